Source: an optimization exercise on an open RTL-to-GDS flow (aim: small area, a short achievable clock period and few clock cycles per item). Production flows keep margins and buffers that such runs may drop.
Where RTL was checked, it was by simulation tests only, not by an equivalence proof against the original.
The runs stand in the order in which they began. Some may have run side by side, so a run need not build on the results above it, and the first need not be the original design.
Not every run is shown, and edits may drop behaviour that the tests do not exercise.
The RTL of run 2 was laid out without a check of its function.

## config.mk

```make
export PLATFORM = sky130hd
export DESIGN_NAME = line_factor
export DESIGN_NICKNAME = line_factor
export VERILOG_FILES = /design/flow/design.v
export SDC_FILE = /design/flow/constraint.sdc
export NUM_CORES = 4
export LEC_CHECK = 0
export CAP_MARGIN = 20
export CORE_MARGIN = 2
export CORE_UTILIZATION = 40
export SLEW_MARGIN = 20
```

## constraint.sdc

```tcl
create_clock -name core_clock -period 10.0 [get_ports {clk}]
set_input_delay 2.0000 -clock core_clock [delete_from_list [all_inputs] [get_ports {clk}]]
set_output_delay 2.0000 -clock core_clock [all_outputs]
set_load 0.01 [all_outputs]
```

## design.v

```verilog
`timescale 1ns/1ps
module line_factor (
    input  wire        clk,
    input  wire        rst,
    input  wire        req_valid,
    output wire        req_ready,
    input  wire [3:0]  req_phase,
    input  wire        req_norm_en,
    input  wire [31:0] req_exp_ref,
    input  wire [31:0] req_exp_meas,
    input  wire [17:0] req_norm_min,
    input  wire [17:0] req_norm_max,
    input  wire        req_drift_upd,
    input  wire        req_drift_first,
    input  wire [17:0] req_drift_mean,
    input  wire [3:0]  req_drift_shift,
    input  wire [17:0] req_drift_ref,
    input  wire [5:0]  req_drift_range,
    output wire        rsp_valid,
    input  wire        rsp_ready,
    output wire [17:0] rsp_ratio,
    output wire        rsp_norm_clamp,
    output wire [17:0] rsp_drift,
    output wire        rsp_drift_clamp
);
    localparam [2:0] S_IDLE   = 3'd0,
                     S_FILTER = 3'd1,
                     S_DIV_R  = 3'd2,
                     S_DIV_Q  = 3'd3,
                     S_RESP   = 3'd4;
    localparam integer NW = 50;    
    localparam integer DW = 33;    
    reg [2:0] state;
    reg [3:0]  phase;
    reg        norm_en;
    reg [31:0] exp_ref, exp_meas;
    reg [17:0] norm_min, norm_max;
    reg        drift_upd, drift_first;
    reg [17:0] drift_mean;
    reg [3:0]  drift_shift;
    reg [17:0] drift_ref;
    reg [5:0]  drift_range;
    reg [16*26-1:0] m_state;
    reg [16*18-1:0] q_state;
    wire [25:0] m_old = m_state[phase*26 +: 26];
    wire [17:0] q_old = q_state[phase*18 +: 18];
    wire signed [26:0] m_delta = $signed({1'b0, drift_mean, 8'd0}) - $signed({1'b0, m_old});
    wire signed [26:0] m_step  = m_delta >>> drift_shift;
    wire [25:0] m_filt  = m_old + m_step[25:0];
    wire [25:0] m_next  = drift_first ? {drift_mean, 8'd0} : m_filt;
    reg [25:0] m_new;
    wire [23:0] lim_lo_tab [0:63];
    wire [23:0] lim_hi_tab [0:63];
    genvar g;
    generate
        for (g = 0; g < 64; g = g + 1) begin : g_lim
            assign lim_lo_tab[g] = (24'd65536 * (24'd100 - g) + 24'd50) / 24'd100;
            assign lim_hi_tab[g] = (24'd65536 * (24'd100 + g) + 24'd50) / 24'd100;
        end
    endgenerate
    wire [23:0] lim_lo_full = lim_lo_tab[drift_range];
    wire [23:0] lim_hi_full = lim_hi_tab[drift_range];
    reg  [17:0] lim_lo, lim_hi;
    reg [NW-1:0] dv_nq;      
    reg [DW:0]   dv_rem;
    reg [DW-1:0] dv_den;
    reg [5:0]    dv_cnt;
    wire [DW:0]   dv_trial = {dv_rem[DW-1:0], dv_nq[NW-1]};
    wire          dv_ge    = dv_trial >= {1'b0, dv_den};
    wire [DW:0]   dv_diff  = dv_trial - {1'b0, dv_den};
    wire [NW-1:0] dv_quot  = {dv_nq[NW-2:0], dv_ge};    
    reg [17:0] r_res;
    reg        r_clamp;
    reg [17:0] q_res;
    reg        q_clamp;
    reg [17:0] r_sel;
    reg        r_sel_clamp;
    always @(*) begin
        r_sel       = dv_quot[17:0];
        r_sel_clamp = 1'b0;
        if (!norm_en) begin
            r_sel = 18'd65536;
        end else if (exp_meas == 32'd0) begin
            r_sel       = norm_max;
            r_sel_clamp = 1'b1;
        end else if (dv_quot < {32'd0, norm_min}) begin
            r_sel       = norm_min;
            r_sel_clamp = 1'b1;
        end else if (dv_quot > {32'd0, norm_max}) begin
            r_sel       = norm_max;
            r_sel_clamp = 1'b1;
        end
    end
    reg [17:0] q_sel;
    reg        q_sel_clamp;
    always @(*) begin
        q_sel       = dv_quot[17:0];
        q_sel_clamp = 1'b0;
        if (m_new == 26'd0) begin
            q_sel       = lim_hi;
            q_sel_clamp = 1'b1;
        end else if (dv_quot < {32'd0, lim_lo}) begin
            q_sel       = lim_lo;
            q_sel_clamp = 1'b1;
        end else if (dv_quot > {32'd0, lim_hi}) begin
            q_sel       = lim_hi;
            q_sel_clamp = 1'b1;
        end
    end
    assign req_ready       = (state == S_IDLE);
    assign rsp_valid       = (state == S_RESP);
    assign rsp_ratio       = r_res;
    assign rsp_norm_clamp  = r_clamp;
    assign rsp_drift       = q_res;
    assign rsp_drift_clamp = q_clamp;
    integer i;
    always @(posedge clk) begin
        if (rst) begin
            state <= S_IDLE;
            for (i = 0; i < 16; i = i + 1) begin
                m_state[i*26 +: 26] <= 26'd0;
                q_state[i*18 +: 18] <= 18'd65536;
            end
        end else begin
            case (state)
                S_IDLE: begin
                    if (req_valid) begin
                        phase       <= req_phase;
                        norm_en     <= req_norm_en;
                        exp_ref     <= req_exp_ref;
                        exp_meas    <= req_exp_meas;
                        norm_min    <= req_norm_min;
                        norm_max    <= req_norm_max;
                        drift_upd   <= req_drift_upd;
                        drift_first <= req_drift_first;
                        drift_mean  <= req_drift_mean;
                        drift_shift <= req_drift_shift;
                        drift_ref   <= req_drift_ref;
                        drift_range <= req_drift_range;
                        state       <= S_FILTER;
                    end
                end
                S_FILTER: begin
                    m_new  <= m_next;
                    lim_lo <= lim_lo_full[17:0];
                    lim_hi <= lim_hi_full[17:0];
                    dv_nq  <= {1'b0, exp_ref, 17'd0} + {18'd0, exp_meas};
                    dv_den <= {exp_meas, 1'b0};
                    dv_rem <= {(DW+1){1'b0}};
                    dv_cnt <= NW[5:0];
                    state  <= S_DIV_R;
                end
                S_DIV_R: begin
                    dv_nq  <= dv_quot;
                    dv_rem <= dv_ge ? dv_diff : dv_trial;
                    dv_cnt <= dv_cnt - 6'd1;
                    if (dv_cnt == 6'd1) begin
                        r_res   <= r_sel;
                        r_clamp <= r_sel_clamp;
                        dv_nq  <= {8'd0, drift_ref, 24'd0} + {25'd0, m_new[25:1]};
                        dv_den <= {7'd0, m_new};
                        dv_rem <= {(DW+1){1'b0}};
                        dv_cnt <= NW[5:0];
                        state  <= S_DIV_Q;
                    end
                end
                S_DIV_Q: begin
                    dv_nq  <= dv_quot;
                    dv_rem <= dv_ge ? dv_diff : dv_trial;
                    dv_cnt <= dv_cnt - 6'd1;
                    if (dv_cnt == 6'd1) begin
                        if (drift_upd) begin
                            q_res   <= q_sel;
                            q_clamp <= q_sel_clamp;
                            m_state[phase*26 +: 26] <= m_new;
                            q_state[phase*18 +: 18] <= q_sel;
                        end else begin
                            q_res   <= q_old;
                            q_clamp <= 1'b0;
                        end
                        state <= S_RESP;
                    end
                end
                S_RESP: begin
                    if (rsp_ready)
                        state <= S_IDLE;
                end
                default: state <= S_IDLE;
            endcase
        end
    end
endmodule
```

## run.sh

```bash
#!/bin/bash
# synth_recipe.tcl (not shown) runs the flow's synth.tcl, then flattens the netlist and writes it again
# the make line also repeats each setting of config.mk as NAME=value (left out here)
make -C /OpenROAD-flow-scripts/flow DESIGN_CONFIG=/design/flow/config.mk WORK_HOME=/design/flow/orfs CLKGATE_MAP_FILE= SYNTH_SCRIPT=/design/flow/synth_recipe.tcl finish
```

==> results.yml, run 1 <==
critical_path:
  critical_path_arrival_ns: 9.32
  r2r_cells: 31
  slowest_delay_ns: 0.76
  cp_slowest_cell: "a2111oi_0"
  start_kind: "flip-flop"
  crit_type: "reg2reg"
  path_delay_family: "compound AO/OA/AOI/OAI gates"
  path_buf_inv: 3
  worst-path-stages: 31
  crit_fanout: 63
  critPathRequiredTime_ns: 10.48
  end_kind: "flip-flop"
layout:
  final_layout_size_suffix_gt1_share_pct: 12.0
  final_cells: 9205
  final_util_pct: 45.9
  nNetsFinal: 7378
  syn2layout_area_growth_pct: 14.2
  postLayoutCellArea_mm2: 0.0716
placement:
  gp_congestion: 1.13
  dp_hpwl_um: 221000
  placed_cell_area_mm2: 0.0673
  dpl.cell_count: 8965
  port_buffers: 196
synthesis:
  yosysMostFrequentCell: "nor2_1"
  synthesis.area_mm2: 0.0627
  ys_types: 102
  synth_common_cells: "962 x nor2_1, 793 x nand2_1, 707 x dfxtp_1, 466 x a21oi_1, 428 x o21ai_0"
  async_flop_share_pct: 0
  yosys.area.top_type: "dfxtp_1"
  synth-edff-count: 371
  synthTopCellsByArea: "dfxtp_1 23%, edfxtp_1 18%, mux4_2 8.4%, nor2_1 5.8%, nand2_1 4.8%"
  netlist_instances: 6984
  ys_ff_latch: 1078
  synth_top_area_share_pct: 22.6
  avgSynthCellArea_um2: 8.97
  synthFlopType: "dfxtp_1"
  yosysSeqAreaShare_pct: 40.4
  yosys_warnings: 1
  synth.net_count: 7330
clock_network:
  clockRootBuffer: "clkbuf_16"
  clkTransAtPathRegs_ns: 0.07
  cts_resized: 0
  hold_buffers: 0
  cts_tree: "done"
  clk-insertion-delay-late_ns: 0.81
  clock-sinks: 1078
  cts_setup_buffers: 0
  numCtsBuffers: 120
  h-tree-depth: 3
  clock_path_buffers: 3
routing:
  drc: 0
  drt_iter0_drc: 9940
  wire_per_inst_um: 33.2
  drtAntennaViolNets: 0
  viasPerCell: 6.72
  wl_um: 306000
  first_pass_iters: 9
  vias: 61836
timing:
  clock_skew_ns: 0.0733
  clock.fmax_mhz: 113
  finalSetupTns_ns: 0
  rsz0062_at_grt: "no"
  slew_headroom_pct: 11.6
  hold_viol: 0
  tightest_slew_ns: 1.33
  setup_viol: 0
  post-route-period-util_pct: 88.4
  fin_crit_ns: 8.84
  slew_violations: 0
grt:
  grt_pass1_vias: 56622
  grtUsageTotal_pct: 36.9
  overflow: 0
  grt_max_degree: 224
  grt_first_pass_wirelength_um: 425000
  antenna_found_initial: 24
floorplan:
  start_util_pct: 40.2
  dieWidth_um: 400
  rows: 145
  die_h_um: 400
  core_area_mm2: 0.156
  die_area_mm2: 0.160
  ios: 197
min_path:
  hp-class: "reg2reg"
  hold_depth: 2
outcome:
  status: "complete, no violations"
flow_run:
  drv_cap: 0
[layer usage]
layer / vias up / part of all wire [%] / track usage, %
li1: 26108 / - / -
met1: 30191 / 39 / 49.1
met2: 4554 / 41 / 52.9
met3: 961 / 13 / 11.9
met4: 22 / 6.2 / 19.9
met5: - / 0.059 / 0.272
[worst min-delay path: cells and delay by family (launching register included)]
family	cells	cell delay, ns
flops	1	0.31
simple gates	1	0.05
compound gates	1	0.05
[final timing paths]
path	startpoint	to	slack [ns]
worst min register to register	q_state[168]	q_state[168]	0.46
worst max register to register	phase[0]	m_new[25]	1.16
worst min-delay path	q_state[168]	q_state[168]	0.46
worst max-delay path	phase[0]	m_new[25]	1.16
[metrics by stage]
stage          hold slack (ns)  setup slack (ns)
2_1_floorplan            0.420            0.0702
3_3_place_gp             0.438              1.39
3_5_place_dp             0.445              1.37
4_1_cts                  0.459              1.31
5_1_grt                  0.475             0.375
6_report                 0.463              1.16
[sequential cells by signal, indices dropped and copies added (netlist names), 26 cells and up]
signal	flops
exp_meas	32
q_state	288
m_state	416
m_new	26
exp_ref	32
dv_rem	33
dv_den	33
dv_nq	50
[layout by cell type (no fill, tap or decap), types with 24 or more instances in the layout]
cell,Yosys,layout
nor4_1,34,33
inv_1,229,226
a211oi_1,42,41
a31oi_1,64,64
nor3_1,144,140
and2_1,29,29
nand3_1,183,183
dfxtp_1,707,707
nand2_1,793,793
a21oi_1,466,460
o211ai_1,71,71
clkbuf_16,0,124
mux4_2,233,233
o221ai_1,38,38
xnor2_1,77,73
edfxtp_1,371,371
clkinv_2,0,24
o21a_1,30,30
a221oi_1,31,31
nand2b_1,37,37
o32ai_1,50,47
o22ai_1,144,136
ha_1,185,182
a32oi_1,43,43
mux2_2,65,65
nor2_1,962,938
nand4_1,29,29
nor2b_1,34,32
xor2_1,51,46
and3_1,28,27
buf_4,4,203
mux2i_1,124,121
clkdlybuf4s50_1,0,195
o21ai_0,428,426
a22oi_1,381,380
a21o_1,67,67
[logic make-up (layout without fill, tap and decap cells)]
kind of cell	count (synthesis)	in the layout	share of synthesized area, %
mux	429	429	11.8
fa+ha+maj	189	189	3.82
flops	1078	1078	40.4
xor+xnor	128	128	1.79
other cells	0	16	0
compound gates	2082	2082	21.7
simple gates	2356	2356	16.0
buf+inv	722	869	4.48
[cell type report]
type | instances | area, µm²
fillers | 14890 | 84300
multi-input cells | 5184 | 35000
flip-flops and latches | 1078 | 25300
repair buffers | 409 | 3650
clock buffers | 160 | 3390
well taps | 2058 | 2570
inverters | 239 | 901
clock inverters | 61 | 729
diodes | 16 | 40.0
Testbench counts, summed over its fixed seeds: cycles 247,200, items 2,400.
Power of run 1 is not shown: the default activity estimate is doubtful for this run.
==> run 2, diff against run 1 <==
==> design.v (replaced) <==
`timescale 1ns/1ps
module line_factor #(
    parameter integer K = 1          
) (
    input  wire        clk,
    input  wire        rst,
    input  wire        req_valid,
    output wire        req_ready,
    input  wire [3:0]  req_phase,
    input  wire        req_norm_en,
    input  wire [31:0] req_exp_ref,
    input  wire [31:0] req_exp_meas,
    input  wire [17:0] req_norm_min,
    input  wire [17:0] req_norm_max,
    input  wire        req_drift_upd,
    input  wire        req_drift_first,
    input  wire [17:0] req_drift_mean,
    input  wire [3:0]  req_drift_shift,
    input  wire [17:0] req_drift_ref,
    input  wire [5:0]  req_drift_range,
    output wire        rsp_valid,
    input  wire        rsp_ready,
    output wire [17:0] rsp_ratio,
    output wire        rsp_norm_clamp,
    output wire [17:0] rsp_drift,
    output wire        rsp_drift_clamp
);
    localparam integer NOPS = 18;                  
    localparam integer S    = (NOPS + K - 1) / K;  
    localparam integer FD   = S + 3;               
    localparam integer CAP  = FD + 1;              
    localparam integer CW   = 6;
    reg           rdy_r;
    reg  [CW-1:0] cnt;
    wire          acc  = req_valid & rdy_r;
    wire          take;
    wire [CW-1:0] cnt_inc = cnt + 1'b1;
    wire [CW-1:0] cnt_dec = cnt - 1'b1;
    wire          rdy_inc = (cnt_inc < CAP);
    wire          rdy_eq  = (cnt < CAP);
    wire          rdy_dec = (cnt_dec < CAP);
    always @(posedge clk) begin
        if (rst) begin
            cnt   <= {CW{1'b0}};
            rdy_r <= 1'b1;
        end else begin
            case ({acc, take})
                2'b10:   begin cnt <= cnt_inc; rdy_r <= rdy_inc; end
                2'b01:   begin cnt <= cnt_dec; rdy_r <= rdy_dec; end
                default: begin cnt <= cnt;     rdy_r <= rdy_eq;  end
            endcase
        end
    end
    assign req_ready = rdy_r;
    reg [25:0] m_st [0:15];
    reg [16:0] q_st [0:15];
    reg        a_v;
    reg [3:0]  a_phase;
    reg        a_norm_en;
    reg [31:0] a_ref, a_meas;
    reg [17:0] a_min, a_max;
    reg        a_upd, a_first;
    reg [17:0] a_mean;
    reg [3:0]  a_shift;
    reg [17:0] a_dref;
    reg [5:0]  a_range;
    reg [25:0] a_mold;
    wire [25:0] m_new;
    reg        p_v     [0:S];
    reg [3:0]  p_phase [0:S];
    reg        p_upd   [0:S];
    reg [25:0] p_qd    [0:S];    
    always @(posedge clk) begin
        if (rst) a_v <= 1'b0;
        else     a_v <= acc;
        a_phase   <= req_phase;
        a_norm_en <= req_norm_en;
        a_ref     <= req_exp_ref;
        a_meas    <= req_exp_meas;
        a_min     <= req_norm_min;
        a_max     <= req_norm_max;
        a_upd     <= req_drift_upd;
        a_first   <= req_drift_first;
        a_mean    <= req_drift_mean;
        a_shift   <= req_drift_shift;
        a_dref    <= req_drift_ref;
        a_range   <= req_drift_range;
        if (a_v && a_upd && a_phase == req_phase)
            a_mold <= m_new;
        else if (p_v[0] && p_upd[0] && p_phase[0] == req_phase)
            a_mold <= p_qd[0];
        else
            a_mold <= m_st[req_phase];
    end
    wire [25:0] x_in   = {a_mean, 8'd0};
    wire [25:0] lmask  = ~(26'h3ffffff << a_shift);
    wire        f_brw  = (a_mold & lmask) > (x_in & lmask);
    wire [25:0] t_ms   = ~(a_mold >> a_shift);
    wire [25:0] t_xs   = x_in >> a_shift;
    wire [25:0] cs_s   = a_mold ^ t_ms ^ t_xs;
    wire [25:0] cs_c   = (a_mold & t_ms) | (a_mold & t_xs) | (t_ms & t_xs);
    wire [25:0] m_filt = cs_s + {cs_c[24:0], ~f_brw};
    assign      m_new  = a_first ? x_in : m_filt;
    wire [32:0] sx     = {1'b0, a_ref} + {18'd0, a_meas[31:17]};    
    reg [32:0] p_rw    [0:S];    
    reg [31:0] p_rd    [0:S];    
    reg [17:0] p_rnq   [0:S];    
    reg [17:0] p_rmin  [0:S];    
    reg [17:0] p_rmax  [0:S];
    reg        p_ltmin [0:S];    
    reg        p_gtmin [0:S];    
    reg        p_ltmax [0:S];
    reg        p_gtmax [0:S];
    reg        p_nc    [0:S];    
    reg [25:0] p_qw    [0:S];
    reg [16:0] p_qnq   [0:S];
    reg        p_qovf  [0:S];
    reg        p_qzero [0:S];
    reg [5:0]  p_range [0:S];
    reg [17:0] s0_dref;
    reg        s0_mz;      
    always @(posedge clk) begin
        if (rst) p_v[0] <= 1'b0;
        else     p_v[0] <= a_v;
        p_phase[0] <= a_phase;
        p_upd[0]   <= a_upd;
        p_rw[0]    <= {1'b0, sx[32:1]};
        p_rd[0]    <= a_meas;
        p_rnq[0]   <= {sx[0], a_meas[16:0]};
        p_rmin[0]  <= a_norm_en ? a_min : 18'd65536;
        p_rmax[0]  <= a_max;
        p_ltmin[0] <= ~a_norm_en;
        p_gtmin[0] <= 1'b0;
        p_ltmax[0] <= 1'b0;
        p_gtmax[0] <= 1'b0;
        p_nc[0]    <= ~a_norm_en;
        s0_mz      <= (a_meas == 32'd0);
        p_qd[0]    <= m_new;
        p_qnq[0]   <= m_new[17:1];
        p_range[0] <= a_range;
        s0_dref    <= a_dref;
    end
    genvar gs, gk;
    generate
        for (gs = 0; gs < S; gs = gs + 1) begin : g_st
            wire [32:0] rw   [0:K];
            wire [17:0] rnq  [0:K];
            wire [17:0] rmin [0:K];
            wire [17:0] rmax [0:K];
            wire        ltmin[0:K];
            wire        gtmin[0:K];
            wire        ltmax[0:K];
            wire        gtmax[0:K];
            wire [25:0] qw   [0:K];
            wire [16:0] qnq  [0:K];
            wire        qovf [0:K];
            wire        qzero;
            assign rw[0]    = p_rw[gs];
            assign rnq[0]   = p_rnq[gs];
            assign rmin[0]  = p_rmin[gs];
            assign rmax[0]  = p_rmax[gs];
            assign ltmin[0] = p_ltmin[gs];
            assign ltmax[0] = p_ltmax[gs];
            if (gs == 0) begin : g_rovf
                wire big = (p_rw[0][32:1] >= p_rd[0]) | s0_mz;
                assign gtmin[0] = big & ~p_nc[0];
                assign gtmax[0] = big & ~p_nc[0];
            end else begin : g_rnovf
                assign gtmin[0] = p_gtmin[gs];
                assign gtmax[0] = p_gtmax[gs];
            end
            assign qnq[0]   = p_qnq[gs];
            if (gs == 0) begin : g_first
                assign qw[0]   = {1'b0, s0_dref, 7'd0} + {18'd0, p_qd[0][25:18]};
                assign qovf[0] = 1'b0;
                assign qzero   = (p_qd[0] == 26'd0);
            end else begin : g_rest
                assign qw[0]   = p_qw[gs];
                assign qovf[0] = p_qovf[gs];
                assign qzero   = p_qzero[gs];
            end
            for (gk = 0; gk < K; gk = gk + 1) begin : g_op
                localparam integer OP = gs * K + gk;
                if (OP < NOPS) begin : g_do
                    wire [33:0] rdf  = {1'b0, rw[gk]} - {2'b00, p_rd[gs]};
                    wire        rge  = ~rdf[33];
                    wire [31:0] rsel = rge ? rdf[31:0] : rw[gk][31:0];
                    wire        mnb  = rmin[gk][17];
                    wire        mxb  = rmax[gk][17];
                    wire        eqmn = ~ltmin[gk] & ~gtmin[gk];
                    wire        eqmx = ~ltmax[gk] & ~gtmax[gk];
                    assign ltmin[gk+1] = ltmin[gk] | (eqmn & ~rge & mnb);
                    assign gtmin[gk+1] = gtmin[gk] | (eqmn & rge & ~mnb);
                    assign ltmax[gk+1] = ltmax[gk] | (eqmx & ~rge & mxb);
                    assign gtmax[gk+1] = gtmax[gk] | (eqmx & rge & ~mxb);
                    wire        obit = ltmin[gk+1] ? mnb : gtmax[gk+1] ? mxb : rge;
                    assign rw[gk+1]   = {rsel, rnq[gk][17]};
                    assign rnq[gk+1]  = {rnq[gk][16:0], obit};
                    assign rmin[gk+1] = {rmin[gk][16:0], 1'b0};
                    assign rmax[gk+1] = {rmax[gk][16:0], 1'b0};
                    if (OP == 0) begin : g_q0
                        assign qovf[gk+1] = (qw[gk] >= p_qd[gs]);
                        assign qw[gk+1]   = qw[gk];
                        assign qnq[gk+1]  = qnq[gk];
                    end else begin : g_qn
                        wire [26:0] qt   = {qw[gk], qnq[gk][16]};
                        wire [27:0] qdf  = {1'b0, qt} - {2'b00, p_qd[gs]};
                        wire        qge  = ~qdf[27];
                        assign qw[gk+1]   = qge ? qdf[25:0] : qt[25:0];
                        assign qnq[gk+1]  = {qnq[gk][15:0], qge};
                        assign qovf[gk+1] = qovf[gk];
                    end
                end else begin : g_pass
                    assign rw[gk+1]    = rw[gk];
                    assign rnq[gk+1]   = rnq[gk];
                    assign rmin[gk+1]  = rmin[gk];
                    assign rmax[gk+1]  = rmax[gk];
                    assign ltmin[gk+1] = ltmin[gk];
                    assign gtmin[gk+1] = gtmin[gk];
                    assign ltmax[gk+1] = ltmax[gk];
                    assign gtmax[gk+1] = gtmax[gk];
                    assign qw[gk+1]    = qw[gk];
                    assign qnq[gk+1]   = qnq[gk];
                    assign qovf[gk+1]  = qovf[gk];
                end
            end
            always @(posedge clk) begin
                if (rst) p_v[gs+1] <= 1'b0;
                else     p_v[gs+1] <= p_v[gs];
                p_phase[gs+1] <= p_phase[gs];
                p_upd[gs+1]   <= p_upd[gs];
                p_rw[gs+1]    <= rw[K];
                p_rd[gs+1]    <= p_rd[gs];
                p_rnq[gs+1]   <= rnq[K];
                p_rmin[gs+1]  <= rmin[K];
                p_rmax[gs+1]  <= rmax[K];
                p_ltmin[gs+1] <= ltmin[K];
                p_gtmin[gs+1] <= gtmin[K];
                p_ltmax[gs+1] <= ltmax[K];
                p_gtmax[gs+1] <= gtmax[K];
                p_nc[gs+1]    <= p_nc[gs];
                p_qw[gs+1]    <= qw[K];
                p_qd[gs+1]    <= p_qd[gs];
                p_qnq[gs+1]   <= qnq[K];
                p_qovf[gs+1]  <= qovf[K];
                p_qzero[gs+1] <= qzero;
                if (gs + 1 < S) p_range[gs+1] <= p_range[gs];
            end
        end
    endgenerate
    wire        f_v     = p_v[S];
    wire [3:0]  f_phase = p_phase[S];
    wire        f_upd   = p_upd[S];
    wire [17:0] r_sel   = p_rnq[S];
    wire        r_sel_c = (p_ltmin[S] | p_gtmax[S]) & ~p_nc[S];
    wire [16:0] qf      = p_qnq[S];
    reg [16:0] lo_tab;
    reg [16:0] lim_lo;
    reg [17:0] lim_hi;
    always @(posedge clk) begin
        lim_lo <= lo_tab;
        lim_hi <= 18'd131072 - {1'b0, lo_tab};
    end
    always @(*) begin
        case (p_range[S-1])
            6'd0: lo_tab = 17'd65536;
            6'd1: lo_tab = 17'd64881;
            6'd2: lo_tab = 17'd64225;
            6'd3: lo_tab = 17'd63570;
            6'd4: lo_tab = 17'd62915;
            6'd5: lo_tab = 17'd62259;
            6'd6: lo_tab = 17'd61604;
            6'd7: lo_tab = 17'd60948;
            6'd8: lo_tab = 17'd60293;
            6'd9: lo_tab = 17'd59638;
            6'd10: lo_tab = 17'd58982;
            6'd11: lo_tab = 17'd58327;
            6'd12: lo_tab = 17'd57672;
            6'd13: lo_tab = 17'd57016;
            6'd14: lo_tab = 17'd56361;
            6'd15: lo_tab = 17'd55706;
            6'd16: lo_tab = 17'd55050;
            6'd17: lo_tab = 17'd54395;
            6'd18: lo_tab = 17'd53740;
            6'd19: lo_tab = 17'd53084;
            6'd20: lo_tab = 17'd52429;
            6'd21: lo_tab = 17'd51773;
            6'd22: lo_tab = 17'd51118;
            6'd23: lo_tab = 17'd50463;
            6'd24: lo_tab = 17'd49807;
            6'd25: lo_tab = 17'd49152;
            6'd26: lo_tab = 17'd48497;
            6'd27: lo_tab = 17'd47841;
            6'd28: lo_tab = 17'd47186;
            6'd29: lo_tab = 17'd46531;
            6'd30: lo_tab = 17'd45875;
            6'd31: lo_tab = 17'd45220;
            6'd32: lo_tab = 17'd44564;
            6'd33: lo_tab = 17'd43909;
            6'd34: lo_tab = 17'd43254;
            6'd35: lo_tab = 17'd42598;
            6'd36: lo_tab = 17'd41943;
            6'd37: lo_tab = 17'd41288;
            6'd38: lo_tab = 17'd40632;
            6'd39: lo_tab = 17'd39977;
            6'd40: lo_tab = 17'd39322;
            6'd41: lo_tab = 17'd38666;
            6'd42: lo_tab = 17'd38011;
            6'd43: lo_tab = 17'd37356;
            6'd44: lo_tab = 17'd36700;
            6'd45: lo_tab = 17'd36045;
            6'd46: lo_tab = 17'd35389;
            6'd47: lo_tab = 17'd34734;
            6'd48: lo_tab = 17'd34079;
            6'd49: lo_tab = 17'd33423;
            6'd50: lo_tab = 17'd32768;
            6'd51: lo_tab = 17'd32113;
            6'd52: lo_tab = 17'd31457;
            6'd53: lo_tab = 17'd30802;
            6'd54: lo_tab = 17'd30147;
            6'd55: lo_tab = 17'd29491;
            6'd56: lo_tab = 17'd28836;
            6'd57: lo_tab = 17'd28180;
            6'd58: lo_tab = 17'd27525;
            6'd59: lo_tab = 17'd26870;
            6'd60: lo_tab = 17'd26214;
            6'd61: lo_tab = 17'd25559;
            6'd62: lo_tab = 17'd24904;
            6'd63: lo_tab = 17'd24248;
            default: lo_tab = 17'd65536;
        endcase
    end
    reg [16:0] q_sel;
    reg        q_sel_c;
    always @(*) begin
        q_sel   = qf;
        q_sel_c = 1'b0;
        if (p_qzero[S] || p_qovf[S]) begin
            q_sel   = lim_hi[16:0];
            q_sel_c = 1'b1;
        end else if (qf < lim_lo) begin
            q_sel   = lim_lo;
            q_sel_c = 1'b1;
        end else if ({1'b0, qf} > lim_hi) begin
            q_sel   = lim_hi[16:0];
            q_sel_c = 1'b1;
        end
    end
    wire [16:0] q_out   = f_upd ? q_sel : q_st[f_phase];
    wire        q_out_c = f_upd & q_sel_c;
    wire [36:0] f_data  = {q_out_c, q_out, r_sel_c, r_sel};
    integer i;
    always @(posedge clk) begin
        if (rst) begin
            for (i = 0; i < 16; i = i + 1) begin
                m_st[i] <= 26'd0;
                q_st[i] <= 17'd65536;
            end
        end else begin
            if (p_v[0] && p_upd[0])
                m_st[p_phase[0]] <= p_qd[0];
            if (f_v && f_upd)
                q_st[f_phase] <= q_sel;
        end
    end
    reg          o_v;
    reg [36:0]   o_data;
    reg [36:0]   fifo [0:FD-1];
    reg [CW-1:0] f_rp, f_wp, f_cnt;
    wire         f_empty = (f_cnt == {CW{1'b0}});
    wire [CW-1:0] f_cnt_inc = f_cnt + 1'b1;
    wire [CW-1:0] f_cnt_dec = f_cnt - 1'b1;
    assign take = o_v & rsp_ready;
    wire   o_free = ~o_v | rsp_ready;
    wire   pop    = o_free & ~f_empty;
    wire   push   = f_v & ~(o_free & f_empty);
    always @(posedge clk) begin
        if (rst) begin
            o_v   <= 1'b0;
            f_rp  <= {CW{1'b0}};
            f_wp  <= {CW{1'b0}};
            f_cnt <= {CW{1'b0}};
        end else begin
            if (o_free) begin
                o_v <= ~f_empty | f_v;
                if (!f_empty) o_data <= fifo[f_rp];
                else          o_data <= f_data;
            end
            if (push)
                f_wp <= (f_wp == FD - 1) ? {CW{1'b0}} : f_wp + 1'b1;
            if (pop)
                f_rp <= (f_rp == FD - 1) ? {CW{1'b0}} : f_rp + 1'b1;
            case ({push, pop})
                2'b10:   f_cnt <= f_cnt_inc;
                2'b01:   f_cnt <= f_cnt_dec;
                default: f_cnt <= f_cnt;
            endcase
        end
    end
    always @(posedge clk)
        if (f_v) fifo[f_wp] <= f_data;
    assign rsp_valid       = o_v;
    assign rsp_ratio       = o_data[17:0];
    assign rsp_norm_clamp  = o_data[18];
    assign rsp_drift       = {1'b0, o_data[35:19]};
    assign rsp_drift_clamp = o_data[36];
endmodule
--- a/config.mk
+++ b/config.mk
@@ -6,6 +6,8 @@
 export NUM_CORES = 4
 export LEC_CHECK = 0
+export ABC_CLOCK_PERIOD_IN_PS = 3000
 export CAP_MARGIN = 20
 export CORE_MARGIN = 2
-export CORE_UTILIZATION = 40
+export CORE_UTILIZATION = 55
+export SETUP_SLACK_MARGIN = 5
 export SLEW_MARGIN = 20
==> run 2 against run 1 <==
- still clean on timing, DRC and antenna
- utilization grew 16 points
- flip-flop and latch count grew 3769
- non-clock buffer count shrank 49
- final cell count grew to 2.5 times the previous value
- count of clock-buffer cells in the layout grew 488
- die area grew 130%
- design area grew to 3.2 times the previous value
- clock skew shrank 0.020 ns
- worst hold slack lost 0.17 ns
- wire length grew 52%
- critical path type unchanged
- highest routed layer unchanged
==> results.yml, run 2 <==
outcome:
  status: "complete, no violations"
timing:
  clock.fmax_mhz: 211
  setup_viol: 0
  slew_headroom_pct: 16.2
  fin_crit_ns: 4.74
  tightest_slew_ns: 1.23
  fin_ws_ns: 5.26
  slew_violations: 0
  clock_skew_ns: 0.0530
  hold_viol: 0
  finalSetupTns_ns: 0
  rsz0062_at_grt: "no"
  post-route-period-util_pct: 47.4
layout:
  final_common_cell: "dfxtp_1"
  nNetsFinal: 19474
  nFillCells: 29261
  final_layout_size_suffix_gt1_share_pct: 10.4
  largest-register: "fifo"
  syn2layout_area_growth_pct: 12.4
  layout_common_cells: "3332 x dfxtp_1, 1502 x edfxtp_1, 1367 x inv_1"
  reg.largest.list: "fifo x777, p_rw x545, p_qw x442"
  largest_register_ff_count: 777
synthesis:
  avgSynthCellArea_um2: 11.3
  synth-edff-count: 1502
  synthTopCellsByArea: "dfxtp_1 33%, edfxtp_1 22%, ha_1 7.3%, mux4_2 5.1%, a21oi_1 3.0%"
  synthesis.area_mm2: 0.201
  synth.net_count: 19229
  yosys.area.top_type: "dfxtp_1"
  yosys_warnings: 20
  synthFlopType: "dfxtp_1"
  synth_top_area_share_pct: 33.3
  yosysMostFrequentCell: "dfxtp_1"
  netlist_instances: 17832
  ys_types: 106
  synth_common_cells: "3345 x dfxtp_1, 1502 x edfxtp_1, 1368 x inv_1, 1260 x nor2_1, 1189 x a21oi_1"
  async_flop_share_pct: 0
  yosysSeqAreaShare_pct: 55.8
  ys_ff_latch: 4847
floorplan:
  core_area_mm2: 0.363
  ios: 197
  start_util_pct: 55.4
  rows: 221
  die_area_mm2: 0.370
  dieWidth_um: 608
  die_h_um: 608
routing:
  viasPerCell: 5.60
  wl_um: 465000
  drt_iter0_drc: 9789
  vias: 130394
  drtAntennaViolNets: 0
  drc: 0
  wire_per_inst_um: 20.0
  first_pass_iters: 6
grt:
  use_met2_pct: 39.4
  grt_busiest_layer: "met2"
  use_met3_pct: 3.03
  grt_first_pass_wirelength_um: 724000
  grt_max_degree: 96
  grtUsageTotal_pct: 24.6
  overflow: 0
  antenna_found_initial: 10
  use_met1_pct: 35.4
  grt_pass1_vias: 126736
critical_path:
  crit_type: "reg2reg"
  r2r_start: "a_shift[2]"
  start_kind: "flip-flop"
  path_delay_family: "compound AO/OA/AOI/OAI gates"
  r2r_cells: 26
  cpMostUsedCell: "o21a_1"
  end_kind: "flip-flop"
  critPathRequiredTime_ns: 10.93
  reg2reg_to: "a_mold[12]"
  slowest_delay_ns: 0.40
  cp_slowest_cell: "dfxtp_4"
  crit_fanout: 20
  rrSetupSlack_ns: 5.26
  path_buf_inv: 3
  critical_path_arrival_ns: 5.67
clock_network:
  clockRootBuffer: "clkbuf_16"
  h-tree-depth: 5
  hold_buffers: 0
  clk-insertion-delay-late_ns: 1.00
  clock_path_buffers: 4
  cts_tree: "done"
  numCtsBuffers: 485
  clkTransAtPathRegs_ns: 0.06
  clock-sinks: 4847
placement:
  dp_slack_ns: 3.88
  gp_congestion: 0.886
  port_buffers: 195
  dp_hpwl_um: 324000
min_path:
  min_from: "p_range[8][4]"
  hp-class: "reg2reg"
  min_to: "p_range[9][4]"
  hold_depth: 0
flow_run:
  drv_cap: 0
-- run 2: cell count changes after synthesis, sizes merged, moves of 295 or more --
cell    previous run  this run
a21o              67       370
a21oi            467      1191
a22oi            383        10
dfxtp            707      3345
edfxtp           371      1502
ha               185      1179
inv              235      1369
nand2            793      1188
nor2             965      1260
nor3             148       511
o21ai            450      1057
xnor2             77       465
-- run 2: stage by stage --
step,util (%),instance area (µm²),cells,hold slack (ns)
6_report,62.2,226000,23288,0.295
5_1_grt,62.2,226000,23284,0.305
4_1_cts,62.1,226000,23274,0.294
3_5_place_dp,57.4,208000,22373,0.312
3_3_place_gp,57.4,208000,22370,0.310
2_1_floorplan,-,201000,17832,0.310
-- run 2: kinds of logic (layout without fill, tap and decap cells) --
family / count (synthesis) / count (layout) / share of synthesized area, %
mux: 791 / 791 / 6.93
flops: 4847 / 4847 / 55.8
buf+inv: 2004 / 2661 / 3.83
compound gates: 3945 / 3945 / 12.4
fa+ha+maj: 1240 / 1240 / 7.95
simple gates: 4197 / 4197 / 9.64
other cells: 1 / 6 / 0.00187
xor+xnor: 807 / 807 / 3.52
-- run 2: worst max path at each step --
| stage | startpoint | to | slack (ns) | cells after the start |
|---|---|---|---|---|
| after floorplan | rst | m_st[13][0] | 4.89 | 5 |
| after CTS | a_shift[2] | a_mold[24] | 5.01 | 26 |
| final | a_shift[2] | a_mold[12] | 5.26 | 26 |
| after global routing | a_shift[0] | a_mold[25] | 5.00 | 21 |
| after detailed placement | a_shift[1] | a_mold[24] | 3.88 | 25 |
| after global placement | a_shift[3] | a_mold[24] | 3.84 | 23 |
-- run 2: timing repair --
item,4_1_cts,5_1_grt
pin swaps,2,9
endpoints found under the setup margin,36,19
cloned,1,4
resized for setup,31,30
setup buffers,1,5
-- run 2: per-layer routing --
| metal | up-vias | share of wire (%) |
|---|---|---|
| met5 | - | 0.0028 |
| met2 | 3233 | 45 |
| li1 | 64166 | - |
| met1 | 62305 | 47 |
| met3 | 688 | 5.5 |
| met4 | 2 | 2.6 |
-- run 2: worst reg2reg max path: stages (launching register included) --
cell	delay [ns]
dfxtp_4	0.40
buf_12	0.15
clkinvlp_4	0.14
buf_12	0.19
nand2_4	0.12
nand3_1	0.09
ha_1	0.32
nor2b_1	0.13
o21a_1	0.16
o21a_1	0.16
o21ai_1	0.13
nand2b_1	0.08
a21oi_1	0.16
nor2b_1	0.07
o32ai_1	0.15
ha_2	0.31
fa_1	0.24
a21o_1	0.17
a21oi_4	0.07
a22o_4	0.27
nor3b_1	0.21
o21a_1	0.18
nor2_1	0.06
xor2_1	0.15
o21ai_0	0.38
nor2_1	0.10
a21oi_1	0.13
-- run 2: layout make-up --
type,instances,area (µm²),share of cell area (%)
clock inverter,251,3400,1.51
multi-input combinational,10981,82000,36.3
tap,4794,6000,2.66
inverter,1402,5280,2.34
antenna,5,12.5,0.00554
timing repair buffer,360,3390,1.50
clock buffer,648,13700,6.06
sequential,4847,112000,49.6
Power of run 2 is not shown: the default activity estimate is doubtful for this run.
==> run 3, diff against run 2 <==
==> design.v (replaced) <==
`timescale 1ns/1ps
module line_factor (
    input  wire        clk,
    input  wire        rst,
    input  wire        req_valid,
    output wire        req_ready,
    input  wire [3:0]  req_phase,
    input  wire        req_norm_en,
    input  wire [31:0] req_exp_ref,
    input  wire [31:0] req_exp_meas,
    input  wire [17:0] req_norm_min,
    input  wire [17:0] req_norm_max,
    input  wire        req_drift_upd,
    input  wire        req_drift_first,
    input  wire [17:0] req_drift_mean,
    input  wire [3:0]  req_drift_shift,
    input  wire [17:0] req_drift_ref,
    input  wire [5:0]  req_drift_range,
    output wire        rsp_valid,
    input  wire        rsp_ready,
    output wire [17:0] rsp_ratio,
    output wire        rsp_norm_clamp,
    output wire [17:0] rsp_drift,
    output wire        rsp_drift_clamp
);
    localparam integer S    = 17;                  
    localparam integer FD   = S + 4;               
    localparam integer CAP  = FD + 1;              
    reg           rdy_r;
    reg [CAP-1:0] c_t;
    wire          acc  = req_valid & rdy_r;
    wire          take;
    always @(posedge clk) begin
        if (rst) begin
            c_t   <= {CAP{1'b0}};
            rdy_r <= 1'b1;
        end else begin
            case ({acc, take})
                2'b10:   begin c_t <= {c_t[CAP-2:0], 1'b1}; rdy_r <= ~c_t[CAP-2]; end
                2'b01:   begin c_t <= {1'b0, c_t[CAP-1:1]}; rdy_r <= 1'b1;        end
                default: begin                              rdy_r <= ~c_t[CAP-1]; end
            endcase
        end
    end
    assign req_ready = rdy_r;
    reg [25:0] m_st [0:15];
    reg [16:0] q_st [0:15];
    reg [15:0] m_ok, q_ok;
    reg        a_v;
    reg [3:0]  a_phase;
    reg        a_norm_en;
    reg [32:0] a_sx;
    reg [31:0] a_meas;
    reg [17:0] a_min, a_max;
    reg        a_upd, a_first;
    reg [17:0] a_mean;
    reg [3:0]  a_shift;
    reg [17:0] a_dref;
    reg [5:0]  a_range;
    reg [25:0] a_mold;
    wire [25:0] m_new;
    reg        p_v     [0:S];
    reg [3:0]  p_phase [0:S];
    reg        p_upd   [0:S];
    reg [25:0] p_qd    [0:S];    
    wire [25:0] m_rd = m_st[req_phase] & {26{m_ok[req_phase]}};
    wire        fwd_a = a_v & a_upd & (a_phase == req_phase);
    wire        fwd_0 = p_v[0] & p_upd[0] & (p_phase[0] == req_phase);
    wire [25:0] x_in;
    wire [25:0] m_f0, m_f1;
    wire        f_brw;
    wire        sel_f0 = fwd_a & ~a_first & f_brw;
    wire        sel_f1 = fwd_a & ~a_first & ~f_brw;
    wire [25:0] m_oth  = fwd_a ? x_in : fwd_0 ? p_qd[0] : m_rd;
    always @(posedge clk) begin
        if (rst) a_v <= 1'b0;
        else     a_v <= acc;
        a_phase   <= req_phase;
        a_norm_en <= req_norm_en;
        a_sx      <= {1'b0, req_exp_ref} + {18'd0, req_exp_meas[31:17]};
        a_meas    <= req_exp_meas;
        a_min     <= req_norm_min;
        a_max     <= req_norm_max;
        a_upd     <= req_drift_upd;
        a_first   <= req_drift_first;
        a_mean    <= req_drift_mean;
        a_shift   <= req_drift_shift;
        a_dref    <= req_drift_ref;
        a_range   <= req_drift_range;
        a_mold    <= ({26{sel_f0}} & m_f0) | ({26{sel_f1}} & m_f1) |
                     ({26{~(fwd_a & ~a_first)}} & m_oth);
    end
    assign      x_in   = {a_mean, 8'd0};
    wire [25:0] lmask  = ~(26'h3ffffff << a_shift);
    assign      f_brw  = (a_mold & lmask) > (x_in & lmask);
    wire [25:0] t_ms   = ~(a_mold >> a_shift);
    wire [25:0] t_xs   = x_in >> a_shift;
    wire [25:0] cs_s   = a_mold ^ t_ms ^ t_xs;
    wire [25:0] cs_c   = (a_mold & t_ms) | (a_mold & t_xs) | (t_ms & t_xs);
    assign      m_f0   = cs_s + {cs_c[24:0], 1'b0};
    assign      m_f1   = cs_s + {cs_c[24:0], 1'b1};
    assign      m_new  = a_first ? x_in : f_brw ? m_f0 : m_f1;
    wire        r_big  = ({1'b0, a_sx[32:2]} >= a_meas) | (a_meas == 32'd0);
    wire [33:0] r_u17  = {2'b00, a_sx[32:1]} - {2'b00, a_meas};
    wire        r_q17  = ~r_u17[33];
    wire [17:0] r_min0 = a_norm_en ? a_min : 18'd65536;
    wire        c_ltmn = ~a_norm_en;
    wire        c_gtmn = a_norm_en & r_big;
    wire        c_gtmx = a_norm_en & r_big;
    wire        c_eqmn = ~c_ltmn & ~c_gtmn;
    wire        c_eqmx = ~c_gtmx;
    wire        n_ltmn = c_ltmn | (c_eqmn & ~r_q17 & r_min0[17]);
    wire        n_gtmn = c_gtmn | (c_eqmn & r_q17 & ~r_min0[17]);
    wire        n_ltmx = c_eqmx & ~r_q17 & a_max[17];
    wire        n_gtmx = c_gtmx | (c_eqmx & r_q17 & ~a_max[17]);
    wire        r_ob17 = n_ltmn ? r_min0[17] : n_gtmx ? a_max[17] : r_q17;
    reg [33:0] p_rw    [0:S];    
    reg        p_rq    [0:S];    
    reg [31:0] p_rd    [0:S];    
    reg [17:0] p_rnq   [0:S];    
    reg [17:0] p_rmin  [0:S];    
    reg [17:0] p_rmax  [0:S];
    reg        p_ltmin [0:S];    
    reg        p_gtmin [0:S];    
    reg        p_ltmax [0:S];
    reg        p_gtmax [0:S];
    reg        p_nc    [0:S];    
    reg [26:0] p_qw    [0:S];    
    reg        p_qq    [0:S];    
    reg [16:0] p_qnq   [0:S];    
    reg        p_qovf  [0:S];
    reg        p_qzero [0:S];
    reg [5:0]  p_range [0:S];
    reg [17:0] s0_dref;
    always @(posedge clk) begin
        if (rst) p_v[0] <= 1'b0;
        else     p_v[0] <= a_v;
        p_phase[0] <= a_phase;
        p_upd[0]   <= a_upd;
        p_rw[0]    <= {r_u17[32:0], a_sx[0]};
        p_rq[0]    <= r_q17;
        p_rd[0]    <= a_meas;
        p_rnq[0]   <= {a_meas[16:0], r_ob17};
        p_rmin[0]  <= {r_min0[16:0], 1'b0};
        p_rmax[0]  <= {a_max[16:0], 1'b0};
        p_ltmin[0] <= n_ltmn;
        p_gtmin[0] <= n_gtmn;
        p_ltmax[0] <= n_ltmx;
        p_gtmax[0] <= n_gtmx;
        p_nc[0]    <= ~a_norm_en;
        p_qd[0]    <= m_new;
        p_qnq[0]   <= m_new[17:1];
        p_range[0] <= a_range;
        s0_dref    <= a_dref;
    end
    genvar gs;
    generate
        for (gs = 0; gs < S; gs = gs + 1) begin : g_st
            wire [33:0] rw    = p_rw[gs];
            wire        rq    = p_rq[gs];
            wire [33:0] radd  = rq ? ~{2'b00, p_rd[gs]} : {2'b00, p_rd[gs]};
            wire [34:0] rsum  = {rw, 1'b1} + {radd, rq};
            wire        rge   = ~rsum[34];
            wire        mnb   = p_rmin[gs][17];
            wire        mxb   = p_rmax[gs][17];
            wire        eqmn  = ~p_ltmin[gs] & ~p_gtmin[gs];
            wire        eqmx  = ~p_ltmax[gs] & ~p_gtmax[gs];
            wire        ltmin = p_ltmin[gs] | (eqmn & ~rge & mnb);
            wire        gtmin = p_gtmin[gs] | (eqmn & rge & ~mnb);
            wire        ltmax = p_ltmax[gs] | (eqmx & ~rge & mxb);
            wire        gtmax = p_gtmax[gs] | (eqmx & rge & ~mxb);
            wire        obit  = ltmin ? mnb : gtmax ? mxb : rge;
            wire [26:0] qw_n;
            wire        qge;
            wire        qovf;
            wire        qzero;
            if (gs == 0) begin : g_q0
                wire [25:0] md  = p_qd[0];
                wire [27:0] ox  = {3'b000, s0_dref, 7'd0};
                wire [27:0] oy  = {20'd0, md[25:18]};
                wire [27:0] oz  = ~{2'b00, md};
                wire [27:0] os  = ox ^ oy ^ oz;
                wire [27:0] oc  = (ox & oy) | (ox & oz) | (oy & oz);
                wire [27:0] osm = os + {oc[26:0], 1'b1};
                wire [27:0] fx  = {2'b00, s0_dref, 7'd0, md[17]};
                wire [27:0] fy  = {19'd0, md[25:18], 1'b0};
                wire [27:0] fs  = fx ^ fy ^ oz;
                wire [27:0] fc  = (fx & fy) | (fx & oz) | (fy & oz);
                wire [27:0] fsm = fs + {fc[26:0], 1'b1};
                assign qovf  = ~osm[27];
                assign qge   = ~fsm[27];
                assign qw_n  = fsm[26:0];
                assign qzero = (md == 26'd0);
            end else begin : g_qn
                wire [27:0] qt   = {p_qw[gs], p_qnq[gs][16]};
                wire [27:0] qadd = p_qq[gs] ? ~{2'b00, p_qd[gs]} : {2'b00, p_qd[gs]};
                wire [28:0] qsum = {qt, 1'b1} + {qadd, p_qq[gs]};
                assign qge   = ~qsum[28];
                assign qw_n  = qsum[27:1];
                assign qovf  = p_qovf[gs];
                assign qzero = p_qzero[gs];
            end
            always @(posedge clk) begin
                if (rst) p_v[gs+1] <= 1'b0;
                else     p_v[gs+1] <= p_v[gs];
                p_phase[gs+1] <= p_phase[gs];
                p_upd[gs+1]   <= p_upd[gs];
                p_rw[gs+1]    <= {rsum[33:1], p_rnq[gs][17]};
                p_rq[gs+1]    <= rge;
                p_rd[gs+1]    <= p_rd[gs];
                p_rnq[gs+1]   <= {p_rnq[gs][16:0], obit};
                p_rmin[gs+1]  <= {p_rmin[gs][16:0], 1'b0};
                p_rmax[gs+1]  <= {p_rmax[gs][16:0], 1'b0};
                p_ltmin[gs+1] <= ltmin;
                p_gtmin[gs+1] <= gtmin;
                p_ltmax[gs+1] <= ltmax;
                p_gtmax[gs+1] <= gtmax;
                p_nc[gs+1]    <= p_nc[gs];
                p_qw[gs+1]    <= qw_n;
                p_qq[gs+1]    <= qge;
                p_qd[gs+1]    <= p_qd[gs];
                p_qnq[gs+1]   <= {p_qnq[gs][15:0], qge};
                p_qovf[gs+1]  <= qovf;
                p_qzero[gs+1] <= qzero;
                if (gs + 1 < S) p_range[gs+1] <= p_range[gs];
            end
        end
    endgenerate
    wire [16:0] qf = p_qnq[S];
    reg [16:0] lo_tab;
    reg [16:0] lim_lo;
    reg [17:0] lim_hi;
    always @(posedge clk) begin
        lim_lo <= lo_tab;
        lim_hi <= 18'd131072 - {1'b0, lo_tab};
    end
    always @(*) begin
        case (p_range[S-1])
            6'd0: lo_tab = 17'd65536;
            6'd1: lo_tab = 17'd64881;
            6'd2: lo_tab = 17'd64225;
            6'd3: lo_tab = 17'd63570;
            6'd4: lo_tab = 17'd62915;
            6'd5: lo_tab = 17'd62259;
            6'd6: lo_tab = 17'd61604;
            6'd7: lo_tab = 17'd60948;
            6'd8: lo_tab = 17'd60293;
            6'd9: lo_tab = 17'd59638;
            6'd10: lo_tab = 17'd58982;
            6'd11: lo_tab = 17'd58327;
            6'd12: lo_tab = 17'd57672;
            6'd13: lo_tab = 17'd57016;
            6'd14: lo_tab = 17'd56361;
            6'd15: lo_tab = 17'd55706;
            6'd16: lo_tab = 17'd55050;
            6'd17: lo_tab = 17'd54395;
            6'd18: lo_tab = 17'd53740;
            6'd19: lo_tab = 17'd53084;
            6'd20: lo_tab = 17'd52429;
            6'd21: lo_tab = 17'd51773;
            6'd22: lo_tab = 17'd51118;
            6'd23: lo_tab = 17'd50463;
            6'd24: lo_tab = 17'd49807;
            6'd25: lo_tab = 17'd49152;
            6'd26: lo_tab = 17'd48497;
            6'd27: lo_tab = 17'd47841;
            6'd28: lo_tab = 17'd47186;
            6'd29: lo_tab = 17'd46531;
            6'd30: lo_tab = 17'd45875;
            6'd31: lo_tab = 17'd45220;
            6'd32: lo_tab = 17'd44564;
            6'd33: lo_tab = 17'd43909;
            6'd34: lo_tab = 17'd43254;
            6'd35: lo_tab = 17'd42598;
            6'd36: lo_tab = 17'd41943;
            6'd37: lo_tab = 17'd41288;
            6'd38: lo_tab = 17'd40632;
            6'd39: lo_tab = 17'd39977;
            6'd40: lo_tab = 17'd39322;
            6'd41: lo_tab = 17'd38666;
            6'd42: lo_tab = 17'd38011;
            6'd43: lo_tab = 17'd37356;
            6'd44: lo_tab = 17'd36700;
            6'd45: lo_tab = 17'd36045;
            6'd46: lo_tab = 17'd35389;
            6'd47: lo_tab = 17'd34734;
            6'd48: lo_tab = 17'd34079;
            6'd49: lo_tab = 17'd33423;
            6'd50: lo_tab = 17'd32768;
            6'd51: lo_tab = 17'd32113;
            6'd52: lo_tab = 17'd31457;
            6'd53: lo_tab = 17'd30802;
            6'd54: lo_tab = 17'd30147;
            6'd55: lo_tab = 17'd29491;
            6'd56: lo_tab = 17'd28836;
            6'd57: lo_tab = 17'd28180;
            6'd58: lo_tab = 17'd27525;
            6'd59: lo_tab = 17'd26870;
            6'd60: lo_tab = 17'd26214;
            6'd61: lo_tab = 17'd25559;
            6'd62: lo_tab = 17'd24904;
            6'd63: lo_tab = 17'd24248;
            default: lo_tab = 17'd65536;
        endcase
    end
    reg [16:0] q_sel;
    reg        q_sel_c;
    always @(*) begin
        q_sel   = qf;
        q_sel_c = 1'b0;
        if (p_qzero[S] || p_qovf[S]) begin
            q_sel   = lim_hi[16:0];
            q_sel_c = 1'b1;
        end else if (qf < lim_lo) begin
            q_sel   = lim_lo;
            q_sel_c = 1'b1;
        end else if ({1'b0, qf} > lim_hi) begin
            q_sel   = lim_hi[16:0];
            q_sel_c = 1'b1;
        end
    end
    reg        e_v, e_upd, e_qc, e_rc;
    reg [3:0]  e_phase;
    reg [16:0] e_q;
    reg [17:0] e_r;
    always @(posedge clk) begin
        if (rst) e_v <= 1'b0;
        else     e_v <= p_v[S];
        e_phase <= p_phase[S];
        e_upd   <= p_upd[S];
        e_q     <= q_sel;
        e_qc    <= q_sel_c;
        e_r     <= p_rnq[S];
        e_rc    <= (p_ltmin[S] | p_gtmax[S]) & ~p_nc[S];
    end
    wire        f_v     = e_v;
    wire [16:0] q_rd    = q_ok[e_phase] ? q_st[e_phase] : 17'd65536;
    wire [16:0] q_out   = e_upd ? e_q : q_rd;
    wire        q_out_c = e_upd & e_qc;
    wire [36:0] f_data  = {q_out_c, q_out, e_rc, e_r};
    always @(posedge clk) begin
        if (p_v[0] && p_upd[0])
            m_st[p_phase[0]] <= p_qd[0];
        if (e_v && e_upd)
            q_st[e_phase] <= e_q;
    end
    always @(posedge clk) begin
        if (rst) begin
            m_ok <= 16'd0;
            q_ok <= 16'd0;
        end else begin
            if (p_v[0] && p_upd[0])
                m_ok[p_phase[0]] <= 1'b1;
            if (e_v && e_upd)
                q_ok[e_phase] <= 1'b1;
        end
    end
    reg          o_v;
    reg [36:0]   o_data;
    reg [36:0]   fifo [0:FD-1];
    reg [FD-1:0] f_rp, f_wp, f_t;
    wire         f_empty = ~f_t[0];
    assign take = o_v & rsp_ready;
    wire   o_free = ~o_v | rsp_ready;
    wire   pop    = o_free & ~f_empty;
    wire   push   = f_v & ~(o_free & f_empty);
    reg [36:0] f_head;
    integer k;
    always @(*) begin
        f_head = 37'd0;
        for (k = 0; k < FD; k = k + 1)
            f_head = f_head | (fifo[k] & {37{f_rp[k]}});
    end
    always @(posedge clk) begin
        if (rst) begin
            o_v  <= 1'b0;
            f_rp <= {{(FD-1){1'b0}}, 1'b1};
            f_wp <= {{(FD-1){1'b0}}, 1'b1};
            f_t  <= {FD{1'b0}};
        end else begin
            if (o_free) begin
                o_v <= ~f_empty | f_v;
                if (!f_empty) o_data <= f_head;
                else          o_data <= f_data;
            end
            if (push) f_wp <= {f_wp[FD-2:0], f_wp[FD-1]};
            if (pop)  f_rp <= {f_rp[FD-2:0], f_rp[FD-1]};
            case ({push, pop})
                2'b10:   f_t <= {f_t[FD-2:0], 1'b1};
                2'b01:   f_t <= {1'b0, f_t[FD-1:1]};
                default: ;
            endcase
        end
    end
    always @(posedge clk)
        for (k = 0; k < FD; k = k + 1)
            if (f_v && f_wp[k]) fifo[k] <= f_data;
    assign rsp_valid       = o_v;
    assign rsp_ratio       = o_data[17:0];
    assign rsp_norm_clamp  = o_data[18];
    assign rsp_drift       = {1'b0, o_data[35:19]};
    assign rsp_drift_clamp = o_data[36];
endmodule
==> flow/run.sh (new file) <==
#!/bin/bash
set -euo pipefail
bash standard.sh SETUP_SLACK_MARGIN=6.3 finish > flow_make.log 2>&1
==> standard.sh (new file) <==
#!/bin/bash
# synth_recipe.tcl (not shown) runs the flow's synth.tcl, then flattens the netlist and writes it again
# the make line also repeats each setting of config.mk as NAME=value (left out here)
make -C /OpenROAD-flow-scripts/flow DESIGN_CONFIG=/design/flow/config.mk WORK_HOME=/design/flow/orfs CLKGATE_MAP_FILE= SYNTH_SCRIPT=/design/flow/synth_recipe.tcl "${@:-finish}"
--- a/config.mk
+++ b/config.mk
@@ -6,8 +6,6 @@
 export NUM_CORES = 4
 export LEC_CHECK = 0
-export ABC_CLOCK_PERIOD_IN_PS = 3000
 export CAP_MARGIN = 20
 export CORE_MARGIN = 2
 export CORE_UTILIZATION = 55
-export SETUP_SLACK_MARGIN = 5
 export SLEW_MARGIN = 20
removed: run.sh
==> run 3 against run 2 <==
- sequential share of layout area grew 0.36 points
- first-iteration DRC count fell by 12%
- non-clock buffer count is 281 higher
- critical endpoint is now a_mold[19]
- design area is 0.30% lower
- synthesized cell count is 11% lower
- utilization increased by 1.7 points
- final cell count is 6.4% lower
==> results.yml, run 3 <==
synthesis:
  yosys_warnings: 23
  async_flop_share_pct: 0
  avgSynthCellArea_um2: 12.2
  synth_common_cells: "3365 x dfxtp_1, 1502 x edfxtp_1, 1256 x ha_1, 1236 x xor2_1, 1094 x a21oi_1"
  ys_types: 95
  synthTopCellsByArea: "dfxtp_1 35%, edfxtp_1 23%, ha_1 8.1%, xor2_1 5.6%, xnor2_1 3.4%"
  yosysSeqAreaShare_pct: 57.8
  yosysMostFrequentCell: "dfxtp_1"
  ys_ff_latch: 4867
  synthesis.area_mm2: 0.195
  netlist_instances: 15938
  synthFlopType: "dfxtp_1"
  synth-edff-count: 1502
  synth.net_count: 17384
  yosys.area.top_type: "dfxtp_1"
  synth_top_area_share_pct: 34.6
grt:
  grt_first_pass_wirelength_um: 678000
  grt_pass1_vias: 120867
  grt_max_degree: 84
  overflow: 0
  grtUsageTotal_pct: 23.7
  antenna_found_initial: 13
timing:
  slew_violations: 0
  fin_crit_ns: 4.53
  hold_viol: 0
  post-route-period-util_pct: 45.3
  slew_headroom_pct: 33.3
  rsz0062_at_grt: "yes"
  tightest_slew_ns: 1.00
  clock_skew_ns: 0.0730
  setup_viol: 0
  finalSetupTns_ns: 0
  clock.fmax_mhz: 221
floorplan:
  ios: 197
  core_area_mm2: 0.352
  start_util_pct: 55.2
  die_h_um: 599
  dieWidth_um: 599
  rows: 218
  die_area_mm2: 0.359
routing:
  wl_met2_um: 210000
  drt_iter0_drc: 8622
  routed.top_layer: "met4"
  first_pass_iters: 6
  wl_met3_um: 23200
  vias: 121408
  wire_per_inst_um: 20.4
  wl_um: 444000
  viasPerCell: 5.57
  drt-met1-wl_um: 199000
  drtAntennaViolNets: 0
  drc: 0
placement:
  port_buffers: 195
  dp_hpwl_um: 283000
  gp_congestion: 0.861
critical_path:
  reg2reg_to: "a_mold[19]"
  crit_fanout: 7
  start_kind: "flip-flop"
  end_kind: "flip-flop"
  r2r_start: "a_shift[0]"
  critical_path_arrival_ns: 5.46
  critPathRequiredTime_ns: 10.93
  r2r_cells: 23
  crit_path_start: "a_shift[0]"
  crit_type: "reg2reg"
  endpoint: "a_mold[19]"
  rrSetupSlack_ns: 5.47
layout:
  reg.largest.list: "fifo x777, p_rw x562, p_qw x432"
  nFillCells: 26801
  largest-register: "fifo"
  layout_common_cells: "3319 x dfxtp_1, 1502 x edfxtp_1, 1233 x ha_1"
  final_layout_size_suffix_gt1_share_pct: 12.5
  nNetsFinal: 18090
  largest_register_ff_count: 777
  syn2layout_area_growth_pct: 15.7
  final_common_cell: "dfxtp_1"
clock_network:
  numCtsBuffers: 481
  clkTransAtPathRegs_ns: 0.06
  cts_tree: "done"
  clk-insertion-delay-late_ns: 1.00
  h-tree-depth: 5
  clockRootBuffer: "clkbuf_16"
  clock-sinks: 4867
  clock_path_buffers: 4
min_path:
  hp-class: "reg2reg"
outcome:
  status: "complete, no violations"
flow_run:
  drv_cap: 0
## run 3: cell types whose count changed in the layout (fill, tap and decap cells not counted), sizes merged, moves of 182 or more
cell   previous run  this run
mux4            454       239
xnor2           465       747
nor2           1260       845
xor2            342      1236
mux2            224        19
o21ai          1057       551
nor3            511       182
a21o            370       552
nand2          1188       638
inv            1390       533
buf             165       430
## run 3: logic make-up (layout without fill, tap and decap cells)
logic type	Yosys count	after routing	synth area share [%]
XOR/XNOR	1983	1983	8.92
other	1	5	0.00193
flip-flops	4867	4867	57.8
buffers and inverters	936	2059	1.84
AO/OA/AOI/OAI	3673	3674	12.6
multiplexers	385	385	3.53
adder cells (fa/ha/maj)	1289	1289	8.41
AND/OR/NAND/NOR	2804	2804	6.95
## run 3: repair_timing
action	CTS	global route
hold buffers	0	0
setup buffers	78	164
resized for setup	467	327
pin swaps	75	146
endpoints found under the setup margin	381	271
cloned	21	21
## run 3: cell type report
type / count / area, µm² / share of cell area, %
Clock inverter: 246 / 2880 / 1.28
Inverter: 515 / 1950 / 0.867
Timing Repair inverter: 2 / 10.0 / 0.00445
Tap cell: 4730 / 5920 / 2.63
Sequential cell: 4867 / 113000 / 50.0
Clock buffer: 655 / 13800 / 6.13
Multi-Input combinational cell: 10136 / 81300 / 36.1
Antenna cell: 4 / 10.0 / 0.00445
Timing Repair Buffer: 641 / 6690 / 2.97
## run 3: per-stage QoR
stage                     util [%]  hold slack [ns]  setup WS (ns)  area [µm²]  std cells
after global routing          63.9            0.296           5.24      225000      21794
after floorplan                  -            0.310           5.71      195000      15938
after detailed placement      57.5            0.312           4.24      203000      20606
final                         63.9            0.291           5.47      225000      21796
after CTS                     63.0            0.285           5.49      222000      21606
after global placement        57.5            0.309           4.36      203000      20606
## run 3: worst min-delay path by stage
stage	startpoint	to	slack (ns)	cells after the start
floorplan	p_phase[17][0]	e_phase[0]	0.31	0
global placement	p_phase[17][0]	e_phase[0]	0.31	0
detailed placement	p_phase[2][3]	p_phase[3][3]	0.31	0
CTS	p_rmax[1][10]	p_rmax[2][11]	0.28	0
global route	p_rnq[7][2]	p_rnq[8][3]	0.30	0
finish	p_rmax[1][10]	p_rmax[2][11]	0.29	0
## run 3: per-layer routing
layer  up-vias  GRT usage (%)
li1      59143              -
met1     58188           32.4
met4         0           6.44
met5         -              0
met3       772           2.78
met2      3305           39.9
## run 3: worst max-delay path, cell delays in order, from the launching register on
cell      delay, ns
dfxtp_4        0.37
buf_12         0.15
buf_16         0.15
buf_12         0.14
mux2i_2        0.16
a21oi_2        0.21
mux2i_4        0.14
mux2_2         0.31
fa_1           0.51
inv_1          0.07
ha_4           0.27
nand2_1        0.10
nand2b_1       0.10
a21o_1         0.24
a221oi_4       0.37
a21oi_4        0.13
o31ai_4        0.24
buf_4          0.16
buf_6          0.10
o21bai_4       0.06
xnor2_2        0.13
o21ai_1        0.17
nor2_1         0.07
a21oi_1        0.13
Testbench counts for the RTL of run 3, summed over its fixed seeds: cycles 2,568, items 2,400.
Power of run 3 is not shown: the default activity estimate is doubtful for this run.
==> run 4, diff against run 3 <==
==> run.sh (new file) <==
#!/bin/bash
# synth_recipe.tcl (not shown) runs the flow's synth.tcl, then flattens the netlist and writes it again
# the make line also repeats each setting of config.mk as NAME=value (left out here)
make -C /OpenROAD-flow-scripts/flow DESIGN_CONFIG=/design/flow/config.mk WORK_HOME=/design/flow/orfs CLKGATE_MAP_FILE= SYNTH_SCRIPT=/design/flow/synth_recipe.tcl finish
--- a/config.mk
+++ b/config.mk
@@ -9,3 +9,4 @@
 export CORE_MARGIN = 2
 export CORE_UTILIZATION = 55
+export SETUP_SLACK_MARGIN = 5
 export SLEW_MARGIN = 20
removed: flow/run.sh
removed: standard.sh
==> run 4 against run 3 <==
- now fails the layout checks on antenna violations
- design area is 2.6% lower
- worst hold slack improved by 0.0056 ns
- first-iteration DRC count fell by 3.7%
- global-route usage fell by 0.18 points
- fmax fell by 6.2%
- sequential share of layout area increased by 1.3 points
- utilization shrank 1.7 points
- final cell count down 1.3%
- critical path type unchanged
==> results.yml, run 4 <==
critical_path:
  slowest_delay_ns: 0.54
  critPathRequiredTime_ns: 10.88
  start_kind: "flip-flop"
  r2r_cells: 20
  worst-path-stages: 20
  end_kind: "flip-flop"
  cp_slowest_cell: "fa_1"
  path_buf_inv: 4
  path_delay_family: "compound AO/OA/AOI/OAI gates"
  crit_path_cell_trace: "buf_12 > inv_1 > buf_8 > mux2i_1 > a21oi_1 > fa_1 > inv_1 > ha_2 > fa_1 > a21o_1 > a21oi_2 > o21ai_2 > a221oi_2 > a21oi_2 > nor3_2 > o21ai_1 > a31oi_1 > xnor2_1 > o21ai_0 > o21a_1"
  crit_type: "reg2reg"
  crit_fanout: 44
  critical_path_arrival_ns: 5.71
synthesis:
  netlist_instances: 15938
  synthTopCellsByArea: "dfxtp_1 35%, edfxtp_1 23%, ha_1 8.1%, xor2_1 5.6%, xnor2_1 3.4%"
  synthesis.area_mm2: 0.195
  ys_ff_latch: 4867
  synth_top_area_share_pct: 34.6
  ys_types: 95
  yosys_warnings: 23
  avgSynthCellArea_um2: 12.2
  synth.net_count: 17384
  synthFlopType: "dfxtp_1"
  async_flop_share_pct: 0
  synth-edff-count: 1502
  yosys.area.top_type: "dfxtp_1"
  yosysSeqAreaShare_pct: 57.8
  yosysMostFrequentCell: "dfxtp_1"
  synth_common_cells: "3365 x dfxtp_1, 1502 x edfxtp_1, 1256 x ha_1, 1236 x xor2_1, 1094 x a21oi_1"
grt:
  grt_max_degree: 95
  overflow: 0
  grt_first_pass_wirelength_um: 672000
  grt_pass1_vias: 120764
  antenna_found_initial: 8
  grtUsageTotal_pct: 23.5
min_path:
  hold_depth: 0
  hp-class: "reg2reg"
floorplan:
  rows: 218
  core_area_mm2: 0.352
  die_h_um: 599
  start_util_pct: 55.2
  die_area_mm2: 0.359
  dieWidth_um: 599
  ios: 197
clock_network:
  h-tree-depth: 5
  cts_tree: "done"
  clk-insertion-delay-late_ns: 0.99
  clock-sinks: 4867
  numCtsBuffers: 475
  clockRootBuffer: "clkbuf_16"
  clkTransAtPathRegs_ns: 0.06
  clock_path_buffers: 4
routing:
  wire_per_inst_um: 20.1
  vias: 120436
  drt_iter0_drc: 8303
  first_pass_iters: 6
  viasPerCell: 5.60
  drtAntennaViolNets: 1
  drc: 0
  wl_um: 432000
layout:
  register_area_mm2: 0.113
  reg.largest.list: "fifo x777, p_rw x562, p_qw x432"
  final_common_cell: "dfxtp_1"
  largest-register: "fifo"
  final_util_pct: 62.2
  nFillCells: 27408
  syn2layout_area_growth_pct: 12.7
  largest_register_ff_count: 777
  nNetsFinal: 17808
  layout_common_cells: "3322 x dfxtp_1, 1502 x edfxtp_1, 1254 x ha_1"
  multi_input_area_mm2: 0.0789
  final_layout_size_suffix_gt1_share_pct: 8.53
timing:
  tightest_slew_ns: 1.13
  slew_violations: 0
  hold_viol: 0
  whs_ns: 0.297
  fin_crit_ns: 4.83
  post-route-period-util_pct: 48.3
  rsz0062_at_grt: "yes"
  clock.fmax_mhz: 207
  setup_viol: 0
  finalSetupTns_ns: 0
  slew_headroom_pct: 24.4
  clock_skew_ns: 0.0765
outcome:
  status: "complete, but fails checks"
  failed_checks: "antenna violations"
placement:
  gp_congestion: 0.878
  dp_hpwl_um: 286000
  port_buffers: 195
flow_run:
  drv_cap: 0
-- run 4: cell counts after synthesis --
No cell type changed its count.
-- run 4: final timing paths --
| kind | from | endpoint | slack [ns] |
|---|---|---|---|
| setup / recovery | a_shift[2] | a_mold[25] | 5.17 |
| hold reg to reg | p_rmax[9][15] | p_rmax[10][16] | 0.30 |
| hold / removal | p_rmax[9][15] | p_rmax[10][16] | 0.30 |
| setup reg to reg | a_shift[2] | a_mold[25] | 5.17 |
-- run 4: logic make-up after synthesis --
kind of cell	Yosys count	share of synthesized area, %
AO/OA/AOI/OAI	3673	12.6
XOR/XNOR	1983	8.92
adder cells (fa/ha/maj)	1289	8.41
buffers and inverters	936	1.84
flip-flops	4867	57.8
multiplexers	385	3.53
other	1	0.00193
AND/OR/NAND/NOR	2804	6.95
-- run 4: final cells by class --
cell class / instances / share of cell area, %
antenna: 7 / 0.00799
inverter: 515 / 0.883
clock buffer: 654 / 6.13
tap: 4730 / 2.70
multi-input combinational: 10135 / 36.0
clock inverter: 233 / 1.47
sequential: 4867 / 51.3
timing repair buffer: 368 / 1.56
-- run 4: per-stage QoR --
step / setup slack, ns / area (µm²) / std cells
after CTS: 5.01 / 219000 / 21494
after global routing: 4.94 / 219000 / 21503
final: 5.17 / 219000 / 21509
after detailed placement: 3.96 / 202000 / 20600
after global placement: 4.00 / 202000 / 20598
after floorplan: 5.02 / 195000 / 15938
-- run 4: timing repair --
| action | CTS | global route |
|---|---|---|
| resized for setup | 25 | 32 |
| pin swaps | 3 | 7 |
| gates cloned | 3 | 1 |
| setup endpoints to repair | 29 | 18 |
| hold buffers | 0 | 0 |
| setup buffers | 4 | 7 |
-- run 4: per-layer routing --
metal	global-route usage [%]	part of all wire (%)	vias to the layer above	routed length, µm
met4	6.86	2.9	2	12700
met5	0	0.0030	-	13
li1	-	-	58597	-
met3	3.31	5.5	793	23700
met1	30.5	43	57921	186000
met2	40.8	49	3123	209000
Power of run 4 is not shown: the default activity estimate is doubtful for this run.
==> run 5, diff against run 4 <==
--- a/design.v
+++ b/design.v
@@ -25,5 +25,5 @@
 );
     localparam integer S    = 17;                  
-    localparam integer FD   = S + 4;               
+    localparam integer FD   = S + 5;               
     localparam integer CAP  = FD + 1;              
     reg           rdy_r;
@@ -50,27 +50,27 @@
     reg [3:0]  a_phase;
     reg        a_norm_en;
-    reg [32:0] a_sx;
-    reg [31:0] a_meas;
+    reg [31:0] a_ref, a_meas;
     reg [17:0] a_min, a_max;
     reg        a_upd, a_first;
     reg [17:0] a_mean;
-    reg [3:0]  a_shift;
+    reg [15:0] a_soh;      
+    reg [25:0] a_xs;       
+    reg [14:0] a_lmask;    
     reg [17:0] a_dref;
     reg [5:0]  a_range;
-    reg [25:0] a_mold;
-    wire [25:0] m_new;
+    reg [25:0] a_ma, a_mb;  
     reg        p_v     [0:S];
     reg [3:0]  p_phase [0:S];
     reg        p_upd   [0:S];
     reg [25:0] p_qd    [0:S];    
-    wire [25:0] m_rd = m_st[req_phase] & {26{m_ok[req_phase]}};
+    reg        b_v;
+    reg [3:0]  b_phase;
+    reg        b_upd;
+    reg [25:0] b_ma, b_mb;
+    wire [25:0] m_rd  = m_st[req_phase] & {26{m_ok[req_phase]}};
     wire        fwd_a = a_v & a_upd & (a_phase == req_phase);
+    wire        fwd_b = b_v & b_upd & (b_phase == req_phase);
     wire        fwd_0 = p_v[0] & p_upd[0] & (p_phase[0] == req_phase);
-    wire [25:0] x_in;
-    wire [25:0] m_f0, m_f1;
-    wire        f_brw;
-    wire        sel_f0 = fwd_a & ~a_first & f_brw;
-    wire        sel_f1 = fwd_a & ~a_first & ~f_brw;
-    wire [25:0] m_oth  = fwd_a ? x_in : fwd_0 ? p_qd[0] : m_rd;
+    wire [25:0] n_ma, n_mb;      
     always @(posedge clk) begin
         if (rst) a_v <= 1'b0;
@@ -78,5 +78,5 @@
         a_phase   <= req_phase;
         a_norm_en <= req_norm_en;
-        a_sx      <= {1'b0, req_exp_ref} + {18'd0, req_exp_meas[31:17]};
+        a_ref     <= req_exp_ref;
         a_meas    <= req_exp_meas;
         a_min     <= req_norm_min;
@@ -85,34 +85,96 @@
         a_first   <= req_drift_first;
         a_mean    <= req_drift_mean;
-        a_shift   <= req_drift_shift;
+        a_soh     <= 16'd1 << req_drift_shift;
+        a_xs      <= {req_drift_mean, 8'd0} >> req_drift_shift;
+        a_lmask   <= ~(15'h7fff << req_drift_shift);
         a_dref    <= req_drift_ref;
         a_range   <= req_drift_range;
-        a_mold    <= ({26{sel_f0}} & m_f0) | ({26{sel_f1}} & m_f1) |
-                     ({26{~(fwd_a & ~a_first)}} & m_oth);
+        if (fwd_a) begin
+            a_ma <= n_ma;
+            a_mb <= n_mb;
+        end else if (fwd_b) begin
+            a_ma <= b_ma;
+            a_mb <= b_mb;
+        end else begin
+            a_ma <= fwd_0 ? p_qd[0] : m_rd;
+            a_mb <= 26'd0;
+        end
+    end
+    wire [25:0] x_in = {a_mean, 8'd0};
+    reg  [25:0] a_sh, b_sh;    
+    reg  [25:0] k_pos;         
+    reg         c_s;
+    integer     j;
+    wire [16:0] f_low = {1'b0, a_ma[15:0]} + {1'b0, a_mb[15:0]};
+    wire [15:0] f_cin = f_low[15:0] ^ a_ma[15:0] ^ a_mb[15:0];    
+    wire [26:0] f_all = {1'b0, a_ma} + {1'b0, a_mb};
+    wire        f_k   = f_all[26];
+    wire        f_brw = (f_low[14:0] & a_lmask) > (x_in[14:0] & a_lmask);
+    always @(*) begin
+        a_sh  = 26'd0;
+        b_sh  = 26'd0;
+        k_pos = 26'd0;
+        c_s   = 1'b0;
+        for (j = 0; j < 16; j = j + 1) begin
+            a_sh = a_sh | ((a_ma >> j) & {26{a_soh[j]}});
+            b_sh = b_sh | ((a_mb >> j) & {26{a_soh[j]}});
+            c_s  = c_s | (f_cin[j] & a_soh[j]);
+        end
+        for (j = 1; j < 16; j = j + 1)
+            k_pos[26 - j] = a_soh[j];
+    end
+    wire [25:0] l1_s = a_ma ^ a_mb ^ a_xs;
+    wire [25:0] l1_c = (a_ma & a_mb) | (a_ma & a_xs) | (a_mb & a_xs);
+    wire [25:0] l1_d = {l1_c[24:0], 1'b0};
+    wire [25:0] l2_o = ~a_sh;
+    wire [25:0] l2_s = l1_s ^ l1_d ^ l2_o;
+    wire [25:0] l2_c = (l1_s & l1_d) | (l1_s & l2_o) | (l1_d & l2_o);
+    wire [25:0] l2_d = {l2_c[24:0], 1'b0};
+    wire [25:0] l3_o = ~b_sh;
+    wire [25:0] l3_s = l2_s ^ l2_d ^ l3_o;
+    wire [25:0] l3_c = (l2_s & l2_d) | (l2_s & l3_o) | (l2_d & l3_o);
+    wire [25:0] l3_d = {l3_c[24:0], ~c_s};
+    wire [25:0] l4_o = k_pos & {26{f_k}};
+    wire [25:0] l4_s = l3_s ^ l3_d ^ l4_o;
+    wire [25:0] l4_c = (l3_s & l3_d) | (l3_s & l4_o) | (l3_d & l4_o);
+    assign n_ma = a_first ? x_in : l4_s;
+    assign n_mb = a_first ? 26'd0 : {l4_c[24:0], ~f_brw};
+    wire [32:0] a_sx = {1'b0, a_ref} + {18'd0, a_meas[31:17]};    
+    reg        b_norm_en;
+    reg [32:0] b_sx;
+    reg [31:0] b_meas;
+    reg [17:0] b_min, b_max;
+    reg [17:0] b_dref;
+    reg [5:0]  b_range;
+    always @(posedge clk) begin
+        if (rst) b_v <= 1'b0;
+        else     b_v <= a_v;
+        b_phase   <= a_phase;
+        b_upd     <= a_upd;
+        b_ma      <= n_ma;
+        b_mb      <= n_mb;
+        b_norm_en <= a_norm_en;
+        b_sx      <= a_sx;
+        b_meas    <= a_meas;
+        b_min     <= a_min;
+        b_max     <= a_max;
+        b_dref    <= a_dref;
+        b_range   <= a_range;
     end
-    assign      x_in   = {a_mean, 8'd0};
-    wire [25:0] lmask  = ~(26'h3ffffff << a_shift);
-    assign      f_brw  = (a_mold & lmask) > (x_in & lmask);
-    wire [25:0] t_ms   = ~(a_mold >> a_shift);
-    wire [25:0] t_xs   = x_in >> a_shift;
-    wire [25:0] cs_s   = a_mold ^ t_ms ^ t_xs;
-    wire [25:0] cs_c   = (a_mold & t_ms) | (a_mold & t_xs) | (t_ms & t_xs);
-    assign      m_f0   = cs_s + {cs_c[24:0], 1'b0};
-    assign      m_f1   = cs_s + {cs_c[24:0], 1'b1};
-    assign      m_new  = a_first ? x_in : f_brw ? m_f0 : m_f1;
-    wire        r_big  = ({1'b0, a_sx[32:2]} >= a_meas) | (a_meas == 32'd0);
-    wire [33:0] r_u17  = {2'b00, a_sx[32:1]} - {2'b00, a_meas};
+    wire [25:0] m_new = b_ma + b_mb;
+    wire        r_big  = ({1'b0, b_sx[32:2]} >= b_meas) | (b_meas == 32'd0);
+    wire [33:0] r_u17  = {2'b00, b_sx[32:1]} - {2'b00, b_meas};
     wire        r_q17  = ~r_u17[33];
-    wire [17:0] r_min0 = a_norm_en ? a_min : 18'd65536;
-    wire        c_ltmn = ~a_norm_en;
-    wire        c_gtmn = a_norm_en & r_big;
-    wire        c_gtmx = a_norm_en & r_big;
+    wire [17:0] r_min0 = b_norm_en ? b_min : 18'd65536;
+    wire        c_ltmn = ~b_norm_en;
+    wire        c_gtmn = b_norm_en & r_big;
+    wire        c_gtmx = b_norm_en & r_big;
     wire        c_eqmn = ~c_ltmn & ~c_gtmn;
     wire        c_eqmx = ~c_gtmx;
     wire        n_ltmn = c_ltmn | (c_eqmn & ~r_q17 & r_min0[17]);
     wire        n_gtmn = c_gtmn | (c_eqmn & r_q17 & ~r_min0[17]);
-    wire        n_ltmx = c_eqmx & ~r_q17 & a_max[17];
-    wire        n_gtmx = c_gtmx | (c_eqmx & r_q17 & ~a_max[17]);
-    wire        r_ob17 = n_ltmn ? r_min0[17] : n_gtmx ? a_max[17] : r_q17;
+    wire        n_ltmx = c_eqmx & ~r_q17 & b_max[17];
+    wire        n_gtmx = c_gtmx | (c_eqmx & r_q17 & ~b_max[17]);
+    wire        r_ob17 = n_ltmn ? r_min0[17] : n_gtmx ? b_max[17] : r_q17;
     reg [33:0] p_rw    [0:S];    
     reg        p_rq    [0:S];    
@@ -135,22 +197,22 @@
     always @(posedge clk) begin
         if (rst) p_v[0] <= 1'b0;
-        else     p_v[0] <= a_v;
-        p_phase[0] <= a_phase;
-        p_upd[0]   <= a_upd;
-        p_rw[0]    <= {r_u17[32:0], a_sx[0]};
+        else     p_v[0] <= b_v;
+        p_phase[0] <= b_phase;
+        p_upd[0]   <= b_upd;
+        p_rw[0]    <= {r_u17[32:0], b_sx[0]};
         p_rq[0]    <= r_q17;
-        p_rd[0]    <= a_meas;
-        p_rnq[0]   <= {a_meas[16:0], r_ob17};
+        p_rd[0]    <= b_meas;
+        p_rnq[0]   <= {b_meas[16:0], r_ob17};
         p_rmin[0]  <= {r_min0[16:0], 1'b0};
-        p_rmax[0]  <= {a_max[16:0], 1'b0};
+        p_rmax[0]  <= {b_max[16:0], 1'b0};
         p_ltmin[0] <= n_ltmn;
         p_gtmin[0] <= n_gtmn;
         p_ltmax[0] <= n_ltmx;
         p_gtmax[0] <= n_gtmx;
-        p_nc[0]    <= ~a_norm_en;
+        p_nc[0]    <= ~b_norm_en;
         p_qd[0]    <= m_new;
         p_qnq[0]   <= m_new[17:1];
-        p_range[0] <= a_range;
-        s0_dref    <= a_dref;
+        p_range[0] <= b_range;
+        s0_dref    <= b_dref;
     end
     genvar gs;
==> flow/run.sh (new file) <==
#!/bin/bash
set -euo pipefail
bash standard.sh SETUP_SLACK_MARGIN=6.3 finish > flow_make.log 2>&1
==> standard.sh (new file) <==
#!/bin/bash
# synth_recipe.tcl (not shown) runs the flow's synth.tcl, then flattens the netlist and writes it again
# the make line also repeats each setting of config.mk as NAME=value (left out here)
make -C /OpenROAD-flow-scripts/flow DESIGN_CONFIG=/design/flow/config.mk WORK_HOME=/design/flow/orfs CLKGATE_MAP_FILE= SYNTH_SCRIPT=/design/flow/synth_recipe.tcl "${@:-finish}"
--- a/config.mk
+++ b/config.mk
@@ -8,5 +8,6 @@
 export CAP_MARGIN = 20
 export CORE_MARGIN = 2
-export CORE_UTILIZATION = 55
-export SETUP_SLACK_MARGIN = 5
+export CORE_UTILIZATION = 50
+export CTS_CLUSTER_DIAMETER = 100
+export CTS_CLUSTER_SIZE = 24
 export SLEW_MARGIN = 20
removed: run.sh
==> run 5 against run 4 <==
- the run now finishes clean
- largest cell class unchanged
- synthesized area up 6.3%
- synthesized cell count up 6.8%
- setup slack better by 0.58 ns
- sequential share of layout area is 1.1 points higher
- critical path type unchanged
- count of clock-buffer cells in the layout shrank 323
- via count up 3.4%
- critical endpoint is now a_mb[0]
==> results.yml, run 5 <==
routing:
  wire_per_inst_um: 19.9
  first_pass_iters: 8
  wl_met3_um: 21000
  wl_um: 456000
  routed.top_layer: "met5"
  drt_iter0_drc: 9144
  drtAntennaViolNets: 0
  viasPerCell: 5.43
  drt-met1-wl_um: 201000
  wl_met2_um: 219000
  drc: 0
  vias: 124591
placement:
  dpl.cell_count: 22350
  gp_congestion: 0.832
  port_buffers: 195
  dp_hpwl_um: 294000
grt:
  grt_pass1_vias: 121670
  grt_max_degree: 96
  grtUsageTotal_pct: 20.9
  grt_first_pass_wirelength_um: 695000
  antenna_found_initial: 12
  overflow: 0
timing:
  slew_headroom_pct: 29.0
  finalSetupTns_ns: 0
  clock_skew_ns: 0.0699
  clock.fmax_mhz: 236
  tightest_slew_ns: 1.06
  rsz0062_at_grt: "yes"
  hold_viol: 0
  post-route-period-util_pct: 42.4
  slew_violations: 0
  fin_crit_ns: 4.24
  setup_viol: 0
layout:
  register_area_mm2: 0.119
  largest-register: "fifo"
  multi_input_area_mm2: 0.0857
  nNetsFinal: 18891
  final_cells: 22932
  final_util_pct: 55.0
  largest_register_ff_count: 814
  reg.largest.list: "fifo x814, p_rw x562, p_qw x432"
  nFillCells: 34772
  syn2layout_area_growth_pct: 9.80
  final_layout_size_suffix_gt1_share_pct: 8.85
  layout_common_cells: "3546 x dfxtp_1, 1539 x edfxtp_1, 1281 x ha_1"
  final_common_cell: "dfxtp_1"
synthesis:
  yosysSeqAreaShare_pct: 57.5
  avgSynthCellArea_um2: 12.1
  synthesis.area_mm2: 0.207
  synth.net_count: 18576
  netlist_instances: 17027
  yosysMostFrequentCell: "dfxtp_1"
  synthTopCellsByArea: "dfxtp_1 35%, edfxtp_1 22%, ha_1 7.8%, xor2_1 5.4%, xnor2_1 3.3%"
  ys_ff_latch: 5170
  ys_types: 109
  yosys_warnings: 23
  synth_top_area_share_pct: 35.1
  synthFlopType: "dfxtp_1"
  synth-edff-count: 1539
  async_flop_share_pct: 0
  yosys.area.top_type: "dfxtp_1"
  synth_common_cells: "3631 x dfxtp_1, 1539 x edfxtp_1, 1297 x ha_1, 1274 x xor2_1, 1073 x a21oi_1"
floorplan:
  dieWidth_um: 647
  start_util_pct: 50.1
  ios: 197
  core_area_mm2: 0.413
  die_h_um: 647
  rows: 236
  die_area_mm2: 0.419
critical_path:
  rrSetupSlack_ns: 5.76
  critPathRequiredTime_ns: 10.83
  end_kind: "flip-flop"
  crit_fanout: 3
  crit_type: "reg2reg"
  start_kind: "flip-flop"
  critical_path_arrival_ns: 5.08
flow_run:
  drv_cap: 0
clock_network:
  clkTransAtPathRegs_ns: 0.10
  numCtsBuffers: 242
  clock-sinks: 5170
  hold_buffers: 0
  h-tree-depth: 4
  clock_path_buffers: 4
  cts_tree: "done"
  clk-insertion-delay-late_ns: 0.99
  clockRootBuffer: "clkbuf_16"
min_path:
  hp-class: "reg2reg"
outcome:
  status: "complete, no violations"
run 5: per-stage QoR:
stage                     setup WS [ns]  instance area (µm²)  hold WS [ns]
after floorplan                    5.99               207000         0.310
after global placement             4.23               215000         0.310
after detailed placement           4.20               215000         0.312
after CTS                          5.74               224000         0.286
after global routing               5.55               227000         0.300
final                              5.76               227000         0.292
run 5: path summary, 6_finish.rpt:
path                 startpoint            end  cells after the start
hold / removal    p_rmax[3][14]  p_rmax[4][15]                      0
setup / recovery        a_ma[0]        a_mb[0]                     21
setup reg to reg        a_ma[0]        a_mb[0]                     21
hold reg to reg   p_rmax[3][14]  p_rmax[4][15]                      0
run 5: cell families (layout without fill, tap and decap cells):
family | after synthesis | after routing | synth area share (%)
AOI/OAI and AO/OA | 3893 | 3893 | 12.8
and+or+nand+nor | 2948 | 2950 | 6.86
DFF | 5170 | 5170 | 57.5
other | 1 | 5 | 0.00181
xor gates and xnor gates | 2051 | 2051 | 8.70
muxes | 377 | 377 | 3.23
adders and majority gates | 1392 | 1392 | 8.77
buffers and inverters | 1195 | 1620 | 2.19
run 5: worst max-delay path, cell delays in order (launching register included):
cell and delay, ns:
dfxtp_4 0.39, ha_4 0.17, fa_2 0.34, a21o_1 0.18, a21oi_2 0.14, o21bai_1 0.08, a21o_1 0.22, a21oi_4 0.19
o21ai_4 0.08, nor2_2 0.16, o21ai_1 0.08, xor2_1 0.17, and2_4 0.16, ha_4 0.26, nand4_1 0.10, a221oi_2 0.19
nand4_1 0.10, a221o_1 0.26, a221o_1 0.27, a221oi_2 0.21, nor2_2 0.13, o31ai_1 0.22
run 5: routing by layer:
| metal | global-route usage [%] | vias up |
|---|---|---|
| li1 | - | 61756 |
| met1 | 27.6 | 59133 |
| met2 | 36.2 | 2892 |
| met3 | 2.17 | 808 |
| met4 | 6.34 | 2 |
| met5 | 0 | - |
run 5: what timing repair did:
action / CTS / global route
setup buffers: 56 / 137
endpoints found under the setup margin: 443 / 302
gates resized for setup: 411 / 332
gates cloned: 11 / 18
pin swaps: 55 / 163
run 5: final cells by class:
| type | instances | area share, % |
|---|---|---|
| Sequential cell | 5170 | 52.4 |
| Timing Repair Buffer | 617 | 2.67 |
| Timing Repair inverter | 2 | 0.00441 |
| Antenna cell | 4 | 0.00441 |
| Multi-Input combinational cell | 10664 | 37.8 |
| Clock inverter | 25 | 0.172 |
| Clock buffer | 331 | 2.85 |
| Tap cell | 5474 | 3.02 |
| Inverter | 645 | 1.07 |
Testbench counts for the RTL of run 5, summed over its fixed seeds: cycles 2,576, items 2,400.
Power of run 5 is not shown: the default activity estimate is doubtful for this run.
==> run 6, diff against run 5 <==
==> run.sh (new file) <==
#!/bin/bash
# synth_recipe.tcl (not shown) runs the flow's synth.tcl, then flattens the netlist and writes it again
# the make line also repeats each setting of config.mk as NAME=value (left out here)
make -C /OpenROAD-flow-scripts/flow DESIGN_CONFIG=/design/flow/config.mk WORK_HOME=/design/flow/orfs CLKGATE_MAP_FILE= SYNTH_SCRIPT=/design/flow/synth_recipe.tcl finish
--- a/config.mk
+++ b/config.mk
@@ -11,3 +11,4 @@
 export CTS_CLUSTER_DIAMETER = 100
 export CTS_CLUSTER_SIZE = 24
+export SETUP_SLACK_MARGIN = 5
 export SLEW_MARGIN = 20
removed: flow/run.sh
removed: standard.sh
==> run 6 against run 5 <==
- still clean
- die area stayed put
- clock skew is 0.013 ns higher
- sequential share of layout area is 1.2 points higher
- non-clock buffer count is 221 lower
- via count is 0.66% lower
- critical path depth is 13 lower
- critical endpoint is now f_t[0]
- highest routed layer unchanged
==> results.yml, run 6 <==
outcome:
  status: "complete, no violations"
timing:
  tightest_slew_ns: 1.12
  finalSetupTns_ns: 0
  rsz0062_at_grt: "no"
  clock.fmax_mhz: 212
  slew_violations: 0
  whs_ns: 0.298
  post-route-period-util_pct: 47.3
  hold_viol: 0
  fin_crit_ns: 4.73
  slew_headroom_pct: 25.6
  setup_viol: 0
  clock_skew_ns: 0.0833
clock_network:
  clk-insertion-delay-late_ns: 1.01
  clock-sinks: 5170
  clockRootBuffer: "clkbuf_16"
  numCtsBuffers: 241
  cts_tree: "done"
  hold_buffers: 0
  clkTransAtPathRegs_ns: 0.10
  h-tree-depth: 4
  clock_path_buffers: 4
layout:
  nNetsFinal: 18665
  multi_input_area_mm2: 0.0836
  final_layout_size_suffix_gt1_share_pct: 5.57
  nFillCells: 35439
  reg.largest.list: "fifo x814, p_rw x562, p_qw x432"
  syn2layout_area_growth_pct: 7.37
  layout_common_cells: "3563 x dfxtp_1, 1539 x edfxtp_1, 1296 x ha_1"
  largest_register_ff_count: 814
  register_area_mm2: 0.119
  largest-register: "fifo"
  final_cells: 22698
  final_common_cell: "dfxtp_1"
routing:
  wire_per_inst_um: 19.8
  drt_iter0_drc: 9082
  first_pass_iters: 8
  viasPerCell: 5.45
  drtAntennaViolNets: 0
  drc: 0
  wl_um: 449000
  vias: 123769
critical_path:
  critPathRequiredTime_ns: 10.93
  r2r_start: "a_ma[19]"
  r2r_cells: 14
  crit_path_start: "rsp_ready"
  crit_type: "in2reg"
  reg2reg_to: "a_ma[23]"
  start_kind: "input port"
  rrSetupSlack_ns: 5.27
  end_kind: "flip-flop"
  critical_path_arrival_ns: 5.65
  crit_fanout: 44
  endpoint: "f_t[0]"
grt:
  grt_pass1_vias: 121234
  antenna_found_initial: 14
  use_met3_pct: 2.39
  use_met2_pct: 36.3
  grtUsageTotal_pct: 21.0
  overflow: 0
  grt_first_pass_wirelength_um: 698000
  use_met1_pct: 27.7
  grt_max_degree: 93
  grt_busiest_layer: "met2"
synthesis:
  synthFlopType: "dfxtp_1"
  synth.net_count: 18576
  yosysMostFrequentCell: "dfxtp_1"
  synthesis.area_mm2: 0.207
  synth_top_area_share_pct: 35.1
  ys_types: 109
  synthTopCellsByArea: "dfxtp_1 35%, edfxtp_1 22%, ha_1 7.8%, xor2_1 5.4%, xnor2_1 3.3%"
  yosys_warnings: 23
  avgSynthCellArea_um2: 12.1
  synth-edff-count: 1539
  yosys.area.top_type: "dfxtp_1"
  async_flop_share_pct: 0
  synth_common_cells: "3631 x dfxtp_1, 1539 x edfxtp_1, 1297 x ha_1, 1274 x xor2_1, 1073 x a21oi_1"
  ys_ff_latch: 5170
  netlist_instances: 17027
  yosysSeqAreaShare_pct: 57.5
placement:
  dpl.cell_count: 22344
  dp_hpwl_um: 298000
  gp_congestion: 0.837
  port_buffers: 195
floorplan:
  start_util_pct: 50.1
  die_area_mm2: 0.419
  ios: 197
  rows: 236
  core_area_mm2: 0.413
  die_h_um: 647
  dieWidth_um: 647
flow_run:
  drv_cap: 0
min_path:
  hp-class: "reg2reg"
  hold_depth: 0
-- run 6: worst min path at each step --
stage,start,slack [ns],to
finish,p_rnq[15][8],0.30,p_rnq[16][9]
global route,p_nc[9],0.31,p_nc[10]
CTS,p_nc[9],0.29,p_nc[10]
detailed placement,a_max[7],0.31,b_max[7]
global placement,p_qnq[5][4],0.31,p_qnq[6][5]
floorplan,a_dref[0],0.31,b_dref[0]
-- run 6: final cells by class --
class | count | area share, %
flip-flops and latches | 5170 | 53.6
multi-input cells | 10662 | 37.6
well taps | 5474 | 3.08
clock buffers | 329 | 2.91
repair buffers | 396 | 1.56
inverters | 645 | 1.09
clock inverters | 19 | 0.122
diodes | 3 | 0.00338
-- run 6: worst max-delay path: stages --
cell and delay (ns):
clkdlybuf4s50_1 0.42, nor2b_1 0.64, nand2b_1 0.77, inv_1 0.59, ha_1 0.46, buf_4 0.37, nor2_1 0.11, a221oi_1 0.26
-- run 6: through the flow --
step	worst slack, ns	utilization (%)	instance area [µm²]
floorplan	5.39	-	207000
global placement	4.26	52.2	215000
detailed placement	4.24	52.2	215000
CTS	5.08	53.8	222000
global route	5.04	53.8	222000
finish	5.27	53.8	222000
-- run 6: metal layers --
metal  vias up  share of wire (%)
met3       833                4.7
met1     58760                 44
met2      2920                 48
met4         2                3.3
li1      61254                  -
met5         -             0.0033
-- run 6: repair_timing --
action / in CTS / in global routing
endpoints found under the setup margin: 0 / 12
setup buffers: 0 / 3
hold endpoints to repair: 0 / 0
resized for setup: 0 / 14
-- run 6: cell families after synthesis --
kind of cell	count (synthesis)	synth area share (%)
simple gates	2948	6.86
mux	377	3.23
buf+inv	1195	2.19
flops	5170	57.5
fa+ha+maj	1392	8.77
other cells	1	0.00181
xor+xnor	2051	8.70
compound gates	3893	12.8
Power of run 6 is not shown: the default activity estimate is doubtful for this run.
==> run 7, diff against run 6 <==
--- a/design.v
+++ b/design.v
@@ -25,21 +25,12 @@
 );
     localparam integer S    = 17;                  
-    localparam integer FD   = S + 5;               
-    localparam integer CAP  = FD + 1;              
+    localparam integer D    = S + 3;               
+    localparam integer L    = D + 2;               
     reg           rdy_r;
-    reg [CAP-1:0] c_t;
     wire          acc  = req_valid & rdy_r;
-    wire          take;
+    wire          rdy_nx;
     always @(posedge clk) begin
-        if (rst) begin
-            c_t   <= {CAP{1'b0}};
-            rdy_r <= 1'b1;
-        end else begin
-            case ({acc, take})
-                2'b10:   begin c_t <= {c_t[CAP-2:0], 1'b1}; rdy_r <= ~c_t[CAP-2]; end
-                2'b01:   begin c_t <= {1'b0, c_t[CAP-1:1]}; rdy_r <= 1'b1;        end
-                default: begin                              rdy_r <= ~c_t[CAP-1]; end
-            endcase
-        end
+        if (rst) rdy_r <= 1'b1;
+        else     rdy_r <= rdy_nx;
     end
     assign req_ready = rdy_r;
@@ -106,9 +97,15 @@
     reg         c_s;
     integer     j;
-    wire [16:0] f_low = {1'b0, a_ma[15:0]} + {1'b0, a_mb[15:0]};
-    wire [15:0] f_cin = f_low[15:0] ^ a_ma[15:0] ^ a_mb[15:0];    
+    wire [14:0] f_am  = a_ma[14:0] & a_lmask;
+    wire [14:0] f_bm  = a_mb[14:0] & a_lmask;
+    wire [14:0] f_xm  = x_in[14:0] & a_lmask;
+    wire [15:0] f_low = {1'b0, f_am} + {1'b0, f_bm};
+    wire [15:0] f_cin = {f_low[15:1], 1'b0};                      
+    reg  [15:0] f_2s;                                             
+    wire [16:0] f_w0  = {2'b00, f_xm} - {2'b00, f_am} - {2'b00, f_bm};
+    wire [16:0] f_w1  = {2'b00, f_xm} + {1'b0, f_2s} - {2'b00, f_am} - {2'b00, f_bm};
     wire [26:0] f_all = {1'b0, a_ma} + {1'b0, a_mb};
     wire        f_k   = f_all[26];
-    wire        f_brw = (f_low[14:0] & a_lmask) > (x_in[14:0] & a_lmask);
+    wire        f_brw = c_s ? f_w1[16] : f_w0[16];
     always @(*) begin
         a_sh  = 26'd0;
@@ -123,4 +120,5 @@
         for (j = 1; j < 16; j = j + 1)
             k_pos[26 - j] = a_soh[j];
+        f_2s = a_soh;
     end
     wire [25:0] l1_s = a_ma ^ a_mb ^ a_xs;
@@ -420,42 +418,39 @@
     reg          o_v;
     reg [36:0]   o_data;
-    reg [36:0]   fifo [0:FD-1];
-    reg [FD-1:0] f_rp, f_wp, f_t;
-    wire         f_empty = ~f_t[0];
-    assign take = o_v & rsp_ready;
-    wire   o_free = ~o_v | rsp_ready;
-    wire   pop    = o_free & ~f_empty;
-    wire   push   = f_v & ~(o_free & f_empty);
-    reg [36:0] f_head;
+    reg [36:0]   rg_d [0:L-1];
+    reg [4:0]    rg_s [0:L-1];
+    reg [L-1:0]  rg_v;
+    reg [4:0]    hd_seq, tl_seq;
+    wire   rg_empty = ~|rg_v;
+    wire   o_free   = ~o_v | rsp_ready;
+    wire   hd_here  = rg_v[L-1] & (rg_s[L-1] == hd_seq);
+    wire   pop      = o_free & hd_here;
+    wire   direct   = o_free & rg_empty & f_v;
+    wire   push     = f_v & ~direct;
+    assign take   = o_v & rsp_ready;
+    assign rdy_nx = ~(push | (rg_v[L-1] & ~pop));
     integer k;
-    always @(*) begin
-        f_head = 37'd0;
-        for (k = 0; k < FD; k = k + 1)
-            f_head = f_head | (fifo[k] & {37{f_rp[k]}});
+    always @(posedge clk) begin
+        for (k = 1; k < L; k = k + 1) begin
+            rg_d[k] <= rg_d[k-1];
+            rg_s[k] <= rg_s[k-1];
+        end
+        rg_d[0] <= f_v ? f_data : rg_d[L-1];
+        rg_s[0] <= f_v ? tl_seq : rg_s[L-1];
+        if (o_free) o_data <= hd_here ? rg_d[L-1] : f_data;
     end
     always @(posedge clk) begin
         if (rst) begin
-            o_v  <= 1'b0;
-            f_rp <= {{(FD-1){1'b0}}, 1'b1};
-            f_wp <= {{(FD-1){1'b0}}, 1'b1};
-            f_t  <= {FD{1'b0}};
+            o_v    <= 1'b0;
+            rg_v   <= {L{1'b0}};
+            hd_seq <= 5'd0;
+            tl_seq <= 5'd0;
         end else begin
-            if (o_free) begin
-                o_v <= ~f_empty | f_v;
-                if (!f_empty) o_data <= f_head;
-                else          o_data <= f_data;
-            end
-            if (push) f_wp <= {f_wp[FD-2:0], f_wp[FD-1]};
-            if (pop)  f_rp <= {f_rp[FD-2:0], f_rp[FD-1]};
-            case ({push, pop})
-                2'b10:   f_t <= {f_t[FD-2:0], 1'b1};
-                2'b01:   f_t <= {1'b0, f_t[FD-1:1]};
-                default: ;
-            endcase
+            if (o_free) o_v <= pop | direct;
+            rg_v   <= {rg_v[L-2:0], push | (rg_v[L-1] & ~pop)};
+            if (pop)  hd_seq <= hd_seq + 5'd1;
+            if (push) tl_seq <= tl_seq + 5'd1;
         end
     end
-    always @(posedge clk)
-        for (k = 0; k < FD; k = k + 1)
-            if (f_v && f_wp[k]) fifo[k] <= f_data;
     assign rsp_valid       = o_v;
     assign rsp_ratio       = o_data[17:0];
==> flow/run.sh (new file) <==
#!/bin/bash
set -euo pipefail
bash standard.sh SETUP_SLACK_MARGIN=6.4 finish > flow_make.log 2>&1
==> standard.sh (new file) <==
#!/bin/bash
# synth_recipe.tcl (not shown) runs the flow's synth.tcl, then flattens the netlist and writes it again
# the make line also repeats each setting of config.mk as NAME=value (left out here)
make -C /OpenROAD-flow-scripts/flow DESIGN_CONFIG=/design/flow/config.mk WORK_HOME=/design/flow/orfs CLKGATE_MAP_FILE= SYNTH_SCRIPT=/design/flow/synth_recipe.tcl "${@:-finish}"
--- a/config.mk
+++ b/config.mk
@@ -11,4 +11,3 @@
 export CTS_CLUSTER_DIAMETER = 100
 export CTS_CLUSTER_SIZE = 24
-export SETUP_SLACK_MARGIN = 5
 export SLEW_MARGIN = 20
removed: run.sh
==> run 7 against run 6 <==
- sequential share of layout area decreased by 2.5 points
- highest routed layer unchanged
- synthesized cell count is 4.2% lower
- flip-flop and latch count rose by 53
- final cell count fell by 2.1%
- register-to-register slack better by 0.88 ns
- still clean
- critical path depth grew 6
- first-iteration DRC count is 27% lower
==> results.yml, run 7 <==
critical_path:
  critPathRequiredTime_ns: 10.86
  rrSetupSlack_ns: 6.16
  end_kind: "flip-flop"
  crit_fanout: 18
  r2r_start: "a_ma[14]"
  start_kind: "flip-flop"
  reg2reg_to: "a_ma[0]"
  critical_path_arrival_ns: 4.70
  r2r_cells: 14
  crit_type: "reg2reg"
clock_network:
  clockRootBuffer: "clkbuf_16"
  h-tree-depth: 4
  numCtsBuffers: 244
  clock_path_buffers: 4
  clock-sinks: 5223
  cts_tree: "done"
  hold_buffers: 0
  clkTransAtPathRegs_ns: 0.09
  clk-insertion-delay-late_ns: 1.00
synthesis:
  async_flop_share_pct: 0
  yosysSeqAreaShare_pct: 57.1
  ys_types: 108
  synth_top_area_share_pct: 46.0
  synthFlopType: "dfxtp_1"
  synthesis.area_mm2: 0.196
  synth_common_cells: "4498 x dfxtp_1, 1362 x ha_1, 1303 x xor2_1, 1036 x a21oi_1, 800 x nor2_1"
  synth.net_count: 17949
  netlist_instances: 16315
  synthTopCellsByArea: "dfxtp_1 46%, edfxtp_1 11%, ha_1 8.7%, xor2_1 5.8%, xnor2_1 3.3%"
  yosys.area.top_type: "dfxtp_1"
  yosysMostFrequentCell: "dfxtp_1"
  ys_ff_latch: 5223
  yosys_warnings: 25
  avgSynthCellArea_um2: 12.0
  synth-edff-count: 725
grt:
  use_met2_pct: 31.5
  grtUsageTotal_pct: 18.8
  grt_busiest_layer: "met2"
  grt_pass1_vias: 112978
  antenna_found_initial: 12
  grt_first_pass_wirelength_um: 606000
  use_met1_pct: 25.3
  overflow: 0
  use_met3_pct: 2.37
  grt_max_degree: 87
min_path:
  hold_depth: 0
  min_from: "rg_d[12][35]"
  hp-class: "reg2reg"
  min_to: "rg_d[13][35]"
layout:
  largest-register: "rg_d"
  final_common_cell: "dfxtp_1"
  largest_register_ff_count: 814
  layout_common_cells: "4416 x dfxtp_1, 1319 x ha_1, 1293 x xor2_1"
  nNetsFinal: 18553
  syn2layout_area_growth_pct: 12.1
  final_layout_size_suffix_gt1_share_pct: 12.0
  reg.largest.list: "rg_d x814, p_rw x562, p_qw x432"
timing:
  rsz0062_at_grt: "yes"
  hold_viol: 0
  clock.fmax_mhz: 260
  tightest_slew_ns: 1.06
  slew_headroom_pct: 29.4
  whs_ns: 0.293
  post-route-period-util_pct: 38.4
  slew_violations: 0
  finalSetupTns_ns: 0
  fin_crit_ns: 3.84
  clock_skew_ns: 0.0587
  setup_viol: 0
floorplan:
  die_h_um: 630
  dieWidth_um: 630
  die_area_mm2: 0.396
  core_area_mm2: 0.389
  ios: 197
  start_util_pct: 50.3
  rows: 229
outcome:
  status: "complete, no violations"
routing:
  drt_iter0_drc: 6667
  wl_um: 389000
  drc: 0
  viasPerCell: 5.20
  first_pass_iters: 7
  wire_per_inst_um: 17.5
  vias: 115503
  drtAntennaViolNets: 0
flow_run:
  drv_cap: 0
placement:
  gp_congestion: 0.863
  port_buffers: 195
  dp_hpwl_um: 259000
==> run 7: cell count changes after synthesis, sizes merged, moves of 89 or more <==
cell,before,now
dfxtp,3631,4498
edfxtp,1539,725
a221oi,247,100
a22o,204,68
clkbuf,400,282
nand2,711,622
==> run 7: worst max-delay path, stage by stage, from the launching register on <==
cell	delay [ns]
dfxtp_1	0.37
buf_8	0.23
nand2_2	0.15
ha_4	0.29
a21o_1	0.20
a221o_1	0.33
a221oi_2	0.17
o311ai_1	0.15
a221o_1	0.33
a2111oi_4	0.21
nand4_1	0.20
a211oi_4	0.36
ha_1	0.30
nor2b_4	0.13
mux2_2	0.28
==> run 7: final cells by class <==
| type | count | area [µm²] |
|---|---|---|
| Timing Repair Buffer | 777 | 7840 |
| Clock inverter | 27 | 443 |
| Fill cell | 32836 | 170000 |
| Antenna cell | 2 | 5.00 |
| Tap cell | 5197 | 6500 |
| Sequential cell | 5223 | 112000 |
| Clock buffer | 315 | 6400 |
| Timing Repair inverter | 1 | 5.00 |
| Inverter | 623 | 2350 |
| Multi-Input combinational cell | 10049 | 83700 |
==> run 7: through the flow <==
stage	cell area, µm²	cells	setup slack [ns]	utilization (%)
detailed placement	204000	21452	4.14	52.4
global route	219000	22213	6.06	56.3
global placement	204000	21449	4.18	52.4
CTS	216000	22048	6.17	55.4
floorplan	196000	16315	5.99	-
finish	219000	22214	6.16	56.3
==> run 7: logic make-up (layout without fill, tap and decap cells) <==
kind of cell,after synthesis,after routing,synth area share [%]
AO/OA/AOI/OAI,3390,3391,11.5
XOR/XNOR,2051,2051,9.19
adder cells (fa/ha/maj),1477,1477,9.88
buffers and inverters,1045,1743,2.03
flip-flops,5223,5223,57.1
multiplexers,370,370,3.39
other,1,3,0.00192
AND/OR/NAND/NOR,2758,2759,6.84
==> run 7: per-layer routing <==
metal  up-vias  part of all wire (%)
li1      58357                     -
met1     54267                    46
met2      2234                    46
met3       643                   4.5
met4         2                   3.1
met5         -                0.0033
==> run 7: worst max-delay path by stage <==
stage                      start           to
floorplan           req_phase[0]      a_ma[0]
global placement    req_phase[3]      a_ma[0]
detailed placement  req_phase[3]      a_ma[0]
CTS                      a_ma[0]      a_ma[0]
global route             p_rq[1]  p_rnq[2][0]
finish                  a_ma[14]      a_ma[0]
==> run 7: timing repair <==
action	in CTS	in global routing
pin swaps	250	324
endpoints found under the setup margin	530	334
gates resized for setup	783	456
cloned	22	20
setup buffers	232	143
hold endpoints to repair	0	0
Testbench counts for the RTL of run 7, summed over its fixed seeds: cycles 2,576, items 2,400.
Power of run 7 is not shown: the default activity estimate is doubtful for this run.
==> run 8, diff against run 7 <==
--- a/design.v
+++ b/design.v
@@ -50,5 +50,7 @@
     reg [17:0] a_dref;
     reg [5:0]  a_range;
-    reg [25:0] a_ma, a_mb;  
+    reg [25:0] a_mrd;       
+    reg        a_mok;       
+    reg        a_f1, a_f2, a_f3;    
     reg        p_v     [0:S];
     reg [3:0]  p_phase [0:S];
@@ -59,8 +61,4 @@
     reg        b_upd;
     reg [25:0] b_ma, b_mb;
-    wire [25:0] m_rd  = m_st[req_phase] & {26{m_ok[req_phase]}};
-    wire        fwd_a = a_v & a_upd & (a_phase == req_phase);
-    wire        fwd_b = b_v & b_upd & (b_phase == req_phase);
-    wire        fwd_0 = p_v[0] & p_upd[0] & (p_phase[0] == req_phase);
     wire [25:0] n_ma, n_mb;      
     always @(posedge clk) begin
@@ -81,15 +79,13 @@
         a_dref    <= req_drift_ref;
         a_range   <= req_drift_range;
-        if (fwd_a) begin
-            a_ma <= n_ma;
-            a_mb <= n_mb;
-        end else if (fwd_b) begin
-            a_ma <= b_ma;
-            a_mb <= b_mb;
-        end else begin
-            a_ma <= fwd_0 ? p_qd[0] : m_rd;
-            a_mb <= 26'd0;
-        end
+        a_mrd     <= m_st[req_phase];
+        a_mok     <= m_ok[req_phase];
+        a_f1      <= a_v & a_upd & (a_phase == req_phase);
+        a_f2      <= b_v & b_upd & (b_phase == req_phase);
+        a_f3      <= p_v[0] & p_upd[0] & (p_phase[0] == req_phase);
     end
+    wire [25:0] a_ma = a_f1 ? b_ma : a_f2 ? p_qd[0] : a_f3 ? p_qd[1] :
+                       (a_mrd & {26{a_mok}});
+    wire [25:0] a_mb = a_f1 ? b_mb : 26'd0;
     wire [25:0] x_in = {a_mean, 8'd0};
     reg  [25:0] a_sh, b_sh;    
@@ -226,9 +222,13 @@
             wire        eqmn  = ~p_ltmin[gs] & ~p_gtmin[gs];
             wire        eqmx  = ~p_ltmax[gs] & ~p_gtmax[gs];
-            wire        ltmin = p_ltmin[gs] | (eqmn & ~rge & mnb);
-            wire        gtmin = p_gtmin[gs] | (eqmn & rge & ~mnb);
-            wire        ltmax = p_ltmax[gs] | (eqmx & ~rge & mxb);
-            wire        gtmax = p_gtmax[gs] | (eqmx & rge & ~mxb);
-            wire        obit  = ltmin ? mnb : gtmax ? mxb : rge;
+            wire        ltmin0 = p_ltmin[gs] | (eqmn & mnb);
+            wire        gtmax1 = p_gtmax[gs] | (eqmx & ~mxb);
+            wire        ob0    = ltmin0 ? mnb : p_gtmax[gs] ? mxb : 1'b0;
+            wire        ob1    = p_ltmin[gs] ? mnb : gtmax1 ? mxb : 1'b1;
+            wire        ltmin = rge ? p_ltmin[gs] : ltmin0;
+            wire        gtmin = rge ? (p_gtmin[gs] | (eqmn & ~mnb)) : p_gtmin[gs];
+            wire        ltmax = rge ? p_ltmax[gs] : (p_ltmax[gs] | (eqmx & mxb));
+            wire        gtmax = rge ? gtmax1 : p_gtmax[gs];
+            wire        obit  = rge ? ob1 : ob0;
             wire [26:0] qw_n;
             wire        qge;
==> run 8 against run 7 <==
- still clean on timing, DRC and antenna
- fmax down 6.9%
- worst hold slack improved by 0.0085 ns
- register-to-register slack got worse by 0.28 ns
- first-iteration DRC count grew 3.5%
- critical path depth increased by 4
- clock skew decreased by 0.014 ns
- design area decreased by 1.1%
- synthesized cell count shrank 0.83%
- wire length is 0.69% higher
- synthesized area is 0.48% lower
- count of clock-buffer cells in the layout grew 16
==> results.yml, run 8 <==
synthesis:
  synthTopCellsByArea: "dfxtp_1 46%, edfxtp_1 11%, ha_1 8.7%, xor2_1 5.7%, xnor2_1 3.5%"
  synthesis.area_mm2: 0.195
  netlist_instances: 16179
  synth-edff-count: 725
  yosysSeqAreaShare_pct: 57.2
  ys_ff_latch: 5201
  synth_common_cells: "4476 x dfxtp_1, 1362 x ha_1, 1258 x xor2_1, 1009 x a21oi_1, 786 x xnor2_1"
  yosys_warnings: 25
  ys_types: 104
  yosys.area.top_type: "dfxtp_1"
  synth.net_count: 17813
  async_flop_share_pct: 0
  synth_top_area_share_pct: 46.0
  yosysMostFrequentCell: "dfxtp_1"
  synthFlopType: "dfxtp_1"
  avgSynthCellArea_um2: 12.0
critical_path:
  path_buf_inv: 1
  critPathRequiredTime_ns: 10.82
  crit_fanout: 7
  cp_slowest_cell: "fa_2"
  slowest_delay_ns: 0.42
  crit_type: "reg2reg"
  path_delay_family: "compound AO/OA/AOI/OAI gates"
  crit_path_cell_trace: "nor2b_4 > a221oi_4 > o31ai_4 > buf_4 > ha_4 > a21o_1 > a21o_1 > a21o_1 > a21o_1 > a21o_1 > a21o_1 > a21o_1 > a211oi_2 > nor3b_4 > or2_4 > and2_4 > fa_2 > mux2_4"
  cpMostUsedCell: "a21o_1"
  end_kind: "flip-flop"
  start_kind: "flip-flop"
  critical_path_arrival_ns: 4.95
floorplan:
  dieWidth_um: 628
  rows: 229
  die_area_mm2: 0.395
  start_util_pct: 50.1
  core_area_mm2: 0.389
  ios: 197
  die_h_um: 628
clock_network:
  cts_tree: "done"
  numCtsBuffers: 262
  clockRootBuffer: "clkbuf_16"
  hold_buffers: 0
  clock-sinks: 5201
  clkTransAtPathRegs_ns: 0.10
  clk-insertion-delay-late_ns: 0.94
  h-tree-depth: 5
  clock_path_buffers: 4
timing:
  hold_viol: 0
  slew_headroom_pct: 31.9
  fin_ws_ns: 5.87
  fin_crit_ns: 4.13
  clock.fmax_mhz: 242
  setup_viol: 0
  tightest_slew_ns: 1.01
  clock_skew_ns: 0.0443
  finalSetupTns_ns: 0
  slew_violations: 0
  rsz0062_at_grt: "yes"
  post-route-period-util_pct: 41.3
placement:
  dpl.cell_count: 21292
  gp_congestion: 0.855
  dp_hpwl_um: 266000
  dp_slack_ns: 4.97
  port_buffers: 195
outcome:
  status: "complete, no violations"
layout:
  nFillCells: 33093
  final_common_cell: "dfxtp_1"
  reg.largest.list: "rg_d x814, p_rw x562, p_qw x432"
  final_layout_size_suffix_gt1_share_pct: 10.5
  syn2layout_area_growth_pct: 11.4
  register_area_mm2: 0.112
  final_cells: 22000
  nNetsFinal: 18322
  multi_input_area_mm2: 0.0828
  largest_register_ff_count: 814
  layout_common_cells: "4422 x dfxtp_1, 1334 x ha_1, 1249 x xor2_1"
  largest-register: "rg_d"
routing:
  wl_um: 391000
  first_pass_iters: 7
  vias: 114161
  viasPerCell: 5.19
  drc: 0
  drt_iter0_drc: 6901
  wire_per_inst_um: 17.8
  drtAntennaViolNets: 0
min_path:
  hp-class: "reg2reg"
grt:
  grt_max_degree: 87
  grt_first_pass_wirelength_um: 611000
  grtUsageTotal_pct: 19.0
  antenna_found_initial: 12
  overflow: 0
  grt_pass1_vias: 112496
flow_run:
  drv_cap: 0
run 8: cell types whose count changed after synthesis, sizes merged, moves of 26 or more:
cell    before   now
a21oi     1042  1011
nand2b     178   134
nand2      622   586
xnor2      748   786
inv        623   588
a221o       11    48
xor2      1303  1258
o31ai       84    58
and2        65   101
mux2        96    68
o21ai      490   534
a22oi      131   102
o21bai     148   227
nor2b      230   204
run 8: repair_timing:
item,CTS,global route
setup buffers,103,200
pin swaps,131,247
setup endpoints to repair,377,313
gates resized for setup,570,364
gates cloned,13,13
run 8: final cells by class:
cell class                      instances  share of cell area, %
Tap cell                             5197                   3.00
Clock inverter                         41                  0.247
Inverter                              591                   1.03
Antenna cell                            7                0.00807
Timing Repair Buffer                  665                   2.97
Sequential cell                      5201                   51.4
Clock buffer                          331                   3.23
Multi-Input combinational cell       9967                   38.1
run 8: logic make-up (layout without fill, tap and decap cells):
| family | after synthesis | after routing | synth area share, % |
|---|---|---|---|
| DFF | 5201 | 5201 | 57.2 |
| other | 1 | 8 | 0.00193 |
| and+or+nand+nor | 2607 | 2609 | 6.45 |
| adders and majority gates | 1477 | 1477 | 9.93 |
| buffers and inverters | 1013 | 1628 | 1.97 |
| xor gates and xnor gates | 2044 | 2044 | 9.19 |
| muxes | 355 | 355 | 3.35 |
| AOI/OAI and AO/OA | 3481 | 3481 | 11.9 |
run 8: worst paths after layout:
kind | startpoint | to | slack [ns] | depth (start not counted)
hold / removal | p_rmin[6][14] | p_rmin[7][15] | 0.30 | 0
hold reg to reg | p_rmin[6][14] | p_rmin[7][15] | 0.30 | 0
setup / recovery | a_f3 | b_ma[22] | 5.87 | 18
setup reg to reg | a_f3 | b_ma[22] | 5.87 | 18
run 8: through the flow:
| stage | cell area, µm² | hold WS, ns | util (%) |
|---|---|---|---|
| 2_1_floorplan | 195000 | 0.310 | - |
| 3_3_place_gp | 203000 | 0.310 | 52.3 |
| 3_5_place_dp | 203000 | 0.312 | 52.3 |
| 4_1_cts | 213000 | 0.291 | 54.9 |
| 5_1_grt | 217000 | 0.306 | 55.8 |
| 6_report | 217000 | 0.301 | 55.9 |
run 8: worst reg2reg max path: cells and delay by family, from the launching register on:
| kind | cells | cell delay (ns) |
|---|---|---|
| fa+ha+maj | 2 | 0.62 |
| mux | 1 | 0.27 |
| flops | 1 | 0.40 |
| buf+inv | 1 | 0.18 |
| compound gates | 10 | 1.70 |
| simple gates | 4 | 0.85 |
run 8: routing by layer:
layer	part of all wire (%)	GRT usage, %	vias up	wire length, µm
met1	45	25.4	53144	178000
met3	4.7	2.74	748	18200
met4	3.6	6.18	4	13900
met2	46	31.8	2350	182000
met5	0.0066	0	-	26
li1	-	-	57915	-
Testbench counts for the RTL of run 8, summed over its fixed seeds: cycles 2,576, items 2,400.
Power of run 8 is not shown: the default activity estimate is doubtful for this run.
==> run 9, diff against run 8 <==
--- a/config.mk
+++ b/config.mk
@@ -8,5 +8,5 @@
 export CAP_MARGIN = 20
 export CORE_MARGIN = 2
-export CORE_UTILIZATION = 50
+export CORE_UTILIZATION = 60
 export CTS_CLUSTER_DIAMETER = 100
 export CTS_CLUSTER_SIZE = 24
==> run 9 against run 8 <==
- critical path depth shrank 2
- critical path type unchanged
- final cell count decreased by 4.1%
- setup slack worse by 0.033 ns
- wire length up 4.2%
- global-route usage grew 4.7 points
- clock skew grew 0.049 ns
- via count rose by 3.5%
- utilization rose by 11 points
- largest cell class unchanged
==> results.yml, run 9 <==
placement:
  dp_hpwl_um: 278000
  placed_cell_area_mm2: 0.202
  port_buffers: 195
  gp_congestion: 0.898
synthesis:
  synthFlopType: "dfxtp_1"
  ys_types: 104
  synth.net_count: 17813
  yosysSeqAreaShare_pct: 57.2
  yosysMostFrequentCell: "dfxtp_1"
  avgSynthCellArea_um2: 12.0
  ys_ff_latch: 5201
  yosys.area.top_type: "dfxtp_1"
  synthTopCellsByArea: "dfxtp_1 46%, edfxtp_1 11%, ha_1 8.7%, xor2_1 5.7%, xnor2_1 3.5%"
  synth-edff-count: 725
  yosys_warnings: 25
  async_flop_share_pct: 0
  netlist_instances: 16179
  synthesis.area_mm2: 0.195
  synth_common_cells: "4476 x dfxtp_1, 1362 x ha_1, 1258 x xor2_1, 1009 x a21oi_1, 786 x xnor2_1"
  synth_top_area_share_pct: 46.0
clock_network:
  numCtsBuffers: 240
  clock_path_buffers: 4
  hold_buffers: 0
  h-tree-depth: 4
  clk-insertion-delay-late_ns: 1.00
  clkTransAtPathRegs_ns: 0.10
  clockRootBuffer: "clkbuf_16"
  clock-sinks: 5201
  cts_tree: "done"
flow_run:
  drv_cap: 0
critical_path:
  critPathRequiredTime_ns: 10.77
  critical_path_arrival_ns: 4.94
  start_kind: "flip-flop"
  path_delay_family: "adder cells"
  cp_slowest_cell: "fa_1"
  crit_fanout: 5
  end_kind: "flip-flop"
  crit_path_start: "a_mok"
  slowest_delay_ns: 0.59
  cpMostUsedCell: "buf_6"
  path_buf_inv: 5
  crit_path_cell_trace: "nor2b_4 > buf_6 > buf_6 > buf_6 > buf_16 > a221o_1 > o21ai_2 > o21ai_4 > buf_12 > a22o_1 > a221oi_2 > nand4_1 > fa_1 > fa_2 > fa_2 > o21ai_1"
  r2r_start: "a_mok"
  crit_type: "reg2reg"
min_path:
  min_from: "p_nc[7]"
  hp-class: "reg2reg"
grt:
  grt_pass1_vias: 117481
  overflow: 0
  antenna_found_initial: 7
  grt_max_degree: 87
  grt_first_pass_wirelength_um: 637000
  grtUsageTotal_pct: 23.7
layout:
  multi_input_area_mm2: 0.0832
  syn2layout_area_growth_pct: 10.8
  nFillCells: 23763
  layout_common_cells: "4418 x dfxtp_1, 1325 x ha_1, 1246 x xor2_1"
  nNetsFinal: 18318
  postLayoutCellArea_mm2: 0.216
  final_common_cell: "dfxtp_1"
  largest-register: "rg_d"
  register_area_mm2: 0.112
  largest_register_ff_count: 814
  final_layout_size_suffix_gt1_share_pct: 10.6
  reg.largest.list: "rg_d x814, p_rw x562, p_qw x432"
timing:
  post-route-period-util_pct: 41.6
  slew_headroom_pct: 29.6
  clock_skew_ns: 0.0935
  setup_viol: 0
  slew_violations: 0
  fin_crit_ns: 4.16
  rsz0062_at_grt: "yes"
  clock.fmax_mhz: 240
  tightest_slew_ns: 1.06
  finalSetupTns_ns: 0
  hold_viol: 0
floorplan:
  dieWidth_um: 574
  die_h_um: 574
  core_area_mm2: 0.323
  ios: 197
  rows: 209
  start_util_pct: 60.2
  die_area_mm2: 0.329
routing:
  first_pass_iters: 8
  drc: 0
  viasPerCell: 5.60
  wire_per_inst_um: 19.3
  vias: 118180
  wl_um: 408000
  drtAntennaViolNets: 0
  drt_iter0_drc: 8570
outcome:
  status: "complete, no violations"
==> run 9: kinds of logic (layout without fill, tap and decap cells) <==
family          count (synthesis)  count (layout)  share of synthesized area (%)
buf+inv                      1013            1595                           1.97
xor+xnor                     2044            2044                           9.19
other cells                     1               8                        0.00193
mux                           355             355                           3.35
fa+ha+maj                    1477            1477                           9.93
flops                        5201            5201                           57.2
simple gates                 2607            2608                           6.45
compound gates               3481            3483                           11.9
==> run 9: per-stage QoR <==
| stage | instances | utilization (%) | hold slack (ns) | setup slack (ns) |
|---|---|---|---|---|
| 2_1_floorplan | 16179 | - | 0.310 | 6.14 |
| 3_3_place_gp | 20405 | 62.4 | 0.309 | 4.93 |
| 3_5_place_dp | 20405 | 62.4 | 0.312 | 4.80 |
| 4_1_cts | 20868 | 65.5 | 0.246 | 5.89 |
| 5_1_grt | 21090 | 66.7 | 0.265 | 5.78 |
| 6_report | 21096 | 66.7 | 0.243 | 5.84 |
==> run 9: timing repair <==
action / in CTS / in global routing
endpoints found under the setup margin: 406 / 318
setup buffers: 125 / 204
pin swaps: 143 / 285
cloned: 16 / 17
resized for setup: 641 / 406
==> run 9: worst paths after layout <==
check / cells past startpoint / endpoint / slack, ns
worst max-delay path: 16 / b_ma[12] / 5.84
worst min-delay path: 0 / p_nc[8] / 0.24
worst max register to register: 16 / b_ma[12] / 5.84
worst min register to register: 0 / p_nc[8] / 0.24
==> run 9: final cells by class <==
cell class	count	share of cell area, %
sequential	5201	51.7
tap	4325	2.51
clock inverter	18	0.139
inverter	591	1.04
clock buffer	304	2.91
antenna	7	0.00811
timing repair buffer	682	3.21
multi-input combinational	9968	38.5
==> run 9: layer usage <==
| layer | vias to the layer above | share of wire (%) | track usage (%) |
|---|---|---|---|
| li1 | 57832 | - | - |
| met1 | 56266 | 45 | 32.5 |
| met2 | 3228 | 46 | 39.1 |
| met3 | 854 | 5.0 | 2.71 |
| met4 | 0 | 3.8 | 8.33 |
| met5 | - | 0 | 0 |
Power of run 9 is not shown: the default activity estimate is doubtful for this run.
==> run 10, diff against run 9 <==
--- a/design.v
+++ b/design.v
@@ -52,5 +52,8 @@
     reg [25:0] a_mrd;       
     reg        a_mok;       
-    reg        a_f1, a_f2, a_f3;    
+    reg        a_f1;        
+    reg        a_fpre;      
+    reg [25:0] a_pre;
+    wire [25:0] m_new;           
     reg        p_v     [0:S];
     reg [3:0]  p_phase [0:S];
@@ -82,11 +85,13 @@
         a_mok     <= m_ok[req_phase];
         a_f1      <= a_v & a_upd & (a_phase == req_phase);
-        a_f2      <= b_v & b_upd & (b_phase == req_phase);
-        a_f3      <= p_v[0] & p_upd[0] & (p_phase[0] == req_phase);
+        a_fpre    <= (b_v & b_upd & (b_phase == req_phase)) |
+                     (p_v[0] & p_upd[0] & (p_phase[0] == req_phase));
+        a_pre     <= (b_v & b_upd & (b_phase == req_phase)) ? m_new : p_qd[0];
     end
-    wire [25:0] a_ma = a_f1 ? b_ma : a_f2 ? p_qd[0] : a_f3 ? p_qd[1] :
-                       (a_mrd & {26{a_mok}});
-    wire [25:0] a_mb = a_f1 ? b_mb : 26'd0;
     wire [25:0] x_in = {a_mean, 8'd0};
+    wire        a_lp = a_f1 & ~a_first;
+    wire [25:0] a_ma = a_first ? x_in : a_f1 ? b_ma : a_fpre ? a_pre :
+                       (a_mrd & {26{a_mok}});
+    wire [25:0] a_mb = b_mb & {26{a_lp}};
     reg  [25:0] a_sh, b_sh;    
     reg  [25:0] k_pos;         
@@ -101,6 +106,21 @@
     wire [16:0] f_w0  = {2'b00, f_xm} - {2'b00, f_am} - {2'b00, f_bm};
     wire [16:0] f_w1  = {2'b00, f_xm} + {1'b0, f_2s} - {2'b00, f_am} - {2'b00, f_bm};
-    wire [26:0] f_all = {1'b0, a_ma} + {1'b0, a_mb};
-    wire        f_k   = f_all[26];
+    reg  [25:0] k_g [0:5];
+    reg  [25:0] k_p [0:5];
+    integer     kl, ki;
+    always @(*) begin
+        k_g[0] = b_ma & b_mb;
+        k_p[0] = b_ma ^ b_mb;
+        for (kl = 0; kl < 5; kl = kl + 1)
+            for (ki = 0; ki < 26; ki = ki + 1)
+                if (ki >= (1 << kl)) begin
+                    k_g[kl+1][ki] = k_g[kl][ki] | (k_p[kl][ki] & k_g[kl][ki - (1 << kl)]);
+                    k_p[kl+1][ki] = k_p[kl][ki] & k_p[kl][ki - (1 << kl)];
+                end else begin
+                    k_g[kl+1][ki] = k_g[kl][ki];
+                    k_p[kl+1][ki] = k_p[kl][ki];
+                end
+    end
+    wire        f_k   = a_lp & k_g[5][25];
     wire        f_brw = c_s ? f_w1[16] : f_w0[16];
     always @(*) begin
@@ -132,6 +152,6 @@
     wire [25:0] l4_s = l3_s ^ l3_d ^ l4_o;
     wire [25:0] l4_c = (l3_s & l3_d) | (l3_s & l4_o) | (l3_d & l4_o);
-    assign n_ma = a_first ? x_in : l4_s;
-    assign n_mb = a_first ? 26'd0 : {l4_c[24:0], ~f_brw};
+    assign n_ma = l4_s;
+    assign n_mb = {l4_c[24:0], ~f_brw};
     wire [32:0] a_sx = {1'b0, a_ref} + {18'd0, a_meas[31:17]};    
     reg        b_norm_en;
@@ -156,8 +176,8 @@
         b_range   <= a_range;
     end
-    wire [25:0] m_new = b_ma + b_mb;
+    assign m_new = b_ma + b_mb;
     wire        r_big  = ({1'b0, b_sx[32:2]} >= b_meas) | (b_meas == 32'd0);
-    wire [33:0] r_u17  = {2'b00, b_sx[32:1]} - {2'b00, b_meas};
-    wire        r_q17  = ~r_u17[33];
+    wire [32:0] r_u17  = {1'b0, b_sx[32:1]} - {1'b0, b_meas};    
+    wire        r_q17  = ~r_u17[32];
     wire [17:0] r_min0 = b_norm_en ? b_min : 18'd65536;
     wire        c_ltmn = ~b_norm_en;
@@ -171,5 +191,5 @@
     wire        n_gtmx = c_gtmx | (c_eqmx & r_q17 & ~b_max[17]);
     wire        r_ob17 = n_ltmn ? r_min0[17] : n_gtmx ? b_max[17] : r_q17;
-    reg [33:0] p_rw    [0:S];    
+    reg [32:0] p_rw    [0:S];    
     reg        p_rq    [0:S];    
     reg [31:0] p_rd    [0:S];    
@@ -182,5 +202,5 @@
     reg        p_gtmax [0:S];
     reg        p_nc    [0:S];    
-    reg [26:0] p_qw    [0:S];    
+    reg [25:0] p_qw    [0:S];    
     reg        p_qq    [0:S];    
     reg [16:0] p_qnq   [0:S];    
@@ -194,5 +214,5 @@
         p_phase[0] <= b_phase;
         p_upd[0]   <= b_upd;
-        p_rw[0]    <= {r_u17[32:0], b_sx[0]};
+        p_rw[0]    <= {r_u17[31:0], b_sx[0]};
         p_rq[0]    <= r_q17;
         p_rd[0]    <= b_meas;
@@ -213,9 +233,9 @@
     generate
         for (gs = 0; gs < S; gs = gs + 1) begin : g_st
-            wire [33:0] rw    = p_rw[gs];
+            wire [32:0] rw    = p_rw[gs];
             wire        rq    = p_rq[gs];
-            wire [33:0] radd  = rq ? ~{2'b00, p_rd[gs]} : {2'b00, p_rd[gs]};
-            wire [34:0] rsum  = {rw, 1'b1} + {radd, rq};
-            wire        rge   = ~rsum[34];
+            wire [32:0] radd  = rq ? ~{1'b0, p_rd[gs]} : {1'b0, p_rd[gs]};
+            wire [33:0] rsum  = {rw, 1'b1} + {radd, rq};
+            wire        rge   = ~rsum[33];
             wire        mnb   = p_rmin[gs][17];
             wire        mxb   = p_rmax[gs][17];
@@ -231,5 +251,5 @@
             wire        gtmax = rge ? gtmax1 : p_gtmax[gs];
             wire        obit  = rge ? ob1 : ob0;
-            wire [26:0] qw_n;
+            wire [25:0] qw_n;
             wire        qge;
             wire        qovf;
@@ -249,13 +269,13 @@
                 wire [27:0] fsm = fs + {fc[26:0], 1'b1};
                 assign qovf  = ~osm[27];
-                assign qge   = ~fsm[27];
-                assign qw_n  = fsm[26:0];
+                assign qge   = ~fsm[26];
+                assign qw_n  = fsm[25:0];
                 assign qzero = (md == 26'd0);
             end else begin : g_qn
-                wire [27:0] qt   = {p_qw[gs], p_qnq[gs][16]};
-                wire [27:0] qadd = p_qq[gs] ? ~{2'b00, p_qd[gs]} : {2'b00, p_qd[gs]};
-                wire [28:0] qsum = {qt, 1'b1} + {qadd, p_qq[gs]};
-                assign qge   = ~qsum[28];
-                assign qw_n  = qsum[27:1];
+                wire [26:0] qt   = {p_qw[gs], p_qnq[gs][16]};
+                wire [26:0] qadd = p_qq[gs] ? ~{1'b0, p_qd[gs]} : {1'b0, p_qd[gs]};
+                wire [27:0] qsum = {qt, 1'b1} + {qadd, p_qq[gs]};
+                assign qge   = ~qsum[27];
+                assign qw_n  = qsum[26:1];
                 assign qovf  = p_qovf[gs];
                 assign qzero = p_qzero[gs];
@@ -266,5 +286,5 @@
                 p_phase[gs+1] <= p_phase[gs];
                 p_upd[gs+1]   <= p_upd[gs];
-                p_rw[gs+1]    <= {rsum[33:1], p_rnq[gs][17]};
+                p_rw[gs+1]    <= {rsum[32:1], p_rnq[gs][17]};
                 p_rq[gs+1]    <= rge;
                 p_rd[gs+1]    <= p_rd[gs];
--- a/config.mk
+++ b/config.mk
@@ -8,5 +8,5 @@
 export CAP_MARGIN = 20
 export CORE_MARGIN = 2
-export CORE_UTILIZATION = 60
+export CORE_UTILIZATION = 50
 export CTS_CLUSTER_DIAMETER = 100
 export CTS_CLUSTER_SIZE = 24
==> run 10 against run 9 <==
- worst hold slack gained 0.059 ns
- first-iteration DRC count fell by 20%
- flip-flop and latch count is 8 lower
- largest cell class unchanged
- still clean on timing, DRC and antenna
==> results.yml, run 10 <==
layout:
  reg.largest.list: "rg_d x814, p_rw x545"
  largest_register_ff_count: 814
  layout_common_cells: "4410 x dfxtp_1, 1285 x ha_1, 1232 x xor2_1"
  nFillCells: 32485
  nNetsFinal: 18117
  final_layout_size_suffix_gt1_share_pct: 10.8
  multi_input_area_mm2: 0.0804
  final_util_pct: 55.7
  largest-register: "rg_d"
  syn2layout_area_growth_pct: 11.2
  register_area_mm2: 0.111
  final_common_cell: "dfxtp_1"
placement:
  port_buffers: 195
  dp_hpwl_um: 257000
  gp_congestion: 0.875
clock_network:
  clk-insertion-delay-late_ns: 0.98
  clock_path_buffers: 4
  clockRootBuffer: "clkbuf_16"
  h-tree-depth: 4
  clock-sinks: 5193
  clkTransAtPathRegs_ns: 0.10
  hold_buffers: 0
  numCtsBuffers: 244
  cts_tree: "done"
routing:
  drc: 0
  drtAntennaViolNets: 0
  viasPerCell: 5.20
  drt-met1-wl_um: 176000
  wl_met2_um: 175000
  wl_um: 380000
  routed.top_layer: "met5"
  wire_per_inst_um: 17.5
  first_pass_iters: 7
  drt_iter0_drc: 6841
  wl_met3_um: 16400
  vias: 112759
critical_path:
  crit_path_start: "a_fpre"
  crit_path_cell_trace: "buf_12 > nand3b_1 > a311oi_4 > nand2_2 > fa_2 > ha_2 > ha_1 > nand2_1 > o21bai_1 > a21o_1 > a21o_1 > a21o_1 > a21oi_2 > o21ai_1 > a31o_2 > a21oi_2 > xnor2_1 > mux2_4"
  slowest_delay_ns: 0.56
  cp_slowest_cell: "fa_2"
  r2r_cells: 18
  critical_path_arrival_ns: 4.77
  rrSetupSlack_ns: 6.07
  r2r_start: "a_fpre"
  crit_fanout: 9
  end_kind: "flip-flop"
  reg2reg_to: "b_mb[0]"
  crit_type: "reg2reg"
  critPathRequiredTime_ns: 10.84
  start_kind: "flip-flop"
  cpMostUsedCell: "a21o_1"
synthesis:
  synthFlopType: "dfxtp_1"
  yosys_warnings: 27
  synth-edff-count: 725
  synth.net_count: 17552
  yosysSeqAreaShare_pct: 57.7
  synth_common_cells: "4468 x dfxtp_1, 1306 x ha_1, 1235 x xor2_1, 1070 x a21oi_1, 783 x xnor2_1"
  yosysMostFrequentCell: "dfxtp_1"
  avgSynthCellArea_um2: 12.1
  synthTopCellsByArea: "dfxtp_1 46%, edfxtp_1 11%, ha_1 8.5%, xor2_1 5.6%, xnor2_1 3.6%"
  synthesis.area_mm2: 0.193
  async_flop_share_pct: 0
  ys_types: 96
  ys_ff_latch: 5193
  synth_top_area_share_pct: 46.4
  netlist_instances: 15975
  yosys.area.top_type: "dfxtp_1"
timing:
  tightest_slew_ns: 1.10
  hold_viol: 0
  clock_skew_ns: 0.0517
  rsz0062_at_grt: "yes"
  clock.fmax_mhz: 254
  finalSetupTns_ns: 0
  fin_crit_ns: 3.93
  slew_violations: 0
  setup_viol: 0
  slew_headroom_pct: 26.3
  post-route-period-util_pct: 39.3
grt:
  grt_max_degree: 87
  antenna_found_initial: 11
  grtUsageTotal_pct: 18.7
  grt_pass1_vias: 110151
  overflow: 0
  grt_first_pass_wirelength_um: 593000
outcome:
  status: "complete, no violations"
min_path:
  min_from: "p_qnq[12][7]"
  min_to: "p_qnq[13][8]"
  hp-class: "reg2reg"
  hold_depth: 0
flow_run:
  drv_cap: 0
floorplan:
  rows: 228
  die_area_mm2: 0.391
  die_h_um: 625
  ios: 197
  dieWidth_um: 625
  core_area_mm2: 0.385
  start_util_pct: 50.1
run 10: cell count changes in the layout (fill, tap and decap cells not counted), moves of 33 or more:
cell and change:
nor2b_1 -33, a21oi_2 +33, a221o_1 -37, buf_4 +63, ha_1 -40, o21bai_1 -50
run 10: routing by layer:
| layer | vias to the layer above | GRT usage, % |
|---|---|---|
| met3 | 709 | 2.27 |
| met5 | - | 0 |
| li1 | 57159 | - |
| met1 | 52707 | 25.5 |
| met4 | 2 | 5.78 |
| met2 | 2182 | 30.9 |
run 10: worst max-delay path: cells and delay by family, from the launching register on:
family	cells	cell delay, ns
multiplexers	1	0.26
AND/OR/NAND/NOR	3	0.42
AO/OA/AOI/OAI	9	1.61
XOR/XNOR	1	0.07
flip-flops	1	0.37
adder cells (fa/ha/maj)	3	0.95
buffers and inverters	1	0.14
run 10: through the flow:
step	hold WS, ns	instances	instance area (µm²)	setup WS, ns
finish	0.302	21698	214000	6.07
global route	0.301	21696	214000	5.92
CTS	0.304	21469	211000	6.06
detailed placement	0.312	20979	201000	5.00
global placement	0.310	20979	201000	5.05
floorplan	0.310	15975	193000	6.00
run 10: layout make-up:
| class | count | share of cell area, % |
|---|---|---|
| antenna | 3 | 0.00350 |
| clock buffer | 314 | 3.01 |
| clock inverter | 27 | 0.202 |
| inverter | 600 | 1.06 |
| multi-input combinational | 9770 | 37.5 |
| sequential | 5193 | 51.9 |
| tap | 5060 | 2.95 |
| timing repair buffer | 731 | 3.32 |
run 10: repair_timing:
| action | CTS | global route |
|---|---|---|
| pin swaps | 124 | 307 |
| hold endpoints to repair | 0 | 0 |
| setup buffers | 137 | 206 |
| gates resized for setup | 521 | 402 |
| gates cloned | 12 | 20 |
| setup endpoints to repair | 338 | 260 |
run 10: worst max-delay path by stage:
stage                         end  slack, ns  cells after the start
after CTS                 b_mb[0]       6.06                     19
after global routing      b_mb[0]       5.92                     17
final                     b_mb[0]       6.07                     18
after detailed placement  b_mb[0]       5.00                     17
after global placement    b_mb[0]       5.05                     17
after floorplan           b_mb[0]       6.00                     20
run 10: kinds of logic after synthesis:
kind of cell    synth area share [%]
simple gates                    6.49
flops                           57.7
fa+ha+maj                       9.66
mux                             3.39
xor+xnor                        9.20
buf+inv                         1.99
compound gates                  11.6
other cells                  0.00195
Testbench counts for the RTL of run 10, summed over its fixed seeds: cycles 2,576, items 2,400.
Power of run 10 is not shown: the default activity estimate is doubtful for this run.
==> run 11, diff against run 10 <==
--- a/design.v
+++ b/design.v
@@ -65,4 +65,12 @@
     reg [25:0] b_ma, b_mb;
     wire [25:0] n_ma, n_mb;      
+    wire [15:0] ph_oh = 16'd1 << req_phase;
+    reg  [25:0] m_rd;
+    integer     pk;
+    always @(*) begin
+        m_rd = 26'd0;
+        for (pk = 0; pk < 16; pk = pk + 1)
+            m_rd = m_rd | (m_st[pk] & {26{ph_oh[pk]}});
+    end
     always @(posedge clk) begin
         if (rst) a_v <= 1'b0;
@@ -82,6 +90,6 @@
         a_dref    <= req_drift_ref;
         a_range   <= req_drift_range;
-        a_mrd     <= m_st[req_phase];
-        a_mok     <= m_ok[req_phase];
+        a_mrd     <= m_rd;
+        a_mok     <= |(m_ok & ph_oh);
         a_f1      <= a_v & a_upd & (a_phase == req_phase);
         a_fpre    <= (b_v & b_upd & (b_phase == req_phase)) |
@@ -469,6 +477,6 @@
             if (o_free) o_v <= pop | direct;
             rg_v   <= {rg_v[L-2:0], push | (rg_v[L-1] & ~pop)};
-            if (pop)  hd_seq <= hd_seq + 5'd1;
-            if (push) tl_seq <= tl_seq + 5'd1;
+            if (pop | direct) hd_seq <= hd_seq + 5'd1;
+            if (f_v)  tl_seq <= tl_seq + 5'd1;
         end
     end
==> run 11 against run 10 <==
- final cell count increased by 0.27%
- flip-flop and latch count stayed put
- first-iteration DRC count increased by 6.9%
- setup slack worse by 0.066 ns
- highest routed layer is now met4
- synthesized area shrank 0.64%
- worst hold slack lost 0.040 ns
- register-to-register slack worse by 0.07 ns
- synthesized cell count grew 0.19%
- critical endpoint unchanged
- global-route usage up 0.68 points
- still clean on timing, DRC and antenna
==> results.yml, run 11 <==
clock_network:
  clkTransAtPathRegs_ns: 0.09
  clock-sinks: 5193
  clock_path_buffers: 4
  cts_tree: "done"
  clockRootBuffer: "clkbuf_16"
  numCtsBuffers: 242
  clk-insertion-delay-late_ns: 1.02
  h-tree-depth: 4
timing:
  setup_viol: 0
  post-route-period-util_pct: 40.0
  rsz0062_at_grt: "yes"
  fin_crit_ns: 4.00
  slew_violations: 0
  hold_viol: 0
  slew_headroom_pct: 24.6
  clock.fmax_mhz: 250
  finalSetupTns_ns: 0
  tightest_slew_ns: 1.13
  clock_skew_ns: 0.0899
critical_path:
  rrSetupSlack_ns: 6.00
  r2r_cells: 17
  endpoint: "b_mb[0]"
  crit_type: "reg2reg"
  end_kind: "flip-flop"
  crit_fanout: 10
  crit_path_start: "a_fpre"
  critPathRequiredTime_ns: 10.78
  reg2reg_to: "b_mb[0]"
  critical_path_arrival_ns: 4.78
  start_kind: "flip-flop"
  r2r_start: "a_fpre"
layout:
  final_layout_size_suffix_gt1_share_pct: 10.4
  final_common_cell: "dfxtp_1"
  nNetsFinal: 18190
  largest_register_ff_count: 814
  reg.largest.list: "rg_d x814, p_rw x545"
  largest-register: "rg_d"
  syn2layout_area_growth_pct: 11.8
  postLayoutCellArea_mm2: 0.214
  layout_common_cells: "4413 x dfxtp_1, 1278 x ha_1, 1255 x xor2_1"
grt:
  grt_max_degree: 87
  grt_pass1_vias: 111036
  use_met1_pct: 26.2
  grtUsageTotal_pct: 19.3
  grt_first_pass_wirelength_um: 607000
  overflow: 0
  antenna_found_initial: 11
  use_met3_pct: 2.37
  use_met2_pct: 31.9
  grt_busiest_layer: "met2"
routing:
  wire_per_inst_um: 18.2
  wl_um: 395000
  first_pass_iters: 7
  drt_iter0_drc: 7313
  viasPerCell: 5.25
  drtAntennaViolNets: 0
  drc: 0
  vias: 114309
placement:
  dp_hpwl_um: 261000
  gp_congestion: 0.886
  placed_cell_area_mm2: 0.200
  port_buffers: 195
synthesis:
  synth_comb_area_leader: "compound AO/OA/AOI/OAI gates"
  yosys.area_share.simple_pct: 6.72
  yosys_warnings: 27
  synth_top_area_share_pct: 46.7
  yosys.area_share.xor_xnor_pct: 9.16
  synth_common_cells: "4468 x dfxtp_1, 1306 x ha_1, 1267 x xor2_1, 1043 x a21oi_1, 774 x nor2_1"
  synth_compound_area_share_pct: 12.7
  ys_ff_latch: 5193
  yosys.area.top_type: "dfxtp_1"
  synth-edff-count: 725
  netlist_instances: 16006
  synthesis.area_mm2: 0.192
  yosysSeqAreaShare_pct: 58.1
  yosysMostFrequentCell: "dfxtp_1"
  async_flop_share_pct: 0
  synthFlopType: "dfxtp_1"
  avgSynthCellArea_um2: 12.0
  synth.net_count: 17583
  synthAdderAreaFrac_pct: 9.72
  synth_mux_area_share_pct: 1.83
  synthTopCellsByArea: "dfxtp_1 47%, edfxtp_1 11%, ha_1 8.5%, xor2_1 5.8%, xnor2_1 3.4%"
  ys_types: 103
min_path:
  hp-class: "reg2reg"
floorplan:
  ios: 197
  core_area_mm2: 0.382
  dieWidth_um: 623
  start_util_pct: 50.2
  rows: 227
  die_h_um: 623
  die_area_mm2: 0.388
flow_run:
  drv_cap: 0
outcome:
  status: "complete, no violations"
## run 11: cell families (layout without fill, tap and decap cells)
logic type / Yosys count / in the layout
and+or+nand+nor: 2621 / 2630
other: 1 / 13
DFF: 5193 / 5193
xor gates and xnor gates: 2002 / 2002
buffers and inverters: 930 / 1619
AOI/OAI and AO/OA: 3617 / 3620
muxes: 222 / 222
adders and majority gates: 1420 / 1420
## run 11: final cells by class
type | count | area, µm²
Fill cell | 32468 | 168000
Sequential cell | 5193 | 111000
Multi-Input combinational cell | 9895 | 80200
Timing Repair Buffer | 757 | 7560
Clock buffer | 314 | 6390
Tap cell | 5038 | 6300
Inverter | 524 | 1980
Clock inverter | 24 | 350
Antenna cell | 12 | 30.0
## run 11: worst max-delay path, stage by stage, from the launching register on
cell and delay (ns):
dfxtp_4 0.36, buf_12 0.14, nand3b_1 0.22, a311oi_4 0.39, and2_4 0.21, inv_2 0.05, fa_1 0.47, ha_1 0.30
ha_1 0.28, a21oi_2 0.14, nor2b_1 0.06, o211ai_1 0.34, a21oi_2 0.10, o31a_1 0.25, o21ai_1 0.11, a21oi_1 0.09
xnor2_1 0.18, mux2i_1 0.10
## run 11: repair_timing
action / 4_1_cts / 5_1_grt
setup endpoints to repair: 353 / 235
resized for setup: 611 / 399
pin swaps: 155 / 263
setup buffers: 157 / 227
gates cloned: 28 / 20
hold buffers: 0 / 0
hold endpoints to repair: 0 / 0
## run 11: per-layer routing
layer	part of all wire, %	vias up	wire length, µm
met4	3.8	0	14900
met2	46	2513	182000
met5	0	-	0
met1	45	53559	179000
li1	-	57531	-
met3	4.8	706	19000
## run 11: worst min-delay path by stage
stage                             start             end  slack [ns]  depth (start not counted)
after floorplan               a_dref[0]       b_dref[0]        0.31                          0
after global placement       rg_s[6][0]      rg_s[7][0]        0.31                          0
after detailed placement  p_rmax[9][10]  p_rmax[10][11]        0.31                          0
after CTS                 p_rmin[0][15]   p_rmin[1][16]        0.25                          0
after global routing      p_rmin[0][15]   p_rmin[1][16]        0.26                          0
final                      p_qnq[12][4]    p_qnq[13][5]        0.26                          0
## run 11: through the flow
stage / cells / util, % / hold slack [ns] / worst slack (ns)
2_1_floorplan: 16006 / - / 0.310 / 6.14
3_3_place_gp: 20975 / 52.3 / 0.310 / 4.95
3_5_place_dp: 20975 / 52.3 / 0.312 / 4.92
4_1_cts: 21498 / 55.1 / 0.254 / 5.95
5_1_grt: 21752 / 56.1 / 0.265 / 5.86
6_report: 21757 / 56.1 / 0.262 / 6.00
Testbench counts for the RTL of run 11, summed over its fixed seeds: cycles 2,576, items 2,400.
Power of run 11 is not shown: the default activity estimate is doubtful for this run.
==> run 12, diff against run 11 <==
--- a/config.mk
+++ b/config.mk
@@ -10,4 +10,4 @@
 export CORE_UTILIZATION = 50
 export CTS_CLUSTER_DIAMETER = 100
-export CTS_CLUSTER_SIZE = 24
+export CTS_CLUSTER_SIZE = 28
 export SLEW_MARGIN = 20
==> run 12 against run 11 <==
- critical endpoint is now b_ma[6]
- die area did not move
- sequential share of layout area barely moved
- count of clock-buffer cells in the layout fell by 29
- setup slack got worse by 0.089 ns
- non-clock buffer count rose by 12
- flip-flop and latch count did not move
- largest cell class unchanged
- worst hold slack improved by 0.025 ns
- synthesized area did not move
- fmax fell by 2.2%
==> results.yml, run 12 <==
clock_network:
  clockRootBuffer: "clkbuf_16"
  numCtsBuffers: 215
  clkTransAtPathRegs_ns: 0.11
  clock-sinks: 5193
  clk-insertion-delay-late_ns: 0.96
  h-tree-depth: 4
  hold_buffers: 0
  clock_path_buffers: 4
  cts_tree: "done"
synthesis:
  synthesis.area_mm2: 0.192
  yosysSeqAreaShare_pct: 58.1
  synth-edff-count: 725
  netlist_instances: 16006
  synthFlopType: "dfxtp_1"
  async_flop_share_pct: 0
  synthTopCellsByArea: "dfxtp_1 47%, edfxtp_1 11%, ha_1 8.5%, xor2_1 5.8%, xnor2_1 3.4%"
  ys_ff_latch: 5193
  yosys_warnings: 27
  avgSynthCellArea_um2: 12.0
  ys_types: 103
  yosysMostFrequentCell: "dfxtp_1"
  yosys.area.top_type: "dfxtp_1"
  synth_top_area_share_pct: 46.7
  synth.net_count: 17583
  synth_common_cells: "4468 x dfxtp_1, 1306 x ha_1, 1267 x xor2_1, 1043 x a21oi_1, 774 x nor2_1"
critical_path:
  crit_type: "reg2reg"
  r2r_cells: 18
  path_buf_inv: 8
  critical_path_arrival_ns: 4.87
  path_delay_family: "adder cells"
  start_kind: "flip-flop"
  crit_path_start: "a_fpre"
  cp_slowest_cell: "fa_2"
  cpMostUsedCell: "buf_12"
  end_kind: "flip-flop"
  critPathRequiredTime_ns: 10.79
  r2r_start: "a_fpre"
  crit_path_cell_trace: "buf_12 > nor2b_4 > buf_12 > buf_12 > buf_4 > buf_8 > a22oi_2 > a21oi_4 > buf_6 > buf_4 > a22o_1 > a221oi_2 > and3_1 > nand3_2 > fa_1 > inv_1 > fa_2 > ha_2"
  worst-path-stages: 18
  slowest_delay_ns: 0.53
  crit_fanout: 8
layout:
  layout_common_cells: "4411 x dfxtp_1, 1264 x ha_1, 1258 x xor2_1"
  largest_register_ff_count: 814
  largest-register: "rg_d"
  syn2layout_area_growth_pct: 11.8
  final_common_cell: "dfxtp_1"
  reg.largest.list: "rg_d x814, p_rw x545"
  nNetsFinal: 18177
  final_layout_size_suffix_gt1_share_pct: 10.6
timing:
  post-route-period-util_pct: 40.9
  fin_crit_ns: 4.09
  hold_viol: 0
  tightest_slew_ns: 1.15
  clock.fmax_mhz: 245
  finalSetupTns_ns: 0
  slew_headroom_pct: 23.2
  rsz0062_at_grt: "yes"
  clock_skew_ns: 0.0809
  setup_viol: 0
  slew_violations: 0
floorplan:
  start_util_pct: 50.2
  core_area_mm2: 0.382
  dieWidth_um: 623
  die_area_mm2: 0.388
  rows: 227
  ios: 197
  die_h_um: 623
min_path:
  min_from: "p_rmin[0][15]"
  hold_depth: 0
  hp-class: "reg2reg"
grt:
  overflow: 0
  grtUsageTotal_pct: 19.3
  antenna_found_initial: 11
  grt_pass1_vias: 110961
  grt_max_degree: 87
  grt_first_pass_wirelength_um: 608000
routing:
  drc: 0
  vias: 114399
  drt_iter0_drc: 7386
  wl_um: 396000
  drtAntennaViolNets: 0
  first_pass_iters: 7
  viasPerCell: 5.26
  wire_per_inst_um: 18.2
placement:
  dp_hpwl_um: 261000
  port_buffers: 195
  gp_congestion: 0.886
outcome:
  status: "complete, no violations"
flow_run:
  drv_cap: 0
run 12: area by class of cell:
type / instances / area, µm²
clock inverter: 33 / 548
inverter: 524 / 1980
tap: 5038 / 6300
timing repair buffer: 769 / 7770
antenna: 11 / 27.5
multi-input combinational: 9897 / 80400
clock buffer: 285 / 5800
sequential: 5193 / 111000
fill: 32464 / 168000
run 12: per-layer routing:
metal / up-vias / track usage (%) / wire (µm)
met5: - / 0 / 0
met1: 53662 / 26.1 / 180000
met4: 0 / 7.03 / 15400
li1: 57499 / - / -
met3: 730 / 2.41 / 18900
met2: 2508 / 31.9 / 182000
run 12: cells by family after synthesis:
logic type                 share of synthesized area (%)
DFF                                                 58.1
adders and majority gates                           9.72
AOI/OAI and AO/OA                                   12.7
buffers and inverters                               1.84
xor gates and xnor gates                            9.16
muxes                                               1.83
other                                            0.00196
and+or+nand+nor                                     6.72
run 12: stage by stage:
| step | std cells | hold WS [ns] | util (%) | cell area [µm²] | setup slack, ns |
|---|---|---|---|---|---|
| floorplan | 16006 | 0.310 | - | 192000 | 6.14 |
| global placement | 20975 | 0.310 | 52.3 | 200000 | 4.95 |
| detailed placement | 20975 | 0.312 | 52.3 | 200000 | 4.92 |
| CTS | 21493 | 0.270 | 55.0 | 210000 | 5.99 |
| global route | 21746 | 0.280 | 56.1 | 214000 | 5.80 |
| finish | 21750 | 0.287 | 56.1 | 214000 | 5.91 |
run 12: final timing paths:
path | to | slack [ns]
max | b_ma[6] | 5.91
min | p_rmin[1][16] | 0.29
max reg2reg | b_ma[6] | 5.91
min reg2reg | p_rmin[1][16] | 0.29
run 12: repair_timing:
item                                    in CTS  in global routing
pin swaps                                  147                259
setup buffers                              170                223
endpoints found under the setup margin     354                237
gates cloned                                30                 23
resized for setup                          618                441
Power of run 12 is not shown: the default activity estimate is doubtful for this run.
==> run 13, diff against run 12 <==
--- a/design.v
+++ b/design.v
@@ -65,12 +65,4 @@
     reg [25:0] b_ma, b_mb;
     wire [25:0] n_ma, n_mb;      
-    wire [15:0] ph_oh = 16'd1 << req_phase;
-    reg  [25:0] m_rd;
-    integer     pk;
-    always @(*) begin
-        m_rd = 26'd0;
-        for (pk = 0; pk < 16; pk = pk + 1)
-            m_rd = m_rd | (m_st[pk] & {26{ph_oh[pk]}});
-    end
     always @(posedge clk) begin
         if (rst) a_v <= 1'b0;
@@ -90,6 +82,6 @@
         a_dref    <= req_drift_ref;
         a_range   <= req_drift_range;
-        a_mrd     <= m_rd;
-        a_mok     <= |(m_ok & ph_oh);
+        a_mrd     <= m_st[req_phase];
+        a_mok     <= m_ok[req_phase];
         a_f1      <= a_v & a_upd & (a_phase == req_phase);
         a_fpre    <= (b_v & b_upd & (b_phase == req_phase)) |
@@ -477,6 +469,6 @@
             if (o_free) o_v <= pop | direct;
             rg_v   <= {rg_v[L-2:0], push | (rg_v[L-1] & ~pop)};
-            if (pop | direct) hd_seq <= hd_seq + 5'd1;
-            if (f_v)  tl_seq <= tl_seq + 5'd1;
+            if (pop)  hd_seq <= hd_seq + 5'd1;
+            if (push) tl_seq <= tl_seq + 5'd1;
         end
     end
==> flow/run.sh (replaced) <==
#!/bin/bash
set -euo pipefail
bash standard.sh SETUP_SLACK_MARGIN=6.2 finish > flow_make.log 2>&1
--- a/config.mk
+++ b/config.mk
@@ -10,4 +10,4 @@
 export CORE_UTILIZATION = 50
 export CTS_CLUSTER_DIAMETER = 100
-export CTS_CLUSTER_SIZE = 28
+export CTS_CLUSTER_SIZE = 24
 export SLEW_MARGIN = 20
==> run 13 against run 12 <==
- register-to-register slack hardly changed
- design area is 1.1% lower
- critical endpoint is now b_mb[0]
- die area is 0.64% higher
- first-iteration DRC count is 15% lower
- synthesized area is 0.65% higher
- count of clock-buffer cells in the layout is 27 higher
- worst hold slack better by 0.0096 ns
- highest routed layer unchanged
==> results.yml, run 13 <==
synthesis:
  synth_common_cells: "4468 x dfxtp_1, 1306 x ha_1, 1235 x xor2_1, 1070 x a21oi_1, 783 x xnor2_1"
  synth_top_area_share_pct: 46.4
  synthesis.area_mm2: 0.193
  yosys.area_share.xor_xnor_pct: 9.20
  synth-edff-count: 725
  yosys.area_share.simple_pct: 6.49
  yosys.area.top_type: "dfxtp_1"
  synth_compound_area_share_pct: 11.6
  ys_types: 96
  synth_comb_area_leader: "compound AO/OA/AOI/OAI gates"
  synthTopCellsByArea: "dfxtp_1 46%, edfxtp_1 11%, ha_1 8.5%, xor2_1 5.6%, xnor2_1 3.6%"
  avgSynthCellArea_um2: 12.1
  async_flop_share_pct: 0
  synth.net_count: 17552
  ys_ff_latch: 5193
  yosysMostFrequentCell: "dfxtp_1"
  synthFlopType: "dfxtp_1"
  netlist_instances: 15975
  yosys_warnings: 27
  yosysSeqAreaShare_pct: 57.7
  synthAdderAreaFrac_pct: 9.66
  synth_mux_area_share_pct: 3.39
critical_path:
  critPathRequiredTime_ns: 10.85
  end_kind: "flip-flop"
  crit_path_start: "a_fpre"
  slowest_delay_ns: 0.40
  path_delay_family: "compound AO/OA/AOI/OAI gates"
  crit_fanout: 7
  crit_path_cell_trace: "buf_16 > nand3b_1 > a311oi_4 > nand2_2 > inv_2 > ha_4 > inv_2 > fa_2 > buf_4 > xnor2_1 > a221o_1 > a31o_2 > a221oi_2 > nand3_2 > a2111oi_4 > and4_4 > mux2_2"
  path_buf_inv: 4
  cpMostUsedCell: "inv_2"
  r2r_start: "a_fpre"
  crit_type: "reg2reg"
  start_kind: "flip-flop"
  cp_slowest_cell: "dfxtp_4"
  critical_path_arrival_ns: 4.93
timing:
  clock_skew_ns: 0.0700
  rsz0062_at_grt: "yes"
  tightest_slew_ns: 1.01
  slew_headroom_pct: 32.6
  hold_viol: 0
  whs_ns: 0.297
  setup_viol: 0
  post-route-period-util_pct: 40.8
  fin_crit_ns: 4.08
  clock.fmax_mhz: 245
  finalSetupTns_ns: 0
  slew_violations: 0
layout:
  postLayoutCellArea_mm2: 0.212
  syn2layout_area_growth_pct: 9.91
  final_layout_size_suffix_gt1_share_pct: 8.74
  layout_common_cells: "4424 x dfxtp_1, 1297 x ha_1, 1232 x xor2_1"
  reg.largest.list: "rg_d x814, p_rw x545"
  largest_register_ff_count: 814
  nNetsFinal: 17959
  final_cells: 21540
  final_common_cell: "dfxtp_1"
  largest-register: "rg_d"
routing:
  wire_per_inst_um: 17.3
  vias: 111577
  drc: 0
  drtAntennaViolNets: 0
  wl_um: 372000
  viasPerCell: 5.18
  first_pass_iters: 9
  drt_iter0_drc: 6273
placement:
  port_buffers: 195
  dp_hpwl_um: 255000
  dpl.cell_count: 20980
  gp_congestion: 0.853
  placed_cell_area_mm2: 0.201
floorplan:
  start_util_pct: 50.1
  die_area_mm2: 0.391
  core_area_mm2: 0.385
  rows: 228
  ios: 197
  dieWidth_um: 625
  die_h_um: 625
grt:
  grt_max_degree: 67
  antenna_found_initial: 5
  overflow: 0
  grt_pass1_vias: 108973
  grt_first_pass_wirelength_um: 588000
  grtUsageTotal_pct: 18.5
clock_network:
  clock-sinks: 5193
  clk-insertion-delay-late_ns: 0.99
  h-tree-depth: 4
  clkTransAtPathRegs_ns: 0.11
  hold_buffers: 0
  clockRootBuffer: "clkbuf_16"
  numCtsBuffers: 243
  cts_tree: "done"
  clock_path_buffers: 4
flow_run:
  drv_cap: 0
outcome:
  status: "complete, no violations"
min_path:
  hp-class: "reg2reg"
  min_from: "p_phase[14][3]"
[run 13: cell type report]
cell class | instances | area [µm²]
fill | 32754 | 173000
sequential | 5193 | 111000
multi-input combinational | 9773 | 79600
clock buffer | 312 | 6350
tap | 5060 | 6330
timing repair buffer | 571 | 5580
inverter | 600 | 2260
clock inverter | 25 | 380
antenna | 6 | 15.0
[run 13: worst reg2reg max path, delay by kind of cell (launching register included)]
kind                     cells  cell delay (ns)
multiplexers                 1             0.32
AND/OR/NAND/NOR              4             0.73
buffers and inverters        4             0.42
XOR/XNOR                     1             0.11
adder cells (fa/ha/maj)      2             0.53
AO/OA/AOI/OAI                5             1.45
flip-flops                   1             0.40
[run 13: logic make-up after synthesis]
family / after synthesis
AO/OA/AOI/OAI: 3384
XOR/XNOR: 2021
adder cells (fa/ha/maj): 1420
buffers and inverters: 1013
flip-flops: 5193
multiplexers: 361
other: 1
AND/OR/NAND/NOR: 2582
[run 13: final timing paths]
kind,end,slack [ns],cells after the start
worst max register to register,b_mb[0],5.92,17
worst min register to register,p_phase[15][3],0.30,0
worst max-delay path,b_mb[0],5.92,17
worst min-delay path,p_phase[15][3],0.30,0
[run 13: routing by layer]
| layer | track usage (%) | vias up | wire length (µm) |
|---|---|---|---|
| met5 | 0 | - | 0 |
| met4 | 5.77 | 0 | 11300 |
| met3 | 2.15 | 628 | 16000 |
| met2 | 30.0 | 2150 | 167000 |
| met1 | 25.8 | 51956 | 178000 |
| li1 | - | 56843 | - |
[run 13: metrics by stage]
| stage | setup slack [ns] | utilization [%] |
|---|---|---|
| after global placement | 4.77 | 52.2 |
| after detailed placement | 4.77 | 52.2 |
| after CTS | 5.95 | 54.5 |
| final | 5.92 | 55.1 |
| after global routing | 5.77 | 55.1 |
| after floorplan | 5.99 | - |
[run 13: timing repair]
action / CTS / global route
gates resized for setup: 284 / 272
endpoints found under the setup margin: 257 / 203
setup buffers: 104 / 93
gates cloned: 8 / 12
pin swaps: 79 / 142
Testbench counts for the RTL of run 13, summed over its fixed seeds: cycles 2,576, items 2,400.
Power of run 13 is not shown: the default activity estimate is doubtful for this run.
==> run 14, diff against run 13 <==
==> flow/run.sh (replaced) <==
#!/bin/bash
set -euo pipefail
bash standard.sh SETUP_SLACK_MARGIN=6.0 finish > flow_make.log 2>&1
==> run 14 against run 13 <==
- register-to-register slack got worse by 0.04 ns
- still clean
- first-iteration DRC count rose by 7.7%
- utilization decreased by 0.51 points
- die area unchanged
- final cell count shrank 0.58%
- fmax is 1.0% lower
- synthesized area stayed put
==> results.yml, run 14 <==
outcome:
  status: "complete, no violations"
floorplan:
  start_util_pct: 50.1
  die_area_mm2: 0.391
  ios: 197
  dieWidth_um: 625
  rows: 228
  die_h_um: 625
  core_area_mm2: 0.385
timing:
  rsz0062_at_grt: "yes"
  slew_violations: 0
  hold_viol: 0
  finalSetupTns_ns: 0
  clock.fmax_mhz: 242
  clock_skew_ns: 0.0891
  setup_viol: 0
  tightest_slew_ns: 1.09
  fin_crit_ns: 4.12
  post-route-period-util_pct: 41.2
  slew_headroom_pct: 27.3
routing:
  wl_um: 367000
  drc: 0
  vias: 111596
  first_pass_iters: 7
  wire_per_inst_um: 17.1
  drtAntennaViolNets: 0
  viasPerCell: 5.21
  drt_iter0_drc: 6759
placement:
  gp_congestion: 0.875
  dp_hpwl_um: 255000
  port_buffers: 195
synthesis:
  synthesis.area_mm2: 0.193
  synth-edff-count: 725
  async_flop_share_pct: 0
  ys_ff_latch: 5193
  synthFlopType: "dfxtp_1"
  yosysMostFrequentCell: "dfxtp_1"
  netlist_instances: 15975
  synth_common_cells: "4468 x dfxtp_1, 1306 x ha_1, 1235 x xor2_1, 1070 x a21oi_1, 783 x xnor2_1"
  synth.net_count: 17552
  yosysSeqAreaShare_pct: 57.7
  synthTopCellsByArea: "dfxtp_1 46%, edfxtp_1 11%, ha_1 8.5%, xor2_1 5.6%, xnor2_1 3.6%"
  synth_top_area_share_pct: 46.4
  avgSynthCellArea_um2: 12.1
  yosys_warnings: 27
  ys_types: 96
  yosys.area.top_type: "dfxtp_1"
critical_path:
  start_kind: "flip-flop"
  crit_type: "reg2reg"
  worst-path-stages: 17
  crit_fanout: 12
  path_buf_inv: 2
  r2r_cells: 17
  crit_path_cell_trace: "buf_12 > nand3b_1 > a311oi_1 > buf_4 > nand2_2 > fa_1 > ha_1 > ha_1 > a21o_1 > a21o_1 > a21o_1 > a21oi_2 > o21ai_1 > a31o_2 > a21oi_2 > xnor2_1 > mux2_4"
  slowest_delay_ns: 0.47
  cp_slowest_cell: "fa_1"
  critPathRequiredTime_ns: 10.84
  critical_path_arrival_ns: 4.97
  cpMostUsedCell: "a21o_1"
  end_kind: "flip-flop"
  path_delay_family: "compound AO/OA/AOI/OAI gates"
grt:
  grt_max_degree: 62
  grt_pass1_vias: 109918
  grt_first_pass_wirelength_um: 584000
  grtUsageTotal_pct: 18.3
  antenna_found_initial: 8
  overflow: 0
flow_run:
  drv_cap: 0
min_path:
  hold_depth: 0
  hp-class: "reg2reg"
clock_network:
  clkTransAtPathRegs_ns: 0.10
  clock-sinks: 5193
  clock_path_buffers: 4
  h-tree-depth: 4
  clockRootBuffer: "clkbuf_16"
  cts_tree: "done"
  numCtsBuffers: 243
  clk-insertion-delay-late_ns: 1.02
layout:
  nNetsFinal: 17839
  layout_common_cells: "4431 x dfxtp_1, 1297 x ha_1, 1233 x xor2_1"
  final_common_cell: "dfxtp_1"
  final_layout_size_suffix_gt1_share_pct: 7.20
  largest-register: "rg_d"
  nFillCells: 32998
  reg.largest.list: "rg_d x814, p_rw x545"
  largest_register_ff_count: 814
  syn2layout_area_growth_pct: 8.90
-- run 14: cell counts after synthesis --
No cell type changed its count.
-- run 14: final timing paths --
check | startpoint | end | slack [ns]
worst max-delay path | a_fpre | b_mb[0] | 5.88
worst min-delay path | rg_s[1][3] | rg_s[2][3] | 0.28
worst max register to register | a_fpre | b_mb[0] | 5.88
worst min register to register | rg_s[1][3] | rg_s[2][3] | 0.28
-- run 14: logic make-up (layout without fill, tap and decap cells) --
kind of cell,after synthesis,after routing,share of synthesized area (%)
DFF,5193,5193,57.7
AOI/OAI and AO/OA,3384,3384,11.6
and+or+nand+nor,2582,2582,6.49
xor gates and xnor gates,2021,2021,9.20
adders and majority gates,1420,1420,9.66
buffers and inverters,1013,1391,1.99
muxes,361,361,3.39
other,1,3,0.00195
-- run 14: layout make-up --
cell class / count / area (µm²) / area share, %
flip-flops and latches: 5193 / 111000 / 53.0
multi-input cells: 9769 / 78800 / 37.5
clock buffers: 313 / 6440 / 3.07
well taps: 5060 / 6330 / 3.02
repair buffers: 455 / 4370 / 2.08
inverters: 600 / 2260 / 1.08
clock inverters: 23 / 405 / 0.193
diodes: 2 / 5.00 / 0.00238
-- run 14: metal layers --
metal  wire length (µm)  share of wire (%)  vias to the layer above  global-route usage [%]
li1                   -                  -                    56587                       -
met1             172000                 47                    51956                    24.9
met2             165000                 45                     2375                    30.3
met3              16800                4.6                      678                    2.22
met4              13000                3.5                        0                    6.19
met5                  0                  0                        -                       0
-- run 14: stage by stage --
step                hold slack, ns  utilization (%)  cells  setup WS (ns)  area, µm²
global placement             0.310             52.2  20980           4.81     201000
finish                       0.276             54.5  21415           5.88     210000
floorplan                    0.310                -  15975           5.87     193000
global route                 0.263             54.5  21414           5.77     210000
CTS                          0.280             54.2  21338           5.71     208000
detailed placement           0.312             52.2  20980           4.80     201000
-- run 14: timing repair --
item,in CTS,in global routing
cloned,3,5
endpoints found under the setup margin,187,145
resized for setup,137,168
setup buffers,19,70
hold buffers,0,0
endpoints found under the hold margin,0,0
pin swaps,15,78
Power of run 14 is not shown: the default activity estimate is doubtful for this run.
==> run 15, diff against run 14 <==
==> flow/run.sh (replaced) <==
#!/bin/bash
set -euo pipefail
bash standard.sh SETUP_SLACK_MARGIN=6.6 finish > flow_make.log 2>&1
==> run 15 against run 14 <==
- sequential share of layout area fell by 2.1 points
- clock skew fell by 0.031 ns
- die area stayed put
- final cell count rose by 2.4%
- critical path depth up 2
- first-iteration DRC count rose by 2.4%
- design area grew 4.3%
- via count rose by 2.5%
- count of clock-buffer cells in the layout is 2 lower
- setup slack gained 0.048 ns
- critical path type unchanged
==> results.yml, run 15 <==
routing:
  drc: 0
  wl_um: 390000
  viasPerCell: 5.22
  first_pass_iters: 9
  vias: 114420
  wire_per_inst_um: 17.8
  drt_iter0_drc: 6921
  drtAntennaViolNets: 0
timing:
  finalSetupTns_ns: 0
  clock.fmax_mhz: 245
  tightest_slew_ns: 0.992
  setup_viol: 0
  slew_violations: 0
  clock_skew_ns: 0.0583
  slew_headroom_pct: 33.9
  rsz0062_at_grt: "yes"
  post-route-period-util_pct: 40.8
  hold_viol: 0
  fin_crit_ns: 4.08
placement:
  gp_congestion: 0.864
  dp_hpwl_um: 254000
  dpl.cell_count: 20969
  placed_cell_area_mm2: 0.201
  port_buffers: 195
synthesis:
  ys_ff_latch: 5193
  ys_types: 96
  yosys.area.top_type: "dfxtp_1"
  yosysSeqAreaShare_pct: 57.7
  avgSynthCellArea_um2: 12.1
  yosys.area_share.xor_xnor_pct: 9.20
  synth_mux_area_share_pct: 3.39
  synth-edff-count: 725
  synth.net_count: 17552
  async_flop_share_pct: 0
  netlist_instances: 15975
  synth_top_area_share_pct: 46.4
  synthFlopType: "dfxtp_1"
  yosys_warnings: 27
  synth_compound_area_share_pct: 11.6
  synthesis.area_mm2: 0.193
  yosys.area_share.simple_pct: 6.49
  synthTopCellsByArea: "dfxtp_1 46%, edfxtp_1 11%, ha_1 8.5%, xor2_1 5.6%, xnor2_1 3.6%"
  synthAdderAreaFrac_pct: 9.66
  synth_comb_area_leader: "compound AO/OA/AOI/OAI gates"
  yosysMostFrequentCell: "dfxtp_1"
  synth_common_cells: "4468 x dfxtp_1, 1306 x ha_1, 1235 x xor2_1, 1070 x a21oi_1, 783 x xnor2_1"
critical_path:
  critPathRequiredTime_ns: 10.85
  crit_fanout: 17
  crit_path_cell_trace: "buf_12 > buf_12 > nand2_8 > o22ai_1 > a21oi_1 > buf_6 > nand2_4 > fa_1 > fa_1 > ha_4 > a21o_1 > a21oi_2 > nor2b_1 > a2111oi_2 > o21ai_1 > a31o_2 > a21oi_2 > xnor2_1 > mux2_2"
  end_kind: "flip-flop"
  crit_type: "reg2reg"
  start_kind: "flip-flop"
  slowest_delay_ns: 0.56
  critical_path_arrival_ns: 4.93
  cp_slowest_cell: "fa_1"
layout:
  reg.largest.list: "rg_d x814, p_rw x545"
  postLayoutCellArea_mm2: 0.219
  final_layout_size_suffix_gt1_share_pct: 13.7
  final_common_cell: "dfxtp_1"
  nFillCells: 31948
  final_cells: 21935
  syn2layout_area_growth_pct: 13.5
  largest_register_ff_count: 814
  layout_common_cells: "4413 x dfxtp_1, 1247 x ha_1, 1222 x xor2_1"
  largest-register: "rg_d"
  final_util_pct: 56.9
  nNetsFinal: 18358
flow_run:
  drv_cap: 0
floorplan:
  start_util_pct: 50.1
  ios: 197
  die_area_mm2: 0.391
  rows: 228
  core_area_mm2: 0.385
  die_h_um: 625
  dieWidth_um: 625
clock_network:
  clock-sinks: 5193
  clk-insertion-delay-late_ns: 0.98
  clkTransAtPathRegs_ns: 0.09
  clock_path_buffers: 4
  cts_tree: "done"
  h-tree-depth: 4
  clockRootBuffer: "clkbuf_16"
  hold_buffers: 0
  numCtsBuffers: 243
grt:
  grt_first_pass_wirelength_um: 603000
  antenna_found_initial: 9
  grt_pass1_vias: 111903
  grt_max_degree: 87
  grtUsageTotal_pct: 19.0
  overflow: 0
outcome:
  status: "complete, no violations"
min_path:
  hp-class: "reg2reg"
==> run 15: logic make-up (layout without fill, tap and decap cells) <==
| kind of cell | Yosys count | after routing |
|---|---|---|
| AOI/OAI and AO/OA | 3384 | 3389 |
| xor gates and xnor gates | 2021 | 2021 |
| adders and majority gates | 1420 | 1420 |
| buffers and inverters | 1013 | 1901 |
| DFF | 5193 | 5193 |
| muxes | 361 | 361 |
| other | 1 | 7 |
| and+or+nand+nor | 2582 | 2583 |
==> run 15: stage by stage <==
step,hold slack [ns],setup slack [ns]
after floorplan,0.310,6.00
after global placement,0.310,5.09
after detailed placement,0.312,5.06
after CTS,0.275,5.96
after global routing,0.272,5.77
final,0.279,5.92
==> run 15: per-layer routing <==
layer | vias to the layer above | wire, µm | GRT usage [%] | part of all wire, %
li1 | 57627 | - | - | -
met1 | 53622 | 179000 | 25.7 | 46
met2 | 2440 | 181000 | 31.8 | 46
met3 | 731 | 18100 | 2.58 | 4.6
met4 | 0 | 12300 | 5.64 | 3.1
met5 | - | 0 | 0 | 0
==> run 15: path summary, 6_finish.rpt <==
path	endpoint	start	cells past startpoint	slack [ns]
worst min-delay path	rg_s[12][4]	rg_s[11][4]	0	0.28
worst max-delay path	b_mb[0]	a_f1	19	5.92
worst max register to register	b_mb[0]	a_f1	19	5.92
worst min register to register	rg_s[12][4]	rg_s[11][4]	0	0.28
==> run 15: worst max-delay path: cells and delay by family (launching register included) <==
kind,cells,cell delay (ns)
adder cells (fa/ha/maj),3,1.25
XOR/XNOR,1,0.07
multiplexers,1,0.25
flip-flops,1,0.39
AND/OR/NAND/NOR,3,0.27
buffers and inverters,3,0.43
AO/OA/AOI/OAI,8,1.31
==> run 15: cell type report <==
| class | instances | area, µm² | area share, % |
|---|---|---|---|
| sequential | 5193 | 111000 | 50.9 |
| multi-input combinational | 9775 | 82300 | 37.6 |
| timing repair buffer | 967 | 9720 | 4.44 |
| clock buffer | 311 | 6430 | 2.94 |
| tap | 5060 | 6330 | 2.89 |
| inverter | 600 | 2270 | 1.04 |
| clock inverter | 22 | 422 | 0.193 |
| antenna | 6 | 15.0 | 0.00686 |
| timing repair inverter | 1 | 5.00 | 0.00229 |
==> run 15: timing repair <==
action	4_1_cts	5_1_grt
cloned	35	21
resized for setup	777	554
setup endpoints to repair	448	358
endpoints found under the hold margin	0	0
pin swaps	349	463
setup buffers	321	250
Power of run 15 is not shown: the default activity estimate is doubtful for this run.
==> run 16, diff against run 15 <==
==> flow/run.sh (replaced) <==
#!/bin/bash
set -euo pipefail
bash standard.sh SETUP_SLACK_MARGIN=6.8 finish > flow_make.log 2>&1
==> run 16 against run 15 <==
- still clean
- via count increased by 1.5%
- non-clock buffer count increased by 263
- synthesized cell count unchanged
- fmax decreased by 1.5%
- critical path depth decreased by 1
- design area increased by 1.9%
- first-iteration DRC count increased by 6.8%
- synthesized area unchanged
- die area unchanged
- critical endpoint unchanged
==> results.yml, run 16 <==
outcome:
  status: "complete, no violations"
placement:
  gp_congestion: 0.922
  dp_hpwl_um: 264000
  port_buffers: 195
  placed_cell_area_mm2: 0.201
timing:
  rsz0062_at_grt: "yes"
  tightest_slew_ns: 1.08
  setup_viol: 0
  finalSetupTns_ns: 0
  slew_violations: 0
  slew_headroom_pct: 27.7
  clock_skew_ns: 0.0549
  post-route-period-util_pct: 41.4
  clock.fmax_mhz: 242
  fin_crit_ns: 4.14
  hold_viol: 0
critical_path:
  critPathRequiredTime_ns: 10.85
  r2r_start: "a_fpre"
  rrSetupSlack_ns: 5.86
  cp_slowest_cell: "fa_1"
  slowest_delay_ns: 0.48
  r2r_cells: 18
  endpoint: "b_mb[0]"
  crit_type: "reg2reg"
  path_delay_family: "compound AO/OA/AOI/OAI gates"
  crit_path_cell_trace: "buf_12 > buf_16 > nand3b_1 > a311oi_2 > buf_4 > nand2_2 > fa_1 > ha_1 > ha_1 > a21o_1 > a21o_1 > a21o_1 > a21oi_2 > o21ai_1 > a31o_2 > a21oi_2 > xnor2_1 > mux2_2"
  crit_path_start: "a_fpre"
  end_kind: "flip-flop"
  worst-path-stages: 18
  start_kind: "flip-flop"
  critical_path_arrival_ns: 4.98
  crit_fanout: 7
  path_buf_inv: 3
  reg2reg_to: "b_mb[0]"
  cpMostUsedCell: "a21o_1"
layout:
  nFillCells: 31482
  largest-register: "rg_d"
  postLayoutCellArea_mm2: 0.223
  final_common_cell: "dfxtp_1"
  nNetsFinal: 18617
  largest_register_ff_count: 814
  layout_common_cells: "4395 x dfxtp_1, 1227 x ha_1, 1199 x xor2_1"
  final_layout_size_suffix_gt1_share_pct: 16.7
  reg.largest.list: "rg_d x814, p_rw x545"
  syn2layout_area_growth_pct: 15.7
  final_util_pct: 57.9
routing:
  drtAntennaViolNets: 0
  drt_iter0_drc: 7395
  drc: 0
  wire_per_inst_um: 18.5
  wl_um: 411000
  first_pass_iters: 12
  vias: 116190
  viasPerCell: 5.23
clock_network:
  clockRootBuffer: "clkbuf_16"
  clk-insertion-delay-late_ns: 0.98
  h-tree-depth: 4
  clock_path_buffers: 4
  numCtsBuffers: 243
  cts_tree: "done"
  hold_buffers: 0
  clkTransAtPathRegs_ns: 0.10
  clock-sinks: 5193
floorplan:
  start_util_pct: 50.1
  ios: 197
  rows: 228
  die_h_um: 625
  core_area_mm2: 0.385
  dieWidth_um: 625
  die_area_mm2: 0.391
flow_run:
  drv_cap: 0
synthesis:
  synth-edff-count: 725
  synth_top_area_share_pct: 46.4
  ys_ff_latch: 5193
  yosysSeqAreaShare_pct: 57.7
  synthesis.area_mm2: 0.193
  yosys.area.top_type: "dfxtp_1"
  synthTopCellsByArea: "dfxtp_1 46%, edfxtp_1 11%, ha_1 8.5%, xor2_1 5.6%, xnor2_1 3.6%"
  avgSynthCellArea_um2: 12.1
  async_flop_share_pct: 0
  synth_common_cells: "4468 x dfxtp_1, 1306 x ha_1, 1235 x xor2_1, 1070 x a21oi_1, 783 x xnor2_1"
  netlist_instances: 15975
  ys_types: 96
  yosysMostFrequentCell: "dfxtp_1"
  synth.net_count: 17552
  yosys_warnings: 27
  synthFlopType: "dfxtp_1"
grt:
  overflow: 0
  grtUsageTotal_pct: 20.0
  grt_pass1_vias: 114134
  antenna_found_initial: 13
  grt_first_pass_wirelength_um: 625000
  grt_max_degree: 73
min_path:
  hp-class: "reg2reg"
## run 16: cell type report
class                   count  area [µm²]  share of cell area, %
repair inverters            1        5.00                0.00224
clock buffers             310        6390                   2.87
clock inverters            25         402                  0.180
diodes                      9        22.5                 0.0101
multi-input cells        9771       84200                   37.8
inverters                 600        2280                   1.02
well taps                5060        6330                   2.84
flip-flops and latches   5193      111000                   50.0
repair buffers           1230       11900                   5.34
## run 16: timing repair
action,CTS,global route
setup endpoints to repair,730,450
pin swaps,537,659
cloned,37,18
resized for setup,1009,729
setup buffers,528,318
## run 16: through the flow
| stage | hold slack [ns] | worst slack, ns | cells |
|---|---|---|---|
| after global routing | 0.295 | 5.72 | 22192 |
| after detailed placement | 0.312 | 5.16 | 20954 |
| final | 0.295 | 5.86 | 22199 |
| after global placement | 0.310 | 5.18 | 20954 |
| after CTS | 0.294 | 5.91 | 21854 |
| after floorplan | 0.310 | 6.00 | 15975 |
## run 16: worst min path at each step
stage / startpoint / end / slack, ns / cells past startpoint
finish: rg_d[14][6] / rg_d[15][6] / 0.29 / 0
global placement: rg_d[16][14] / rg_d[17][14] / 0.31 / 0
CTS: rg_d[14][6] / rg_d[15][6] / 0.29 / 0
global route: rg_s[9][3] / rg_s[10][3] / 0.29 / 0
detailed placement: p_phase[17][0] / e_phase[0] / 0.31 / 0
floorplan: a_dref[0] / b_dref[0] / 0.31 / 0
## run 16: per-layer routing
layer,vias to the layer above,global-route usage (%),routed length (µm)
li1,58124,-,-
met1,54813,25.4,178000
met2,2454,34.7,198000
met3,799,2.59,18700
met4,0,7.45,16800
met5,-,0,0
## run 16: kinds of logic after synthesis
kind of cell	count (synthesis)	synth area share [%]
buffers and inverters	1013	1.99
multiplexers	361	3.39
AO/OA/AOI/OAI	3384	11.6
XOR/XNOR	2021	9.20
adder cells (fa/ha/maj)	1420	9.66
flip-flops	5193	57.7
AND/OR/NAND/NOR	2582	6.49
other	1	0.00195
## run 16: worst register-to-register path: stages, from the launching register on
cell      delay, ns
dfxtp_4        0.37
buf_12         0.13
buf_16         0.13
nand3b_1       0.17
a311oi_2       0.29
buf_4          0.22
nand2_2        0.15
fa_1           0.48
ha_1           0.31
ha_1           0.29
a21o_1         0.15
a21o_1         0.16
a21o_1         0.18
a21oi_2        0.16
o21ai_1        0.09
a31o_2         0.26
a21oi_2        0.14
xnor2_1        0.07
mux2_2         0.25
Power of run 16 is not shown: the default activity estimate is doubtful for this run.

-- static timing again, ports no longer ideal --
In the flow no input, the clock included, has a driving cell. The finished layouts below were timed again as built, in two steps.
Step 1: set_driving_cell puts a clkbuf_16 on clk and a buf_2 on each other input, an assumption about the parent block.
Step 2 moves the port delays by t, midway between the first and last clock arrival at a register: inputs arrive t later, outputs are due t later. That takes back most of the time a late clock gives input paths.
a / b / c = ideal / step 1 / step 2; a / b = the first two.
| run | shift t [ns] | setup WS [ns] | slew at the worst register clock pin (ns) | worst slew at a driven data input, ns | pins driven straight from the clock port |
|---|---|---|---|---|---|
| run 1 | 0.867 | 1.164 / 1.164 / 1.164 | 0.07 / 0.07 | 0.14 | 1 |
| run 2 | 1.089 | 5.259 / 5.259 / 4.361 | 0.07 / 0.07 | 0.19 | 1 |
| run 3 | 1.071 | 5.471 / 5.471 / 4.965 | 0.07 / 0.07 | 0.14 | 1 |
| run 4 | 1.067 | 5.174 / 5.174 / 4.387 | 0.07 / 0.07 | 0.11 | 1 |
| run 5 | 1.071 | 5.757 / 5.757 / 5.230 | 0.10 / 0.10 | 0.29 | 1 |
| run 6 | 1.096 | 5.272 / 5.273 / 4.273 | 0.10 / 0.10 | 0.11 | 1 |
| run 7 | 1.085 | 6.156 / 6.156 / 5.343 | 0.10 / 0.10 | 0.19 | 1 |
| run 8 | 1.031 | 5.872 / 5.872 / 5.606 | 0.10 / 0.10 | 0.16 | 1 |
| run 9 | 1.054 | 5.838 / 5.838 / 5.542 | 0.11 / 0.11 | 0.11 | 1 |
| run 10 | 1.073 | 6.069 / 6.069 / 5.526 | 0.10 / 0.10 | 0.09 | 1 |
| run 11 | 1.062 | 6.003 / 6.003 / 5.511 | 0.10 / 0.10 | 0.09 | 1 |
| run 12 | 1.028 | 5.915 / 5.915 / 5.541 | 0.11 / 0.11 | 0.09 | 1 |
| run 13 | 1.071 | 5.917 / 5.917 / 5.443 | 0.11 / 0.11 | 0.09 | 1 |
| run 14 | 1.086 | 5.875 / 5.875 / 5.200 | 0.10 / 0.10 | 0.10 | 1 |
| run 15 | 1.074 | 5.924 / 5.924 / 5.715 | 0.10 / 0.10 | 0.09 | 1 |
| run 16 | 1.078 | 5.861 / 5.861 / 5.861 | 0.10 / 0.10 | 0.13 | 1 |
For run 6, which loses most, drivers alone change the setup slack by +0.001 ns; drivers and shift together by -0.999 ns.
